This design comes from an exercise in tuning for small area, a short achievable clock period and few clock cycles on the open sky130 flow, not from production work.
Only simulation tests tie the RTL to the original design; equivalence was not proved.
Runs are listed by start time; runs that overlapped did not see each other's results, and the first one shown may already differ from the original design.
The series may have gaps, and a smaller design here may also do less where the tests do not look.
Power is estimated from default activity; no workload was simulated.

[run.sh]
#!/bin/bash
# synth_recipe.tcl (not shown) runs the flow's synth.tcl, then flattens the netlist and writes it again
# the make line also repeats each setting of config.mk as NAME=value (left out here)
make -C /OpenROAD-flow-scripts/flow DESIGN_CONFIG=/design/flow/config.mk WORK_HOME=/design/flow/orfs CLKGATE_MAP_FILE= SYNTH_SCRIPT=/design/flow/synth_recipe.tcl finish
[design.v]
module adeger_core (
    input  wire        clk,
    input  wire        rst,
    input  wire        run,
    input  wire [15:0] entry,
    output wire [1:0]  state,
    output reg  [3:0]  fault_cause,
    output reg  [15:0] fault_pc,
    output reg  [31:0] fault_word,
    output wire        imem_en,
    output wire [9:0]  imem_addr,
    input  wire [31:0] imem_rdata,
    output wire        dmem_en,
    output wire        dmem_we,
    output wire [8:0]  dmem_addr,
    output wire [47:0] dmem_wdata,
    input  wire [47:0] dmem_rdata,
    output wire        evt_valid,
    output wire [13:0] evt_code
);
    localparam [1:0] ST_STOPPED = 2'd0, ST_RUNNING = 2'd2, ST_FAULTED = 2'd3;
    localparam [2:0] S_STOP  = 3'd0,
                     S_FETCH = 3'd1,
                     S_EXEC  = 3'd2,
                     S_LDWB  = 3'd3,
                     S_FAULT = 3'd4;
    localparam [3:0] C_NONE = 4'd0, C_OPCODE = 4'd1, C_FIELD = 4'd2,
                     C_REGISTER = 4'd3, C_READONLY = 4'd4, C_ADDRESS = 4'd5,
                     C_STACK = 4'd6, C_PC_RANGE = 4'd7;
    localparam [5:0] OP_NOP = 6'h00, OP_LDI = 6'h01, OP_LD = 6'h02, OP_ST = 6'h03,
                     OP_BR = 6'h16, OP_BZ = 6'h17, OP_BNZ = 6'h18, OP_BN = 6'h19,
                     OP_CALL = 6'h1A, OP_RET = 6'h1B, OP_LOOP = 6'h1C,
                     OP_HALT = 6'h1D, OP_EVT = 6'h1E;
    localparam integer PROG_WORDS = 1024;
    localparam integer DATA_WORDS = 512;
    localparam integer FZ = 0, FN = 1, FC = 2, FV = 3;    
    reg [2:0]  st;
    reg [15:0] pc;
    reg [47:0] w [0:15];
    reg [15:0] a [0:3];
    reg [5:0]  fl;
    reg [15:0] stk [0:7];
    reg [3:0]  sp;           
    reg [3:0]  ld_rd;        
    assign state = (st == S_STOP)  ? ST_STOPPED :
                   (st == S_FAULT) ? ST_FAULTED : ST_RUNNING;
    wire [15:0] lr = (sp == 4'd0) ? 16'd0 : stk[sp[2:0] - 3'd1];
    wire [31:0] ir   = imem_rdata;
    wire [5:0]  op   = ir[31:26];
    wire [3:0]  f_rd = ir[25:22];
    wire [3:0]  f_r1 = ir[21:18];
    wire [3:0]  f_r2 = ir[17:14];
    wire [13:0] imm  = ir[13:0];
    wire [1:0]  c_rd = ir[13:12];
    wire [1:0]  c_r1 = ir[11:10];
    wire [1:0]  c_r2 = ir[9:8];
    wire [7:0]  func = ir[7:0];
    wire [47:0] imm_sext = {{34{imm[13]}}, imm};
    wire [47:0] imm_zext = {34'd0, imm};
    wire        is_alu   = (op >= 6'h04) && (op <= 6'h15);
    wire        alu_imm  = op[0];
    wire [3:0]  alu_kind = op[4:1];    
    localparam [3:0] K_ADD = 4'd2, K_SUB = 4'd3, K_AND = 4'd4, K_OR = 4'd5, K_XOR = 4'd6,
                     K_SHL = 4'd7, K_SHR = 4'd8, K_SRA = 4'd9, K_CMP = 4'd10;
    wire        is_cmp   = is_alu && (alu_kind == K_CMP);
    function [47:0] read_reg(input [1:0] cls, input [3:0] idx);
        begin
            if (cls == 2'd0)
                read_reg = w[idx];
            else if (idx < 4'd4)
                read_reg = {32'd0, a[idx[1:0]]};
            else if (idx == 4'd4)
                read_reg = {42'd0, fl};
            else
                read_reg = {32'd0, lr};
        end
    endfunction
    function [3:0] check_read(input [1:0] cls, input [3:0] idx);
        begin
            if (cls == 2'd0)
                check_read = C_NONE;
            else if (cls == 2'd3 && (idx <= 4'd4 || idx == 4'd7))
                check_read = C_NONE;
            else
                check_read = C_REGISTER;
        end
    endfunction
    function [3:0] check_write(input [1:0] cls, input [3:0] idx);
        begin
            if (cls == 2'd0)
                check_write = C_NONE;
            else if (cls == 2'd3 && idx <= 4'd4)
                check_write = C_NONE;
            else if (cls == 2'd3 && idx == 4'd7)
                check_write = C_READONLY;
            else
                check_write = C_REGISTER;
        end
    endfunction
    wire [47:0] opa = alu_imm ? w[f_r1] : read_reg(c_r1, f_r1);
    wire [47:0] opb = alu_imm ? ((alu_kind == K_ADD || alu_kind == K_SUB || alu_kind == K_CMP)
                                 ? imm_sext : imm_zext)
                              : read_reg(c_r2, f_r2);
    wire [48:0] sum  = {1'b0, opa} + {1'b0, opb};
    wire [48:0] diff = {1'b0, opa} - {1'b0, opb};
    wire [5:0]  sh   = opb[5:0];
    wire        sh_big = (sh >= 6'd48);
    wire        sh_c_ok = (sh >= 6'd1) && (sh <= 6'd48);
    reg [47:0] alu_r;
    reg        alu_c, alu_v;
    always @(*) begin
        alu_r = 48'd0;
        alu_c = 1'b0;
        alu_v = 1'b0;
        case (alu_kind)
            K_ADD: begin
                alu_r = sum[47:0];
                alu_c = sum[48];
                alu_v = (opa[47] == opb[47]) && (sum[47] != opa[47]);
            end
            K_SUB: begin
                alu_r = diff[47:0];
                alu_c = diff[48];
                alu_v = (opa[47] != opb[47]) && (diff[47] != opa[47]);
            end
            K_AND: alu_r = opa & opb;
            K_OR:  alu_r = opa | opb;
            K_XOR: alu_r = opa ^ opb;
            K_SHL: begin
                alu_r = sh_big ? 48'd0 : (opa << sh);
                alu_c = sh_c_ok ? opa[6'd48 - sh] : 1'b0;
            end
            K_SHR: begin
                alu_r = sh_big ? 48'd0 : (opa >> sh);
                alu_c = sh_c_ok ? opa[sh - 6'd1] : 1'b0;
            end
            K_SRA: begin
                alu_r = sh_big ? {48{opa[47]}} : ($signed(opa) >>> sh);
                alu_c = sh_c_ok ? opa[sh - 6'd1] : 1'b0;
            end
            default: ;
        endcase
    end
    reg [5:0] alu_fl;
    always @(*) begin
        alu_fl = fl;
        if (is_cmp) begin
            if (!alu_imm && func[0]) begin
                alu_fl[FZ] = (diff[47:0] == 48'd0);
                alu_fl[FN] = diff[47];
                alu_fl[FC] = 1'b0;
                alu_fl[FV] = 1'b0;
            end else begin
                alu_fl[FZ] = (opa == opb);
                alu_fl[FN] = ($signed(opa) < $signed(opb));
                alu_fl[FC] = diff[48];
                alu_fl[FV] = 1'b0;
            end
        end else begin
            alu_fl[FZ] = (alu_r == 48'd0);
            alu_fl[FN] = alu_r[47];
            alu_fl[FC] = alu_c;
            alu_fl[FV] = alu_v;
        end
    end
    wire [15:0] br_target = pc + ir[15:0];         
    wire [15:0] pc_next   = pc + 16'd1;
    wire [1:0]  m_mode  = ir[21:20];
    wire [1:0]  m_an    = ir[19:18];
    wire [15:0] m_addr  = a[m_an] + {2'b00, imm};
    wire [47:0] loop_dec = w[f_rd] - 48'd1;
    reg [3:0] cause;
    always @(*) begin
        cause = C_NONE;
        if (op == OP_NOP) begin
            cause = C_NONE;
        end else if (op == OP_LDI) begin
            if (f_r1 != 4'd0 || f_r2 > 4'd2)
                cause = C_FIELD;
        end else if (op == OP_LD || op == OP_ST) begin
            if (f_r2 != 4'd0 || m_mode == 2'd3)
                cause = C_FIELD;
            else if (m_addr >= DATA_WORDS)
                cause = C_ADDRESS;
        end else if (is_alu) begin
            if (alu_imm) begin
                if (f_r2 != 4'd0 || (is_cmp && f_rd != 4'd0))
                    cause = C_FIELD;
            end else begin
                if (is_cmp ? (f_rd != 4'd0 || c_rd != 2'd0 || func[7:1] != 7'd0)
                           : (func != 8'd0))
                    cause = C_FIELD;
                else if (check_read(c_r1, f_r1) != C_NONE)
                    cause = check_read(c_r1, f_r1);
                else if (check_read(c_r2, f_r2) != C_NONE)
                    cause = check_read(c_r2, f_r2);
                else if (!is_cmp && check_write(c_rd, f_rd) != C_NONE)
                    cause = check_write(c_rd, f_rd);
            end
        end else if (op >= OP_BR && op <= OP_CALL) begin
            if (f_rd != 4'd0)
                cause = C_FIELD;
            else if (op == OP_CALL && sp == 4'd8)
                cause = C_STACK;
        end else if (op == OP_RET) begin
            if (ir[25:0] != 26'd0)
                cause = C_FIELD;
            else if (sp == 4'd0)
                cause = C_STACK;
        end else if (op == OP_LOOP) begin
            cause = C_NONE;
        end else if (op == OP_HALT) begin
            if (ir[25:0] != 26'd0)
                cause = C_FIELD;
        end else if (op == OP_EVT) begin
            if (f_rd != 4'd0 || f_r1 != 4'd0 || f_r2 != 4'd0)
                cause = C_FIELD;
        end else begin
            cause = C_OPCODE;
        end
    end
    wire exec_ok = (st == S_EXEC) && (cause == C_NONE);
    assign imem_en   = (st == S_FETCH) && (pc < PROG_WORDS);
    assign imem_addr = pc[9:0];
    assign dmem_en    = exec_ok && (op == OP_LD || op == OP_ST);
    assign dmem_we    = exec_ok && (op == OP_ST);
    assign dmem_addr  = m_addr[8:0];
    assign dmem_wdata = w[f_rd];
    assign evt_valid = exec_ok && (op == OP_EVT);
    assign evt_code  = imm;
    integer i;
    always @(posedge clk) begin
        if (rst) begin
            st          <= S_STOP;
            pc          <= 16'd0;
            fl          <= 6'd0;
            sp          <= 4'd0;
            ld_rd       <= 4'd0;
            fault_cause <= C_NONE;
            fault_pc    <= 16'd0;
            fault_word  <= 32'd0;
            for (i = 0; i < 16; i = i + 1)
                w[i] <= 48'd0;
            for (i = 0; i < 4; i = i + 1)
                a[i] <= 16'd0;
        end else begin
            case (st)
                S_STOP, S_FAULT: begin
                    if (run) begin
                        st <= S_FETCH;
                        pc <= entry;
                        sp <= 4'd0;
                    end
                end
                S_FETCH: begin
                    if (pc >= PROG_WORDS) begin
                        st          <= S_FAULT;
                        fault_cause <= C_PC_RANGE;
                        fault_pc    <= pc;
                        fault_word  <= 32'd0;
                    end else begin
                        st <= S_EXEC;
                    end
                end
                S_EXEC: begin
                    if (cause != C_NONE) begin
                        st          <= S_FAULT;
                        fault_cause <= cause;
                        fault_pc    <= pc;
                        fault_word  <= ir;
                    end else begin
                        st <= S_FETCH;
                        pc <= pc_next;
                        case (op)
                            OP_LDI: begin
                                case (f_r2)
                                    4'd0: w[f_rd] <= imm_sext;
                                    4'd1: w[f_rd] <= imm_zext;
                                    default: w[f_rd] <= {w[f_rd][33:0], imm};
                                endcase
                            end
                            OP_LD, OP_ST: begin
                                if (op == OP_LD) begin
                                    st    <= S_LDWB;
                                    ld_rd <= f_rd;
                                end
                                if (m_mode == 2'd1)
                                    a[m_an] <= a[m_an] + 16'd1;
                                else if (m_mode == 2'd2)
                                    a[m_an] <= a[m_an] - 16'd1;
                            end
                            OP_BR:  pc <= br_target;
                            OP_BZ:  if (fl[FZ])  pc <= br_target;
                            OP_BNZ: if (!fl[FZ]) pc <= br_target;
                            OP_BN:  if (fl[FN])  pc <= br_target;
                            OP_CALL: begin
                                stk[sp[2:0]] <= pc_next;
                                sp <= sp + 4'd1;
                                pc <= br_target;
                            end
                            OP_RET: begin
                                sp <= sp - 4'd1;
                                pc <= lr;
                            end
                            OP_LOOP: begin
                                w[f_rd] <= loop_dec;
                                if (loop_dec != 48'd0)
                                    pc <= br_target;
                            end
                            OP_HALT: st <= S_STOP;
                            default: begin
                                if (is_alu) begin
                                    if (is_cmp) begin
                                        fl <= alu_fl;
                                    end else if (!alu_imm && c_rd == 2'd3) begin
                                        if (f_rd == 4'd4) begin
                                            fl <= alu_r[5:0];
                                        end else begin
                                            a[f_rd[1:0]] <= alu_r[15:0];
                                            fl <= alu_fl;
                                        end
                                    end else begin
                                        w[f_rd] <= alu_r;
                                        fl <= alu_fl;
                                    end
                                end
                            end
                        endcase
                    end
                end
                S_LDWB: begin
                    w[ld_rd] <= dmem_rdata;
                    st <= S_FETCH;
                end
                default: st <= S_STOP;
            endcase
        end
    end
endmodule
[config.mk]
export PLATFORM = sky130hd
export DESIGN_NAME = adeger_core
export DESIGN_NICKNAME = adeger_core
export VERILOG_FILES = /design/flow/design.v
export SDC_FILE = /design/flow/constraint.sdc
export NUM_CORES = 4
export LEC_CHECK = 0
export CAP_MARGIN = 20
export CORE_MARGIN = 2
export CORE_UTILIZATION = 40
export PLACE_DENSITY = 0.6
export SLEW_MARGIN = 20
[constraint.sdc]
create_clock -name core_clock -period 12.0 [get_ports {clk}]
set_input_delay 2.4000 -clock core_clock [delete_from_list [all_inputs] [get_ports {clk}]]
set_output_delay 2.4000 -clock core_clock [all_outputs]
set_load 0.01 [all_outputs]
==> impl_metrics.json, run 1 <==
{
  "synth-simple-area-share_pct": 13.2,
  "core.rowCount": 162,
  "die_y_um": 447,
  "layout-drive-gt1-share_pct": 19.3,
  "clock-sinks": 1044,
  "maxCapViolCount": 0,
  "place_ws_ps": 596,
  "reg2regPathDepth": 27,
  "io_pins": 238,
  "grt_pass1_wl_um": 527000,
  "ys_types": 97,
  "setup_viol": 0,
  "setup_ws_ps": 1060,
  "synth_nets": 7521,
  "synthFlopType": "edfxtp_1",
  "core-area_mm2": 0.195,
  "ant_nets": 0,
  "synth-compound-area-share_pct": 13.9,
  "dieArea_mm2": 0.200,
  "crit_fanout": 12,
  "rrSetupSlack_ps": 2230,
  "async_reset_ff_share_pct": 0,
  "critPathLaunchType": "primary input",
  "p_int_mw": 7.23,
  "crit_family": "compound AO/OA/AOI/OAI gates",
  "clockBufferDepth": 3,
  "leakagePower_nw": 31.6,
  "synth_mux_area_share_pct": 24.2,
  "power_mw": 11.1,
  "worstHoldStart": "fault_word[28]$_SDFFE_PP0P_",
  "dp_hpwl_um": 267000,
  "peakVddDrop_mv": 0.147,
  "crit_slowest_cell": "clkdlybuf4s50_1",
  "power_frac_seq_pct": 37.6,
  "r2r-end": "w[2][47]$_SDFFCE_PN0P_",
  "first_pass_iters": 8,
  "fillers": 18207,
  "dpl_cell_area_mm2": 0.0847,
  "clockRootBuffer": "clkbuf_16",
  "cts_made_buffers": 114,
  "final_cell_area_mm2": 0.0885,
  "drc": 0,
  "layout_commonest_cell": "nor2_1",
  "crit_arrival_ps": 11440,
  "antenna_found_initial": 30,
  "power_frac_clock_pct": 32.6,
  "clkTransAtPathRegs_ps": 60,
  "rsz0062_at_grt": "false",
  "critical_path_class": "primary input to flop",
  "dp_cells": 9752,
  "worst_slew_pin_slew_ps": 1360,
  "avgRoutedWirePerCell_um": 38.3,
  "routed_wl_um": 382000,
  "area_growth_pct": 12.7,
  "synth-edff-count": 960,
  "via_per_inst": 7.02,
  "fin_skew_ps": 76.7,
  "synthAdderAreaFrac_pct": 3.32,
  "cts_resized": 0,
  "dr_total_vias": 70123,
  "syn_avg_cell_area_um2": 10.9,
  "place_congestion": 1.07,
  "synth_seq_area_share_pct": 38.9,
  "ctsHoldBuffers": 0,
  "synth_xor_area_share_pct": 1.85,
  "most-common-layout-cells": "nor2_1, edfxtp_1, mux4_2, nand2_1, a21oi_1",
  "clock_latency_ps": 830,
  "holdPathEnd": "fault_word[28]$_SDFFE_PP0P_",
  "p_per_area_mw_per_mm2": 125,
  "cts_tree": "done",
  "htreeDepth": 3,
  "cp.required_ps": 12500,
  "fin_tns_setup_ps": 0,
  "synth_comb_area_leader": "multiplexers",
  "cpPeakStageDelay_ps": 830,
  "path_buf_inv": 4,
  "gr-total-overflow": 0,
  "grt_pass1_vias": 66530,
  "drtIter0Drc": 11072,
  "initial_core_util_pct": 40.3,
  "hold_path_class": "flop to flop",
  "status": "timing/DRC/antenna clean",
  "end_kind": "flop",
  "synth-warning-count": 1,
  "period_share_pct": 91.1,
  "slew_violations": 0,
  "grt_max_degree": 96,
  "final_nets": 7550,
  "hold_viol_final": 0,
  "grt.total_usage_pct": 37.4,
  "r2r-start": "sp[1]$_SDFFE_PP0P_",
  "slew_headroom_pct": 8.04,
  "p_sw_share_pct": 34.8,
  "p_sw_mw": 3.85,
  "fp.dieW_um": 447,
  "synth-seq-cells": 1044,
  "fin_cells": 9984,
  "postCtsSetupBuffers": 0,
  "path_cells": "clkdlybuf4s50_1 -> inv_1 -> nor2_1 -> a32oi_1 -> nand2_1 -> inv_1 -> ha_1 -> a2111oi_0 -> o311ai_0 -> and4b_1 -> o311a_1 -> o211ai_1 -> o221a_2 -> o21a_1 -> o211ai_1 -> a311o_1 -> a211o_1 -> a21oi_1 -> o221ai_1 -> a21oi_1 -> buf_4 -> o21a_1 -> or2_2 -> nor2_1",
  "clock.fmax_mhz": 91.4,
  "syn_inst": 7218,
  "syn_area_mm2": 0.0785,
  "pwr-share-comb_pct": 29.8,
  "io_buffers": 236,
  "worstHoldPathCells": 2,
  "finalCriticalPeriod_ps": 10940
}
-- kinds of logic after synthesis --
logic type	count (synthesis)
AOI/OAI and AO/OA	1602
muxes	1005
xor gates and xnor gates	166
buffers and inverters	884
and+or+nand+nor	2311
DFF	1044
other	1
adders and majority gates	205
-- power groups by stage --
stage	registers (mW)	clock network [mW]	logic, mW
detailed placement	4.23	0	3.15
global placement	4.22	0	3.16
CTS	4.16	3.64	3.16
finish	4.16	3.62	3.30
floorplan	4.20	0	1.83
global route	4.17	3.78	3.38
-- synth_stat cells, types with 28 or more instances --
| cell type | number | area [µm²] |
|---|---|---|
| mux4_2 | 711 | 16000 |
| a22oi_1 | 105 | 788 |
| a211oi_1 | 92 | 691 |
| nor2b_1 | 96 | 601 |
| buf_1 | 85 | 319 |
| nor4_1 | 47 | 294 |
| buf_2 | 92 | 460 |
| o22a_1 | 32 | 280 |
| o31ai_1 | 28 | 210 |
| o21bai_1 | 47 | 353 |
| mux2i_1 | 271 | 2710 |
| o21a_1 | 56 | 420 |
| nand2_1 | 450 | 1690 |
| a31oi_1 | 55 | 344 |
| nor3_1 | 138 | 691 |
| nand4_1 | 37 | 231 |
| clkbuf_1 | 450 | 1690 |
| or3_1 | 39 | 244 |
| nand2b_1 | 55 | 344 |
| o22ai_1 | 41 | 257 |
| and3_1 | 37 | 231 |
| xnor2_1 | 126 | 1100 |
| a221o_1 | 31 | 310 |
| o221ai_1 | 28 | 245 |
| edfxtp_1 | 960 | 28800 |
| ha_1 | 198 | 2480 |
| xor2_1 | 40 | 350 |
| dfxtp_1 | 84 | 1680 |
| and2_1 | 53 | 332 |
| nand3_1 | 132 | 661 |
| nor2_1 | 1135 | 4260 |
| o21ai_0 | 222 | 1110 |
| a21o_1 | 39 | 293 |
| buf_4 | 36 | 270 |
| a21oi_1 | 387 | 1940 |
| a221oi_1 | 113 | 990 |
| inv_1 | 201 | 754 |
| a21boi_0 | 29 | 218 |
| o211ai_1 | 69 | 518 |
-- worst max-delay path by stage --
stage | start | to | slack [ps] | cells after the start
after global routing | imem_rdata[21] | w[2][47]$_SDFFCE_PN0P_ | 880 | 24
after CTS | imem_rdata[18] | evt_valid | 1350 | 16
after detailed placement | imem_rdata[21] | w[15][47]$_SDFFCE_PN0P_ | 600 | 24
after global placement | imem_rdata[21] | fl[0]$_SDFFE_PP0P_ | 200 | 21
final | imem_rdata[21] | w[2][47]$_SDFFCE_PN0P_ | 1060 | 24
after floorplan | imem_rdata[19] | a[1][15]$_SDFFCE_PN0P_ | 870 | 36
-- worst register-to-register path: cells and delay by family, from the launching register on --
family	cells	cell delay, ps
AO/OA/AOI/OAI	16	6340
AND/OR/NAND/NOR	4	1450
buffers and inverters	4	680
adder cells (fa/ha/maj)	2	510
flip-flops	1	380
XOR/XNOR	1	150
-- flip-flops by register name, summed over array words and instances, names as in the netlist, 4 cells and up --
| name | flops |
|---|---|
| pc | 16 |
| sp | 4 |
| w | 768 |
| a | 64 |
| ld_rd | 4 |
| fault_pc | 16 |
| fault_word | 32 |
| stk | 128 |
| fl | 6 |
-- cell type report --
class | count | area (µm²) | share of cell area (%)
Timing Repair Buffer | 583 | 5160 | 5.83
Tap cell | 2624 | 3280 | 3.71
Antenna cell | 13 | 32.5 | 0.0367
Multi-Input combinational cell | 5290 | 44900 | 50.8
Clock inverter | 72 | 795 | 0.898
Inverter | 214 | 811 | 0.916
Clock buffer | 144 | 3010 | 3.39
Sequential cell | 1044 | 30500 | 34.5
-- layer usage --
layer	share of wire, %	vias to the layer above	GRT usage, %
li1	-	27987	-
met1	36	35333	48.1
met2	44	5578	56.5
met3	13	1203	10.6
met4	6.9	22	21.6
met5	0.035	-	0
-- stage by stage --
step / utilization (%) / hold slack, ps
finish: 45.4 / 451
global route: 45.4 / 473
CTS: 45.4 / 453
detailed placement: 43.4 / 445
global placement: 43.4 / 438
floorplan: - / 459
Testbench counts, summed over its fixed seeds: cycles 346,549.
==> inputs of run 2 (changes only) <==
==> design.v (replaced) <==
module adeger_core (
    input  wire        clk,
    input  wire        rst,
    input  wire        run,
    input  wire [15:0] entry,
    output wire [1:0]  state,
    output wire [3:0]  fault_cause,
    output wire [15:0] fault_pc,
    output wire [31:0] fault_word,
    output wire        imem_en,
    output wire [9:0]  imem_addr,
    input  wire [31:0] imem_rdata,
    output wire        dmem_en,
    output wire        dmem_we,
    output wire [8:0]  dmem_addr,
    output wire [47:0] dmem_wdata,
    input  wire [47:0] dmem_rdata,
    output wire        evt_valid,
    output wire [13:0] evt_code
);
    localparam [2:0] C_NONE = 3'd0, C_OPCODE = 3'd1, C_FIELD = 3'd2,
                     C_REGISTER = 3'd3, C_READONLY = 3'd4, C_ADDRESS = 3'd5,
                     C_STACK = 3'd6, C_PC_RANGE = 3'd7;
    reg        running, faulted;
    reg [2:0]  fcause;
    reg [47:0] w [0:15];
    reg [15:0] one;          
    reg [15:0] a [0:3];
    reg [5:0]  fl;
    reg [10:0] stk [0:7];    
    reg [3:0]  sp;           
    reg [15:0] f_pc;         
    reg        f_v;          
    reg        e_v;
    reg [15:0] e_pc;
    reg [31:0] e_ir;         
    reg        e_fault;      
    reg [2:0]  e_cause;
    reg [15:0] e_ra, e_rb;   
    reg [3:0]  e_rd;
    reg        e_ldconf;     
    reg        e_stconf;     
    reg        e_asel_s;     
    reg        e_bsel_w, e_bsel_s, e_bsel_i;
    reg        e_imm_sx;
    reg        e_rs_sum, e_rs_and, e_rs_or, e_rs_xor, e_rs_sh, e_rs_ldsh, e_rs_b;
    reg        e_inv, e_cin, e_sh_left, e_sh_arith;
    reg        e_setfl, e_cmp_s, e_c_add, e_c_sub, e_c_sh, e_v_en;
    reg        e_we_w, e_we_a, e_we_fl;
    reg        e_ld, e_st, e_evt, e_halt, e_call, e_ret, e_loop, e_ser;
    reg        e_br, e_bz, e_bnz, e_bn;
    reg [15:0] e_tgt;        
    reg [8:0]  e_maddr;      
    reg        ldwb;
    reg [3:0]  ld_rd;
    reg        st_v;
    reg [8:0]  st_addr;
    reg [47:0] st_data;
    assign state       = {running | faulted, faulted};
    assign fault_cause = {1'b0, fcause};
    assign fault_pc    = e_pc;
    assign fault_word  = e_ir;
    wire [31:0] iw    = imem_rdata;
    wire [5:0]  d_op  = iw[31:26];
    wire [3:0]  d_rd  = iw[25:22];
    wire [3:0]  d_r1  = iw[21:18];
    wire [3:0]  d_r2  = iw[17:14];
    wire [1:0]  d_crd = iw[13:12];
    wire [1:0]  d_cr1 = iw[11:10];
    wire [1:0]  d_cr2 = iw[9:8];
    wire [7:0]  d_fn  = iw[7:0];
    wire d_pcr  = |f_pc[15:10];
    wire d_alu  = (d_op >= 6'h04) && (d_op <= 6'h15);
    wire d_imm  = d_op[0];
    wire [3:0] d_kind = d_op[4:1];
    wire d_cmp  = d_alu && (d_kind == 4'd10);
    wire d_ldi  = (d_op == 6'h01);
    wire d_ld   = (d_op == 6'h02);
    wire d_st   = (d_op == 6'h03);
    wire d_bra  = (d_op >= 6'h16) && (d_op <= 6'h1A);
    wire d_call = (d_op == 6'h1A);
    wire d_ret  = (d_op == 6'h1B);
    wire d_loop = (d_op == 6'h1C);
    wire d_halt = (d_op == 6'h1D);
    wire d_evt  = (d_op == 6'h1E);
    wire d_nop  = (d_op == 6'h00);
    wire d_fmta = d_alu && !d_imm;
    function [2:0] check_read(input [1:0] cls, input [3:0] idx);
        begin
            if (cls == 2'd0 || (cls == 2'd3 && (idx <= 4'd4 || idx == 4'd7)))
                check_read = C_NONE;
            else
                check_read = C_REGISTER;
        end
    endfunction
    function [2:0] check_write(input [1:0] cls, input [3:0] idx);
        begin
            if (cls == 2'd0 || (cls == 2'd3 && idx <= 4'd4))
                check_write = C_NONE;
            else if (cls == 2'd3 && idx == 4'd7)
                check_write = C_READONLY;
            else
                check_write = C_REGISTER;
        end
    endfunction
    reg [2:0] d_scause;      
    always @(*) begin
        d_scause = C_NONE;
        if (d_nop || d_loop) begin
            d_scause = C_NONE;
        end else if (d_ldi) begin
            if (d_r1 != 4'd0 || d_r2 > 4'd2)
                d_scause = C_FIELD;
        end else if (d_ld || d_st) begin
            if (d_r2 != 4'd0 || iw[21:20] == 2'd3)
                d_scause = C_FIELD;
        end else if (d_alu) begin
            if (d_imm) begin
                if (d_r2 != 4'd0 || (d_cmp && d_rd != 4'd0))
                    d_scause = C_FIELD;
            end else begin
                if (d_cmp ? (d_rd != 4'd0 || d_crd != 2'd0 || d_fn[7:1] != 7'd0)
                          : (d_fn != 8'd0))
                    d_scause = C_FIELD;
                else if (check_read(d_cr1, d_r1) != C_NONE)
                    d_scause = check_read(d_cr1, d_r1);
                else if (check_read(d_cr2, d_r2) != C_NONE)
                    d_scause = check_read(d_cr2, d_r2);
                else if (!d_cmp && check_write(d_crd, d_rd) != C_NONE)
                    d_scause = check_write(d_crd, d_rd);
            end
        end else if (d_bra) begin
            if (d_rd != 4'd0)
                d_scause = C_FIELD;
        end else if (d_ret || d_halt) begin
            if (iw[25:0] != 26'd0)
                d_scause = C_FIELD;
        end else if (d_evt) begin
            if (d_rd != 4'd0 || d_r1 != 4'd0 || d_r2 != 4'd0)
                d_scause = C_FIELD;
        end else begin
            d_scause = C_OPCODE;
        end
    end
    wire [1:0]  d_an   = iw[19:18];
    wire [1:0]  e_an   = e_ir[19:18];
    wire [1:0]  e_mode = e_ir[21:20];
    wire        e_amod = e_v & (e_ld | e_st) & (e_mode != 2'd0);
    wire [15:0] e_ma   = a[e_an];
    wire [15:0] a_pm   = e_mode[0] ? (e_ma + 16'd1) : (e_ma - 16'd1);
    wire [15:0] d_ma   = (e_amod && e_an == d_an) ? a_pm : a[d_an];
    wire [15:0] d_maddr = d_ma + {2'b00, iw[13:0]};
    wire        d_addr_f = |d_maddr[15:9];
    wire d_stk_f = (d_call & sp[3]) | (d_ret & (sp == 4'd0));
    wire [2:0] d_cause = d_pcr                  ? C_PC_RANGE :
                         (d_scause != C_NONE)   ? d_scause :
                         ((d_ld | d_st) & d_addr_f) ? C_ADDRESS :
                         d_stk_f                ? C_STACK : C_NONE;
    wire d_k_add = d_alu && d_kind == 4'd2;
    wire d_k_sub = d_alu && d_kind == 4'd3;
    wire d_k_sh  = d_alu && (d_kind == 4'd7 || d_kind == 4'd8 || d_kind == 4'd9);
    wire d_cmpp  = d_cmp && !d_imm && d_fn[0];
    wire d_dst_s = d_fmta && d_crd == 2'd3;           
    wire d_dst_fl = d_dst_s && d_rd == 4'd4;
    wire d_ldish = d_ldi && d_r2 == 4'd2;
    wire [3:0] d_ra     = (d_ldi || d_loop) ? d_rd : d_r1;
    wire [3:0] d_rb     = d_st ? d_rd : d_r2;
    wire       d_ra_use = (d_alu && (d_imm || d_cr1 == 2'd0)) || d_ldish || d_loop;
    wire       d_rb_use = (d_fmta && d_cr2 == 2'd0) || d_st;
    wire       d_we_w   = (d_alu && !d_cmp && !d_dst_s) || d_ldi || d_loop;
    wire       d_we_a   = d_alu && !d_cmp && d_dst_s && !d_rd[2];
    function [15:0] onehot16(input [3:0] x);
        begin
            onehot16 = 16'd0;
            onehot16[x] = 1'b1;
        end
    endfunction
    wire [15:0] f_pc_inc = f_pc + 16'd1;
    wire [10:0] lr = (sp == 4'd0) ? 11'd0 : stk[sp[2:0] - 3'd1];
    function [15:0] read_spec(input [3:0] idx);
        begin
            if (!idx[2])
                read_spec = a[idx[1:0]];
            else if (idx[1:0] == 2'd0)
                read_spec = {10'd0, fl};
            else
                read_spec = {5'd0, lr};
        end
    endfunction
    reg [47:0] rf_a, rf_b;
    integer i;
    always @(*) begin
        rf_a = 48'd0;
        rf_b = 48'd0;
        for (i = 0; i < 16; i = i + 1) begin
            rf_a = rf_a | ({48{e_ra[i]}} & w[i]);
            rf_b = rf_b | ({48{e_rb[i]}} & w[i]);
        end
    end
    wire [13:0] e_imm = e_ir[13:0];
    wire [47:0] opa = e_asel_s ? {32'd0, read_spec(e_ir[21:18])} : rf_a;
    wire [47:0] opb = ({48{e_bsel_w}} & rf_b)
                    | ({48{e_bsel_s}} & {32'd0, read_spec(e_ir[17:14])})
                    | ({48{e_bsel_i}} & {{34{e_imm_sx & e_imm[13]}}, e_imm});
    wire [47:0] bx   = opb ^ {48{e_inv}};
    wire [49:0] sum2 = {1'b0, opa, 1'b1} + {1'b0, bx, e_cin};
    wire [47:0] sum  = sum2[48:1];
    wire        cout = sum2[49];
    wire        vflag = (opa[47] == bx[47]) && (sum[47] != opa[47]);
    function [47:0] rev48(input [47:0] x);
        integer k;
        begin
            for (k = 0; k < 48; k = k + 1)
                rev48[k] = x[47 - k];
        end
    endfunction
    wire [5:0]   sh    = opb[5:0];
    wire [47:0]  shx   = e_sh_left ? rev48(opa) : opa;
    wire [112:0] sht   = {64'd0, shx, 1'b0} >> sh;
    wire [47:0]  shr   = sht[48:1];
    wire         shc   = sht[0];
    wire         sfill = e_sh_arith & opa[47] & sh[5] & sh[4];
    wire [47:0]  shres = (e_sh_left ? rev48(shr) : shr) | {48{sfill}};
    wire [47:0] result = ({48{e_rs_sum}}  & sum)
                       | ({48{e_rs_and}}  & (opa & opb))
                       | ({48{e_rs_or}}   & (opa | opb))
                       | ({48{e_rs_xor}}  & (opa ^ opb))
                       | ({48{e_rs_sh}}   & shres)
                       | ({48{e_rs_ldsh}} & {opa[33:0], e_imm})
                       | ({48{e_rs_b}}    & opb);
    wire fz = (result == 48'd0);
    wire fn = e_cmp_s ? (sum[47] ^ vflag) : result[47];
    wire fc = (e_c_add & cout) | (e_c_sub & ~cout) | (e_c_sh & shc);
    wire fv = e_v_en & vflag;
    wire stall  = e_v & ((ldwb & e_ldconf) | (st_v & e_stconf));
    wire exec   = e_v & ~stall;
    wire commit = exec & ~e_fault;
    wire fault  = exec & e_fault;
    wire taken = e_br | (e_bz & fl[0]) | (e_bnz & ~fl[0]) | (e_bn & fl[1]) |
                 e_call | e_ret | e_ser | (e_loop & ~|(one & e_ra));
    wire redirect = commit & taken;
    wire [10:0] e_pc_inc = e_pc[10:0] + 11'd1;
    wire [15:0] target = e_ret ? {5'd0, lr} : e_ser ? {5'd0, e_pc_inc} : e_tgt;
    wire ending = fault | (commit & e_halt);
    wire [15:0] fetch = redirect ? target : (stall | ~f_v) ? f_pc : f_pc_inc;
    assign imem_en    = running;
    assign imem_addr  = fetch[9:0];
    assign dmem_en    = st_v | (exec & e_ld);
    assign dmem_we    = st_v;
    assign dmem_addr  = st_v ? st_addr : e_maddr;
    assign dmem_wdata = st_data;
    assign evt_valid  = commit & e_evt;
    assign evt_code   = e_imm;
    wire        we_e  = commit & e_we_w;
    wire [3:0]  wsel  = ldwb ? ld_rd : e_rd;
    wire [47:0] wdata = rst ? 48'd0 : (ldwb ? dmem_rdata : result);
    wire        wone  = (wdata == 48'd1);
    always @(posedge clk) begin
        for (i = 0; i < 16; i = i + 1)
            if (rst || ((ldwb || we_e) && wsel == i)) begin
                w[i]   <= wdata;
                one[i] <= wone;
            end
    end
    always @(posedge clk) begin
        for (i = 0; i < 4; i = i + 1)
            if (rst)
                a[i] <= 16'd0;
            else if (commit && e_amod && e_an == i)
                a[i] <= a_pm;
            else if (commit && e_we_a && e_rd[1:0] == i)
                a[i] <= result[15:0];
    end
    always @(posedge clk) begin
        if (rst)
            fl <= 6'd0;
        else if (commit && e_we_fl)
            fl <= result[5:0];
        else if (commit && e_setfl)
            fl <= {fl[5:4], fv, fc, fn, fz};
    end
    always @(posedge clk) begin
        if (commit && e_call)
            stk[sp[2:0]] <= e_pc_inc;
    end
    always @(posedge clk) begin
        st_addr <= e_maddr;
        st_data <= rf_b;
    end
    wire load_e = running & ~stall & ~ending;
    always @(posedge clk) begin
        if (rst) begin
            running <= 1'b0;
            faulted <= 1'b0;
            sp      <= 4'd0;
            f_v     <= 1'b0;
            e_v     <= 1'b0;
            ldwb    <= 1'b0;
            st_v    <= 1'b0;
        end else if (!running) begin
            if (run) begin
                running <= 1'b1;
                faulted <= 1'b0;
                sp      <= 4'd0;
                f_pc    <= entry;
                f_v     <= 1'b0;
                e_v     <= 1'b0;
            end
            ldwb <= 1'b0;
            st_v <= 1'b0;
        end else begin
            f_pc <= fetch;
            f_v  <= ~ending;
            ldwb <= commit & e_ld;
            st_v <= commit & e_st;
            if (commit & e_ld)
                ld_rd <= e_rd;
            if (commit & e_call)
                sp <= sp + 4'd1;
            else if (commit & e_ret)
                sp <= sp - 4'd1;
            if (ending) begin
                running <= 1'b0;
                e_v     <= 1'b0;
            end
            if (fault) begin
                faulted <= 1'b1;
                fcause  <= e_cause;
            end
            if (load_e)
                e_v <= f_v & ~redirect;
        end
    end
    always @(posedge clk) begin
        if (load_e) begin
            e_pc       <= f_pc;
            e_ir       <= d_pcr ? 32'd0 : iw;
            e_cause    <= d_cause;
            e_fault    <= d_cause != C_NONE;
            e_ra       <= onehot16(d_ra);
            e_rb       <= onehot16(d_rb);
            e_rd       <= d_rd;
            e_ldconf   <= e_ld && (d_we_w || (d_ra_use && d_ra == e_rd) ||
                                   (d_rb_use && d_rb == e_rd));
            e_stconf   <= e_st && d_ld;
            e_asel_s   <= d_fmta && d_cr1 == 2'd3;
            e_bsel_w   <= d_fmta && d_cr2 == 2'd0;
            e_bsel_s   <= d_fmta && d_cr2 == 2'd3;
            e_bsel_i   <= (d_alu && d_imm) || d_ldi;
            e_imm_sx   <= (d_imm && (d_k_add || d_k_sub || d_cmp)) || (d_ldi && d_r2 == 4'd0);
            e_rs_sum   <= d_k_add || d_k_sub || d_cmp || d_loop;
            e_rs_and   <= d_alu && d_kind == 4'd4;
            e_rs_or    <= d_alu && d_kind == 4'd5;
            e_rs_xor   <= d_alu && d_kind == 4'd6;
            e_rs_sh    <= d_k_sh;
            e_rs_ldsh  <= d_ldish;
            e_rs_b     <= d_ldi && !d_ldish;
            e_inv      <= d_k_sub || d_cmp || d_loop;
            e_cin      <= d_k_sub || d_cmp;
            e_sh_left  <= d_alu && d_kind == 4'd7;
            e_sh_arith <= d_alu && d_kind == 4'd9;
            e_setfl    <= d_alu && !d_dst_fl;
            e_cmp_s    <= d_cmp && !d_cmpp;
            e_c_add    <= d_k_add;
            e_c_sub    <= d_k_sub || (d_cmp && !d_cmpp);
            e_c_sh     <= d_k_sh;
            e_v_en     <= d_k_add || d_k_sub;
            e_we_w     <= d_we_w;
            e_we_a     <= d_we_a;
            e_we_fl    <= d_alu && !d_cmp && d_dst_fl;
            e_ld       <= d_ld;
            e_st       <= d_st;
            e_evt      <= d_evt;
            e_halt     <= d_halt;
            e_call     <= d_call;
            e_ret      <= d_ret;
            e_loop     <= d_loop;
            e_ser      <= d_we_a;
            e_br       <= d_op == 6'h16;
            e_bz       <= d_op == 6'h17;
            e_bnz      <= d_op == 6'h18;
            e_bn       <= d_op == 6'h19;
            e_tgt      <= f_pc + iw[15:0];
            e_maddr    <= d_maddr[8:0];
        end
    end
endmodule
--- a/config.mk
+++ b/config.mk
@@ -5,8 +5,8 @@
 export SDC_FILE = /design/flow/constraint.sdc
 export NUM_CORES = 4
 export LEC_CHECK = 0
-export CAP_MARGIN = 20
+export CAP_MARGIN = 40
 export CORE_MARGIN = 2
 export CORE_UTILIZATION = 40
 export PLACE_DENSITY = 0.6
-export SLEW_MARGIN = 20
+export SLEW_MARGIN = 30
==> run 2 against run 1 <==
Effect of this change: largest cell class is now sequential cells; synthesized cell count decreased by 19%; non-clock buffer count shrank 62; first-iteration DRC count shrank 0.48%; routed wire length down 16%; register-to-register slack got worse by 40 ps.
==> impl_metrics.json, run 2 <==
{
  "cts_resized": 0,
  "peakVddDrop_mv": 0.133,
  "synth-seq-cells": 1182,
  "crit_slowest_cell": "ha_1",
  "r2r-end": "one[0]$_DFFE_PP_",
  "core.rowCount": 149,
  "slew_violations": 0,
  "syn_inst": 5868,
  "drtIter0Drc": 11019,
  "htreeDepth": 3,
  "most-common-layout-cells": "edfxtp_1, nand2_1, nor2_1, a221oi_1, a22o_1",
  "critPathLaunchType": "flop",
  "maxCapViolCount": 0,
  "clock-sinks": 1182,
  "initial_core_util_pct": 40.4,
  "cts_made_buffers": 121,
  "status": "timing/DRC/antenna clean",
  "synth_nets": 6167,
  "p_per_area_mw_per_mm2": 151,
  "hold_path_class": "flop to flop",
  "first_pass_iters": 9,
  "rsz0062_at_grt": "false",
  "r2r-start": "sp[0]$_SDFFE_PP0P_",
  "cp.required_ps": 12600,
  "area_growth_pct": 14.3,
  "synth-warning-count": 3,
  "clock_latency_ps": 820,
  "clockBufferDepth": 3,
  "place_congestion": 1.05,
  "yosys.area.top_type": "edfxtp_1",
  "ctsHoldBuffers": 0,
  "fp.dieW_um": 412,
  "fillers": 15140,
  "postCtsSetupBuffers": 0,
  "crit_arrival_ps": 10410,
  "die_y_um": 412,
  "crit_top_cell": "buf_4",
  "holdPathEnd": "st_addr[8]$_DFF_P_",
  "syn_area_mm2": 0.0667,
  "rrSetupSlack_ps": 2190,
  "dp_hpwl_um": 220000,
  "fin_skew_ps": 117,
  "top_register": "w",
  "clkTransAtPathRegs_ps": 70,
  "synth_common_cells": "edfxtp_1, nand2_1, nor2_1, a221oi_1, a22o_1",
  "avgRoutedWirePerCell_um": 38.3,
  "dr_total_vias": 59227,
  "grt_pass1_wl_um": 439000,
  "worstHoldStart": "e_maddr[8]$_DFFE_PP_",
  "layout_commonest_cell": "edfxtp_1",
  "critical_path_class": "flop to flop",
  "setup_viol": 0,
  "fin_tns_setup_ps": 0,
  "synthFlopType": "edfxtp_1",
  "end_kind": "flop",
  "core-area_mm2": 0.165,
  "period_share_pct": 81.8,
  "grt_max_degree": 86,
  "synth-edff-count": 1045,
  "ys_types": 120,
  "clock.fmax_mhz": 102,
  "yosysMostFrequentCell": "edfxtp_1",
  "ant_nets": 0,
  "synth_top_area_share_pct": 47.1,
  "largest_reg_flops": 768,
  "via_per_inst": 7.07,
  "drc": 0,
  "hold_viol_final": 0,
  "synth.area.top_cells": "edfxtp_1, a221oi_1, a22o_1",
  "power_mw": 11.5,
  "crit_fanout": 71,
  "cpPeakStageDelay_ps": 740,
  "grt.total_usage_pct": 36.6,
  "syn_avg_cell_area_um2": 11.4,
  "leakagePower_nw": 27.5,
  "async_reset_ff_share_pct": 0,
  "routed_wl_um": 321000,
  "gr-total-overflow": 0,
  "worst_slew_pin_slew_ps": 1010,
  "antenna_found_initial": 19,
  "io_pins": 238,
  "finalCriticalPeriod_ps": 9810,
  "synth_seq_area_share_pct": 51.2,
  "grt_pass1_vias": 55578,
  "dieArea_mm2": 0.170,
  "final_nets": 6371,
  "reg2regPathDepth": 28,
  "clockRootBuffer": "clkbuf_16",
  "worstHoldPathCells": 0,
  "layout-drive-gt1-share_pct": 11.8,
  "slew_headroom_pct": 33.0,
  "io_buffers": 236,
  "cts_tree": "done"
}
## run 2: layout make-up
type / count / area [µm²] / share of cell area (%)
Clock inverter: 74 / 738 / 0.969
Multi-Input combinational cell: 4064 / 30000 / 39.3
Tap cell: 2189 / 2740 / 3.60
Inverter: 182 / 694 / 0.912
Timing Repair Buffer: 521 / 4700 / 6.17
Antenna cell: 7 / 17.5 / 0.0230
Clock buffer: 155 / 3210 / 4.21
Sequential cell: 1182 / 34100 / 44.8
## run 2: per-stage QoR
step	hold WS, ps	setup WS, ps	cells	cell area, µm²	utilization [%]
2_1_floorplan	344	3090	5868	66700	-
3_3_place_gp	349	2130	8076	71500	43.3
3_5_place_dp	358	2590	8118	72000	43.6
4_1_cts	373	2510	8347	76000	46.0
5_1_grt	387	1860	8369	76200	46.1
6_report	373	2190	8374	76200	46.1
## run 2: cells by family after synthesis
kind of cell               count (synthesis)  share of synthesized area (%)
and+or+nand+nor                         1525                           10.8
adders and majority gates                200                           3.81
other                                      1                        0.00563
AOI/OAI and AO/OA                       1882                           21.4
DFF                                     1182                           51.2
muxes                                    291                           6.04
xor gates and xnor gates                 165                           2.21
buffers and inverters                    622                           4.53
## run 2: worst max path at each step
stage                                   from            endpoint  slack, ps  cells after the start
after floorplan              ldwb$_SDFF_PP0_  e_asel_s$_DFFE_PP_       3090                      5
after global placement    sp[0]$_SDFFE_PP0P_   one[14]$_DFFE_PP_       2130                     28
after detailed placement  sp[0]$_SDFFE_PP0P_   one[11]$_DFFE_PP_       2590                     28
after CTS                 sp[0]$_SDFFE_PP0P_    one[0]$_DFFE_PP_       2510                     28
after global routing      sp[0]$_SDFFE_PP0P_    one[0]$_DFFE_PP_       1860                     28
final                     sp[0]$_SDFFE_PP0P_    one[0]$_DFFE_PP_       2190                     28
## run 2: critical path, delay by kind of cell, from the launching register on
family	cells	cell delay [ps]
multiplexers	1	440
adder cells (fa/ha/maj)	2	1170
AO/OA/AOI/OAI	10	3230
XOR/XNOR	2	390
flip-flops	1	310
AND/OR/NAND/NOR	7	2320
buffers and inverters	6	1700
## run 2: where the power goes
| group | total (mW) | switching, mW | internal [mW] |
|---|---|---|---|
| sequential | 5.13 | 0.211 | 4.92 |
| clock | 3.78 | 1.68 | 2.11 |
| combinational | 2.60 | 1.80 | 0.807 |
| total | 11.5 | 3.69 | 7.83 |
## run 2: layer usage
metal	wire (µm)	share of wire [%]	track usage (%)	vias up
met5	62	0.019	0	-
met4	22700	7.1	21.4	12
met3	45700	14	11.9	1050
met2	130000	41	51.5	5128
met1	122000	38	49.1	29246
li1	-	-	-	23791
Testbench counts for the RTL of run 2, summed over its fixed seeds: cycles 206,335.
==> inputs of run 3 (changes only) <==
--- a/config.mk
+++ b/config.mk
@@ -9,4 +9,5 @@
 export CORE_MARGIN = 2
 export CORE_UTILIZATION = 40
 export PLACE_DENSITY = 0.6
+export SETUP_SLACK_MARGIN = 5
 export SLEW_MARGIN = 30
==> run 3 against run 2 <==
Effect of this change: still clean on timing, DRC and antenna; final cell count up 2.4%; sequential power about the same; power up 5.5%; clock skew down 33 ps; clock power up 8.2%; clock-buffer cell count down 12; via count up 3.2%; worst hold slack worse by 2.6 ps; register-to-register slack better by 2700 ps; combinational power up 13%; synthesized cell count unchanged; critical endpoint is now one[5]$_DFFE_PP_; highest routed layer unchanged.
==> impl_metrics.json, run 3 <==
{
  "grt_pass1_wl_um": 458000,
  "clockBufferDepth": 3,
  "dieArea_mm2": 0.170,
  "ant_nets": 0,
  "synth-warning-count": 3,
  "synth_top_area_share_pct": 47.1,
  "fp.dieW_um": 412,
  "place_congestion": 1.07,
  "worstHoldPathCells": 0,
  "slew_headroom_pct": 29.6,
  "r2r-start": "e_ra[2]$_DFFE_PP_",
  "grt.met3_usage_pct": 11.6,
  "reg2regPathDepth": 22,
  "pwr-share-comb_pct": 24.1,
  "grt.total_usage_pct": 38.4,
  "final_nets": 6564,
  "finalCriticalPeriod_ps": 7120,
  "ctsHoldBuffers": 0,
  "syn_area_mm2": 0.0667,
  "crit_fanout": 31,
  "dr_total_vias": 61148,
  "power_frac_seq_pct": 42.3,
  "hold_path_class": "flop to flop",
  "setup_viol": 0,
  "p_int_mw": 8.21,
  "rsz0062_at_grt": "true",
  "holdPathEnd": "st_addr[5]$_DFF_P_",
  "status": "timing/DRC/antenna clean",
  "async_reset_ff_share_pct": 0,
  "multi_input_area_mm2": 0.0312,
  "area_growth_pct": 20.7,
  "fin_tns_setup_ps": 0,
  "synth_common_cells": "edfxtp_1, nand2_1, nor2_1, a221oi_1, a22o_1",
  "htreeDepth": 3,
  "synthFlopType": "edfxtp_1",
  "clkTransAtPathRegs_ps": 60,
  "rrSetupSlack_ps": 4880,
  "largest_reg_flops": 768,
  "hold_viol_final": 0,
  "clockRootBuffer": "clkbuf_16",
  "via_per_inst": 7.13,
  "fillers": 14831,
  "core.rowCount": 149,
  "cts_made_buffers": 121,
  "met2_usage_pct": 54.8,
  "yosysMostFrequentCell": "edfxtp_1",
  "die_y_um": 412,
  "drtIter0Drc": 11744,
  "gr-total-overflow": 0,
  "maxCapViolCount": 0,
  "synth-seq-cells": 1182,
  "clock-sinks": 1182,
  "peakVddDrop_mv": 0.141,
  "grt_use_met1_pct": 51.2,
  "core-area_mm2": 0.165,
  "worstHoldStart": "e_maddr[5]$_DFFE_PP_",
  "power_frac_clock_pct": 33.6,
  "io_pins": 238,
  "initial_core_util_pct": 40.4,
  "worst_slew_pin_slew_ps": 1050,
  "top_register": "w",
  "cp-startpoint": "e_ra[2]$_DFFE_PP_",
  "synth_nets": 6167,
  "synth.area.top_cells": "edfxtp_1, a221oi_1, a22o_1",
  "clock.fmax_mhz": 140,
  "dp_hpwl_um": 227000,
  "cp.required_ps": 12600,
  "register_area_mm2": 0.0341,
  "layout-drive-gt1-share_pct": 17.9,
  "first_pass_iters": 6,
  "p_sw_share_pct": 32.4,
  "io_buffers": 236,
  "routed_wl_um": 343000,
  "end_kind": "flop",
  "busiest_layer": "met2",
  "critical_path_class": "flop to flop",
  "leakagePower_nw": 29.2,
  "power_mw": 12.2,
  "crit_arrival_ps": 7720,
  "slew_violations": 0,
  "antenna_found_initial": 19,
  "avgRoutedWirePerCell_um": 40.1,
  "r2r-end": "one[5]$_DFFE_PP_",
  "layout_commonest_cell": "edfxtp_1",
  "grt_pass1_vias": 56385,
  "grt_max_degree": 61,
  "syn_avg_cell_area_um2": 11.4,
  "most-common-layout-cells": "edfxtp_1, nand2_1, nor2_1, a221oi_1, buf_4",
  "drc": 0,
  "clock_latency_ps": 810,
  "cts_tree": "done",
  "synth_seq_area_share_pct": 51.2,
  "period_share_pct": 59.3,
  "synth-edff-count": 1045,
  "critPathLaunchType": "flop",
  "p_per_area_mw_per_mm2": 151,
  "syn_inst": 5868,
  "fin_skew_ps": 83.5,
  "yosys.area.top_type": "edfxtp_1",
  "p_sw_mw": 3.94,
  "ys_types": 120
}
[run 3: how the worst max path moves through the flow]
stage	end	slack [ps]	cells after the start
floorplan	one[0]$_DFFE_PP_	5030	36
global placement	one[0]$_DFFE_PP_	2430	27
detailed placement	one[0]$_DFFE_PP_	2260	27
CTS	one[12]$_DFFE_PP_	4930	31
global route	one[14]$_DFFE_PP_	4870	29
finish	one[5]$_DFFE_PP_	4880	22
[run 3: logic make-up (layout without fill, tap and decap cells)]
kind of cell               Yosys count  in the layout  synth area share [%]
other                                1             10               0.00563
muxes                              291            291                  6.04
buffers and inverters              622           1127                  4.53
adders and majority gates          200            200                  3.81
and+or+nand+nor                   1525           1525                  10.8
xor gates and xnor gates           165            165                  2.21
AOI/OAI and AO/OA                 1882           1882                  21.4
DFF                               1182           1182                  51.2
[run 3: per-stage QoR]
| step | std cells | worst slack, ps | utilization, % | hold slack, ps | instance area (µm²) |
|---|---|---|---|---|---|
| floorplan | 5868 | 5030 | - | 344 | 66900 |
| global placement | 8071 | 2430 | 43.3 | 355 | 71600 |
| detailed placement | 8112 | 2260 | 43.7 | 358 | 72100 |
| CTS | 8430 | 4930 | 47.3 | 376 | 78100 |
| global route | 8562 | 4870 | 48.7 | 385 | 80400 |
| finish | 8571 | 4880 | 48.7 | 370 | 80500 |
[run 3: repair_timing]
item	CTS	global route
gates resized for setup	218	244
pin swaps	43	71
cloned	9	17
endpoints found under the setup margin	600	69
setup buffers	78	106
[run 3: final cells by class]
class	instances	area share (%)
clock inverter	88	1.33
multi-input combinational	4064	38.8
antenna	9	0.0280
timing repair buffer	709	8.97
timing repair inverter	5	0.0575
inverter	182	1.02
tap	2189	3.40
clock buffer	143	4.00
sequential	1182	42.4
[run 3: routing by layer]
layer,part of all wire (%),vias to the layer above
li1,-,24187
met1,37,30044
met2,41,5747
met3,15,1150
met4,7.4,20
met5,0.075,-
[run 3: power groups by stage]
stage | Clock (mW) | Combinational, mW | Sequential (mW)
6_report | 4.09 | 2.93 | 5.14
4_1_cts | 4.09 | 2.63 | 5.12
3_3_place_gp | 0 | 2.47 | 5.21
5_1_grt | 4.24 | 2.98 | 5.16
2_1_floorplan | 0 | 1.42 | 5.15
3_5_place_dp | 0 | 2.50 | 5.21
[run 3: worst max-delay path: stages, from the launching register on]
cell       delay, ps
edfxtp_1         470
buf_4            290
buf_16           250
a22o_1           270
a221oi_1         220
and4_1           440
mux2i_1          280
and2_1           270
mux4_2           530
mux2i_4          260
o221ai_2         260
a2111oi_4        500
a311oi_1         180
buf_2            210
o311a_2          580
nor2_1           170
nor4bb_2         290
o2111a_2         290
nand4bb_4        140
or4_4            450
nor4_4           160
buf_6            180
buf_12           140
==> inputs of run 4 (changes only) <==
==> design.v (replaced) <==
module adeger_core (
    input  wire        clk,
    input  wire        rst,
    input  wire        run,
    input  wire [15:0] entry,
    output wire [1:0]  state,
    output wire [3:0]  fault_cause,
    output wire [15:0] fault_pc,
    output wire [31:0] fault_word,
    output wire        imem_en,
    output wire [9:0]  imem_addr,
    input  wire [31:0] imem_rdata,
    output wire        dmem_en,
    output wire        dmem_we,
    output wire [8:0]  dmem_addr,
    output wire [47:0] dmem_wdata,
    input  wire [47:0] dmem_rdata,
    output wire        evt_valid,
    output wire [13:0] evt_code
);
    localparam [2:0] C_NONE = 3'd0, C_OPCODE = 3'd1, C_FIELD = 3'd2,
                     C_REGISTER = 3'd3, C_READONLY = 3'd4, C_ADDRESS = 3'd5,
                     C_STACK = 3'd6, C_PC_RANGE = 3'd7;
    integer i;
    reg        running, faulted;
    reg [2:0]  fcause;
    reg [47:0] w [0:15];
    reg [15:0] one;          
    reg [15:0] a [0:3];
    reg [5:0]  fl;
    reg [10:0] lr;           
    reg [10:0] stk [0:7];    
    reg [3:0]  sp;           
    reg [15:0] f_pc;         
    reg        f_v;          
    reg        e_v;
    reg [15:0] e_pc;
    reg [31:0] e_ir;         
    reg        e_fault;      
    reg [2:0]  e_cause;
    reg [47:0] e_opa, e_opb;
    reg [3:0]  e_rd;
    reg        e_ldconf;     
    reg        e_a_ld, e_b_ld;   
    reg        e_imm_sx;
    reg        e_rs_sum, e_rs_and, e_rs_or, e_rs_xor, e_rs_sh, e_rs_ldsh, e_rs_b;
    reg        e_inv, e_cin, e_sh_left, e_sh_arith;
    reg        e_setfl, e_cmp_s, e_c_add, e_c_sub, e_c_sh, e_v_en;
    reg        e_we_w, e_we_a, e_we_fl;
    reg        e_ld, e_st, e_evt, e_halt, e_call, e_ret, e_loop;
    reg        e_taken;      
    reg        e_replay;     
    reg [15:0] e_tgt;        
    reg [8:0]  e_maddr;      
    reg        ldwb;
    reg [3:0]  ld_rd;
    assign state       = {running | faulted, faulted};
    assign fault_cause = {1'b0, fcause};
    assign fault_pc    = e_pc;
    assign fault_word  = e_ir;
    wire [31:0] iw    = imem_rdata;
    wire [5:0]  d_op  = iw[31:26];
    wire [3:0]  d_rd  = iw[25:22];
    wire [3:0]  d_r1  = iw[21:18];
    wire [3:0]  d_r2  = iw[17:14];
    wire [1:0]  d_crd = iw[13:12];
    wire [1:0]  d_cr1 = iw[11:10];
    wire [1:0]  d_cr2 = iw[9:8];
    wire [7:0]  d_fn  = iw[7:0];
    wire [13:0] d_imm = iw[13:0];
    wire d_pcr  = |f_pc[15:10];
    wire d_alu  = (d_op >= 6'h04) && (d_op <= 6'h15);
    wire d_imf  = d_op[0];
    wire [3:0] d_kind = d_op[4:1];
    wire d_cmp  = d_alu && (d_kind == 4'd10);
    wire d_ldi  = (d_op == 6'h01);
    wire d_ld   = (d_op == 6'h02);
    wire d_st   = (d_op == 6'h03);
    wire d_bra  = (d_op >= 6'h16) && (d_op <= 6'h1A);
    wire d_br   = (d_op == 6'h16);
    wire d_bz   = (d_op == 6'h17);
    wire d_bnz  = (d_op == 6'h18);
    wire d_bn   = (d_op == 6'h19);
    wire d_call = (d_op == 6'h1A);
    wire d_ret  = (d_op == 6'h1B);
    wire d_loop = (d_op == 6'h1C);
    wire d_halt = (d_op == 6'h1D);
    wire d_evt  = (d_op == 6'h1E);
    wire d_nop  = (d_op == 6'h00);
    wire d_fmta = d_alu && !d_imf;
    function [2:0] check_read(input [1:0] cls, input [3:0] idx);
        begin
            if (cls == 2'd0 || (cls == 2'd3 && (idx <= 4'd4 || idx == 4'd7)))
                check_read = C_NONE;
            else
                check_read = C_REGISTER;
        end
    endfunction
    function [2:0] check_write(input [1:0] cls, input [3:0] idx);
        begin
            if (cls == 2'd0 || (cls == 2'd3 && idx <= 4'd4))
                check_write = C_NONE;
            else if (cls == 2'd3 && idx == 4'd7)
                check_write = C_READONLY;
            else
                check_write = C_REGISTER;
        end
    endfunction
    reg [2:0] d_scause;      
    always @(*) begin
        d_scause = C_NONE;
        if (d_nop || d_loop) begin
            d_scause = C_NONE;
        end else if (d_ldi) begin
            if (d_r1 != 4'd0 || d_r2 > 4'd2)
                d_scause = C_FIELD;
        end else if (d_ld || d_st) begin
            if (d_r2 != 4'd0 || iw[21:20] == 2'd3)
                d_scause = C_FIELD;
        end else if (d_alu) begin
            if (d_imf) begin
                if (d_r2 != 4'd0 || (d_cmp && d_rd != 4'd0))
                    d_scause = C_FIELD;
            end else begin
                if (d_cmp ? (d_rd != 4'd0 || d_crd != 2'd0 || d_fn[7:1] != 7'd0)
                          : (d_fn != 8'd0))
                    d_scause = C_FIELD;
                else if (check_read(d_cr1, d_r1) != C_NONE)
                    d_scause = check_read(d_cr1, d_r1);
                else if (check_read(d_cr2, d_r2) != C_NONE)
                    d_scause = check_read(d_cr2, d_r2);
                else if (!d_cmp && check_write(d_crd, d_rd) != C_NONE)
                    d_scause = check_write(d_crd, d_rd);
            end
        end else if (d_bra) begin
            if (d_rd != 4'd0)
                d_scause = C_FIELD;
        end else if (d_ret || d_halt) begin
            if (iw[25:0] != 26'd0)
                d_scause = C_FIELD;
        end else if (d_evt) begin
            if (d_rd != 4'd0 || d_r1 != 4'd0 || d_r2 != 4'd0)
                d_scause = C_FIELD;
        end else begin
            d_scause = C_OPCODE;
        end
    end
    wire [1:0]  e_an   = e_ir[19:18];
    wire [1:0]  e_mode = e_ir[21:20];
    wire        e_amod = e_v & (e_ld | e_st) & (e_mode != 2'd0);
    wire [15:0] e_ma   = a[e_an];
    wire [15:0] a_pm   = e_mode[0] ? (e_ma + 16'd1) : (e_ma - 16'd1);
    reg  [15:0] a_fwd [0:3];
    always @(*) begin
        for (i = 0; i < 4; i = i + 1)
            a_fwd[i] = (e_amod && e_an == i) ? a_pm : a[i];
    end
    wire [1:0]  d_an   = iw[19:18];
    wire [15:0] d_ma   = a_fwd[d_an];
    wire [9:0]  d_lo   = {1'b0, d_ma[8:0]} + {1'b0, iw[8:0]};
    wire [6:0]  h_x    = d_ma[15:9] ^ {2'b00, iw[13:9]};
    wire [6:0]  h_o    = d_ma[15:9] | {2'b00, iw[13:9]};
    wire        h_z0   = ~|(h_x ^ {h_o[5:0], 1'b0});
    wire        h_z1   = ~|(h_x ^ {h_o[5:0], 1'b1});
    wire        d_addr_f = d_lo[9] ? ~h_z1 : ~h_z0;
    wire d_stk_f = (d_call & sp[3]) | (d_ret & (sp == 4'd0));
    wire [2:0] d_cause = d_pcr                  ? C_PC_RANGE :
                         (d_scause != C_NONE)   ? d_scause :
                         ((d_ld | d_st) & d_addr_f) ? C_ADDRESS :
                         d_stk_f                ? C_STACK : C_NONE;
    wire d_k_add = d_alu && d_kind == 4'd2;
    wire d_k_sub = d_alu && d_kind == 4'd3;
    wire d_k_sh  = d_alu && (d_kind == 4'd7 || d_kind == 4'd8 || d_kind == 4'd9);
    wire d_cmpp  = d_cmp && !d_imf && d_fn[0];
    wire d_dst_s = d_fmta && d_crd == 2'd3;           
    wire d_dst_fl = d_dst_s && d_rd == 4'd4;
    wire d_ldish = d_ldi && d_r2 == 4'd2;
    wire d_we_w  = (d_alu && !d_cmp && !d_dst_s) || d_ldi || d_loop;
    wire d_we_a  = d_alu && !d_cmp && d_dst_s && !d_rd[2];
    wire [3:0] d_ra     = d_alu ? d_r1 : d_rd;
    wire [3:0] d_rb     = d_r2;
    wire       d_a_w    = (d_alu && (d_imf || d_cr1 == 2'd0)) || d_ldish || d_loop || d_st;
    wire       d_a_s    = d_fmta && d_cr1 == 2'd3;
    wire       d_b_w    = d_fmta && d_cr2 == 2'd0;
    wire       d_b_s    = d_fmta && d_cr2 == 2'd3;
    wire       d_b_i    = (d_alu && d_imf) || d_ldi;
    wire       d_imm_sx = (d_imf && (d_k_add || d_k_sub || d_cmp)) || (d_ldi && d_r2 == 4'd0);
    wire [47:0] opa = e_opa;
    wire [47:0] opb = e_opb;
    wire [13:0] e_imm = e_ir[13:0];
    wire [47:0] bx   = opb ^ {48{e_inv}};
    wire [49:0] sum2 = {1'b0, opa, 1'b1} + {1'b0, bx, e_cin};
    wire [47:0] sum  = sum2[48:1];
    wire        cout = sum2[49];
    wire        vflag = (opa[47] == bx[47]) && (sum[47] != opa[47]);
    wire [47:0] ax = opa ^ bx;
    wire [47:0] ao = opa | bx;
    wire        sum_z   = ~|(ax ^ {ao[46:0], e_cin});
    wire        sum_one = (ax[0] ^ e_cin) & ~|(ax[47:1] ^ {ao[46:1], opa[0] & bx[0]});
    function [47:0] rev48(input [47:0] x);
        integer k;
        begin
            for (k = 0; k < 48; k = k + 1)
                rev48[k] = x[47 - k];
        end
    endfunction
    wire [5:0]   sh    = opb[5:0];
    wire [47:0]  shx   = e_sh_left ? rev48(opa) : opa;
    wire [112:0] sht   = {64'd0, shx, 1'b0} >> sh;
    wire [47:0]  shr   = sht[48:1];
    wire         shc   = sht[0];
    wire         sfill = e_sh_arith & opa[47] & sh[5] & sh[4];
    wire [47:0]  shres = (e_sh_left ? rev48(shr) : shr) | {48{sfill}};
    wire [47:0] res_ns = ({48{e_rs_and}}  & (opa & opb))
                       | ({48{e_rs_or}}   & (opa | opb))
                       | ({48{e_rs_xor}}  & (opa ^ opb))
                       | ({48{e_rs_sh}}   & shres)
                       | ({48{e_rs_ldsh}} & {opa[33:0], e_imm})
                       | ({48{e_rs_b}}    & opb);
    wire [47:0] result = res_ns | ({48{e_rs_sum}} & sum);
    wire fz = e_rs_sum ? sum_z : (res_ns == 48'd0);
    wire fn = e_cmp_s ? (sum[47] ^ vflag) : result[47];
    wire fc = (e_c_add & cout) | (e_c_sub & ~cout) | (e_c_sh & shc);
    wire fv = e_v_en & vflag;
    wire r_one = e_rs_sum ? sum_one : (res_ns == 48'd1);
    wire ld_one = (dmem_rdata == 48'd1);
    wire [5:0] fl_fwd = (e_v & e_we_fl) ? result[5:0] :
                        (e_v & e_setfl) ? {fl[5:4], fv, fc, fn, fz} : fl;
    wire stall  = e_v & ldwb & e_ldconf;
    wire exec   = e_v & ~stall;
    wire commit = exec & ~e_fault & ~e_replay;
    wire fault  = exec & e_fault & ~e_replay;
    wire redirect = exec & e_taken & (e_replay | ~e_fault);
    wire ending = fault | (commit & e_halt);
    wire [15:0] f_pc_inc = f_pc + 16'd1;
    wire [15:0] fetch = redirect ? e_tgt : (stall | ~f_v) ? f_pc : f_pc_inc;
    assign imem_en    = running;
    assign imem_addr  = fetch[9:0];
    assign dmem_en    = commit & (e_ld | e_st);
    assign dmem_we    = commit & e_st;
    assign dmem_addr  = e_maddr;
    assign dmem_wdata = e_opa;
    assign evt_valid  = commit & e_evt;
    assign evt_code   = e_imm;
    function [15:0] onehot16(input [3:0] x);
        begin
            onehot16 = 16'd0;
            onehot16[x] = 1'b1;
        end
    endfunction
    wire [15:0] ra_oh = onehot16(d_ra);
    wire [15:0] rb_oh = onehot16(d_rb);
    reg  [47:0] rf_a, rf_b;
    reg         one_a;
    always @(*) begin
        rf_a = 48'd0;
        rf_b = 48'd0;
        one_a = 1'b0;
        for (i = 0; i < 16; i = i + 1) begin
            rf_a = rf_a | ({48{ra_oh[i]}} & w[i]);
            rf_b = rf_b | ({48{rb_oh[i]}} & w[i]);
            one_a = one_a | (ra_oh[i] & one[i]);
        end
    end
    wire e_wr   = e_v & e_we_w;
    wire fa_e   = d_a_w & e_wr & (e_rd == d_ra);
    wire fa_l   = d_a_w & ldwb & (ld_rd == d_ra) & ~fa_e;
    wire fa_r   = d_a_w & ~fa_e & ~fa_l;
    wire fb_e   = d_b_w & e_wr & (e_rd == d_rb);
    wire fb_l   = d_b_w & ldwb & (ld_rd == d_rb) & ~fb_e;
    wire fb_r   = d_b_w & ~fb_e & ~fb_l;
    wire [3:0]  sa_idx = d_r1;
    wire [3:0]  sb_idx = d_r2;
    wire        sa_fl  = d_a_s & (sa_idx == 4'd4);
    wire        sb_fl  = d_b_s & (sb_idx == 4'd4);
    wire [15:0] sa_val = ~sa_idx[2] ? a_fwd[sa_idx[1:0]] : {5'd0, lr};
    wire [15:0] sb_val = ~sb_idx[2] ? a_fwd[sb_idx[1:0]] : {5'd0, lr};
    wire        sa_o   = d_a_s & ~sa_fl;
    wire        sb_o   = d_b_s & ~sb_fl;
    wire [47:0] d_immx = {{34{d_imm_sx & d_imm[13]}}, d_imm};
    wire [47:0] opa_d = ({48{fa_r}} & rf_a)
                      | ({48{fa_e}} & result)
                      | ({48{fa_l}} & dmem_rdata)
                      | ({48{sa_o}} & {32'd0, sa_val})
                      | ({48{sa_fl}} & {42'd0, fl_fwd});
    wire [47:0] opb_d = ({48{fb_r}} & rf_b)
                      | ({48{fb_e}} & result)
                      | ({48{fb_l}} & dmem_rdata)
                      | ({48{sb_o}} & {32'd0, sb_val})
                      | ({48{sb_fl}} & {42'd0, fl_fwd})
                      | ({48{d_b_i}} & d_immx);
    wire is1 = fa_e ? r_one : fa_l ? ld_one : one_a;
    wire [1:0] e_wa   = e_rd[1:0];
    wire d_ahaz = e_v & e_we_a & (((d_ld | d_st) & (d_an == e_wa)) |
                                  (d_a_s & ~d_r1[2] & (d_r1[1:0] == e_wa)) |
                                  (d_b_s & ~d_r2[2] & (d_r2[1:0] == e_wa)));
    wire d_taken = d_ahaz | d_br | d_call | d_ret |
                   (d_bz & fl_fwd[0]) | (d_bnz & ~fl_fwd[0]) | (d_bn & fl_fwd[1]) |
                   (d_loop & ~is1);
    wire [15:0] d_tgt = d_ahaz ? f_pc : d_ret ? {5'd0, lr} : (f_pc + iw[15:0]);
    wire d_end = f_v & d_halt & (d_cause == C_NONE) & ~redirect;
    wire        we_e  = commit & e_we_w;
    wire [3:0]  wsel  = ldwb ? ld_rd : e_rd;
    wire [47:0] wdata = rst ? 48'd0 : (ldwb ? dmem_rdata : result);
    wire        wone  = ~rst & (ldwb ? ld_one : r_one);
    always @(posedge clk) begin
        for (i = 0; i < 16; i = i + 1)
            if (rst || ((ldwb || we_e) && wsel == i)) begin
                w[i]   <= wdata;
                one[i] <= wone;
            end
    end
    always @(posedge clk) begin
        for (i = 0; i < 4; i = i + 1)
            if (rst)
                a[i] <= 16'd0;
            else if (commit && e_amod && e_an == i)
                a[i] <= a_pm;
            else if (commit && e_we_a && e_rd[1:0] == i)
                a[i] <= result[15:0];
    end
    always @(posedge clk) begin
        if (rst)
            fl <= 6'd0;
        else if (commit && e_we_fl)
            fl <= result[5:0];
        else if (commit && e_setfl)
            fl <= {fl[5:4], fv, fc, fn, fz};
    end
    wire [10:0] e_pc_inc = e_pc[10:0] + 11'd1;
    wire [10:0] lr_below = (sp[3:1] == 3'd0) ? 11'd0 : stk[sp[2:0] - 3'd2];
    always @(posedge clk) begin
        if (commit && e_call)
            stk[sp[2:0] - 3'd1] <= lr;
        if (rst)
            lr <= 11'd0;
        else if (!running && run)
            lr <= 11'd0;
        else if (commit && e_call)
            lr <= e_pc_inc;
        else if (commit && e_ret)
            lr <= lr_below;
    end
    wire load_e = running & ~stall & ~ending;
    always @(posedge clk) begin
        if (rst) begin
            running <= 1'b0;
            faulted <= 1'b0;
            sp      <= 4'd0;
            f_v     <= 1'b0;
            e_v     <= 1'b0;
            ldwb    <= 1'b0;
        end else if (!running) begin
            if (run) begin
                running <= 1'b1;
                faulted <= 1'b0;
                sp      <= 4'd0;
                f_pc    <= entry;
                f_v     <= 1'b0;
                e_v     <= 1'b0;
            end
            ldwb <= 1'b0;
        end else begin
            f_pc <= fetch;
            f_v  <= ~ending;
            ldwb <= commit & e_ld;
            if (commit & e_ld)
                ld_rd <= e_rd;
            if (commit & e_call)
                sp <= sp + 4'd1;
            else if (commit & e_ret)
                sp <= sp - 4'd1;
            if (fault) begin
                faulted <= 1'b1;
                fcause  <= e_cause;
            end
            if (load_e)
                e_v <= f_v & ~redirect;
            if (ending || (load_e && d_end)) begin
                running <= 1'b0;
                e_v     <= 1'b0;
            end
        end
    end
    always @(posedge clk) begin
        if (load_e) begin
            e_opa   <= opa_d;
            e_opb   <= opb_d;
            e_taken <= d_taken;
        end else if (stall) begin
            if (e_a_ld)
                e_opa <= dmem_rdata;
            if (e_b_ld)
                e_opb <= dmem_rdata;
            if (e_loop && e_a_ld)
                e_taken <= ~ld_one;
        end
    end
    always @(posedge clk) begin
        if (load_e) begin
            e_pc       <= f_pc;
            e_ir       <= d_pcr ? 32'd0 : iw;
            e_cause    <= d_cause;
            e_fault    <= d_cause != C_NONE;
            e_rd       <= d_rd;
            e_a_ld     <= d_a_w && d_ra == e_rd;
            e_b_ld     <= d_b_w && d_rb == e_rd;
            e_ldconf   <= e_ld && (d_we_w || (d_a_w && d_ra == e_rd) ||
                                   (d_b_w && d_rb == e_rd));
            e_imm_sx   <= d_imm_sx;
            e_rs_sum   <= d_k_add || d_k_sub || d_cmp || d_loop;
            e_rs_and   <= d_alu && d_kind == 4'd4;
            e_rs_or    <= d_alu && d_kind == 4'd5;
            e_rs_xor   <= d_alu && d_kind == 4'd6;
            e_rs_sh    <= d_k_sh;
            e_rs_ldsh  <= d_ldish;
            e_rs_b     <= d_ldi && !d_ldish;
            e_inv      <= d_k_sub || d_cmp || d_loop;
            e_cin      <= d_k_sub || d_cmp;
            e_sh_left  <= d_alu && d_kind == 4'd7;
            e_sh_arith <= d_alu && d_kind == 4'd9;
            e_setfl    <= d_alu && !d_dst_fl;
            e_cmp_s    <= d_cmp && !d_cmpp;
            e_c_add    <= d_k_add;
            e_c_sub    <= d_k_sub || (d_cmp && !d_cmpp);
            e_c_sh     <= d_k_sh;
            e_v_en     <= d_k_add || d_k_sub;
            e_we_w     <= d_we_w;
            e_we_a     <= d_we_a;
            e_we_fl    <= d_alu && !d_cmp && d_dst_fl;
            e_ld       <= d_ld;
            e_st       <= d_st;
            e_evt      <= d_evt;
            e_halt     <= d_halt;
            e_call     <= d_call;
            e_ret      <= d_ret;
            e_loop     <= d_loop;
            e_tgt      <= d_tgt;
            e_replay   <= d_ahaz;
            e_maddr    <= d_lo[8:0];
        end
    end
endmodule
==> run 4 against run 3 <==
Effect of this change: still clean; worst setup slack improved by 120 ps; global-route usage decreased by 3.3 points; clock power decreased by 1%; first-iteration DRC count down 0.77%; combinational power is 18% lower; clock-buffer cell count grew 3; core utilization is 2.5 points lower; cell area down 1.6%; routed wire length fell by 7.1%; clock skew increased by 42 ps; power down 4.1%; critical path type is now primary input to flop; largest cell class unchanged.
==> impl_metrics.json, run 4 <==
{
  "synth_seq_area_share_pct": 50.7,
  "p_per_area_mw_per_mm2": 147,
  "crit_top_cell": "buf_4",
  "layout_commonest_cell": "edfxtp_1",
  "crit_slowest_cell": "clkdlybuf4s50_1",
  "path_buf_inv": 6,
  "antenna_found_initial": 14,
  "setup_ws_ps": 5000,
  "syn_avg_cell_area_um2": 11.2,
  "final_cell_area_mm2": 0.0792,
  "initial_core_util_pct": 40.2,
  "synth_common_cells": "edfxtp_1, nand2_1, a22oi_1, clkbuf_1, nor2_1",
  "fp.dieW_um": 419,
  "place_ws_ps": 4180,
  "clkTransAtPathRegs_ps": 70,
  "ys_types": 91,
  "grt.total_usage_pct": 35.1,
  "io_buffers": 236,
  "met2_usage_pct": 51.6,
  "setup_viol": 0,
  "worst_slew_pin_slew_ps": 1150,
  "synth-warning-count": 4,
  "clock-sinks": 1193,
  "grt_pass1_vias": 57278,
  "dr_total_vias": 61398,
  "synth.area.top_cells": "edfxtp_1, a22oi_1, ha_1",
  "period_share_pct": 58.3,
  "clock.fmax_mhz": 143,
  "area_growth_pct": 15.0,
  "most-common-layout-cells": "edfxtp_1, nand2_1, a22oi_1, nor2_1, a221oi_1",
  "dp_hpwl_um": 213000,
  "peakVddDrop_mv": 0.142,
  "core.rowCount": 152,
  "fin_cells": 8703,
  "clockBufferDepth": 3,
  "io_pins": 238,
  "cpPeakStageDelay_ps": 810,
  "worstHoldPathCells": 0,
  "cts_tree": "done",
  "postCtsSetupBuffers": 0,
  "post-route-util_pct": 46.2,
  "dpl_cell_area_mm2": 0.0746,
  "final_nets": 6637,
  "gr-total-overflow": 0,
  "dieArea_mm2": 0.176,
  "ant_nets": 0,
  "hold_viol_final": 0,
  "finalCriticalPeriod_ps": 7000,
  "grt_pass1_wl_um": 441000,
  "core-area_mm2": 0.171,
  "top_register": "w",
  "syn_area_mm2": 0.0689,
  "synth_top_area_share_pct": 48.1,
  "yosysMostFrequentCell": "edfxtp_1",
  "holdPathEnd": "fcause[2]$_DFFE_PP_",
  "rrSetupSlack_ps": 5130,
  "critical_path_class": "primary input to flop",
  "slew_headroom_pct": 23.5,
  "first_pass_iters": 10,
  "via_per_inst": 7.05,
  "synthFlopType": "edfxtp_1",
  "ctsHoldBuffers": 0,
  "dp_cells": 8442,
  "synth-edff-count": 1103,
  "clock_latency_ps": 820,
  "leakagePower_nw": 28.2,
  "critPathLaunchType": "primary input",
  "grt_use_met1_pct": 45.3,
  "synth-seq-cells": 1193,
  "slew_violations": 0,
  "largest_reg_flops": 768,
  "hold_path_class": "flop to flop",
  "cts_made_buffers": 121,
  "place_congestion": 1.05,
  "synth_nets": 6495,
  "drc": 0,
  "layout-drive-gt1-share_pct": 11.4,
  "crit_fanout": 33,
  "routed_wl_um": 319000,
  "reg2regPathDepth": 15,
  "rsz0062_at_grt": "false",
  "avgRoutedWirePerCell_um": 36.7,
  "syn_inst": 6138,
  "crit_arrival_ps": 7570,
  "async_reset_ff_share_pct": 0,
  "clockRootBuffer": "clkbuf_16",
  "status": "timing/DRC/antenna clean",
  "drtIter0Drc": 11653,
  "busiest_layer": "met2",
  "fin_tns_setup_ps": 0,
  "crit_family": "buffers and inverters",
  "worstHoldStart": "e_cause[2]$_DFFE_PP_",
  "r2r-end": "one[11]$_DFFE_PP_",
  "r2r-start": "e_opb[0]$_DFFE_PP_",
  "die_y_um": 419,
  "grt_max_degree": 109,
  "cp.required_ps": 12570,
  "end_kind": "flop",
  "path_cells": "clkdlybuf4s50_1 -> inv_1 -> ha_1 -> buf_4 -> inv_1 -> nor3_1 -> nor4_2 -> buf_4 -> buf_4 -> a22o_1 -> a221oi_1 -> nand4_1 -> a221oi_1 -> o21ai_0 -> o21a_1",
  "grt.met3_usage_pct": 10.7,
  "maxCapViolCount": 0,
  "yosys.area.top_type": "edfxtp_1",
  "htreeDepth": 3,
  "fin_skew_ps": 125
}
==> run 4: cell types whose count changed in the layout (fill, tap and decap cells not counted), moves of 45 or more <==
cell      delta
edfxtp_1    +58
a222oi_1    +86
nor2_1      -66
dfxtp_1     -45
a22o_1     -115
inv_1       +52
ha_1        +74
buf_4      -119
a221oi_1    -72
a22oi_1    +250
==> run 4: power by group <==
| group | total, mW | internal [mW] | leakage, nW | switching [mW] |
|---|---|---|---|---|
| clock network | 4.05 | 2.30 | 2.04 | 1.74 |
| logic | 2.39 | 0.742 | 14.4 | 1.65 |
| registers | 5.22 | 4.97 | 11.7 | 0.254 |
| total | 11.7 | 8.01 | 28.2 | 3.65 |
==> run 4: worst reg2reg max path: stages (launching register included) <==
cell and delay (ps):
edfxtp_1 320, buf_4 620, buf_6 660, mux2_1 400, mux4_2 550, o2bb2ai_1 160
a221oi_1 550, o22ai_1 290, o22ai_1 330, o2111a_1 320, o2111ai_1 130, nor4_1 810
nand3b_1 440, o31ai_1 200, mux2i_1 210, nor2_2 530
==> run 4: cell families (layout without fill, tap and decap cells) <==
logic type / after synthesis / in the layout / synth area share (%)
and+or+nand+nor: 1459 / 1459 / 10.0
DFF: 1193 / 1193 / 50.7
xor gates and xnor gates: 225 / 225 / 2.86
other: 1 / 10 / 0.00544
muxes: 270 / 270 / 5.58
buffers and inverters: 705 / 951 / 4.05
AOI/OAI and AO/OA: 2027 / 2027 / 22.0
adders and majority gates: 258 / 258 / 4.75
==> run 4: layout make-up <==
cell class | instances | area (µm²)
diodes | 9 | 22.5
clock buffers | 146 | 3160
clock inverters | 81 | 1090
fillers | 15415 | 92100
inverters | 222 | 841
multi-input cells | 4240 | 31700
flip-flops and latches | 1193 | 34900
well taps | 2310 | 2890
repair buffers | 502 | 4580
==> run 4: worst max-delay path by stage <==
stage                   start                  end  cells after the start  slack [ps]
6_report       imem_rdata[14]  e_opb[36]$_DFFE_PP_                     15        5000
5_1_grt        imem_rdata[14]  e_opb[36]$_DFFE_PP_                     15        5020
4_1_cts        imem_rdata[29]  e_opa[15]$_DFFE_PP_                     15        5010
3_5_place_dp   imem_rdata[29]  e_opa[15]$_DFFE_PP_                     15        4180
3_3_place_gp   imem_rdata[14]   e_opb[9]$_DFFE_PP_                     15        4210
2_1_floorplan  imem_rdata[19]    e_fault$_DFFE_PP_                     17        5770
==> run 4: metrics by stage <==
stage | hold WS [ps] | power (mW)
2_1_floorplan | 400 | 6.45
3_3_place_gp | 407 | 7.52
3_5_place_dp | 412 | 7.54
4_1_cts | 336 | 11.5
5_1_grt | 336 | 11.9
6_report | 354 | 11.7
==> run 4: what timing repair did <==
item / in CTS / in global routing
setup endpoints to repair: 14 / 68
pin swaps: 0 / 0
gates resized for setup: 4 / 15
==> run 4: layer usage <==
| metal | wire length [µm] | vias up |
|---|---|---|
| met2 | 135000 | 5371 |
| met3 | 43900 | 1282 |
| li1 | - | 24775 |
| met4 | 24000 | 16 |
| met1 | 116000 | 29954 |
| met5 | 98 | - |
Testbench counts for the RTL of run 4, summed over its fixed seeds: cycles 199,151.
==> inputs of run 5 (changes only) <==
==> flow/run.sh (new file) <==
#!/bin/bash
# The standard layout, with timing repair aiming further below the clock
# period (setup margin 6.5 ns); the constraints are the design's.
set -o pipefail
bash standard.sh SETUP_SLACK_MARGIN=6.5 finish > standard.log 2>&1
==> standard.sh (new file) <==
#!/bin/bash
# synth_recipe.tcl (not shown) runs the flow's synth.tcl, then flattens the netlist and writes it again
# the make line also repeats each setting of config.mk as NAME=value (left out here)
make -C /OpenROAD-flow-scripts/flow DESIGN_CONFIG=/design/flow/config.mk WORK_HOME=/design/flow/orfs CLKGATE_MAP_FILE= SYNTH_SCRIPT=/design/flow/synth_recipe.tcl "${@:-finish}"
--- a/config.mk
+++ b/config.mk
@@ -9,5 +9,4 @@
 export CORE_MARGIN = 2
 export CORE_UTILIZATION = 40
 export PLACE_DENSITY = 0.6
-export SETUP_SLACK_MARGIN = 5
 export SLEW_MARGIN = 30
removed: run.sh
==> run 5 against run 4 <==
Effect of this change: still clean on timing, DRC and antenna; clock-buffer cell count decreased by 7; power about the same; non-clock buffer count increased by 100; critical path type unchanged.
==> impl_metrics.json, run 5 <==
{
  "status": "timing/DRC/antenna clean",
  "cp.required_ps": 12500,
  "area_growth_pct": 18.5,
  "ant_nets": 0,
  "synth_mux_area_share_pct": 5.58,
  "setup_ws_ps": 6330,
  "top_register": "w",
  "end_kind": "flop",
  "synth_seq_area_share_pct": 50.7,
  "worst_hold_slack_ps": 452,
  "synth-seq-cells": 1193,
  "largest_reg_flops": 768,
  "clock.fmax_mhz": 176,
  "layout-drive-gt1-share_pct": 14.7,
  "clockRootBuffer": "clkbuf_16",
  "clock_latency_ps": 810,
  "core-area_mm2": 0.171,
  "antenna_found_initial": 20,
  "most-common-layout-cells": "edfxtp_1, nand2_1, a22oi_1, nor2_1",
  "final_nets": 6741,
  "die_y_um": 419,
  "power_frac_seq_pct": 44.7,
  "r2r-start": "e_opb[0]$_DFFE_PP_",
  "peakVddDrop_mv": 0.145,
  "slew_headroom_pct": 32.7,
  "grt_max_degree": 105,
  "met2_usage_pct": 52.1,
  "synth_xor_area_share_pct": 2.86,
  "p_per_area_mw_per_mm2": 143,
  "io_pins": 238,
  "leakagePower_nw": 29.1,
  "gr-total-overflow": 0,
  "clockBufferDepth": 3,
  "synth-warning-count": 4,
  "htreeDepth": 3,
  "syn_area_mm2": 0.0689,
  "initial_core_util_pct": 40.2,
  "grt_pass1_wl_um": 445000,
  "clkTransAtPathRegs_ps": 60,
  "reg2regPathDepth": 16,
  "rsz0062_at_grt": "true",
  "pwr-share-comb_pct": 21.9,
  "fillers": 15231,
  "critical_path_class": "primary input to flop",
  "synth-compound-area-share_pct": 22.0,
  "yosysMostFrequentCell": "edfxtp_1",
  "power_frac_clock_pct": 33.4,
  "synthFlopType": "edfxtp_1",
  "first_pass_iters": 12,
  "worstHoldPathCells": 0,
  "cts_tree": "done",
  "hold_path_class": "flop to flop",
  "synth_common_cells": "edfxtp_1, nand2_1, a22oi_1, clkbuf_1, nor2_1",
  "setup_viol": 0,
  "io_buffers": 236,
  "grt.total_usage_pct": 35.5,
  "place_ws_ps": 4030,
  "maxCapViolCount": 0,
  "finalCriticalPeriod_ps": 5670,
  "crit_arrival_ps": 6170,
  "synth_nets": 6495,
  "ys_types": 91,
  "synth_comb_area_leader": "compound AO/OA/AOI/OAI gates",
  "cts_made_buffers": 118,
  "grt_pass1_vias": 58298,
  "p_int_mw": 7.99,
  "grt_use_met1_pct": 45.3,
  "dieArea_mm2": 0.176,
  "path_cells": "buf_12 -> buf_12 -> a21o_4 -> a211o_4 -> mux2_4 -> inv_4 -> ha_4 -> xnor2_4 -> buf_6 -> and3_4 -> buf_4 -> a22oi_2 -> nand3_1 -> a221oi_2 -> nand4_1 -> o211ai_1 -> a21oi_1 -> a211o_1",
  "critPathLaunchType": "primary input",
  "drtIter0Drc": 12486,
  "worst_slew_pin_slew_ps": 1010,
  "fp.dieW_um": 419,
  "cpPeakStageDelay_ps": 410,
  "avgRoutedWirePerCell_um": 36.9,
  "crit_top_cell": "buf_12",
  "syn_avg_cell_area_um2": 11.2,
  "p_sw_share_pct": 31.5,
  "synth-simple-area-share_pct": 10.0,
  "routed_wl_um": 325000,
  "dr_total_vias": 62624,
  "clock-sinks": 1193,
  "yosys.area.top_type": "edfxtp_1",
  "drc": 0,
  "p_sw_mw": 3.68,
  "syn_inst": 6138,
  "slew_violations": 0,
  "cp-startpoint": "imem_rdata[27]",
  "synth-edff-count": 1103,
  "fin_tns_setup_ps": 0,
  "crit_fanout": 6,
  "synth_top_area_share_pct": 48.1,
  "hold_viol_final": 0,
  "async_reset_ff_share_pct": 0,
  "period_share_pct": 47.2,
  "fin_skew_ps": 90.7,
  "layout_commonest_cell": "edfxtp_1",
  "core.rowCount": 152,
  "via_per_inst": 7.11,
  "dp_hpwl_um": 207000,
  "grt.met3_usage_pct": 10.6,
  "place_congestion": 1.02,
  "synth.area.top_cells": "edfxtp_1, a22oi_1, ha_1",
  "worstHoldStart": "e_cause[1]$_DFFE_PP_",
  "crit_slowest_cell": "a211o_4",
  "synthAdderAreaFrac_pct": 4.75,
  "busiest_layer": "met2"
}
==> run 5: cell count changes in the layout (fill, tap and decap cells not counted), moves of 11 or more <==
cell,before,now
a221oi_2,0,13
nor2_2,14,31
o21ai_0,200,184
buf_4,212,249
buf_12,1,31
buf_6,18,30
clkdlybuf4s50_1,231,218
nor2_1,360,334
o21ai_1,11,22
a221oi_1,265,249
==> run 5: timing repair <==
action                                  in CTS  in global routing
gates cloned                                16                  6
pin swaps                                   18                 39
setup buffers                               36                 59
endpoints found under the setup margin     285                356
hold buffers                                 0                  0
resized for setup                          251                124
==> run 5: critical path: cells and delay by family <==
| family | cells | cell delay [ps] |
|---|---|---|
| compound gates | 7 | 1690 |
| buf+inv | 5 | 680 |
| fa+ha+maj | 1 | 210 |
| mux | 1 | 360 |
| simple gates | 3 | 670 |
| xor+xnor | 1 | 150 |
==> run 5: area by class of cell <==
cell class,count,area [µm²],area share (%)
Tap cell,2310,2890,3.54
Timing Repair Buffer,602,6280,7.69
Clock inverter,79,961,1.18
Antenna cell,11,27.5,0.0337
Multi-Input combinational cell,4247,32600,40.0
Clock buffer,139,3060,3.75
Inverter,222,865,1.06
Sequential cell,1193,34900,42.8
==> run 5: cell families (layout without fill, tap and decap cells) <==
family	count (synthesis)	in the layout
xor gates and xnor gates	225	225
and+or+nand+nor	1459	1466
AOI/OAI and AO/OA	2027	2027
muxes	270	270
other	1	12
adders and majority gates	258	258
DFF	1193	1193
buffers and inverters	705	1042
==> run 5: path summary, 6_finish.rpt <==
path,endpoint,slack [ps]
hold / removal,fcause[1]$_DFFE_PP_,450
setup reg to reg,w[4][21]$_DFFE_PP_,6480
hold reg to reg,fcause[1]$_DFFE_PP_,450
setup / recovery,e_opa[2]$_DFFE_PP_,6330
==> run 5: power groups by stage <==
stage / Sequential (mW) / Clock, mW / Combinational [mW]
2_1_floorplan: 5.21 / 0 / 1.26
3_3_place_gp: 5.29 / 0 / 2.22
3_5_place_dp: 5.28 / 0 / 2.25
4_1_cts: 5.20 / 3.90 / 2.35
5_1_grt: 5.23 / 4.06 / 2.60
6_report: 5.22 / 3.90 / 2.55
==> run 5: routing by layer <==
layer  vias to the layer above  wire length [µm]
li1                      25018                 -
met1                     30370            116000
met2                      5801            136000
met3                      1417             46000
met4                        18             26100
met5                         -               150
==> run 5: stage by stage <==
step / cell area, µm² / instances / power [mW] / utilization, %
6_report: 81600 / 8803 / 11.7 / 47.6
5_1_grt: 81600 / 8797 / 11.9 / 47.6
4_1_cts: 80400 / 8711 / 11.5 / 46.9
3_5_place_dp: 74800 / 8441 / 7.53 / 43.7
3_3_place_gp: 74300 / 8407 / 7.51 / 43.3
2_1_floorplan: 69200 / 6138 / 6.47 / -
==> inputs of run 6 (changes only) <==
==> flow/run.sh (replaced) <==
#!/bin/bash
# The standard layout with its constraints, with these changes to how it is
# made: timing repair aims further below the clock period (setup margin),
# the resizer may swap a cell for one of another footprint, and the port
# buffers are buf_4 cells.
set -o pipefail
bash standard.sh SETUP_SLACK_MARGIN=7 MATCH_CELL_FOOTPRINT=0 \
    'BUFFER_PORTS_ARGS=-buffer_cell sky130_fd_sc_hd__buf_4' finish > standard.log 2>&1
==> run 6 against run 5 <==
Effect of this change: fmax rose by 6.5%; flip-flop and latch count unchanged; clock power up about 10%; global-route usage rose by 2.9 points; worst setup slack improved by 350 ps; die area unchanged; final cell count up 2.6%; largest cell class unchanged.
==> impl_metrics.json, run 6 <==
{
  "status": "timing/DRC/antenna clean",
  "path_cells": "buf_16 -> a21o_1 -> a211o_4 -> mux2_4 -> inv_4 -> buf_4 -> ha_2 -> and3_4 -> buf_8 -> a22oi_1 -> nand3_1 -> or3_4 -> a32oi_2 -> o211a_1 -> a211oi_2 -> a32oi_1",
  "dieArea_mm2": 0.176,
  "grt.total_usage_pct": 38.4,
  "first_pass_iters": 11,
  "multi_input_area_mm2": 0.0345,
  "fp.dieW_um": 419,
  "fillers": 14847,
  "routed_wl_um": 355000,
  "setup_viol": 0,
  "initial_core_util_pct": 40.2,
  "maxCapViolCount": 0,
  "clock.fmax_mhz": 188,
  "grt_max_degree": 69,
  "synthAdderAreaFrac_pct": 4.75,
  "final_nets": 6960,
  "syn_inst": 6138,
  "fin_cells": 9029,
  "cts_made_buffers": 130,
  "synthFlopType": "edfxtp_1",
  "p_per_area_mw_per_mm2": 144,
  "most-common-layout-cells": "edfxtp_1, buf_4, nand2_1, a22oi_1, nor2_1",
  "register_area_mm2": 0.0349,
  "crit_arrival_ps": 5850,
  "hold_viol_final": 0,
  "io_buffers": 236,
  "synth_nets": 6495,
  "cpPeakStageDelay_ps": 420,
  "synth-seq-cells": 1193,
  "crit_fanout": 26,
  "place_congestion": 1.07,
  "largest_reg_flops": 768,
  "syn_area_mm2": 0.0689,
  "via_per_inst": 7.30,
  "worst_hold_slack_ps": 424,
  "worst_slew_pin_slew_ps": 991,
  "htreeDepth": 4,
  "yosys.area.top_type": "edfxtp_1",
  "drc": 0,
  "io_pins": 238,
  "area_growth_pct": 25.3,
  "core.rowCount": 152,
  "ant_nets": 0,
  "ctsHoldBuffers": 0,
  "synth_seq_area_share_pct": 50.7,
  "yosysMostFrequentCell": "edfxtp_1",
  "gr-total-overflow": 0,
  "synth_comb_area_leader": "compound AO/OA/AOI/OAI gates",
  "synth.area.top_cells": "edfxtp_1, a22oi_1, ha_1",
  "clock_latency_ps": 840,
  "clockRootBuffer": "clkbuf_16",
  "fin_tns_setup_ps": 0,
  "cp.required_ps": 12530,
  "synth-warning-count": 4,
  "die_y_um": 419,
  "top_register": "w",
  "async_reset_ff_share_pct": 0,
  "synth-edff-count": 1103,
  "end_kind": "flop",
  "peakVddDrop_mv": 0.176,
  "critPathLaunchType": "primary input",
  "slew_headroom_pct": 34.0,
  "syn_avg_cell_area_um2": 11.2,
  "grt_pass1_vias": 60582,
  "synth_mux_area_share_pct": 5.58,
  "synth_xor_area_share_pct": 2.86,
  "synth-compound-area-share_pct": 22.0,
  "clock-sinks": 1193,
  "antenna_found_initial": 18,
  "clkTransAtPathRegs_ps": 60,
  "critical_path_class": "primary input to flop",
  "clockBufferDepth": 3,
  "period_share_pct": 44.3,
  "rsz0062_at_grt": "true",
  "finalCriticalPeriod_ps": 5320,
  "synth_common_cells": "edfxtp_1, nand2_1, a22oi_1, clkbuf_1, nor2_1",
  "crit_slowest_cell": "a211o_4",
  "cts_tree": "done",
  "layout_commonest_cell": "edfxtp_1",
  "slew_violations": 0,
  "synth_top_area_share_pct": 48.1,
  "leakagePower_nw": 31.4,
  "fin_skew_ps": 54.0,
  "core-area_mm2": 0.171,
  "layout-drive-gt1-share_pct": 24.9,
  "hold_path_class": "flop to flop",
  "dp_cells": 8430,
  "synth-simple-area-share_pct": 10.0,
  "drtIter0Drc": 13622,
  "dr_total_vias": 65937,
  "ys_types": 91,
  "avgRoutedWirePerCell_um": 39.3,
  "dp_hpwl_um": 213000,
  "grt_pass1_wl_um": 476000
}
[run 6: cell counts after synthesis]
No cell type changed its count.
[run 6: metrics by stage]
stage | instance area, µm² | setup WS, ps | power (mW) | utilization (%)
after CTS | 83400 | 6880 | 12.0 | 48.7
after global placement | 73800 | 4760 | 7.52 | 43.0
after floorplan | 69700 | 6020 | 6.49 | -
final | 86300 | 6680 | 12.4 | 50.4
after global routing | 86300 | 6710 | 12.6 | 50.3
after detailed placement | 74500 | 4700 | 7.56 | 43.5
[run 6: final timing paths]
path / start / endpoint / slack [ps] / cells after the start
setup / recovery: imem_rdata[27] / e_taken$_DFFE_PP_ / 6680 / 16
hold / removal: e_cause[0]$_DFFE_PP_ / fcause[0]$_DFFE_PP_ / 420 / 0
setup reg to reg: e_ir[18]$_SDFFCE_PP0P_ / e_cause[0]$_DFFE_PP_ / 6950 / 23
hold reg to reg: e_cause[0]$_DFFE_PP_ / fcause[0]$_DFFE_PP_ / 420 / 0
[run 6: cell type report]
type | instances | area share (%)
clock inverter | 73 | 1.14
sequential | 1193 | 40.5
multi-input combinational | 4252 | 40.0
tap | 2310 | 3.35
inverter | 222 | 1.02
clock buffer | 162 | 4.07
antenna | 13 | 0.0377
timing repair buffer | 804 | 9.90
[run 6: kinds of logic (layout without fill, tap and decap cells)]
family                     after synthesis  after routing
muxes                                  270            270
xor gates and xnor gates               225            226
AOI/OAI and AO/OA                     2027           2027
DFF                                   1193           1193
and+or+nand+nor                       1459           1470
buffers and inverters                  705           1261
other                                    1             14
adders and majority gates              258            258
[run 6: critical path: cells and delay by family]
| family | cells | cell delay [ps] |
|---|---|---|
| fa+ha+maj | 1 | 410 |
| simple gates | 3 | 670 |
| compound gates | 7 | 1280 |
| buf+inv | 4 | 620 |
| mux | 1 | 350 |
[run 6: metal layers]
layer / share of wire [%] / wire length [µm] / track usage [%] / vias to the layer above
met3: 16 / 56100 / 13.8 / 1937
met1: 34 / 121000 / 47.6 / 31778
li1: - / - / - / 25469
met4: 10 / 35800 / 29.5 / 16
met5: 0.071 / 253 / 0.528 / -
met2: 40 / 142000 / 54.3 / 6737
[run 6: repair_timing]
item / CTS / global route
gates resized for setup: 465 / 330
setup buffers: 191 / 83
gates cloned: 35 / 18
pin swaps: 112 / 205
setup endpoints to repair: 931 / 673
[run 6: power by group]
part | switching, mW | total [mW] | internal (mW)
sequential | 0.245 | 5.21 | 4.97
clock | 1.83 | 4.29 | 2.46
combinational | 1.94 | 2.91 | 0.976
==> inputs of run 7 (changes only) <==
==> flow/run.sh (replaced) <==
#!/bin/bash
# The standard layout with its constraints, with these changes to how it is
# made: no full/half-adder cell extraction in synthesis (ABC maps the
# adders), timing repair aims further below the clock period (setup margin),
# the resizer may swap a cell for one of another footprint, and the port
# buffers are buf_4 cells.
set -o pipefail
bash standard.sh SETUP_SLACK_MARGIN=7 MATCH_CELL_FOOTPRINT=0 ADDER_MAP_FILE= \
    'BUFFER_PORTS_ARGS=-buffer_cell sky130_fd_sc_hd__buf_4' finish > standard.log 2>&1
==> run 7 against run 6 <==
Effect of this change: power is 5.0% lower; non-clock buffer count fell by 8; sequential share of layout area increased by 0.56 points; combinational power down 11%; largest cell class unchanged; largest power group unchanged.
==> impl_metrics.json, run 7 <==
{
  "power_mw": 11.8,
  "core-area_mm2": 0.173,
  "initial_core_util_pct": 40.2,
  "synth_top_area_share_pct": 47.5,
  "synth-warning-count": 4,
  "cp.required_ps": 12620,
  "dr_total_vias": 66270,
  "first_pass_iters": 13,
  "clockRootBuffer": "clkbuf_16",
  "critPathLaunchType": "primary input",
  "grt_pass1_vias": 60578,
  "largest_reg_flops": 768,
  "fp.dieW_um": 421,
  "place_congestion": 1.02,
  "hold_viol_final": 0,
  "most-common-layout-cells": "edfxtp_1, buf_4, nand2_1, nor2_1, a21oi_1",
  "rsz0062_at_grt": "true",
  "clockBufferDepth": 3,
  "final_nets": 6939,
  "yosys.area.top_type": "edfxtp_1",
  "hold_path_class": "flop to flop",
  "yosysMostFrequentCell": "edfxtp_1",
  "syn_inst": 6528,
  "synth_seq_area_share_pct": 50.1,
  "fin_tns_setup_ps": 0,
  "core.rowCount": 153,
  "dieArea_mm2": 0.178,
  "slew_violations": 0,
  "via_per_inst": 7.13,
  "htreeDepth": 3,
  "leakagePower_nw": 29.5,
  "dp_hpwl_um": 208000,
  "async_reset_ff_share_pct": 0,
  "worst_slew_pin_slew_ps": 1010,
  "top_register": "w",
  "drtIter0Drc": 13071,
  "grt_pass1_wl_um": 461000,
  "layout-drive-gt1-share_pct": 23.2,
  "clock.fmax_mhz": 180,
  "fin_skew_ps": 112,
  "synth_common_cells": "edfxtp_1, nor2_1, nand2_1, clkbuf_1, a21oi_1",
  "finalCriticalPeriod_ps": 5550,
  "cts_made_buffers": 120,
  "ant_nets": 0,
  "clock_latency_ps": 830,
  "syn_avg_cell_area_um2": 10.7,
  "crit_arrival_ps": 6170,
  "end_kind": "flop",
  "io_pins": 238,
  "grt.total_usage_pct": 35.7,
  "die_y_um": 421,
  "peakVddDrop_mv": 0.127,
  "drc": 0,
  "setup_viol": 0,
  "io_buffers": 236,
  "layout_commonest_cell": "edfxtp_1",
  "ys_types": 106,
  "synthFlopType": "edfxtp_1",
  "synth_nets": 6627,
  "ctsHoldBuffers": 0,
  "crit_fanout": 3,
  "gr-total-overflow": 0,
  "p_per_area_mw_per_mm2": 139,
  "status": "timing/DRC/antenna clean",
  "grt_max_degree": 91,
  "syn_area_mm2": 0.0697,
  "critical_path_class": "primary input to flop",
  "avgRoutedWirePerCell_um": 36.3,
  "routed_wl_um": 337000,
  "clock-sinks": 1193,
  "worst_hold_slack_ps": 439,
  "synth-edff-count": 1103,
  "period_share_pct": 46.2,
  "antenna_found_initial": 25,
  "slew_headroom_pct": 32.8,
  "synth.area.top_cells": "edfxtp_1, mux4_2, a221oi_1",
  "clkTransAtPathRegs_ps": 70,
  "maxCapViolCount": 0,
  "cts_tree": "done",
  "area_growth_pct": 22.1,
  "synth-seq-cells": 1193
}
## run 7: changes by cell type after synthesis, sizes merged, moves of 57 or more
cell / delta
nand2: +87
xnor2: +68
nor2: +159
a222oi: +58
nand3: +68
a21oi: +111
inv: -98
o21ai: +86
a22oi: -137
buf: +57
clkbuf: +67
ha: -252
## run 7: cell type report
| type | count | area [µm²] |
|---|---|---|
| Inverter | 124 | 513 |
| Timing Repair Buffer | 796 | 7990 |
| Tap cell | 2325 | 2910 |
| Clock buffer | 145 | 3160 |
| Sequential cell | 1193 | 34900 |
| Fill cell | 15475 | 88300 |
| Antenna cell | 19 | 47.5 |
| Clock inverter | 83 | 1050 |
| Multi-Input combinational cell | 4604 | 34500 |
| Timing Repair inverter | 1 | 11.3 |
## run 7: routing by layer
| metal | share of wire [%] | wire length (µm) | track usage (%) |
|---|---|---|---|
| met3 | 15 | 50000 | 11.9 |
| met5 | 0.027 | 92 | 0.108 |
| met2 | 42 | 141000 | 51.9 |
| met1 | 35 | 119000 | 45.6 |
| met4 | 7.9 | 26600 | 22.7 |
## run 7: stage by stage
step | cell area [µm²] | util, % | instances | setup slack, ps
after CTS | 82200 | 47.4 | 9093 | 6440
after detailed placement | 74500 | 42.9 | 8707 | 4270
after global placement | 74000 | 42.7 | 8676 | 4200
final | 85100 | 49.1 | 9290 | 6450
after global routing | 85100 | 49.1 | 9286 | 6370
after floorplan | 69900 | - | 6528 | 5790
## run 7: logic make-up (layout without fill, tap and decap cells)
kind of cell / Yosys count / after routing / synth area share (%)
AOI/OAI and AO/OA: 2121 / 2121 / 22.4
xor gates and xnor gates: 283 / 283 / 3.58
adders and majority gates: 42 / 42 / 0.619
buffers and inverters: 731 / 1149 / 4.18
DFF: 1193 / 1193 / 50.1
muxes: 311 / 311 / 6.84
other: 1 / 20 / 0.00538
and+or+nand+nor: 1846 / 1846 / 12.3
## run 7: final timing paths
kind | start | endpoint | slack, ps | cells after the start
max | imem_rdata[1] | e_tgt[15]$_DFFE_PP_ | 6450 | 17
min | e_cause[1]$_DFFE_PP_ | fcause[1]$_DFFE_PP_ | 440 | 0
max reg2reg | e_opb[2]$_DFFE_PP_ | e_opb[0]$_DFFE_PP_ | 6780 | 18
min reg2reg | e_cause[1]$_DFFE_PP_ | fcause[1]$_DFFE_PP_ | 440 | 0
## run 7: what timing repair did
item                                    4_1_cts  5_1_grt
setup buffers                               131      139
gates cloned                                 27       19
endpoints found under the setup margin      931      608
pin swaps                                    67      105
resized for setup                           415      240
## run 7: where the power goes
group,internal (mW),total [mW],switching [mW]
Sequential,4.94,5.16,0.217
Clock,2.28,4.05,1.77
Combinational,0.864,2.58,1.72
## run 7: critical path, stage by stage
cell and delay [ps]:
buf_12 120, a31o_4 210, a22oi_2 200, o22ai_1 110
and3_4 190, o31ai_4 250, maj3_2 250, maj3_2 220
a21oi_4 60, maj3_2 310, maj3_2 330, maj3_2 310
maj3_2 310, maj3_2 340, xnor2_2 150, or3_1 320
o21ai_1 90
==> inputs of run 8 (changes only) <==
--- a/design.v
+++ b/design.v
@@ -177,7 +177,8 @@
     wire d_ldish = d_ldi && d_r2 == 4'd2;
     wire d_we_w  = (d_alu && !d_cmp && !d_dst_s) || d_ldi || d_loop;
     wire d_we_a  = d_alu && !d_cmp && d_dst_s && !d_rd[2];
-    wire [3:0] d_ra     = d_alu ? d_r1 : d_rd;
+    wire       d_ra_rd  = (d_op[4:2] == 3'b000) || (d_op[4:2] == 3'b111);
+    wire [3:0] d_ra     = d_ra_rd ? d_rd : d_r1;
     wire [3:0] d_rb     = d_r2;
     wire       d_a_w    = (d_alu && (d_imf || d_cr1 == 2'd0)) || d_ldish || d_loop || d_st;
     wire       d_a_s    = d_fmta && d_cr1 == 2'd3;
@@ -251,15 +252,12 @@
     wire [15:0] ra_oh = onehot16(d_ra);
     wire [15:0] rb_oh = onehot16(d_rb);
     reg  [47:0] rf_a, rf_b;
-    reg         one_a;
     always @(*) begin
         rf_a = 48'd0;
         rf_b = 48'd0;
-        one_a = 1'b0;
         for (i = 0; i < 16; i = i + 1) begin
             rf_a = rf_a | ({48{ra_oh[i]}} & w[i]);
             rf_b = rf_b | ({48{rb_oh[i]}} & w[i]);
-            one_a = one_a | (ra_oh[i] & one[i]);
         end
     end
     wire e_wr   = e_v & e_we_w;
@@ -289,7 +287,10 @@
                       | ({48{sb_o}} & {32'd0, sb_val})
                       | ({48{sb_fl}} & {42'd0, fl_fwd})
                       | ({48{d_b_i}} & d_immx);
-    wire is1 = fa_e ? r_one : fa_l ? ld_one : one_a;
+    wire one_rd = |(onehot16(d_rd) & one);
+    wire l_e = e_wr & (e_rd == d_rd);
+    wire l_l = ldwb & (ld_rd == d_rd);
+    wire is1 = l_e ? r_one : l_l ? ld_one : one_rd;
     wire [1:0] e_wa   = e_rd[1:0];
     wire d_ahaz = e_v & e_we_a & (((d_ld | d_st) & (d_an == e_wa)) |
                                   (d_a_s & ~d_r1[2] & (d_r1[1:0] == e_wa)) |
==> flow/run.sh (replaced) <==
#!/bin/bash
# The standard layout with its constraints, with these changes to how it is
# made: timing repair aims further below the clock period (setup margin),
# the resizer may swap a cell for one of another footprint, and the port
# buffers are buf_4 cells.
set -o pipefail
bash standard.sh SETUP_SLACK_MARGIN=7 MATCH_CELL_FOOTPRINT=0 \
    'BUFFER_PORTS_ARGS=-buffer_cell sky130_fd_sc_hd__buf_4' finish > standard.log 2>&1
==> run 8 against run 7 <==
Effect of this change: via count fell by 3.0%; largest cell class unchanged; first-iteration DRC count fell by 1.1%; register-to-register slack got worse by 99 ps; still clean on timing, DRC and antenna; flip-flop and latch count did not move.
==> impl_metrics.json, run 8 <==
{
  "status": "timing/DRC/antenna clean",
  "drc": 0,
  "cts_tree": "done",
  "grt_pass1_wl_um": 460000,
  "dr_total_vias": 64261,
  "core.rowCount": 152,
  "crit_slowest_cell": "mux4_2",
  "syn_area_mm2": 0.0689,
  "leakagePower_nw": 31.5,
  "yosys.area.top_type": "edfxtp_1",
  "p_per_area_mw_per_mm2": 143,
  "period_share_pct": 44.3,
  "area_growth_pct": 26.6,
  "critPathLaunchType": "flop",
  "syn_avg_cell_area_um2": 11.4,
  "worstHoldPathCells": 0,
  "via_per_inst": 7.12,
  "rrSetupSlack_ps": 6680,
  "end_kind": "flop",
  "place_congestion": 1.03,
  "power_frac_seq_pct": 41.9,
  "initial_core_util_pct": 40.2,
  "synth_top_area_share_pct": 48.1,
  "clockRootBuffer": "clkbuf_16",
  "synthFlopType": "edfxtp_1",
  "core-area_mm2": 0.171,
  "synth_common_cells": "edfxtp_1, a22oi_1, nor2_1, nand2_1, clkbuf_1",
  "path_cells": "buf_12 -> buf_4 -> buf_12 -> mux4_2 -> ha_1 -> a211o_1 -> nor4_4 -> nor2_1 -> nor2_2 -> xnor2_4 -> mux2i_2 -> mux4_2 -> ha_1 -> xor2_1 -> nand4_1 -> nor4bb_1 -> a31oi_1 -> o211ai_1 -> buf_4 -> nand3b_1",
  "drtIter0Drc": 12933,
  "die_y_um": 419,
  "cpPeakStageDelay_ps": 560,
  "avgRoutedWirePerCell_um": 38.4,
  "critical_path_class": "flop to flop",
  "io_pins": 238,
  "dp_hpwl_um": 216000,
  "ys_types": 94,
  "peakVddDrop_mv": 0.177,
  "clock-sinks": 1193,
  "fin_tns_setup_ps": 0,
  "largest_reg_flops": 768,
  "first_pass_iters": 14,
  "p_sw_share_pct": 33.0,
  "power_frac_clock_pct": 33.3,
  "synth_seq_area_share_pct": 50.7,
  "fp.dieW_um": 419,
  "p_sw_mw": 4.11,
  "rsz0062_at_grt": "true",
  "dieArea_mm2": 0.176,
  "worst_slew_pin_slew_ps": 994,
  "slew_violations": 0,
  "worstHoldStart": "e_cause[0]$_DFFE_PP_",
  "top_register": "w",
  "clkTransAtPathRegs_ps": 60,
  "clockBufferDepth": 3,
  "syn_inst": 6023,
  "grt_pass1_vias": 58555,
  "htreeDepth": 4,
  "layout-drive-gt1-share_pct": 27.9,
  "async_reset_ff_share_pct": 0,
  "reg2regPathDepth": 20,
  "hold_viol_final": 0,
  "fillers": 14750,
  "crit_fanout": 6,
  "final_nets": 6958,
  "crit_arrival_ps": 5870,
  "r2r-start": "e_ir[18]$_SDFFCE_PP0P_",
  "antenna_found_initial": 14,
  "holdPathEnd": "fcause[0]$_DFFE_PP_",
  "synth.area.top_cells": "edfxtp_1, a22oi_1, ha_1",
  "gr-total-overflow": 0,
  "cts_made_buffers": 132,
  "ant_nets": 0,
  "finalCriticalPeriod_ps": 5320,
  "pwr-share-comb_pct": 24.8,
  "layout_commonest_cell": "edfxtp_1",
  "p_int_mw": 8.37,
  "cp.required_ps": 12550,
  "maxCapViolCount": 0,
  "grt.total_usage_pct": 37.1,
  "ctsHoldBuffers": 0,
  "slew_headroom_pct": 32.1,
  "most-common-layout-cells": "edfxtp_1, buf_4, a22oi_1, nand2_1, nor2_1",
  "r2r-end": "e_cause[0]$_DFFE_PP_",
  "synth-edff-count": 1103,
  "synth-warning-count": 4,
  "clock.fmax_mhz": 188,
  "setup_viol": 0,
  "grt_max_degree": 75,
  "synth_nets": 6385,
  "dpl_cell_area_mm2": 0.0753,
  "fin_skew_ps": 86.7,
  "final_cell_area_mm2": 0.0872,
  "yosysMostFrequentCell": "edfxtp_1",
  "hold_path_class": "flop to flop",
  "routed_wl_um": 347000,
  "synth-seq-cells": 1193,
  "clock_latency_ps": 850,
  "io_buffers": 236
}
## run 8: cell count changes in the layout (fill, tap and decap cells not counted), moves of 59 or more
cell | before | now
a21oi_1 | 307 | 172
a221oi_1 | 231 | 81
a221oi_2 | 19 | 111
a222oi_1 | 160 | 101
a22oi_1 | 285 | 459
ha_1 | 0 | 241
inv_1 | 109 | 224
nand2_1 | 519 | 370
nand3_1 | 174 | 78
nor2_1 | 462 | 360
o21ai_0 | 250 | 140
xnor2_1 | 176 | 61
xor2_1 | 83 | 154
## run 8: area by class of cell
class,count,area [µm²],area share [%]
clock buffer,157,3480,3.99
antenna,6,15.0,0.0172
timing repair buffer,905,9200,10.6
multi-input combinational,4118,34800,39.9
inverter,246,966,1.11
tap,2310,2890,3.31
clock inverter,85,955,1.09
sequential,1193,34900,40.0
## run 8: timing repair
item                       CTS  global route
pin swaps                  107           179
gates resized for setup    440           269
setup endpoints to repair  738           519
setup buffers              189           166
cloned                      34            21
## run 8: cell families after synthesis
group,Yosys count,share of synthesized area [%]
AO/OA/AOI/OAI,1961,21.1
AND/OR/NAND/NOR,1371,9.51
flip-flops,1193,50.7
buffers and inverters,716,4.16
multiplexers,288,6.75
adder cells (fa/ha/maj),263,4.84
XOR/XNOR,230,2.92
other,1,0.00544
## run 8: stage by stage
step,std cells,util [%],setup slack [ps],power (mW),hold WS (ps)
after global placement,8295,43.6,4680,7.71,415
after CTS,8808,49.0,6750,12.1,422
final,9020,50.9,6680,12.5,420
after floorplan,6023,-,6240,6.65,400
after global routing,9016,50.9,6540,12.7,440
after detailed placement,8343,44.0,4720,7.74,415
## run 8: how the worst max path moves through the flow
stage,start,to,slack (ps),depth (start not counted)
after detailed placement,imem_rdata[14],e_opa[34]$_DFFE_PP_,4720,16
after global placement,imem_rdata[14],e_opa[46]$_DFFE_PP_,4680,14
after CTS,e_ir[18]$_SDFFCE_PP0P_,e_cause[0]$_DFFE_PP_,6750,24
final,e_ir[18]$_SDFFCE_PP0P_,e_cause[0]$_DFFE_PP_,6680,20
after global routing,e_ir[18]$_SDFFCE_PP0P_,e_fault$_DFFE_PP_,6540,23
after floorplan,e_ldconf$_DFFE_PP_,one[10]$_DFFE_PP_,6240,7
## run 8: power by group through the flow
| stage | Clock, mW | Sequential, mW | Combinational [mW] |
|---|---|---|---|
| 6_report | 4.16 | 5.22 | 3.10 |
| 2_1_floorplan | 0 | 5.23 | 1.42 |
| 5_1_grt | 4.32 | 5.24 | 3.15 |
| 4_1_cts | 4.16 | 5.20 | 2.74 |
| 3_3_place_gp | 0 | 5.30 | 2.41 |
| 3_5_place_dp | 0 | 5.30 | 2.44 |
## run 8: worst max-delay path: cells and delay by family, from the launching register on
kind | cells | cell delay (ps)
AOI/OAI and AO/OA | 3 | 540
muxes | 3 | 1260
and+or+nand+nor | 6 | 1280
buffers and inverters | 4 | 580
DFF | 1 | 400
xor gates and xnor gates | 2 | 390
adders and majority gates | 2 | 580
## run 8: per-layer routing
metal  global-route usage [%]  up-vias  wire length [µm]
met4                     25.4       18             30000
met3                     11.2     1426             49100
li1                         -    25271                 -
met5                        0        -               352
met1                     47.2    31455            121000
met2                     54.3     6091            146000
Testbench counts for the RTL of run 8, summed over its fixed seeds: cycles 199,151.
==> inputs of run 9 (changes only) <==
--- a/design.v
+++ b/design.v
@@ -43,7 +43,8 @@
     reg        e_ldconf;     
     reg        e_a_ld, e_b_ld;   
     reg        e_imm_sx;
-    reg        e_rs_sum, e_rs_and, e_rs_or, e_rs_xor, e_rs_sh, e_rs_ldsh, e_rs_b;
+    reg        e_rs_sum, e_rs_and, e_rs_or, e_rs_xor, e_rs_shl, e_rs_shr, e_rs_ldsh, e_rs_b;
+    reg [5:0]  e_sh;         
     reg        e_inv, e_cin, e_sh_left, e_sh_arith;
     reg        e_setfl, e_cmp_s, e_c_add, e_c_sub, e_c_sh, e_v_en;
     reg        e_we_w, e_we_a, e_we_fl;
@@ -205,17 +206,17 @@
                 rev48[k] = x[47 - k];
         end
     endfunction
-    wire [5:0]   sh    = opb[5:0];
+    wire [5:0]   sh    = e_sh;
     wire [47:0]  shx   = e_sh_left ? rev48(opa) : opa;
     wire [112:0] sht   = {64'd0, shx, 1'b0} >> sh;
     wire [47:0]  shr   = sht[48:1];
     wire         shc   = sht[0];
     wire         sfill = e_sh_arith & opa[47] & sh[5] & sh[4];
-    wire [47:0]  shres = (e_sh_left ? rev48(shr) : shr) | {48{sfill}};
     wire [47:0] res_ns = ({48{e_rs_and}}  & (opa & opb))
                        | ({48{e_rs_or}}   & (opa | opb))
                        | ({48{e_rs_xor}}  & (opa ^ opb))
-                       | ({48{e_rs_sh}}   & shres)
+                       | ({48{e_rs_shr}}  & (shr | {48{sfill}}))
+                       | ({48{e_rs_shl}}  & rev48(shr))
                        | ({48{e_rs_ldsh}} & {opa[33:0], e_imm})
                        | ({48{e_rs_b}}    & opb);
     wire [47:0] result = res_ns | ({48{e_rs_sum}} & sum);
@@ -387,12 +388,15 @@
         if (load_e) begin
             e_opa   <= opa_d;
             e_opb   <= opb_d;
+            e_sh    <= opb_d[5:0];
             e_taken <= d_taken;
         end else if (stall) begin
             if (e_a_ld)
                 e_opa <= dmem_rdata;
-            if (e_b_ld)
+            if (e_b_ld) begin
                 e_opb <= dmem_rdata;
+                e_sh  <= dmem_rdata[5:0];
+            end
             if (e_loop && e_a_ld)
                 e_taken <= ~ld_one;
         end
@@ -413,7 +417,8 @@
             e_rs_and   <= d_alu && d_kind == 4'd4;
             e_rs_or    <= d_alu && d_kind == 4'd5;
             e_rs_xor   <= d_alu && d_kind == 4'd6;
-            e_rs_sh    <= d_k_sh;
+            e_rs_shl   <= d_alu && d_kind == 4'd7;
+            e_rs_shr   <= d_alu && (d_kind == 4'd8 || d_kind == 4'd9);
             e_rs_ldsh  <= d_ldish;
             e_rs_b     <= d_ldi && !d_ldish;
             e_inv      <= d_k_sub || d_cmp || d_loop;
==> run 9 against run 8 <==
Effect of this change: clock power is 8.7% lower; fmax is 2.3% lower; still clean on timing, DRC and antenna; clock skew is 9.8 ps lower; largest cell class unchanged; synthesized area is 0.29% higher; flip-flop and latch count is 1 higher; power is 3.6% lower; via count is 1.1% higher; combinational power is 4% lower; core utilization is 0.91 points lower; sequential power hardly changed; first-iteration DRC count is 4.1% higher.
==> impl_metrics.json, run 9 <==
{
  "yosysMostFrequentCell": "edfxtp_1",
  "synth.area.top_cells": "edfxtp_1, a22oi_1, ha_1",
  "first_pass_iters": 14,
  "ys_types": 104,
  "rrSetupSlack_ps": 6740,
  "synth_top_area_share_pct": 48.0,
  "crit_fanout": 7,
  "area_growth_pct": 24.1,
  "maxCapViolCount": 0,
  "cp-startpoint": "imem_rdata[29]",
  "most-common-layout-cells": "edfxtp_1, buf_4, a22oi_1, nand2_1, nor2_1",
  "final_nets": 7027,
  "htreeDepth": 3,
  "reg2regPathDepth": 20,
  "synth-simple-area-share_pct": 10.1,
  "critical_path_class": "primary input to flop",
  "die_y_um": 420,
  "final_cell_area_mm2": 0.0858,
  "syn_inst": 6158,
  "period_share_pct": 45.4,
  "synth-warning-count": 4,
  "r2r-end": "e_cause[2]$_DFFE_PP_",
  "clockBufferDepth": 3,
  "slew_violations": 0,
  "end_kind": "flop",
  "syn_avg_cell_area_um2": 11.2,
  "grt.total_usage_pct": 38.1,
  "initial_core_util_pct": 40.3,
  "antenna_found_initial": 19,
  "endpoint": "e_opa[2]$_DFFE_PP_",
  "worst_hold_slack_ps": 425,
  "leakagePower_nw": 31.1,
  "hold_viol_final": 0,
  "worst_slew_pin_slew_ps": 1150,
  "clkTransAtPathRegs_ps": 70,
  "clock_latency_ps": 820,
  "dieArea_mm2": 0.176,
  "grt_pass1_vias": 59935,
  "power_mw": 12.0,
  "synth-compound-area-share_pct": 21.5,
  "critPathLaunchType": "primary input",
  "ant_nets": 0,
  "setup_viol": 0,
  "clockRootBuffer": "clkbuf_16",
  "top_register": "w",
  "dp_cells": 8454,
  "grt_max_degree": 76,
  "cp.required_ps": 12490,
  "avgRoutedWirePerCell_um": 38.7,
  "fp.dieW_um": 420,
  "drc": 0,
  "core.rowCount": 152,
  "synth_mux_area_share_pct": 5.88,
  "layout_commonest_cell": "edfxtp_1",
  "synth_common_cells": "edfxtp_1, a22oi_1, nand2_1, nor2_1, clkbuf_1",
  "gr-total-overflow": 0,
  "synth-seq-cells": 1194,
  "io_pins": 238,
  "routed_wl_um": 352000,
  "yosys.area.top_type": "edfxtp_1",
  "drtIter0Drc": 13458,
  "worstHoldStart": "e_cause[2]$_DFFE_PP_",
  "ctsHoldBuffers": 0,
  "syn_area_mm2": 0.0691,
  "cts_tree": "done",
  "io_buffers": 236,
  "hold_path_class": "flop to flop",
  "synth_nets": 6520,
  "dpl_cell_area_mm2": 0.0746,
  "layout-drive-gt1-share_pct": 24.6,
  "finalCriticalPeriod_ps": 5450,
  "fin_tns_setup_ps": 0,
  "grt_pass1_wl_um": 474000,
  "cts_made_buffers": 120,
  "rsz0062_at_grt": "true",
  "p_per_area_mw_per_mm2": 140,
  "crit_arrival_ps": 5940,
  "clock.fmax_mhz": 184,
  "r2r-start": "e_ir[18]$_SDFFCE_PP0P_",
  "largest_reg_flops": 768,
  "peakVddDrop_mv": 0.135,
  "synth-edff-count": 1104,
  "dp_hpwl_um": 222000,
  "fin_cells": 9090,
  "slew_headroom_pct": 22.5,
  "fin_skew_ps": 76.9,
  "core-area_mm2": 0.172,
  "async_reset_ff_share_pct": 0,
  "clock-sinks": 1194,
  "synth_seq_area_share_pct": 50.6,
  "place_congestion": 1.03,
  "synthFlopType": "edfxtp_1",
  "dr_total_vias": 64999,
  "synthAdderAreaFrac_pct": 4.83,
  "via_per_inst": 7.15,
  "synth_comb_area_leader": "compound AO/OA/AOI/OAI gates",
  "status": "timing/DRC/antenna clean",
  "synth_xor_area_share_pct": 2.95
}
[run 9: logic make-up (layout without fill, tap and decap cells)]
logic type / count (synthesis) / in the layout
AOI/OAI and AO/OA: 2000 / 2000
and+or+nand+nor: 1478 / 1486
DFF: 1194 / 1194
buffers and inverters: 713 / 1313
muxes: 276 / 276
adders and majority gates: 263 / 263
xor gates and xnor gates: 233 / 234
other: 1 / 14
[run 9: through the flow]
step                      setup WS (ps)  utilization, %
after detailed placement           4770            43.5
after floorplan                    6680               -
after CTS                          6770            48.2
after global routing               6550            50.0
after global placement             4580            43.1
final                              6550            50.0
[run 9: per-layer routing]
layer  routed length (µm)  track usage, %  vias to the layer above
met3                49100            12.4                     1696
met1               123000            47.4                    31610
met5                  460           0.722                        -
met2               147000            55.6                     6084
li1                     -               -                    25591
met4                32100            27.1                       18
[run 9: worst min path at each step]
stage | endpoint | cells after the start
after floorplan | fcause[0]$_DFFE_PP_ | 0
after global placement | fcause[2]$_DFFE_PP_ | 0
after detailed placement | fcause[2]$_DFFE_PP_ | 0
after CTS | fcause[2]$_DFFE_PP_ | 0
after global routing | fcause[0]$_DFFE_PP_ | 0
final | fcause[2]$_DFFE_PP_ | 0
[run 9: report_power, final]
| group | switching, mW | total (mW) | internal (mW) |
|---|---|---|---|
| clock network | 1.71 | 3.80 | 2.08 |
| registers | 0.264 | 5.24 | 4.97 |
| logic | 1.98 | 2.99 | 1.02 |
| total | 3.95 | 12.0 | 8.07 |
[run 9: layout make-up]
class / count / area [µm²]
sequential: 1194 / 35000
clock buffer: 147 / 3180
clock inverter: 77 / 747
tap: 2310 / 2890
multi-input combinational: 4260 / 34300
inverter: 238 / 940
antenna: 13 / 32.5
fill: 14999 / 85800
timing repair buffer: 851 / 8730
[run 9: worst max-delay path: stages]
cell and delay [ps]:
buf_12 110, or3_4 450, nand2_4 110, mux2i_4 260
buf_12 160, ha_4 210, xnor2_4 160, buf_6 160
buf_6 110, and3_4 200, buf_12 160, a22o_1 190
a221oi_2 190, and3_1 190, nand4_1 450, a21oi_2 300
o22ai_1 90
[run 9: timing repair]
action                                  4_1_cts  5_1_grt
setup buffers                               171      156
endpoints found under the setup margin      824      554
resized for setup                           433      283
pin swaps                                   118      181
cloned                                       38       15
Testbench counts for the RTL of run 9, summed over its fixed seeds: cycles 199,151.
==> inputs of run 10 (changes only) <==
==> design.v: back to that of run 4 <==
==> flow/run.sh (replaced) <==
#!/bin/bash
# The standard layout with its constraints, with these changes to how it is
# made: timing repair aims further below the clock period (setup margin),
# timing repair works on the worst 20% of failing endpoints, the resizer may swap a cell for one of another footprint, and the port
# buffers are buf_4 cells.
set -o pipefail
bash standard.sh SETUP_SLACK_MARGIN=7 TNS_END_PERCENT=20 MATCH_CELL_FOOTPRINT=0 \
    'BUFFER_PORTS_ARGS=-buffer_cell sky130_fd_sc_hd__buf_4' finish > standard.log 2>&1
==> run 10 against run 9 <==
Effect of this change: still clean on timing, DRC and antenna; sequential share of layout area grew 0.74 points; core utilization shrank 0.89 points; critical endpoint is now e_opb[47]$_DFFE_PP_; sequential power is essentially flat.
==> impl_metrics.json, run 10 <==
{
  "grt_pass1_vias": 60385,
  "ctsHoldBuffers": 0,
  "p_int_mw": 8.35,
  "finalCriticalPeriod_ps": 5320,
  "p_sw_mw": 3.88,
  "synth.area.top_cells": "edfxtp_1, a22oi_1, ha_1",
  "slew_violations": 0,
  "multi_input_area_mm2": 0.0335,
  "cts_made_buffers": 121,
  "power_frac_clock_pct": 34.8,
  "gr-total-overflow": 0,
  "syn_area_mm2": 0.0689,
  "synth-seq-cells": 1193,
  "r2r-end": "w[4][44]$_DFFE_PP_",
  "fp.dieW_um": 419,
  "dr_total_vias": 65017,
  "peakVddDrop_mv": 0.164,
  "async_reset_ff_share_pct": 0,
  "clock_latency_ps": 830,
  "place_congestion": 1.02,
  "register_area_mm2": 0.0349,
  "synth_seq_area_share_pct": 50.7,
  "htreeDepth": 3,
  "io_buffers": 236,
  "p_per_area_mw_per_mm2": 145,
  "synthFlopType": "edfxtp_1",
  "critPathLaunchType": "primary input",
  "cp-startpoint": "imem_rdata[14]",
  "grt_max_degree": 105,
  "worstHoldPathCells": 0,
  "p_sw_share_pct": 31.7,
  "hold_path_class": "flop to flop",
  "post-route-util_pct": 49.1,
  "synth-warning-count": 4,
  "core.rowCount": 152,
  "crit_fanout": 31,
  "worst_slew_pin_slew_ps": 1120,
  "grt.total_usage_pct": 38.7,
  "die_y_um": 419,
  "dieArea_mm2": 0.176,
  "syn_inst": 6138,
  "fillers": 15057,
  "clock-sinks": 1193,
  "slew_headroom_pct": 25.5,
  "yosys.area.top_type": "edfxtp_1",
  "routed_wl_um": 352000,
  "clock.fmax_mhz": 188,
  "leakagePower_nw": 30.6,
  "fin_skew_ps": 120,
  "dp_hpwl_um": 217000,
  "avgRoutedWirePerCell_um": 39.2,
  "antenna_found_initial": 24,
  "grt_pass1_wl_um": 478000,
  "synth-edff-count": 1103,
  "synth_top_area_share_pct": 48.1,
  "first_pass_iters": 10,
  "cts_tree": "done",
  "yosysMostFrequentCell": "edfxtp_1",
  "drc": 0,
  "rrSetupSlack_ps": 6860,
  "area_growth_pct": 22.2,
  "most-common-layout-cells": "edfxtp_1, buf_4, nand2_1, a22oi_1, nor2_1",
  "via_per_inst": 7.24,
  "crit_arrival_ps": 5860,
  "pwr-share-comb_pct": 22.4,
  "io_pins": 238,
  "power_frac_seq_pct": 42.7,
  "ant_nets": 0,
  "final_nets": 6912,
  "status": "timing/DRC/antenna clean",
  "hold_viol_final": 0,
  "end_kind": "flop",
  "synth_nets": 6495,
  "critical_path_class": "primary input to flop",
  "layout_commonest_cell": "edfxtp_1",
  "ys_types": 91,
  "rsz0062_at_grt": "true",
  "initial_core_util_pct": 40.2,
  "largest_reg_flops": 768,
  "layout-drive-gt1-share_pct": 22.5,
  "maxCapViolCount": 0,
  "reg2regPathDepth": 16,
  "r2r-start": "e_opa[23]$_DFFE_PP_",
  "drtIter0Drc": 12663,
  "syn_avg_cell_area_um2": 11.2,
  "fin_tns_setup_ps": 0,
  "period_share_pct": 44.3,
  "core-area_mm2": 0.171,
  "setup_viol": 0,
  "synth_common_cells": "edfxtp_1, nand2_1, a22oi_1, clkbuf_1, nor2_1",
  "clockRootBuffer": "clkbuf_16",
  "top_register": "w",
  "clockBufferDepth": 3,
  "clkTransAtPathRegs_ps": 70,
  "cp.required_ps": 12540,
  "endpoint": "e_opb[47]$_DFFE_PP_"
}
run 10: per-stage QoR:
stage          hold WS [ps]  std cells  instance area (µm²)  worst slack [ps]  total power [mW]
2_1_floorplan           400       6138                69300              6020              6.48
3_3_place_gp            403       8405                73800              4840              7.50
3_5_place_dp            407       8452                74400              4820              7.54
4_1_cts                 424       8879                82500              6790              11.9
5_1_grt                 433       8976                84100              6700              12.4
6_report                426       8982                84100              6680              12.2
run 10: cells by family after synthesis:
kind of cell	synth area share (%)
compound gates	22.0
simple gates	10.0
flops	50.7
buf+inv	4.05
mux	5.58
fa+ha+maj	4.75
xor+xnor	2.86
other cells	0.00544
run 10: layout make-up:
cell class | count | area share [%]
clock buffers | 132 | 3.68
clock inverters | 99 | 1.61
flip-flops and latches | 1193 | 41.5
repair buffers | 767 | 8.86
inverters | 222 | 1.04
multi-input cells | 4250 | 39.8
diodes | 9 | 0.0268
well taps | 2310 | 3.43
run 10: how the worst min path moves through the flow:
stage	from	endpoint	slack [ps]
after CTS	e_cause[0]$_DFFE_PP_	fcause[0]$_DFFE_PP_	420
after detailed placement	e_cause[0]$_DFFE_PP_	fcause[0]$_DFFE_PP_	410
after floorplan	e_cause[0]$_DFFE_PP_	fcause[0]$_DFFE_PP_	400
after global routing	e_cause[0]$_DFFE_PP_	fcause[0]$_DFFE_PP_	430
after global placement	e_cause[1]$_DFFE_PP_	fcause[1]$_DFFE_PP_	400
final	e_cause[1]$_DFFE_PP_	fcause[1]$_DFFE_PP_	430
run 10: routing by layer:
layer	vias up	global-route usage, %	part of all wire (%)
met5	-	0.889	0.11
met4	29	30.7	10
met3	1786	14.5	15
met2	6426	55.2	41
met1	31414	46.6	34
li1	25362	-	-
run 10: what timing repair did:
action	CTS	global route
setup endpoints to repair	612	632
resized for setup	399	126
pin swaps	101	68
gates cloned	38	7
setup buffers	158	71
run 10: critical path, stage by stage:
cell	delay, ps
buf_6	210
clkinvlp_4	190
ha_4	230
a31oi_4	240
buf_2	240
nor2b_4	50
buf_4	270
buf_12	290
a22o_1	210
a221oi_1	240
nand4_1	530
a221oi_2	430
o21ai_0	140
o21a_1	140
run 10: power by group through the flow:
| stage | registers (mW) | clock network [mW] | logic (mW) |
|---|---|---|---|
| after floorplan | 5.21 | 0 | 1.27 |
| after global placement | 5.30 | 0 | 2.21 |
| after detailed placement | 5.29 | 0 | 2.24 |
| after CTS | 5.21 | 4.26 | 2.48 |
| after global routing | 5.24 | 4.41 | 2.78 |
| final | 5.23 | 4.26 | 2.74 |
Testbench counts for the RTL of run 10, summed over its fixed seeds: cycles 199,151.
==> inputs of run 11 (changes only) <==
==> flow/run.sh (replaced) <==
#!/bin/bash
# The standard layout with its constraints, with these changes to how it is
# made: timing repair aims further below the clock period (setup margin),
# the resizer may swap a cell for one of another footprint, and the port
# buffers are buf_4 cells.
set -o pipefail
bash standard.sh SETUP_SLACK_MARGIN=7 MATCH_CELL_FOOTPRINT=0 \
    'BUFFER_PORTS_ARGS=-buffer_cell sky130_fd_sc_hd__buf_4' finish > standard.log 2>&1
--- a/config.mk
+++ b/config.mk
@@ -7,6 +7,6 @@
 export LEC_CHECK = 0
 export CAP_MARGIN = 40
 export CORE_MARGIN = 2
-export CORE_UTILIZATION = 40
-export PLACE_DENSITY = 0.6
+export CORE_UTILIZATION = 55
+export PLACE_DENSITY = 0.72
 export SLEW_MARGIN = 30
==> run 11 against run 10 <==
Effect of this change: still clean on timing, DRC and antenna; non-clock buffer count down 29; worst setup slack worse by 230 ps; routed wire length down 2.7%; register-to-register slack worse by 50 ps; clock-buffer cell count up 11; power down 1.2%; core utilization up 19 points.
==> impl_metrics.json, run 11 <==
{
  "pwr-share-comb_pct": 23.3,
  "synth_top_area_share_pct": 48.1,
  "grt_pass1_vias": 60767,
  "via_per_inst": 8.10,
  "power_frac_clock_pct": 33.3,
  "cp.required_ps": 12520,
  "period_share_pct": 46.2,
  "cts_made_buffers": 120,
  "dr_total_vias": 67097,
  "grt_pass1_wl_um": 456000,
  "grt_max_degree": 82,
  "fp.dieW_um": 358,
  "finalCriticalPeriod_ps": 5550,
  "fillers": 8786,
  "layout-drive-gt1-share_pct": 23.3,
  "p_per_area_mw_per_mm2": 144,
  "critical_path_class": "primary input to flop",
  "synth_seq_area_share_pct": 50.7,
  "async_reset_ff_share_pct": 0,
  "fin_tns_setup_ps": 0,
  "register_area_mm2": 0.0349,
  "avgRoutedWirePerCell_um": 41.4,
  "io_pins": 238,
  "top_register": "w",
  "final_nets": 6884,
  "power_mw": 12.1,
  "initial_core_util_pct": 55.6,
  "dp_hpwl_um": 204000,
  "synth-edff-count": 1103,
  "antenna_found_initial": 25,
  "die_y_um": 358,
  "synth_common_cells": "edfxtp_1, nand2_1, a22oi_1, clkbuf_1, nor2_1",
  "routed_wl_um": 343000,
  "synth_nets": 6495,
  "status": "timing/DRC/antenna clean",
  "syn_inst": 6138,
  "layout_commonest_cell": "edfxtp_1",
  "most-common-layout-cells": "edfxtp_1, buf_4, nand2_1, a22oi_1, nor2_1",
  "io_buffers": 236,
  "drc": 0,
  "p_int_mw": 8.19,
  "synthFlopType": "edfxtp_1",
  "drtIter0Drc": 16094,
  "slew_violations": 0,
  "path_cells": "buf_12 -> a21o_1 -> a211o_4 -> mux2_4 -> inv_4 -> ha_4 -> xnor2_4 -> buf_6 -> nor2_2 -> and2_4 -> buf_12 -> buf_4 -> buf_4 -> a22oi_2 -> nand4_1 -> o221ai_2 -> o211ai_1 -> o21ai_1 -> o21ai_1",
  "hold_viol_final": 0,
  "met2_length_um": 134000,
  "peakVddDrop_mv": 0.148,
  "htreeDepth": 3,
  "ctsHoldBuffers": 0,
  "crit_family": "compound AO/OA/AOI/OAI gates",
  "p_sw_share_pct": 32.3,
  "rsz0062_at_grt": "true",
  "clockBufferDepth": 3,
  "crit_fanout": 6,
  "dieArea_mm2": 0.128,
  "fin_skew_ps": 77.0,
  "core.rowCount": 129,
  "gr-total-overflow": 0,
  "p_sw_mw": 3.90,
  "setup_viol": 0,
  "grt.total_usage_pct": 50.3,
  "crit_slowest_cell": "a211o_4",
  "multi_input_area_mm2": 0.0343,
  "clkTransAtPathRegs_ps": 70,
  "synth-seq-cells": 1193,
  "crit_arrival_ps": 6070,
  "first_pass_iters": 20,
  "ant_nets": 0,
  "critPathLaunchType": "primary input",
  "core-area_mm2": 0.124,
  "path_buf_inv": 6,
  "drt-met1-wl_um": 109000,
  "synth.area.top_cells": "edfxtp_1, a22oi_1, ha_1",
  "synth-warning-count": 4,
  "cts_tree": "done",
  "area_growth_pct": 22.1,
  "clock-sinks": 1193,
  "maxCapViolCount": 0,
  "leakagePower_nw": 30.7,
  "clock_latency_ps": 820,
  "slew_headroom_pct": 32.4,
  "ys_types": 91,
  "syn_area_mm2": 0.0689,
  "worst_slew_pin_slew_ps": 1010,
  "end_kind": "flop",
  "yosys.area.top_type": "edfxtp_1",
  "cpPeakStageDelay_ps": 410,
  "largest_reg_flops": 768,
  "topRoutingLayerUsed": "met5",
  "syn_avg_cell_area_um2": 11.2,
  "met3_length_um": 64600,
  "power_frac_seq_pct": 43.4,
  "hold_path_class": "flop to flop",
  "clock.fmax_mhz": 180,
  "clockRootBuffer": "clkbuf_16",
  "place_congestion": 1.08,
  "yosysMostFrequentCell": "edfxtp_1"
}
run 11: cell counts after synthesis:
No cell type changed its count.
run 11: layer usage:
| layer | vias up | global-route usage, % |
|---|---|---|
| li1 | 25344 | - |
| met1 | 31783 | 61.6 |
| met2 | 7607 | 69.2 |
| met3 | 2329 | 24.8 |
| met4 | 34 | 34.6 |
| met5 | - | 1.63 |
run 11: repair_timing:
item	4_1_cts	5_1_grt
endpoints found under the setup margin	709	569
setup buffers	131	89
resized for setup	354	282
gates cloned	37	17
pin swaps	98	183
endpoints found under the hold margin	0	0
run 11: power by group through the flow:
stage	Sequential [mW]	Combinational (mW)	Clock, mW
6_report	5.24	2.82	4.02
4_1_cts	5.20	2.45	3.96
5_1_grt	5.25	2.83	4.14
2_1_floorplan	5.21	1.28	0
3_5_place_dp	5.28	2.22	0
3_3_place_gp	5.27	2.18	0
run 11: path summary, 6_finish.rpt:
| path | cells after the start | end | slack [ps] | startpoint |
|---|---|---|---|---|
| setup / recovery | 19 | e_opa[3]$_DFFE_PP_ | 6450 | imem_rdata[28] |
| hold / removal | 0 | fcause[1]$_DFFE_PP_ | 430 | e_cause[1]$_DFFE_PP_ |
| setup reg to reg | 15 | one[8]$_DFFE_PP_ | 6810 | e_opa[46]$_DFFE_PP_ |
| hold reg to reg | 0 | fcause[1]$_DFFE_PP_ | 430 | e_cause[1]$_DFFE_PP_ |
run 11: cell families after synthesis:
| family | count (synthesis) | synth area share [%] |
|---|---|---|
| multiplexers | 270 | 5.58 |
| AND/OR/NAND/NOR | 1459 | 10.0 |
| AO/OA/AOI/OAI | 2027 | 22.0 |
| adder cells (fa/ha/maj) | 258 | 4.75 |
| other | 1 | 0.00544 |
| flip-flops | 1193 | 50.7 |
| buffers and inverters | 705 | 4.05 |
| XOR/XNOR | 225 | 2.86 |
run 11: cell type report:
cell class                      count  share of cell area [%]
Clock inverter                     83                    1.22
Clock buffer                      143                    3.74
Antenna cell                       19                  0.0566
Tap cell                         1637                    2.44
Sequential cell                  1193                    41.5
Timing Repair Buffer              738                    9.23
Multi-Input combinational cell   4252                    40.7
Inverter                          222                    1.03
run 11: through the flow:
step	area, µm²	utilization, %	std cells	setup WS (ps)	hold slack (ps)
after global routing	84000	67.8	8272	6540	435
final	84100	67.8	8287	6450	427
after floorplan	69700	-	6138	6020	400
after detailed placement	73700	59.4	7749	4670	419
after CTS	81300	65.6	8143	6790	426
after global placement	72800	58.7	7697	4860	410
run 11: worst reg2reg max path: cells and delay by family (launching register included):
kind                   cells  cell delay (ps)
AO/OA/AOI/OAI              6             2370
buffers and inverters      2              330
flip-flops                 1              950
AND/OR/NAND/NOR            5              660
multiplexers               2              630
==> inputs of run 12 (changes only) <==
==> flow/run.sh (replaced) <==
#!/bin/bash
# The standard layout with its constraints, with these changes to how it is
# made: timing repair aims further below the clock period (setup margin) and
# works on the worst 10% of the endpoints below that margin, the resizer may
# swap a cell for one of another footprint, and the port buffers are buf_2
# cells.
set -o pipefail
bash standard.sh SETUP_SLACK_MARGIN=7 TNS_END_PERCENT=10 MATCH_CELL_FOOTPRINT=0 \
    'BUFFER_PORTS_ARGS=-buffer_cell sky130_fd_sc_hd__buf_2' finish > standard.log 2>&1
==> run 12 against run 11 <==
Effect of this change: still clean on timing, DRC and antenna; worst setup slack better by 79 ps; via count shrank 4.1%; global-route usage fell by 2.0 points; final cell count down 1.5%; first-iteration DRC count decreased by 7.9%; register-to-register slack worse by 110 ps; cell area down 4.4%; core utilization shrank 3.0 points.
==> impl_metrics.json, run 12 <==
{
  "cts_made_buffers": 118,
  "fin_tns_setup_ps": 0,
  "power_mw": 11.7,
  "end_kind": "flop",
  "crit_arrival_ps": 5990,
  "core.rowCount": 129,
  "antenna_found_initial": 28,
  "via_per_inst": 7.88,
  "fp.dieW_um": 358,
  "synth-warning-count": 4,
  "synth_nets": 6495,
  "routed_wl_um": 319000,
  "drtIter0Drc": 14816,
  "worst_slew_pin_slew_ps": 1050,
  "synth_seq_area_share_pct": 50.7,
  "crit_fanout": 8,
  "grt.total_usage_pct": 48.3,
  "rsz0062_at_grt": "true",
  "multi_input_area_mm2": 0.0329,
  "register_area_mm2": 0.0349,
  "syn_avg_cell_area_um2": 11.2,
  "clkTransAtPathRegs_ps": 70,
  "dp_hpwl_um": 202000,
  "yosys.area.top_type": "edfxtp_1",
  "clock.fmax_mhz": 183,
  "slew_headroom_pct": 29.7,
  "area_growth_pct": 16.7,
  "clockRootBuffer": "clkbuf_16",
  "grt_max_degree": 73,
  "place_congestion": 1.08,
  "worst_hold_slack_ps": 443,
  "fillers": 9328,
  "place_ws_ps": 4890,
  "avgRoutedWirePerCell_um": 39.1,
  "setup_ws_ps": 6530,
  "ys_types": 91,
  "critical_path_class": "primary input to flop",
  "critPathLaunchType": "primary input",
  "fin_cells": 8165,
  "status": "timing/DRC/antenna clean",
  "layout_commonest_cell": "edfxtp_1",
  "top_register": "w",
  "synth-seq-cells": 1193,
  "setup_viol": 0,
  "ant_nets": 0,
  "htreeDepth": 3,
  "yosysMostFrequentCell": "edfxtp_1",
  "cp.required_ps": 12520,
  "synth_top_area_share_pct": 48.1,
  "initial_core_util_pct": 55.6,
  "synth.area.top_cells": "edfxtp_1, a22oi_1, ha_1",
  "layout-drive-gt1-share_pct": 19.2,
  "clockBufferDepth": 3,
  "die_y_um": 358,
  "first_pass_iters": 13,
  "dr_total_vias": 64352,
  "largest_reg_flops": 768,
  "final_nets": 6772,
  "peakVddDrop_mv": 0.149,
  "syn_area_mm2": 0.0689,
  "p_per_area_mw_per_mm2": 146,
  "syn_inst": 6138,
  "maxCapViolCount": 0,
  "finalCriticalPeriod_ps": 5470,
  "clock_latency_ps": 790,
  "slew_violations": 0,
  "async_reset_ff_share_pct": 0,
  "period_share_pct": 45.6,
  "io_pins": 238,
  "leakagePower_nw": 29.4,
  "dieArea_mm2": 0.128,
  "most-common-layout-cells": "edfxtp_1, nand2_1, a22oi_1, nor2_1, buf_4",
  "synth_common_cells": "edfxtp_1, nand2_1, a22oi_1, clkbuf_1, nor2_1",
  "gr-total-overflow": 0,
  "fin_skew_ps": 53.4,
  "cts_tree": "done",
  "synth-edff-count": 1103,
  "grt_pass1_vias": 59712,
  "io_buffers": 236,
  "grt_pass1_wl_um": 441000,
  "dp_cells": 7762,
  "clock-sinks": 1193,
  "core-area_mm2": 0.124,
  "hold_path_class": "flop to flop",
  "drc": 0,
  "synthFlopType": "edfxtp_1",
  "hold_viol_final": 0
}
run 12: cell counts after synthesis:
Identical to the previous run, type by type.
run 12: layer usage:
metal  GRT usage, %  routed length [µm]  vias to the layer above
met4           31.9               27800                       44
met2           67.6              128000                     6722
li1               -                   -                    25085
met1           59.9              105000                    30612
met3           21.9               57100                     1889
met5           1.59                 579                        -
run 12: cell type report:
class	instances	share of cell area [%]
clock buffers	140	3.81
repair buffers	635	6.90
flip-flops and latches	1193	43.4
inverters	222	1.08
clock inverters	81	1.26
diodes	12	0.0374
well taps	1637	2.55
multi-input cells	4245	40.9
run 12: report_power, final:
group          internal [mW]  leakage [nW]  total [mW]  switching (mW)
combinational          0.814          15.7        2.55            1.73
clock                   2.23          1.95        3.95            1.72
sequential              4.97          11.7        5.22           0.250
total                   8.01          29.4        11.7            3.70
run 12: kinds of logic after synthesis:
family | count (synthesis) | share of synthesized area (%)
other | 1 | 0.00544
AOI/OAI and AO/OA | 2027 | 22.0
DFF | 1193 | 50.7
and+or+nand+nor | 1459 | 10.0
adders and majority gates | 258 | 4.75
buffers and inverters | 705 | 4.05
xor gates and xnor gates | 225 | 2.86
muxes | 270 | 5.58
run 12: worst paths after layout:
path                                            from             endpoint  slack [ps]  cells past startpoint
worst min-delay path            e_cause[0]$_DFFE_PP_  fcause[0]$_DFFE_PP_         440                      0
worst max register to register    e_opb[3]$_DFFE_PP_   e_opb[0]$_DFFE_PP_        6700                     14
worst min register to register  e_cause[0]$_DFFE_PP_  fcause[0]$_DFFE_PP_         440                      0
worst max-delay path                  imem_rdata[28]  e_opa[20]$_DFFE_PP_        6530                     16
run 12: critical path, cell delays in order:
cell and delay (ps):
buf_12 110, a21o_1 190, a211o_4 380, buf_4 170, mux2i_4 180, buf_6 180
xnor2_4 340, buf_4 180, nor4_2 40, clkbuf_8 210, buf_4 220, a221oi_1 280
nand3_1 160, nor2_1 540, o22ai_1 190, a22o_1 210
run 12: timing repair:
| item | 4_1_cts | 5_1_grt |
|---|---|---|
| setup endpoints to repair | 687 | 638 |
| hold buffers | 0 | 0 |
| pin swaps | 81 | 19 |
| gates resized for setup | 364 | 34 |
| gates cloned | 24 | 1 |
| setup buffers | 102 | 24 |
run 12: through the flow:
stage	area, µm²	util [%]
after floorplan	69300	-
after global placement	72100	58.2
after detailed placement	72900	58.8
after CTS	79800	64.4
after global routing	80400	64.8
final	80400	64.9
==> inputs of run 13 (changes only) <==
--- a/config.mk
+++ b/config.mk
@@ -7,6 +7,6 @@
 export LEC_CHECK = 0
 export CAP_MARGIN = 40
 export CORE_MARGIN = 2
-export CORE_UTILIZATION = 55
-export PLACE_DENSITY = 0.72
+export CORE_UTILIZATION = 40
+export PLACE_DENSITY = 0.6
 export SLEW_MARGIN = 30
==> run 13 against run 12 <==
Effect of this change: largest cell class unchanged; first-iteration DRC count fell by 14%; clock power barely moved; highest routed layer unchanged; clock-buffer cell count rose by 4; critical path depth is 4 lower; worst hold slack got worse by 18 ps; sequential power about the same; still clean on timing, DRC and antenna.
==> impl_metrics.json, run 13 <==
{
  "grt_pass1_wl_um": 473000,
  "synth-warning-count": 4,
  "leakagePower_nw": 30.0,
  "fin_cells": 8945,
  "peakVddDrop_mv": 0.134,
  "post-route-util_pct": 48.1,
  "p_per_area_mw_per_mm2": 144,
  "dr_total_vias": 64859,
  "core-area_mm2": 0.171,
  "path_buf_inv": 5,
  "drtIter0Drc": 12798,
  "rsz0062_at_grt": "true",
  "htreeDepth": 3,
  "layout_commonest_cell": "edfxtp_1",
  "hold_viol_final": 0,
  "cts_tree": "done",
  "io_pins": 238,
  "clockRootBuffer": "clkbuf_16",
  "synth-seq-cells": 1193,
  "antenna_found_initial": 33,
  "path_cells": "buf_6 -> clkinvlp_4 -> buf_4 -> ha_1 -> and2_2 -> buf_4 -> buf_6 -> a221oi_1 -> nand4_1 -> a222oi_1 -> o21ai_1 -> a22o_1",
  "hold_path_class": "flop to flop",
  "fin_tns_setup_ps": 0,
  "synth.area.top_cells": "edfxtp_1, a22oi_1, ha_1",
  "initial_core_util_pct": 40.2,
  "area_growth_pct": 19.6,
  "grt.total_usage_pct": 38.2,
  "synth_seq_area_share_pct": 50.7,
  "cts_made_buffers": 120,
  "ant_nets": 0,
  "final_nets": 6868,
  "yosys.area.top_type": "edfxtp_1",
  "most-common-layout-cells": "edfxtp_1, nand2_1, a22oi_1, nor2_1, buf_4",
  "crit_family": "compound AO/OA/AOI/OAI gates",
  "cp.required_ps": 12490,
  "critical_path_class": "primary input to flop",
  "grt_max_degree": 62,
  "clock.fmax_mhz": 184,
  "synthFlopType": "edfxtp_1",
  "via_per_inst": 7.25,
  "layout-drive-gt1-share_pct": 20.9,
  "status": "timing/DRC/antenna clean",
  "syn_inst": 6138,
  "fillers": 15258,
  "finalCriticalPeriod_ps": 5450,
  "drc": 0,
  "setup_viol": 0,
  "synth_nets": 6495,
  "largest_reg_flops": 768,
  "maxCapViolCount": 0,
  "cpPeakStageDelay_ps": 500,
  "ctsHoldBuffers": 0,
  "crit_arrival_ps": 5940,
  "yosysMostFrequentCell": "edfxtp_1",
  "dp_cells": 8456,
  "fp.dieW_um": 419,
  "io_buffers": 236,
  "crit_fanout": 27,
  "critPathLaunchType": "primary input",
  "async_reset_ff_share_pct": 0,
  "place_congestion": 1.02,
  "end_kind": "flop",
  "synth_top_area_share_pct": 48.1,
  "dp_hpwl_um": 217000,
  "clockBufferDepth": 3,
  "routed_wl_um": 347000,
  "ys_types": 91,
  "first_pass_iters": 12,
  "dieArea_mm2": 0.176,
  "crit_slowest_cell": "a222oi_1",
  "syn_avg_cell_area_um2": 11.2,
  "clock-sinks": 1193,
  "clkTransAtPathRegs_ps": 60,
  "fin_skew_ps": 78.9,
  "slew_violations": 0,
  "syn_area_mm2": 0.0689,
  "top_register": "w",
  "synth_common_cells": "edfxtp_1, nand2_1, a22oi_1, clkbuf_1, nor2_1",
  "synth-edff-count": 1103,
  "die_y_um": 419,
  "gr-total-overflow": 0,
  "worst_slew_pin_slew_ps": 1010,
  "core.rowCount": 152,
  "clock_latency_ps": 820,
  "avgRoutedWirePerCell_um": 38.8,
  "period_share_pct": 45.4,
  "grt_pass1_vias": 60513,
  "slew_headroom_pct": 33.0
}
[run 13: final timing paths]
path                         from  slack [ps]                   to  depth (start not counted)
max                imem_rdata[14]        6550   e_opb[9]$_DFFE_PP_                         12
max reg2reg    e_opb[1]$_DFFE_PP_        6800     one[9]$_DFFE_PP_                         16
min          e_cause[0]$_DFFE_PP_         430  fcause[0]$_DFFE_PP_                          0
min reg2reg  e_cause[0]$_DFFE_PP_         430  fcause[0]$_DFFE_PP_                          0
[run 13: what timing repair did]
| action | 4_1_cts | 5_1_grt |
|---|---|---|
| gates cloned | 31 | 2 |
| setup buffers | 161 | 26 |
| resized for setup | 367 | 84 |
| setup endpoints to repair | 597 | 558 |
| pin swaps | 86 | 40 |
[run 13: logic make-up after synthesis]
| kind of cell | count (synthesis) | synth area share (%) |
|---|---|---|
| adders and majority gates | 258 | 4.75 |
| other | 1 | 0.00544 |
| xor gates and xnor gates | 225 | 2.86 |
| buffers and inverters | 705 | 4.05 |
| muxes | 270 | 5.58 |
| AOI/OAI and AO/OA | 2027 | 22.0 |
| DFF | 1193 | 50.7 |
| and+or+nand+nor | 1459 | 10.0 |
[run 13: stage by stage]
stage	total power, mW	hold WS [ps]	setup slack, ps	cell area (µm²)
2_1_floorplan	6.48	400	6020	69300
5_1_grt	12.1	439	6470	82400
3_5_place_dp	7.51	415	4550	73900
6_report	11.8	426	6550	82400
4_1_cts	11.6	430	6770	81500
3_3_place_gp	7.48	406	4620	73200
[run 13: layout make-up]
type                            instances  area (µm²)  share of cell area, %
Antenna cell                           18        45.0                 0.0547
Clock buffer                          144        3170                   3.85
Clock inverter                         84         950                   1.15
Inverter                              222         881                   1.07
Multi-Input combinational cell       4246       33000                   40.0
Sequential cell                      1193       34900                   42.4
Tap cell                             2310        2890                   3.51
Timing Repair Buffer                  728        6530                   7.93
[run 13: where the power goes]
part           leakage [nW]  internal (mW)  switching [mW]  total, mW
clock network          2.00           2.22            1.74       3.96
logic                  16.3          0.861            1.81       2.67
registers              11.7           4.97           0.252       5.22
[run 13: routing by layer]
| layer | track usage, % | up-vias | routed length (µm) |
|---|---|---|---|
| li1 | - | 25297 | - |
| met1 | 45.9 | 31272 | 117000 |
| met2 | 54.3 | 6452 | 142000 |
| met3 | 14.4 | 1814 | 52700 |
| met4 | 30.9 | 24 | 34700 |
| met5 | 0.222 | - | 224 |
==> inputs of run 14 (changes only) <==
==> flow/run.sh (replaced) <==
#!/bin/bash
# The standard layout with its constraints, with these changes to how it is
# made: timing repair aims further below the clock period (setup margin) and
# works on the worst 5% of the endpoints below that margin, the resizer may
# swap a cell for one of another footprint, and the port buffers are buf_2
# cells.
set -o pipefail
bash standard.sh SETUP_SLACK_MARGIN=7 TNS_END_PERCENT=5 MATCH_CELL_FOOTPRINT=0 \
    'BUFFER_PORTS_ARGS=-buffer_cell sky130_fd_sc_hd__buf_2' finish > standard.log 2>&1
==> run 14 against run 13 <==
Effect of this change: fmax shrank 0.61%; synthesized cell count did not move; register-to-register slack worse by 220 ps; combinational power fell by 2%; routed wire length fell by 0.75%; power down 0.46%; cell area fell by 0.67%; via count is 0.82% lower; largest power group unchanged.
==> impl_metrics.json, run 14 <==
{
  "cp.required_ps": 12600,
  "worstHoldPathCells": 0,
  "routed_wl_um": 345000,
  "clockRootBuffer": "clkbuf_16",
  "fillers": 15313,
  "dp_hpwl_um": 217000,
  "dieArea_mm2": 0.176,
  "area_growth_pct": 18.8,
  "hold_path_class": "flop to flop",
  "r2r-start": "e_opa[26]$_DFFE_PP_",
  "synth-warning-count": 4,
  "io_buffers": 236,
  "synth-seq-cells": 1193,
  "p_sw_share_pct": 32.0,
  "first_pass_iters": 14,
  "maxCapViolCount": 0,
  "syn_area_mm2": 0.0689,
  "slew_headroom_pct": 34.3,
  "pwr-share-comb_pct": 22.2,
  "gr-total-overflow": 0,
  "crit_arrival_ps": 6080,
  "avgRoutedWirePerCell_um": 38.6,
  "r2r-end": "w[4][4]$_DFFE_PP_",
  "place_congestion": 1.02,
  "via_per_inst": 7.21,
  "synth_common_cells": "edfxtp_1, nand2_1, a22oi_1, clkbuf_1, nor2_1",
  "synth_top_area_share_pct": 48.1,
  "cp-startpoint": "imem_rdata[28]",
  "peakVddDrop_mv": 0.135,
  "cts_made_buffers": 120,
  "core.rowCount": 152,
  "htreeDepth": 3,
  "ys_types": 91,
  "core-area_mm2": 0.171,
  "synth-edff-count": 1103,
  "synth_nets": 6495,
  "finalCriticalPeriod_ps": 5480,
  "drtIter0Drc": 12600,
  "hold_viol_final": 0,
  "yosys.area.top_type": "edfxtp_1",
  "p_sw_mw": 3.77,
  "fin_skew_ps": 91.2,
  "fp.dieW_um": 419,
  "p_per_area_mw_per_mm2": 144,
  "initial_core_util_pct": 40.2,
  "die_y_um": 419,
  "grt_max_degree": 62,
  "leakagePower_nw": 29.8,
  "clock.fmax_mhz": 183,
  "clock_latency_ps": 830,
  "endpoint": "e_opb[6]$_DFFE_PP_",
  "grt_pass1_vias": 60297,
  "top_register": "w",
  "synthFlopType": "edfxtp_1",
  "crit_fanout": 7,
  "rrSetupSlack_ps": 6580,
  "final_nets": 6850,
  "p_int_mw": 8.02,
  "power_frac_seq_pct": 44.2,
  "most-common-layout-cells": "edfxtp_1, nand2_1, a22oi_1, nor2_1, buf_4",
  "final_cell_area_mm2": 0.0818,
  "critPathLaunchType": "primary input",
  "grt_pass1_wl_um": 470000,
  "critical_path_class": "primary input to flop",
  "cts_tree": "done",
  "syn_inst": 6138,
  "dr_total_vias": 64326,
  "setup_viol": 0,
  "antenna_found_initial": 27,
  "worst_hold_slack_ps": 427,
  "fin_tns_setup_ps": 0,
  "rsz0062_at_grt": "true",
  "clock-sinks": 1193,
  "largest_reg_flops": 768,
  "slew_violations": 0,
  "power_frac_clock_pct": 33.6,
  "async_reset_ff_share_pct": 0,
  "synth_seq_area_share_pct": 50.7,
  "power_mw": 11.8,
  "dpl_cell_area_mm2": 0.0739,
  "grt.total_usage_pct": 37.9,
  "status": "timing/DRC/antenna clean",
  "layout_commonest_cell": "edfxtp_1",
  "worst_slew_pin_slew_ps": 986,
  "layout-drive-gt1-share_pct": 20.2,
  "period_share_pct": 45.7,
  "synth.area.top_cells": "edfxtp_1, a22oi_1, ha_1",
  "io_pins": 238,
  "ant_nets": 0,
  "clkTransAtPathRegs_ps": 60,
  "drc": 0,
  "syn_avg_cell_area_um2": 11.2,
  "end_kind": "flop",
  "yosysMostFrequentCell": "edfxtp_1",
  "clockBufferDepth": 3,
  "reg2regPathDepth": 10
}
==> run 14: cell families (layout without fill, tap and decap cells) <==
family	after synthesis	after routing	synth area share, %
muxes	270	270	5.58
and+or+nand+nor	1459	1465	10.0
xor gates and xnor gates	225	225	2.86
other	1	17	0.00544
AOI/OAI and AO/OA	2027	2027	22.0
adders and majority gates	258	258	4.75
DFF	1193	1193	50.7
buffers and inverters	705	1160	4.05
==> run 14: what timing repair did <==
action / 4_1_cts / 5_1_grt
setup endpoints to repair: 597 / 554
setup buffers: 145 / 29
pin swaps: 67 / 38
resized for setup: 313 / 71
hold buffers: 0 / 0
hold endpoints to repair: 0 / 0
cloned: 26 / 3
==> run 14: layout make-up <==
| class | count | area [µm²] | share of cell area, % |
|---|---|---|---|
| Antenna cell | 16 | 40.0 | 0.0489 |
| Clock inverter | 84 | 950 | 1.16 |
| Timing Repair Buffer | 710 | 6210 | 7.59 |
| Sequential cell | 1193 | 34900 | 42.7 |
| Multi-Input combinational cell | 4246 | 32800 | 40.0 |
| Tap cell | 2310 | 2890 | 3.53 |
| Clock buffer | 144 | 3170 | 3.88 |
| Inverter | 222 | 885 | 1.08 |
==> run 14: power groups by stage <==
| stage | logic [mW] | registers [mW] | clock network (mW) |
|---|---|---|---|
| after floorplan | 1.27 | 5.21 | 0 |
| after global placement | 2.17 | 5.30 | 0 |
| after detailed placement | 2.21 | 5.30 | 0 |
| after CTS | 2.41 | 5.20 | 3.96 |
| after global routing | 2.66 | 5.23 | 4.12 |
| final | 2.61 | 5.22 | 3.96 |
==> run 14: through the flow <==
step | utilization (%) | setup slack [ps] | cells
after CTS | 47.3 | 6760 | 8855
final | 47.8 | 6520 | 8925
after global placement | 42.7 | 4620 | 8405
after global routing | 47.7 | 6600 | 8916
after detailed placement | 43.1 | 4550 | 8456
after floorplan | - | 6020 | 6138
==> run 14: layer usage <==
metal  routed length [µm]  track usage [%]  up-vias  share of wire [%]
li1                     -                -    25227                  -
met1               117000             45.7    31027                 34
met2               141000             54.4     6352                 41
met3                52000             14.0     1706                 15
met4                33800             29.7       14                9.8
met5                  203            0.472        -              0.059
==> run 14: worst max-delay path: stages <==
cell      delay (ps)
buf_12           110
a21o_1           190
a211o_4          410
buf_4            190
nor2_1           370
nand3_1          340
a31oi_1          780
buf_4            310
o221ai_1         130
a31oi_1          510
o22a_1           340
==> run 14: worst min-delay path by stage <==
stage | startpoint | endpoint | slack, ps
final | e_cause[0]$_DFFE_PP_ | fcause[0]$_DFFE_PP_ | 430
after global routing | e_cause[2]$_DFFE_PP_ | fcause[2]$_DFFE_PP_ | 440
after CTS | e_cause[0]$_DFFE_PP_ | fcause[0]$_DFFE_PP_ | 430
after detailed placement | e_cause[1]$_DFFE_PP_ | fcause[1]$_DFFE_PP_ | 420
after global placement | e_cause[0]$_DFFE_PP_ | fcause[0]$_DFFE_PP_ | 410
after floorplan | e_cause[0]$_DFFE_PP_ | fcause[0]$_DFFE_PP_ | 400
==> inputs of run 15 (changes only) <==
==> config.mk (replaced) <==
export PLATFORM = sky130hd
export DESIGN_NAME = adeger_core
export DESIGN_NICKNAME = adeger_core
export VERILOG_FILES = /design/flow/design.v
export SDC_FILE = /design/flow/constraint.sdc
export NUM_CORES = 4
export LEC_CHECK = 0
export CAP_MARGIN = 30
export CORE_MARGIN = 2
export CORE_UTILIZATION = 55
export PLACE_DENSITY = 0.72
export SLEW_MARGIN = 25
==> run 15 against run 14 <==
Effect of this change: still clean on timing, DRC and antenna; clock power is 4% lower; power is 1.7% lower; non-clock buffer count is 104 lower; flip-flop and latch count stayed put; combinational power is 2% lower; register-to-register slack worse by 97 ps; synthesized cell count stayed put; clock-buffer cell count is 1 lower; final cell count is 8.8% lower.
==> impl_metrics.json, run 15 <==
{
  "synth-seq-cells": 1193,
  "crit_slowest_cell": "mux2i_1",
  "via_per_inst": 7.91,
  "hold_viol_final": 0,
  "clock-sinks": 1193,
  "grt_pass1_wl_um": 446000,
  "die_y_um": 358,
  "cp.required_ps": 12430,
  "hold_path_class": "flop to flop",
  "synth.area.top_cells": "edfxtp_1, a22oi_1, ha_1",
  "yosysMostFrequentCell": "edfxtp_1",
  "gr-total-overflow": 0,
  "ys_types": 91,
  "clockBufferDepth": 3,
  "critical_path_class": "flop to flop",
  "slew_violations": 0,
  "setup_viol": 0,
  "most-common-layout-cells": "edfxtp_1, nand2_1, a22oi_1, nor2_1, buf_4",
  "peakVddDrop_mv": 0.189,
  "yosys.area.top_type": "edfxtp_1",
  "final_nets": 6749,
  "syn_area_mm2": 0.0689,
  "crit_arrival_ps": 5950,
  "ant_nets": 0,
  "period_share_pct": 46.0,
  "finalCriticalPeriod_ps": 5520,
  "clock.fmax_mhz": 181,
  "rsz0062_at_grt": "true",
  "cts_tree": "done",
  "end_kind": "flop",
  "core.rowCount": 129,
  "fp.dieW_um": 358,
  "htreeDepth": 3,
  "dp_cells": 7724,
  "crit_fanout": 30,
  "fin_tns_setup_ps": 0,
  "worst_hold_slack_ps": 439,
  "synth-warning-count": 4,
  "slew_headroom_pct": 22.3,
  "first_pass_iters": 13,
  "layout_commonest_cell": "edfxtp_1",
  "synth_nets": 6495,
  "path_cells": "buf_6 -> inv_1 -> buf_4 -> nand2_2 -> o22ai_1 -> a221oi_1 -> o22ai_1 -> nor3_1 -> a211oi_1 -> a2111oi_4 -> nand2_1 -> mux2i_1 -> nor2_2",
  "status": "timing/DRC/antenna clean",
  "layout-drive-gt1-share_pct": 18.7,
  "syn_inst": 6138,
  "fin_skew_ps": 71.2,
  "top_register": "w",
  "maxCapViolCount": 0,
  "cpPeakStageDelay_ps": 670,
  "synth-edff-count": 1103,
  "grt_max_degree": 73,
  "leakagePower_nw": 29.1,
  "grt_pass1_vias": 59956,
  "critPathLaunchType": "flop",
  "synth_seq_area_share_pct": 50.7,
  "routed_wl_um": 323000,
  "core-area_mm2": 0.124,
  "drtIter0Drc": 14020,
  "fin_cells": 8142,
  "io_pins": 238,
  "syn_avg_cell_area_um2": 11.2,
  "place_congestion": 1.08,
  "ctsHoldBuffers": 0,
  "dr_total_vias": 64432,
  "dieArea_mm2": 0.128,
  "synthFlopType": "edfxtp_1",
  "p_per_area_mw_per_mm2": 145,
  "largest_reg_flops": 768,
  "clock_latency_ps": 810,
  "avgRoutedWirePerCell_um": 39.7,
  "cts_made_buffers": 118,
  "worst_slew_pin_slew_ps": 1160,
  "io_buffers": 236,
  "synth_top_area_share_pct": 48.1,
  "power_mw": 11.6,
  "initial_core_util_pct": 55.6,
  "antenna_found_initial": 35,
  "dp_hpwl_um": 198000,
  "grt.total_usage_pct": 48.9,
  "area_growth_pct": 16.0,
  "crit_top_cell": "o22ai_1",
  "synth_common_cells": "edfxtp_1, nand2_1, a22oi_1, clkbuf_1, nor2_1",
  "drc": 0,
  "async_reset_ff_share_pct": 0,
  "clockRootBuffer": "clkbuf_16",
  "clkTransAtPathRegs_ps": 70
}
run 15: cell counts after synthesis:
No cell type changed its count.
run 15: routing by layer:
layer / global-route usage [%] / up-vias / wire length [µm] / part of all wire [%]
met5: 0.333 / - / 406 / 0.13
met4: 34.0 / 50 / 30200 / 9.3
met3: 22.8 / 1989 / 56700 / 18
met2: 68.4 / 6734 / 130000 / 40
met1: 59.9 / 30645 / 106000 / 33
li1: - / 25014 / - / -
run 15: path summary, 6_finish.rpt:
check / startpoint / endpoint / slack [ps] / depth (start not counted)
max: e_opb[2]$_DFFE_PP_ / w[2][0]$_DFFE_PP_ / 6480 / 13
min: e_cause[0]$_DFFE_PP_ / fcause[0]$_DFFE_PP_ / 440 / 0
max reg2reg: e_opb[2]$_DFFE_PP_ / w[2][0]$_DFFE_PP_ / 6480 / 13
min reg2reg: e_cause[0]$_DFFE_PP_ / fcause[0]$_DFFE_PP_ / 440 / 0
run 15: stage by stage:
stage / utilization [%] / cell area (µm²) / worst slack, ps
finish: 64.4 / 79900 / 6480
global route: 64.4 / 79900 / 6500
CTS: 64.1 / 79500 / 6750
detailed placement: 58.3 / 72300 / 4890
global placement: 58.2 / 72100 / 4840
floorplan: - / 69300 / 6020
run 15: cells by family after synthesis:
| family | share of synthesized area [%] |
|---|---|
| xor gates and xnor gates | 2.86 |
| muxes | 5.58 |
| buffers and inverters | 4.05 |
| other | 0.00544 |
| DFF | 50.7 |
| AOI/OAI and AO/OA | 22.0 |
| adders and majority gates | 4.75 |
| and+or+nand+nor | 10.0 |
run 15: final cells by class:
class | instances | area, µm²
antenna | 11 | 27.5
clock buffer | 143 | 3050
clock inverter | 79 | 901
fill | 9330 | 44100
inverter | 222 | 872
multi-input combinational | 4251 | 32900
sequential | 1193 | 34900
tap | 1637 | 2050
timing repair buffer | 606 | 5150
run 15: timing repair:
action	in CTS	in global routing
pin swaps	75	12
setup buffers	138	1
setup endpoints to repair	759	688
gates cloned	32	1
gates resized for setup	343	36
run 15: power by group:
part           internal, mW  total [mW]  switching, mW
Combinational         0.800        2.56           1.76
Clock                  2.12        3.82           1.70
Sequential             4.97        5.21          0.246
run 15: critical path, delay by kind of cell, from the launching register on:
| family | cells | cell delay, ps |
|---|---|---|
| multiplexers | 1 | 670 |
| AO/OA/AOI/OAI | 5 | 1810 |
| flip-flops | 1 | 370 |
| buffers and inverters | 3 | 630 |
| AND/OR/NAND/NOR | 4 | 1630 |
==> inputs of run 16 (changes only) <==
==> config.mk (replaced) <==
export PLATFORM = sky130hd
export DESIGN_NAME = adeger_core
export DESIGN_NICKNAME = adeger_core
export VERILOG_FILES = /design/flow/design.v
export SDC_FILE = /design/flow/constraint.sdc
export NUM_CORES = 4
export LEC_CHECK = 0
export CAP_MARGIN = 40
export CORE_MARGIN = 2
export CORE_UTILIZATION = 50
export PLACE_DENSITY = 0.68
export SLEW_MARGIN = 30
==> run 16 against run 15 <==
Effect of this change: clock power increased by 6.5%; die area increased by 9.9%; sequential share of layout area fell by 0.57 points; flip-flop and latch count is the same; critical path type is now primary input to flop; global-route usage down 2.7 points; cell area increased by 1.3%; routed wire length increased by 4.2%; final cell count grew 2.7%; register-to-register slack improved by 220 ps; critical path depth rose by 1; still clean on timing, DRC and antenna; highest routed layer unchanged; sequential power barely moved; clock skew rose by 43 ps.
==> impl_metrics.json, run 16 <==
{
  "status": "timing/DRC/antenna clean",
  "synth-simple-area-share_pct": 10.0,
  "drtIter0Drc": 14534,
  "clockBufferDepth": 3,
  "p_sw_mw": 3.79,
  "avgRoutedWirePerCell_um": 40.3,
  "grt_max_degree": 79,
  "io_pins": 238,
  "dp_cells": 7925,
  "crit_fanout": 29,
  "slew_violations": 0,
  "p_int_mw": 8.12,
  "ant_nets": 0,
  "syn_inst": 6138,
  "syn_avg_cell_area_um2": 11.2,
  "synth_comb_area_leader": "compound AO/OA/AOI/OAI gates",
  "reg2regPathDepth": 14,
  "ctsHoldBuffers": 0,
  "p_sw_share_pct": 31.8,
  "rsz0062_at_grt": "true",
  "core.rowCount": 136,
  "synth-seq-cells": 1193,
  "synth_xor_area_share_pct": 2.86,
  "fillers": 10997,
  "crit_top_cell": "buf_4",
  "setup_viol": 0,
  "die_y_um": 375,
  "final_cell_area_mm2": 0.0809,
  "finalCriticalPeriod_ps": 5420,
  "gr-total-overflow": 0,
  "worst_slew_pin_slew_ps": 1080,
  "end_kind": "flop",
  "antenna_found_initial": 42,
  "path_cells": "buf_4 -> inv_2 -> ha_4 -> buf_4 -> nor2_1 -> a21oi_4 -> nor2b_4 -> buf_4 -> a22oi_1 -> nand4_1 -> o21ai_0 -> nand2_1 -> a221oi_1 -> nor2_1",
  "cpPeakStageDelay_ps": 680,
  "crit_slowest_cell": "buf_4",
  "leakagePower_nw": 29.6,
  "final_nets": 6788,
  "clockRootBuffer": "clkbuf_16",
  "dr_total_vias": 65741,
  "async_reset_ff_share_pct": 0,
  "power_frac_clock_pct": 34.2,
  "first_pass_iters": 14,
  "synth_mux_area_share_pct": 5.58,
  "fin_skew_ps": 115,
  "dpl_cell_area_mm2": 0.0730,
  "fin_cells": 8358,
  "dp_hpwl_um": 207000,
  "clock_latency_ps": 830,
  "peakVddDrop_mv": 0.140,
  "cts_made_buffers": 120,
  "slew_headroom_pct": 27.8,
  "power_mw": 11.9,
  "cts_tree": "done",
  "place_ws_ps": 4830,
  "setup_ws_ps": 6580,
  "synth_top_area_share_pct": 48.1,
  "fp.dieW_um": 375,
  "yosys.area.top_type": "edfxtp_1",
  "top_register": "w",
  "pwr-share-comb_pct": 21.9,
  "yosysMostFrequentCell": "edfxtp_1",
  "synthAdderAreaFrac_pct": 4.75,
  "htreeDepth": 3,
  "dieArea_mm2": 0.141,
  "largest_reg_flops": 768,
  "crit_arrival_ps": 5930,
  "critical_path_class": "primary input to flop",
  "p_per_area_mw_per_mm2": 147,
  "clock-sinks": 1193,
  "routed_wl_um": 337000,
  "synth_common_cells": "edfxtp_1, nand2_1, a22oi_1, clkbuf_1, nor2_1",
  "synth_nets": 6495,
  "hold_path_class": "flop to flop",
  "layout_commonest_cell": "edfxtp_1",
  "grt_pass1_wl_um": 463000,
  "synth-compound-area-share_pct": 22.0,
  "period_share_pct": 45.1,
  "cp-startpoint": "imem_rdata[14]",
  "synthFlopType": "edfxtp_1",
  "ys_types": 91,
  "syn_area_mm2": 0.0689,
  "io_buffers": 236,
  "synth-warning-count": 4,
  "r2r-end": "w[8][0]$_DFFE_PP_",
  "via_per_inst": 7.87,
  "place_congestion": 1.11,
  "initial_core_util_pct": 50.2,
  "critPathLaunchType": "primary input",
  "clkTransAtPathRegs_ps": 70,
  "core-area_mm2": 0.137,
  "grt.total_usage_pct": 46.3,
  "rrSetupSlack_ps": 6700,
  "drc": 0,
  "synth.area.top_cells": "edfxtp_1, a22oi_1, ha_1",
  "clock.fmax_mhz": 185,
  "fin_tns_setup_ps": 0,
  "endpoint": "e_opb[15]$_DFFE_PP_",
  "most-common-layout-cells": "edfxtp_1, nand2_1, a22oi_1, nor2_1, buf_4",
  "cp.required_ps": 12510,
  "synth_seq_area_share_pct": 50.7,
  "power_frac_seq_pct": 43.9,
  "layout-drive-gt1-share_pct": 19.5,
  "grt_pass1_vias": 61048,
  "maxCapViolCount": 0,
  "hold_viol_final": 0,
  "synth-edff-count": 1103,
  "r2r-start": "e_opb[1]$_DFFE_PP_",
  "area_growth_pct": 17.5
}
==> run 16: cell counts after synthesis <==
No cell type changed its count.
==> run 16: layout make-up <==
class                      instances  area [µm²]  share of cell area (%)
timing repair buffer             647        5700                    7.04
multi-input combinational       4247       32900                    40.6
clock buffer                     151        3260                    4.03
antenna                           26        65.1                  0.0804
tap                             1794        2240                    2.77
clock inverter                    78        1000                    1.24
inverter                         222         867                    1.07
sequential                      1193       34900                    43.2
==> run 16: through the flow <==
stage,hold slack (ps),util [%]
after global routing,452,59.0
final,433,59.0
after detailed placement,411,53.2
after CTS,432,58.6
after global placement,411,52.8
after floorplan,400,-
==> run 16: worst min-delay path by stage <==
stage,start,endpoint,slack (ps),cells after the start
global route,e_cause[2]$_DFFE_PP_,fcause[2]$_DFFE_PP_,450,0
finish,e_cause[0]$_DFFE_PP_,fcause[0]$_DFFE_PP_,430,0
global placement,e_cause[0]$_DFFE_PP_,fcause[0]$_DFFE_PP_,410,0
CTS,e_cause[1]$_DFFE_PP_,fcause[1]$_DFFE_PP_,430,0
detailed placement,e_cause[1]$_DFFE_PP_,fcause[1]$_DFFE_PP_,410,0
floorplan,e_cause[0]$_DFFE_PP_,fcause[0]$_DFFE_PP_,400,0
==> run 16: worst max-delay path: cells and delay by family <==
family / cells / cell delay (ps)
and+or+nand+nor: 5 / 1530
buffers and inverters: 4 / 1250
AOI/OAI and AO/OA: 4 / 440
adders and majority gates: 1 / 230
==> run 16: layer usage <==
metal | part of all wire [%] | vias to the layer above | routed length (µm) | global-route usage (%)
met2 | 39 | 7101 | 132000 | 63.7
met1 | 32 | 31195 | 108000 | 54.9
met3 | 18 | 2289 | 60600 | 23.3
li1 | - | 25118 | - | -
met5 | 0.25 | - | 843 | 3.67
met4 | 10 | 38 | 34600 | 34.4
==> run 16: power by group through the flow <==
stage	clock network (mW)	registers, mW	logic (mW)
3_5_place_dp	0	5.29	2.18
3_3_place_gp	0	5.29	2.14
6_report	4.07	5.23	2.61
2_1_floorplan	0	5.21	1.27
4_1_cts	4.05	5.20	2.37
5_1_grt	4.21	5.24	2.62
==> run 16: logic make-up after synthesis <==
group	after synthesis
compound gates	2027
simple gates	1459
flops	1193
buf+inv	705
mux	270
fa+ha+maj	258
xor+xnor	225
other cells	1
==> run 16: timing repair <==
item,CTS,global route
cloned,32,1
gates resized for setup,317,70
endpoints found under the setup margin,829,638
pin swaps,65,31
setup buffers,118,14
==> inputs of run 17 (changes only) <==
==> flow/run.sh (replaced) <==
#!/bin/bash
# The standard layout with its constraints, with these changes to how it is
# made: timing repair aims further below the clock period (setup margin) and
# works on the worst 10% of the endpoints below that margin, the resizer may
# swap a cell for one of another footprint, and the port buffers are buf_2
# cells.
set -o pipefail
bash standard.sh SETUP_SLACK_MARGIN=7.25 TNS_END_PERCENT=10 MATCH_CELL_FOOTPRINT=0 \
    'BUFFER_PORTS_ARGS=-buffer_cell sky130_fd_sc_hd__buf_2' finish > standard.log 2>&1
--- a/config.mk
+++ b/config.mk
@@ -7,6 +7,6 @@
 export LEC_CHECK = 0
 export CAP_MARGIN = 40
 export CORE_MARGIN = 2
-export CORE_UTILIZATION = 50
-export PLACE_DENSITY = 0.68
+export CORE_UTILIZATION = 55
+export PLACE_DENSITY = 0.72
 export SLEW_MARGIN = 30
==> run 17 against run 16 <==
Effect of this change: flip-flop and latch count stayed put; critical path depth is 1 higher; die area shrank 9.0%; worst setup slack got worse by 79 ps; global-route usage increased by 5.0 points; combinational power increased by 7%; highest routed layer unchanged.
==> impl_metrics.json, run 17 <==
{
  "post-route-util_pct": 67.9,
  "path_buf_inv": 5,
  "power_frac_seq_pct": 43.6,
  "r2r-start": "e_inv$_DFFE_PP_",
  "drc": 0,
  "grt_max_degree": 73,
  "avgRoutedWirePerCell_um": 41.0,
  "hold_viol_final": 0,
  "core.rowCount": 129,
  "io_pins": 238,
  "synth_seq_area_share_pct": 50.7,
  "grt.total_usage_pct": 51.3,
  "period_share_pct": 45.8,
  "synth_top_area_share_pct": 48.1,
  "power_mw": 12.0,
  "setup_viol": 0,
  "critPathLaunchType": "primary input",
  "grt_pass1_vias": 62286,
  "crit_top_cell": "buf_12",
  "clock-sinks": 1193,
  "ctsHoldBuffers": 0,
  "via_per_inst": 8.09,
  "fp.dieW_um": 358,
  "syn_inst": 6138,
  "area_growth_pct": 22.2,
  "dieArea_mm2": 0.128,
  "io_buffers": 236,
  "gr-total-overflow": 0,
  "drtIter0Drc": 16653,
  "status": "timing/DRC/antenna clean",
  "syn_avg_cell_area_um2": 11.2,
  "synth-seq-cells": 1193,
  "routed_wl_um": 343000,
  "finalCriticalPeriod_ps": 5490,
  "ys_types": 91,
  "final_nets": 6974,
  "crit_slowest_cell": "o221ai_1",
  "synth_nets": 6495,
  "p_per_area_mw_per_mm2": 143,
  "first_pass_iters": 17,
  "critical_path_class": "primary input to flop",
  "path_cells": "buf_12 -> a21o_1 -> a211o_4 -> mux2_4 -> inv_4 -> ha_4 -> xnor2_4 -> buf_6 -> and3_4 -> buf_12 -> buf_4 -> a221oi_1 -> nand4_1 -> o221ai_1 -> a31oi_1",
  "layout_commonest_cell": "edfxtp_1",
  "cpPeakStageDelay_ps": 790,
  "synth_common_cells": "edfxtp_1, nand2_1, a22oi_1, clkbuf_1, nor2_1",
  "cp-startpoint": "imem_rdata[28]",
  "clock_latency_ps": 810,
  "clockBufferDepth": 3,
  "cp.depth": 15,
  "die_y_um": 358,
  "worst_slew_pin_slew_ps": 1080,
  "largest_reg_flops": 768,
  "rsz0062_at_grt": "true",
  "clockRootBuffer": "clkbuf_16",
  "htreeDepth": 3,
  "synth-warning-count": 4,
  "cp.required_ps": 12490,
  "syn_area_mm2": 0.0689,
  "place_ws_ps": 4890,
  "p_sw_mw": 3.89,
  "fin_tns_setup_ps": 0,
  "maxCapViolCount": 0,
  "crit_fanout": 7,
  "antenna_found_initial": 32,
  "yosysMostFrequentCell": "edfxtp_1",
  "leakagePower_nw": 31.0,
  "end_kind": "flop",
  "synthFlopType": "edfxtp_1",
  "top_register": "w",
  "most-common-layout-cells": "edfxtp_1, nand2_1, a22oi_1, buf_4, nor2_1",
  "ant_nets": 0,
  "slew_violations": 0,
  "clock.fmax_mhz": 182,
  "layout-drive-gt1-share_pct": 23.9,
  "initial_core_util_pct": 55.6,
  "cts_tree": "done",
  "place_congestion": 1.08,
  "reg2regPathDepth": 19,
  "dp_hpwl_um": 202000,
  "grt_pass1_wl_um": 466000,
  "p_int_mw": 8.11,
  "rrSetupSlack_ps": 6800,
  "peakVddDrop_mv": 0.150,
  "async_reset_ff_share_pct": 0,
  "p_sw_share_pct": 32.4,
  "crit_arrival_ps": 5980,
  "power_frac_clock_pct": 33.1,
  "setup_ws_ps": 6510,
  "endpoint": "e_opa[1]$_DFFE_PP_",
  "dr_total_vias": 67805,
  "cts_made_buffers": 118,
  "fin_skew_ps": 60.7,
  "pwr-share-comb_pct": 23.3,
  "crit_family": "compound AO/OA/AOI/OAI gates",
  "synth.area.top_cells": "edfxtp_1, a22oi_1, ha_1",
  "core-area_mm2": 0.124,
  "slew_headroom_pct": 27.6,
  "hold_path_class": "flop to flop",
  "clkTransAtPathRegs_ps": 70,
  "yosys.area.top_type": "edfxtp_1",
  "synth-edff-count": 1103,
  "r2r-end": "w[15][32]$_DFFE_PP_"
}
==> run 17: changes by cell type in the layout (fill, tap and decap cells not counted), moves of 26 or more <==
cell      delta
a221oi_1    -67
a221oi_2    +66
a22oi_1     -28
a22oi_2     +28
buf_12      +26
buf_4       +78
buf_6       +48
==> run 17: how the worst min path moves through the flow <==
stage	startpoint	end	slack, ps	cells after the start
2_1_floorplan	e_cause[0]$_DFFE_PP_	fcause[0]$_DFFE_PP_	400	0
3_5_place_dp	e_cause[0]$_DFFE_PP_	fcause[0]$_DFFE_PP_	420	0
3_3_place_gp	e_cause[2]$_DFFE_PP_	fcause[2]$_DFFE_PP_	410	0
6_report	e_cause[0]$_DFFE_PP_	fcause[0]$_DFFE_PP_	440	0
5_1_grt	e_cause[0]$_DFFE_PP_	fcause[0]$_DFFE_PP_	440	0
4_1_cts	e_cause[0]$_DFFE_PP_	fcause[0]$_DFFE_PP_	440	0
==> run 17: final cells by class <==
class	count	area, µm²
Antenna cell	26	65.1
Clock buffer	140	3070
Clock inverter	81	1020
Fill cell	8743	39800
Inverter	222	882
Multi-Input combinational cell	4252	34100
Sequential cell	1193	34900
Tap cell	1637	2050
Timing Repair Buffer	830	8090
==> run 17: kinds of logic (layout without fill, tap and decap cells) <==
group	count (synthesis)	count (layout)	synth area share [%]
AOI/OAI and AO/OA	2027	2027	22.0
xor gates and xnor gates	225	225	2.86
adders and majority gates	258	258	4.75
buffers and inverters	705	1273	4.05
DFF	1193	1193	50.7
muxes	270	270	5.58
other	1	27	0.00544
and+or+nand+nor	1459	1471	10.0
==> run 17: stage by stage <==
step | cell area, µm² | hold WS [ps] | instances
6_report | 84200 | 441 | 8381
3_3_place_gp | 72100 | 408 | 7715
2_1_floorplan | 69300 | 400 | 6138
4_1_cts | 82700 | 440 | 8264
3_5_place_dp | 72900 | 421 | 7762
5_1_grt | 84100 | 445 | 8359
==> run 17: repair_timing <==
| item | 4_1_cts | 5_1_grt |
|---|---|---|
| setup buffers | 221 | 64 |
| gates resized for setup | 606 | 123 |
| pin swaps | 174 | 79 |
| setup endpoints to repair | 837 | 688 |
| gates cloned | 60 | 6 |
==> run 17: layer usage <==
| metal | track usage [%] | wire length [µm] | up-vias |
|---|---|---|---|
| li1 | - | - | 25518 |
| met5 | 3.56 | 736 | - |
| met2 | 70.5 | 134000 | 7695 |
| met1 | 61.1 | 108000 | 32002 |
| met4 | 38.1 | 36500 | 37 |
| met3 | 25.9 | 63900 | 2553 |
==> run 17: power groups by stage <==
stage | registers, mW | clock network [mW] | logic, mW
2_1_floorplan | 5.21 | 0 | 1.27
3_3_place_gp | 5.27 | 0 | 2.13
3_5_place_dp | 5.27 | 0 | 2.17
4_1_cts | 5.19 | 3.92 | 2.49
5_1_grt | 5.24 | 4.09 | 2.79
6_report | 5.23 | 3.98 | 2.79
==> inputs of run 18 (changes only) <==
==> flow/run.sh (replaced) <==
#!/bin/bash
# The standard layout with its constraints, with these changes to how it is
# made: timing repair aims further below the clock period (setup margin) and
# works on the worst 20% of the endpoints below that margin, the resizer may
# swap a cell for one of another footprint, and the port buffers are buf_2
# cells.
set -o pipefail
bash standard.sh SETUP_SLACK_MARGIN=7 TNS_END_PERCENT=20 MATCH_CELL_FOOTPRINT=0 \
    'BUFFER_PORTS_ARGS=-buffer_cell sky130_fd_sc_hd__buf_2' finish > standard.log 2>&1
==> run 18 against run 17 <==
Effect of this change: critical path type unchanged; largest cell class unchanged; combinational power down 5%; final cell count down 1.5%; non-clock buffer count down 118; worst hold slack better by 7.6 ps; fmax up 2.4%; critical endpoint is now e_opa[2]$_DFFE_PP_; die area unchanged; still clean; worst setup slack better by 130 ps; via count down 2.9%.
==> impl_metrics.json, run 18 <==
{
  "status": "timing/DRC/antenna clean",
  "maxCapViolCount": 0,
  "worst_hold_slack_ps": 448,
  "final_nets": 6851,
  "end_kind": "flop",
  "most-common-layout-cells": "edfxtp_1, nand2_1, a22oi_1, nor2_1, buf_4",
  "grt.met3_usage_pct": 22.5,
  "htreeDepth": 3,
  "synth-seq-cells": 1193,
  "dieArea_mm2": 0.128,
  "yosysMostFrequentCell": "edfxtp_1",
  "layout-drive-gt1-share_pct": 21.0,
  "syn_inst": 6138,
  "dr_total_vias": 65850,
  "worst_slew_pin_slew_ps": 1110,
  "grt_max_degree": 73,
  "place_congestion": 1.08,
  "cts_tree": "done",
  "grt_pass1_wl_um": 443000,
  "drc": 0,
  "syn_area_mm2": 0.0689,
  "synth_top_area_share_pct": 48.1,
  "finalCriticalPeriod_ps": 5360,
  "clkTransAtPathRegs_ps": 70,
  "rsz0062_at_grt": "true",
  "peakVddDrop_mv": 0.149,
  "die_y_um": 358,
  "slew_headroom_pct": 25.7,
  "crit_arrival_ps": 5890,
  "ant_nets": 0,
  "clock.fmax_mhz": 186,
  "io_pins": 238,
  "rrSetupSlack_ps": 6680,
  "synth-edff-count": 1103,
  "dp_hpwl_um": 202000,
  "met2_usage_pct": 67.7,
  "p_per_area_mw_per_mm2": 144,
  "layout_commonest_cell": "edfxtp_1",
  "critPathLaunchType": "primary input",
  "synthFlopType": "edfxtp_1",
  "reg2regPathDepth": 14,
  "fp.dieW_um": 358,
  "core-area_mm2": 0.124,
  "io_buffers": 236,
  "clockRootBuffer": "clkbuf_16",
  "critical_path_class": "primary input to flop",
  "largest_reg_flops": 768,
  "r2r-end": "w[0][20]$_DFFE_PP_",
  "holdPathEnd": "fcause[0]$_DFFE_PP_",
  "setup_viol": 0,
  "synth_common_cells": "edfxtp_1, nand2_1, a22oi_1, clkbuf_1, nor2_1",
  "slew_violations": 0,
  "worstHoldPathCells": 0,
  "drtIter0Drc": 15359,
  "cts_made_buffers": 118,
  "hold_path_class": "flop to flop",
  "core.rowCount": 129,
  "top_register": "w",
  "ys_types": 91,
  "yosys.area.top_type": "edfxtp_1",
  "grt_pass1_vias": 60014,
  "antenna_found_initial": 28,
  "cp.required_ps": 12530,
  "clock_latency_ps": 800,
  "avgRoutedWirePerCell_um": 39.6,
  "ctsHoldBuffers": 0,
  "r2r-start": "e_opa[11]$_DFFE_PP_",
  "worstHoldStart": "e_cause[0]$_DFFE_PP_",
  "grt.total_usage_pct": 48.5,
  "via_per_inst": 7.98,
  "fin_tns_setup_ps": 0,
  "first_pass_iters": 14,
  "synth-warning-count": 4,
  "crit_fanout": 6,
  "hold_viol_final": 0,
  "fin_skew_ps": 53.0,
  "initial_core_util_pct": 55.6,
  "synth.area.top_cells": "edfxtp_1, a22oi_1, ha_1",
  "async_reset_ff_share_pct": 0,
  "routed_wl_um": 327000,
  "clock-sinks": 1193,
  "busiest_layer": "met2",
  "area_growth_pct": 18.9,
  "grt_use_met1_pct": 59.9,
  "synth_nets": 6495,
  "gr-total-overflow": 0,
  "syn_avg_cell_area_um2": 11.2,
  "leakagePower_nw": 30.0,
  "clockBufferDepth": 3,
  "period_share_pct": 44.7,
  "synth_seq_area_share_pct": 50.7
}
==> run 18: how the worst max path moves through the flow <==
| stage | from | cells after the start | to |
|---|---|---|---|
| 6_report | imem_rdata[28] | 16 | e_opa[2]$_DFFE_PP_ |
| 5_1_grt | imem_rdata[28] | 16 | e_opa[29]$_DFFE_PP_ |
| 4_1_cts | imem_rdata[27] | 17 | e_opa[2]$_DFFE_PP_ |
| 3_5_place_dp | imem_rdata[27] | 14 | e_opa[28]$_DFFE_PP_ |
| 3_3_place_gp | imem_rdata[14] | 13 | e_opb[0]$_DFFE_PP_ |
| 2_1_floorplan | e_v$_SDFFE_PP0P_ | 9 | one[9]$_DFFE_PP_ |
==> run 18: power by group <==
part           switching, mW  internal [mW]
logic                   1.78          0.857
clock network           1.72           2.23
registers              0.255           4.97
==> run 18: cell families after synthesis <==
| family | after synthesis | share of synthesized area, % |
|---|---|---|
| compound gates | 2027 | 22.0 |
| xor+xnor | 225 | 2.86 |
| fa+ha+maj | 258 | 4.75 |
| buf+inv | 705 | 4.05 |
| flops | 1193 | 50.7 |
| mux | 270 | 5.58 |
| other cells | 1 | 0.00544 |
| simple gates | 1459 | 10.0 |
==> run 18: per-stage QoR <==
step	utilization [%]	total power [mW]	std cells	setup WS, ps	area [µm²]
6_report	66.1	11.8	8253	6640	81900
2_1_floorplan	-	6.48	6138	6020	69300
5_1_grt	66.0	12.0	8234	6630	81800
3_3_place_gp	58.2	7.40	7715	4840	72100
4_1_cts	64.6	11.5	8119	6790	80000
3_5_place_dp	58.8	7.44	7762	4890	72900
==> run 18: per-layer routing <==
| layer | vias up | routed length (µm) |
|---|---|---|
| met3 | 2104 | 59300 |
| li1 | 25263 | - |
| met1 | 31306 | 107000 |
| met4 | 36 | 29800 |
| met2 | 7141 | 131000 |
| met5 | - | 344 |
==> run 18: critical path, stage by stage <==
cell	delay, ps
buf_12	110
a21o_1	190
a211o_4	380
buf_6	140
mux2i_4	180
buf_6	180
xnor2_4	350
buf_4	190
nor4_2	40
clkbuf_8	230
buf_4	220
a221oi_2	240
nand4_1	300
o211ai_1	310
a21oi_1	150
a211o_1	260
==> run 18: layout make-up <==
type | instances | area [µm²]
fillers | 9138 | 42100
flip-flops and latches | 1193 | 34900
multi-input cells | 4247 | 33300
repair buffers | 712 | 6570
clock buffers | 140 | 3070
well taps | 1637 | 2050
clock inverters | 81 | 1020
inverters | 222 | 877
diodes | 21 | 52.6
==> run 18: what timing repair did <==
item                                    in CTS  in global routing
gates resized for setup                    381                146
gates cloned                                27                 13
endpoints found under the setup margin     687                553
setup buffers                              109                 80
pin swaps                                   86                 74

==> what the ideal ports hide <==
The flow's constraints put no driver on any port. The routed layouts listed below were extracted and timed again, unchanged, in two steps. Step 1 sets driving cells, clkbuf_16 on the clock port and buf_2 on the other inputs (assumed; they add their load-dependent delay and slew). Step 2 times the ports against the registers' clock, not the clock port: input delays grow and output delays shrink by t, the midpoint of the rising clock arrivals with the driver on. Three values: ideal, step 1, step 2; two values: the first two.
run	t (ns)	setup slack, ns	worst setup path after step 2
run 1	0.889	1.065 / 1.135 / 0.246	input to register
run 2	0.852	2.186 / 2.186 / 2.186	register to register
run 3	0.859	4.882 / 4.882 / 4.597	input to register
run 4	0.850	5.000 / 5.065 / 4.215	input to register
run 5	0.853	6.331 / 6.352 / 5.500	input to register
run 6	0.901	6.680 / 6.609 / 5.708	input to register
run 7	0.867	6.455 / 6.490 / 5.623	input to register
run 8	0.891	6.681 / 6.681 / 5.883	input to register
run 9	0.861	6.554 / 6.504 / 5.643	input to register
run 10	0.856	6.685 / 6.716 / 5.868	input to register
run 11	0.861	6.453 / 6.438 / 5.577	input to register
run 12	0.848	6.532 / 6.521 / 5.673	input to register
run 13	0.865	6.555 / 6.543 / 5.678	input to register
run 14	0.879	6.521 / 6.505 / 5.627	input to register
run 15	0.859	6.483 / 6.442 / 5.583	input to register
run 16	0.856	6.585 / 6.507 / 5.652	input to register
run 17	0.863	6.506 / 6.499 / 5.636	input to register
run 18	0.851	6.637 / 6.618 / 5.767	input to register
After both steps every run listed still meets setup and hold. The setup slack of run 6, which loses most, moves by -0.071 ns with the drivers and by -0.972 ns with both steps.
